From an optimization exercise on the open Yosys and OpenROAD flow, aimed at small area; shortcuts taken in it are not production practice.
Where RTL was checked, it was by simulation tests only, not by an equivalence proof against the original.
Order is by start time. A run may have started before the one above it ended, and the first run may already hold edits.
The series may have gaps, and a smaller design here may also do less where the tests do not look.
For runs 1 and 3, only the layout was checked, not whether the RTL still works.
Power figures rest on the tool's default switching activity, not on a simulated workload.

==> flow/config.mk <==
export PLATFORM = sky130hd
export DESIGN_NAME = rds_group_decoder
export DESIGN_NICKNAME = rds_group_decoder
export VERILOG_FILES = /design/flow/design.v
export SDC_FILE = /design/flow/constraint.sdc
export NUM_CORES = 4
export LEC_CHECK = 0
export CAP_MARGIN = 20
export CORE_MARGIN = 2
export CORE_UTILIZATION = 30
export PLACE_DENSITY = 0.5
export SLEW_MARGIN = 20
==> flow/constraint.sdc <==
create_clock -name core_clock -period 12.0 [get_ports {clk}]
set_input_delay 2.4000 -clock core_clock [delete_from_list [all_inputs] [get_ports {clk}]]
set_output_delay 2.4000 -clock core_clock [all_outputs]
set_load 0.01 [all_outputs]
==> flow/design.v <==
module rds_burst_corr (
    input  wire [9:0]  s,
    input  wire        full,
    output reg         found,
    output reg         is_large,
    output reg  [25:0] e,
    output reg  [2:0]  nbits
);
    localparam [10:0] GPOLY = 11'h5B9;    
    function [9:0] rem26;
        input [25:0] v;
        reg   [25:0] t;
        integer      k;
        begin
            t = v;
            for (k = 25; k >= 10; k = k - 1)
                if (t[k])
                    t = t ^ ({15'd0, GPOLY} << (k - 10));
            rem26 = t[9:0];
        end
    endfunction
    localparam integer NPAT = 1 + 1 + 2 + 4 + 8;
    function [4:0] pat_bits;
        input integer idx;
        begin
            if (idx == 0)      pat_bits = 5'b00001;
            else if (idx == 1) pat_bits = 5'b00011;
            else if (idx < 4)  pat_bits = 5'b00101 | ((idx - 2) << 1);
            else if (idx < 8)  pat_bits = 5'b01001 | ((idx - 4) << 1);
            else               pat_bits = 5'b10001 | ((idx - 8) << 1);
        end
    endfunction
    function integer pat_len;
        input integer idx;
        begin
            if (idx == 0)      pat_len = 1;
            else if (idx == 1) pat_len = 2;
            else if (idx < 4)  pat_len = 3;
            else if (idx < 8)  pat_len = 4;
            else               pat_len = 5;
        end
    endfunction
    function [2:0] ones5;
        input [4:0] p;
        begin
            ones5 = p[0] + p[1] + p[2] + p[3] + p[4];
        end
    endfunction
    wire [25:0] e_acc  [0:NPAT*26];
    wire [2:0]  n_acc  [0:NPAT*26];
    wire        f_acc  [0:NPAT*26];
    wire        l_acc  [0:NPAT*26];
    assign e_acc[0] = 26'd0;
    assign n_acc[0] = 3'd0;
    assign f_acc[0] = 1'b0;
    assign l_acc[0] = 1'b0;
    genvar gp, gs;
    generate
        for (gp = 0; gp < NPAT; gp = gp + 1) begin : g_pat
            for (gs = 0; gs < 26; gs = gs + 1) begin : g_pos
                localparam integer    K   = gp * 26 + gs;
                localparam integer    LEN = pat_len(gp);
                localparam [25:0]     EV  = {21'd0, pat_bits(gp)} << gs;
                localparam [9:0]      SV  = rem26(EV);
                localparam [2:0]      NB  = ones5(pat_bits(gp));
                wire hit;
                if (gs + LEN <= 26) begin : g_ok
                    assign hit = (s == SV) && (full || LEN <= 2);
                end else begin : g_no
                    assign hit = 1'b0;
                end
                assign e_acc[K+1] = e_acc[K] | (hit ? EV : 26'd0);
                assign n_acc[K+1] = n_acc[K] | (hit ? NB : 3'd0);
                assign f_acc[K+1] = f_acc[K] | hit;
                assign l_acc[K+1] = l_acc[K] | (hit && LEN > 2);
            end
        end
    endgenerate
    always @* begin
        found    = f_acc[NPAT*26];
        is_large = l_acc[NPAT*26];
        e        = e_acc[NPAT*26];
        nbits    = n_acc[NPAT*26];
    end
endmodule
module rds_group_decoder (
    input  wire        clk,
    input  wire        rst,           
    input  wire [1:0]  mode,          
    input  wire [1:0]  corr,          
    input  wire [3:0]  loss_n,        
    input  wire        lock,          
    input  wire        bit_valid,
    input  wire        bit_in,
    output wire [1:0]  rds_sync,      
    output reg         rec_valid,
    output reg  [15:0] rec_blk_a,
    output reg  [15:0] rec_blk_b,
    output reg  [15:0] rec_blk_c,
    output reg  [15:0] rec_blk_d,
    output reg  [7:0]  rec_bstat,
    output reg  [5:0]  rec_flags,
    output reg  [4:0]  rec_cbits,
    output reg  [15:0] rec_pi_conf,
    output reg         sync_evt,
    output reg  [2:0]  sync_off,
    output reg         loss_evt,
    output reg         loss_cause,    
    output reg         pi_evt,
    output reg  [15:0] pi_new
);
    localparam [10:0] GPOLY = 11'h5B9;
    localparam [9:0] OFS_A  = 10'h0FC;
    localparam [9:0] OFS_B  = 10'h198;
    localparam [9:0] OFS_C  = 10'h168;
    localparam [9:0] OFS_CP = 10'h350;
    localparam [9:0] OFS_D  = 10'h1B4;
    localparam [9:0] OFS_E  = 10'h000;
    localparam [2:0] T_NONE = 3'd0;
    localparam [2:0] T_A    = 3'd1;
    localparam [2:0] T_B    = 3'd2;
    localparam [2:0] T_C    = 3'd3;
    localparam [2:0] T_CP   = 3'd4;
    localparam [2:0] T_D    = 3'd5;
    localparam [2:0] T_E    = 3'd6;
    localparam [1:0] ST_OK    = 2'd0;
    localparam [1:0] ST_SMALL = 2'd1;
    localparam [1:0] ST_LARGE = 2'd2;
    localparam [1:0] ST_BAD   = 2'd3;
    function [9:0] xpow;               
        input integer i;
        reg   [10:0] t;
        integer      k;
        begin
            t = 11'd1;
            for (k = 0; k < i; k = k + 1) begin
                t = t << 1;
                if (t[10])
                    t = t ^ GPOLY;
            end
            xpow = t[9:0];
        end
    endfunction
    function [9:0] ofs_of;
        input [2:0] t;
        begin
            case (t)
                T_A:     ofs_of = OFS_A;
                T_B:     ofs_of = OFS_B;
                T_C:     ofs_of = OFS_C;
                T_CP:    ofs_of = OFS_CP;
                T_D:     ofs_of = OFS_D;
                default: ofs_of = OFS_E;
            endcase
        end
    endfunction
    function [1:0] pos_of;
        input [2:0] t;
        begin
            case (t)
                T_A:     pos_of = 2'd0;
                T_B:     pos_of = 2'd1;
                T_C:     pos_of = 2'd2;
                T_CP:    pos_of = 2'd2;
                T_D:     pos_of = 2'd3;
                default: pos_of = 2'd1;    
            endcase
        end
    endfunction
    function follows;
        input [2:0] first;
        input [2:0] second;
        begin
            follows = (first == T_A  && second == T_B)  ||
                      (first == T_B  && second == T_C)  ||
                      (first == T_B  && second == T_CP) ||
                      (first == T_C  && second == T_D)  ||
                      (first == T_CP && second == T_D)  ||
                      (first == T_D  && second == T_A)  ||
                      (first == T_E  && second == T_E);
        end
    endfunction
    reg [51:0] sh;             
    reg [4:0]  fill;           
    reg [77:0] hist;           
    reg        insync;
    reg [4:0]  bitcnt;         
    reg [1:0]  pos;            
    reg        egrp;           
    reg        skip;           
    reg [3:0]  badcnt;
    reg        g_act;
    reg [15:0] g_blk0, g_blk1, g_blk2, g_blk3;
    reg [7:0]  g_bst;
    reg [4:0]  g_cbits;
    reg        g_pichg, g_cprime, g_resync;
    reg        g_from0;        
    reg        a_v;
    reg [15:0] a_pi;
    reg        conf_v;
    reg [15:0] conf_pi;
    reg        cand_v;
    reg [15:0] cand_pi;
    reg        cand_cur, cand_prev;
    wire [51:0] sh_in  = {sh[50:0], bit_in};
    wire [25:0] blk_in = sh_in[25:0];
    wire [9:0] xp_tab [0:25];
    genvar gi;
    generate
        for (gi = 0; gi < 26; gi = gi + 1) begin : g_xp
            localparam [9:0] XP = xpow(gi);
            assign xp_tab[gi] = XP;
        end
    endgenerate
    reg [9:0] syn;
    integer   ii;
    always @* begin
        syn = 10'd0;
        for (ii = 0; ii < 26; ii = ii + 1)
            syn = syn ^ ({10{blk_in[ii]}} & xp_tab[ii]);
    end
    wire rds_on  = (mode == 2'd1) || (mode == 2'd2);
    wire rbds    = (mode == 2'd2);
    wire use_cor = (corr == 2'd1) || (corr == 2'd2);
    wire full    = (corr == 2'd2);
    wire [3:0] loss_lim = (loss_n < 4'd2) ? 4'd2 : loss_n;
    reg [2:0] t_exact;
    always @* begin
        if (syn == OFS_A)              t_exact = T_A;
        else if (syn == OFS_B)         t_exact = T_B;
        else if (syn == OFS_C)         t_exact = T_C;
        else if (syn == OFS_CP)        t_exact = T_CP;
        else if (syn == OFS_D)         t_exact = T_D;
        else if (rbds && syn == OFS_E) t_exact = T_E;
        else                           t_exact = T_NONE;
    end
    wire [1:0] slot = pos + 2'd1;      
    reg [2:0] t1, t2;                  
    always @* begin
        t2 = T_NONE;
        case (slot)
            2'd0: begin t1 = T_A; if (rbds) t2 = T_E; end
            2'd1: t1 = egrp ? T_E : T_B;
            2'd2: begin t1 = egrp ? T_E : T_C; if (!egrp) t2 = T_CP; end
            default: t1 = egrp ? T_E : T_D;
        endcase
    end
    wire [9:0] s1 = syn ^ ofs_of(t1);
    wire [9:0] s2 = syn ^ ofs_of(t2);
    wire        c1_found, c1_large, c2_found, c2_large;
    wire [25:0] c1_e, c2_e;
    wire [2:0]  c1_n, c2_n;
    rds_burst_corr u_corr1 (.s(s1), .full(full), .found(c1_found), .is_large(c1_large), .e(c1_e), .nbits(c1_n));
    rds_burst_corr u_corr2 (.s(s2), .full(full), .found(c2_found), .is_large(c2_large), .e(c2_e), .nbits(c2_n));
    reg [2:0]  d_type;
    reg [1:0]  d_st;
    reg [25:0] d_e;
    reg [2:0]  d_n;
    always @* begin
        d_e = 26'd0;
        d_n = 3'd0;
        if (s1 == 10'd0) begin
            d_type = t1; d_st = ST_OK;
        end else if (t2 != T_NONE && s2 == 10'd0) begin
            d_type = t2; d_st = ST_OK;
        end else if (use_cor && c1_found) begin
            d_type = t1; d_st = c1_large ? ST_LARGE : ST_SMALL; d_e = c1_e; d_n = c1_n;
        end else if (use_cor && t2 != T_NONE && c2_found) begin
            d_type = t2; d_st = c2_large ? ST_LARGE : ST_SMALL; d_e = c2_e; d_n = c2_n;
        end else begin
            d_type = t1; d_st = ST_BAD;
        end
    end
    wire [25:0] d_word = blk_in ^ d_e;
    wire [15:0] d_info = d_word[25:10];
    reg [51:0] n_sh;
    reg [4:0]  n_fill;
    reg [77:0] n_hist;
    reg        n_insync;
    reg [4:0]  n_bitcnt;
    reg [1:0]  n_pos;
    reg        n_egrp, n_skip;
    reg [3:0]  n_badcnt;
    reg        n_g_act;
    reg [15:0] n_g_blk0, n_g_blk1, n_g_blk2, n_g_blk3;
    reg [7:0]  n_g_bst;
    reg [4:0]  n_g_cbits;
    reg        n_g_pichg, n_g_cprime, n_g_resync, n_g_from0;
    reg        n_a_v;
    reg [15:0] n_a_pi;
    reg        n_conf_v, n_cand_v, n_cand_cur, n_cand_prev;
    reg [15:0] n_conf_pi, n_cand_pi;
    reg        n_rec_valid;
    reg [15:0] n_rec_blk_a, n_rec_blk_b, n_rec_blk_c, n_rec_blk_d;
    reg [7:0]  n_rec_bstat;
    reg [5:0]  n_rec_flags;
    reg [4:0]  n_rec_cbits;
    reg [15:0] n_rec_pi_conf;
    reg        n_sync_evt, n_loss_evt, n_loss_cause, n_pi_evt;
    reg [2:0]  n_sync_off;
    reg [15:0] n_pi_new;
    reg [2:0]  t_new, t_prev;
    reg [1:0]  p_new;
    reg        pi_in;           
    reg [15:0] pi_val;
    reg        pi_at_cp;        
    reg        pi_raised;
    reg        end_cp;          
    reg        deliver;
    reg        complete;
    always @* begin
        n_sh        = sh;
        n_fill      = fill;
        n_hist      = hist;
        n_insync    = insync;
        n_bitcnt    = bitcnt;
        n_pos       = pos;
        n_egrp      = egrp;
        n_skip      = skip;
        n_badcnt    = badcnt;
        n_g_act     = g_act;
        n_g_blk0    = g_blk0;
        n_g_blk1    = g_blk1;
        n_g_blk2    = g_blk2;
        n_g_blk3    = g_blk3;
        n_g_bst     = g_bst;
        n_g_cbits   = g_cbits;
        n_g_pichg   = g_pichg;
        n_g_cprime  = g_cprime;
        n_g_resync  = g_resync;
        n_g_from0   = g_from0;
        n_a_v       = a_v;
        n_a_pi      = a_pi;
        n_conf_v    = conf_v;
        n_conf_pi   = conf_pi;
        n_cand_v    = cand_v;
        n_cand_pi   = cand_pi;
        n_cand_cur  = cand_cur;
        n_cand_prev = cand_prev;
        n_rec_valid   = 1'b0;
        n_rec_blk_a   = rec_blk_a;
        n_rec_blk_b   = rec_blk_b;
        n_rec_blk_c   = rec_blk_c;
        n_rec_blk_d   = rec_blk_d;
        n_rec_bstat   = rec_bstat;
        n_rec_flags   = rec_flags;
        n_rec_cbits   = rec_cbits;
        n_rec_pi_conf = rec_pi_conf;
        n_sync_evt    = 1'b0;
        n_sync_off    = sync_off;
        n_loss_evt    = 1'b0;
        n_loss_cause  = loss_cause;
        n_pi_evt      = 1'b0;
        n_pi_new      = pi_new;
        t_new     = T_NONE;
        t_prev    = T_NONE;
        p_new     = 2'd0;
        pi_in     = 1'b0;
        pi_val    = 16'd0;
        pi_at_cp  = 1'b0;
        pi_raised = 1'b0;
        end_cp    = 1'b0;
        deliver   = 1'b0;
        complete  = 1'b0;
        if (bit_valid && rds_on) begin
            n_sh   = sh_in;
            n_fill = (fill == 5'd26) ? 5'd26 : fill + 5'd1;
            if (!insync) begin
                if (lock && n_fill == 5'd26)
                    t_new = t_exact;
                t_prev = hist[77:75];
                n_hist = {hist[74:0], t_new};
                if (t_new != T_NONE && follows(t_prev, t_new)) begin
                    n_insync   = 1'b1;
                    n_bitcnt   = 5'd0;
                    n_badcnt   = 4'd0;
                    n_skip     = 1'b0;
                    n_sync_evt = 1'b1;
                    n_sync_off = t_new - 3'd1;
                    p_new      = pos_of(t_new);
                    n_pos      = p_new;
                    n_egrp     = (t_new == T_E);
                    n_g_act    = 1'b1;
                    n_g_bst    = 8'hFF;
                    n_g_cbits  = 5'd0;
                    n_g_pichg  = 1'b0;
                    n_g_resync = 1'b1;
                    n_g_from0  = (p_new <= 2'd1);
                    n_g_cprime = (t_new == T_CP) || (t_prev == T_CP);
                    n_a_v      = 1'b0;
                    if (t_new != T_A) begin
                        case (p_new - 2'd1)
                            2'd0: n_g_blk0 = sh_in[51:36];
                            2'd1: n_g_blk1 = sh_in[51:36];
                            2'd2: n_g_blk2 = sh_in[51:36];
                            default: n_g_blk3 = sh_in[51:36];
                        endcase
                        n_g_bst[2*(p_new-2'd1) +: 2] = ST_OK;
                    end
                    case (p_new)
                        2'd0: n_g_blk0 = sh_in[25:10];
                        2'd1: n_g_blk1 = sh_in[25:10];
                        2'd2: n_g_blk2 = sh_in[25:10];
                        default: n_g_blk3 = sh_in[25:10];
                    endcase
                    n_g_bst[2*p_new +: 2] = ST_OK;
                    if (t_new == T_A) begin
                        pi_in  = 1'b1;
                        pi_val = sh_in[25:10];
                        n_a_v  = 1'b1;
                        n_a_pi = sh_in[25:10];
                    end else if (t_new == T_CP) begin
                        pi_in    = 1'b1;
                        pi_val   = sh_in[25:10];
                        pi_at_cp = 1'b1;
                    end else if (t_prev == T_A) begin
                        pi_in  = 1'b1;
                        pi_val = sh_in[51:36];
                        n_a_v  = 1'b1;
                        n_a_pi = sh_in[51:36];
                    end else if (t_prev == T_CP) begin
                        pi_in    = 1'b1;
                        pi_val   = sh_in[51:36];
                        pi_at_cp = 1'b1;
                    end
                    complete = 1'b0;
                    deliver  = (p_new == 2'd3);
                end
            end else if (!lock) begin
                n_insync     = 1'b0;
                n_hist       = 78'd0;
                n_loss_evt   = 1'b1;
                n_loss_cause = 1'b1;
                deliver      = g_act;
                complete     = 1'b0;
            end else begin
                n_bitcnt = bitcnt + 5'd1;
                if (bitcnt == 5'd25) begin
                    n_bitcnt = 5'd0;
                    n_pos    = slot;
                    if (skip) begin
                        n_skip = 1'b0;
                    end else begin
                        if (slot == 2'd0) begin
                            n_egrp = (d_type == T_E);
                            n_g_resync = 1'b0;
                            n_g_from0  = 1'b1;
                        end
                        n_g_act = 1'b1;
                        case (slot)
                            2'd0: n_g_blk0 = d_info;
                            2'd1: n_g_blk1 = d_info;
                            2'd2: n_g_blk2 = d_info;
                            default: n_g_blk3 = d_info;
                        endcase
                        n_g_bst[2*slot +: 2] = d_st;
                        n_g_cbits = g_cbits + {2'd0, d_n};
                        if (d_type == T_CP)
                            n_g_cprime = 1'b1;
                        if (d_st == ST_BAD)
                            n_badcnt = badcnt + 4'd1;
                        else
                            n_badcnt = 4'd0;
                        if ((d_type == T_A || d_type == T_CP) &&
                            (d_st == ST_OK || d_st == ST_SMALL)) begin
                            pi_in    = 1'b1;
                            pi_val   = d_info;
                            pi_at_cp = (d_type == T_CP);
                            if (d_type == T_A) begin
                                n_a_v  = 1'b1;
                                n_a_pi = d_info;
                            end
                        end
                        complete = (slot == 2'd3) && n_g_from0;
                        if (n_badcnt >= loss_lim) begin
                            n_insync     = 1'b0;
                            n_hist       = 78'd0;
                            n_loss_evt   = 1'b1;
                            n_loss_cause = 1'b0;
                        end
                        deliver = (slot == 2'd3) || (n_badcnt >= loss_lim);
                    end
                end
            end
            if (pi_in) begin
                if (conf_v && pi_val == conf_pi) begin
                    n_cand_v    = 1'b0;
                    n_cand_cur  = 1'b0;
                    n_cand_prev = 1'b0;
                end else if (cand_v && pi_val == cand_pi) begin
                    if (cand_prev) begin
                        n_conf_v    = 1'b1;
                        n_conf_pi   = cand_pi;
                        n_cand_v    = 1'b0;
                        n_cand_cur  = 1'b0;
                        n_cand_prev = 1'b0;
                    end else begin
                        n_cand_cur  = 1'b1;
                    end
                end else begin
                    pi_raised   = 1'b1;
                    n_pi_evt    = 1'b1;
                    n_pi_new    = pi_val;
                    n_cand_v    = 1'b1;
                    n_cand_pi   = pi_val;
                    n_cand_cur  = 1'b1;
                    n_cand_prev = 1'b0;
                end
                if (pi_raised)
                    n_g_pichg = 1'b1;
                if (pi_at_cp && (pi_raised || (n_a_v && pi_val != n_a_pi))) begin
                    end_cp    = 1'b1;
                    n_g_pichg = 1'b1;
                end
            end
            if (end_cp && n_insync && !deliver) begin
                deliver = 1'b1;
                n_skip  = 1'b1;
                complete = 1'b0;
            end
            if (deliver) begin
                n_rec_valid   = 1'b1;
                n_rec_blk_a   = n_g_blk0;
                n_rec_blk_b   = n_g_blk1;
                n_rec_blk_c   = n_g_blk2;
                n_rec_blk_d   = n_g_blk3;
                n_rec_bstat   = n_g_bst;
                n_rec_flags   = {n_g_resync, n_egrp, n_g_cprime, n_g_pichg,
                                 !complete, complete && (n_g_bst[1:0] != ST_BAD) &&
                                 (n_g_bst[3:2] != ST_BAD) && (n_g_bst[5:4] != ST_BAD) &&
                                 (n_g_bst[7:6] != ST_BAD)};
                n_rec_cbits   = n_g_cbits;
                n_rec_pi_conf = n_conf_v ? n_conf_pi : 16'd0;
                n_g_act     = 1'b0;
                n_g_bst     = 8'hFF;
                n_g_cbits   = 5'd0;
                n_g_pichg   = 1'b0;
                n_g_cprime  = 1'b0;
                n_g_resync  = 1'b0;
                n_g_from0   = 1'b0;
                n_a_v       = 1'b0;
                n_cand_prev = n_cand_cur;
                n_cand_cur  = 1'b0;
            end
        end
    end
    always @(posedge clk) begin
        if (rst) begin
            sh          <= 52'd0;
            fill        <= 5'd0;
            hist        <= 78'd0;
            insync      <= 1'b0;
            bitcnt      <= 5'd0;
            pos         <= 2'd0;
            egrp        <= 1'b0;
            skip        <= 1'b0;
            badcnt      <= 4'd0;
            g_act       <= 1'b0;
            g_bst       <= 8'hFF;
            g_cbits     <= 5'd0;
            g_pichg     <= 1'b0;
            g_cprime    <= 1'b0;
            g_resync    <= 1'b0;
            g_from0     <= 1'b0;
            a_v         <= 1'b0;
            conf_v      <= 1'b0;
            conf_pi     <= 16'd0;
            cand_v      <= 1'b0;
            cand_pi     <= 16'd0;
            cand_cur    <= 1'b0;
            cand_prev   <= 1'b0;
            rec_valid   <= 1'b0;
            sync_evt    <= 1'b0;
            sync_off    <= 3'd0;
            loss_evt    <= 1'b0;
            loss_cause  <= 1'b0;
            pi_evt      <= 1'b0;
            pi_new      <= 16'd0;
        end else begin
            sh          <= n_sh;
            fill        <= n_fill;
            hist        <= n_hist;
            insync      <= n_insync;
            bitcnt      <= n_bitcnt;
            pos         <= n_pos;
            egrp        <= n_egrp;
            skip        <= n_skip;
            badcnt      <= n_badcnt;
            g_act       <= n_g_act;
            g_bst       <= n_g_bst;
            g_cbits     <= n_g_cbits;
            g_pichg     <= n_g_pichg;
            g_cprime    <= n_g_cprime;
            g_resync    <= n_g_resync;
            g_from0     <= n_g_from0;
            a_v         <= n_a_v;
            conf_v      <= n_conf_v;
            conf_pi     <= n_conf_pi;
            cand_v      <= n_cand_v;
            cand_pi     <= n_cand_pi;
            cand_cur    <= n_cand_cur;
            cand_prev   <= n_cand_prev;
            rec_valid   <= n_rec_valid;
            sync_evt    <= n_sync_evt;
            sync_off    <= n_sync_off;
            loss_evt    <= n_loss_evt;
            loss_cause  <= n_loss_cause;
            pi_evt      <= n_pi_evt;
            pi_new      <= n_pi_new;
        end
    end
    always @(posedge clk) begin
        g_blk0      <= n_g_blk0;
        g_blk1      <= n_g_blk1;
        g_blk2      <= n_g_blk2;
        g_blk3      <= n_g_blk3;
        a_pi        <= n_a_pi;
        rec_blk_a   <= n_rec_blk_a;
        rec_blk_b   <= n_rec_blk_b;
        rec_blk_c   <= n_rec_blk_c;
        rec_blk_d   <= n_rec_blk_d;
        rec_bstat   <= n_rec_bstat;
        rec_flags   <= n_rec_flags;
        rec_cbits   <= n_rec_cbits;
        rec_pi_conf <= n_rec_pi_conf;
    end
    assign rds_sync = !rds_on ? 2'd0 : (insync ? 2'd2 : 2'd1);
endmodule
==> flow/run.sh <==
#!/bin/bash
# synth_recipe.tcl (not shown) runs the flow's synth.tcl, then flattens the netlist and writes it again
# the make line also repeats each setting of config.mk as NAME=value (left out here)
make -C /OpenROAD-flow-scripts/flow DESIGN_CONFIG=/design/flow/config.mk WORK_HOME=/design/flow/orfs CLKGATE_MAP_FILE= SYNTH_SCRIPT=/design/flow/synth_recipe.tcl finish
==> impl_metrics.json, run 1 <==
{
  "final_cell_mix": "buf_4 (694), nor2_1 (544), nand2_1 (534)",
  "grt_pass1_wl_mm": 391.7,
  "switching_share": 0.2637,
  "clockBufferDepth": 3,
  "p_per_area_mw_per_mm2": 66.15,
  "p_clk_frac": 0.422,
  "peakVddDrop_mv": 0.08448,
  "synth_nets": 4739,
  "clock_skew_ns": 0.04783,
  "clock-sinks": 390,
  "core.rowCount": 125,
  "cp.required_ns": 12.27,
  "grtUsageTotal": 0.4638,
  "timing.final.crit_share": 0.9694,
  "fmax_ghz": 0.08596,
  "routedWlPerCell_um": 42.98,
  "critPathArrivalTime_ns": 11.91,
  "die_h_um": 346.7,
  "p_int_uw": 2159,
  "antenna_found_initial": 25,
  "cp-start-kind": "primary input",
  "dp.cells": 6680,
  "grt_overflow": 0,
  "synthFlopType": "dfxtp_1",
  "die_w_um": 346.7,
  "io_buffers": 137,
  "syn_inst": 4699,
  "cts_buffers": 37,
  "post_layout_nonfiller_instances": 6762,
  "tightest_slew_ns": 1.347,
  "cts_root_buffer": "clkbuf_16",
  "hold_slack_ns": 0.4484,
  "hpwlAfterDp_mm": 217.0,
  "core_area_sq_mm": 0.1164,
  "synth.distinct_cells": 123,
  "slew_viol_final": 0,
  "max_stage_delay_ns": 1.11,
  "start_util": 0.3028,
  "yosysWarnings": 2,
  "cts_tree": "built",
  "crit_top_cell": "buf_4",
  "vias": 48600,
  "ant_nets": 0,
  "synth_top_area_cell": "edfxtp_1",
  "drive_above_1_share": 0.1912,
  "r2r-start": "pos[0]$_SDFFE_PP0P_",
  "ys_ff_latch": 390,
  "finalSetupTns_ns": 0,
  "nNetsFinal": 5237,
  "post_cts_resized": 0,
  "setup_viol": 0,
  "synth_top_area_frac": 0.1526,
  "place_congestion": 1.169,
  "htree_levels": 2,
  "mostFrequentLayoutCell": "buf_4",
  "holdCritStartpoint": "sh[28]$_SDFFE_PP0P_",
  "drt_iter0_markers": 8987,
  "grt_max_degree": 107,
  "pwr-share-seq": 0.482,
  "cp-end-kind": "register",
  "status": "no timing/DRC/antenna violations",
  "crit_start": "mode[0]",
  "largestRegisters": "hist (78), sh (51)",
  "async_reset_ff_frac": 0,
  "crit_type": "in -> reg",
  "final_core_util": 0.3810,
  "holdBufCountCts": 0,
  "cp_slowest_cell": "a211oi_1",
  "ios": 138,
  "rsz0062_at_grt": "no",
  "drc": 0,
  "grt_pass1_vias": 44880,
  "switchingPower_uw": 773.2,
  "areaGrowthSynthToFinish_pct": 25.83,
  "max_flop_register": "hist",
  "pwr-share-comb": 0.096,
  "relSlewSlack": 0.09664,
  "drt_wl_total_mm": 290.6,
  "largest_register_ffs": 78,
  "max_cap_violations": 0,
  "hold_viol": 0,
  "via_per_inst": 7.187,
  "clk_pin_slew_ns": 0.07,
  "synth_area_sq_mm": 0.03523,
  "period_minus_slack_ns": 11.63,
  "p_leak_uw": 0.01552,
  "first_pass_iters": 9,
  "hp-class": "reg -> reg",
  "postCtsSetupBuffers": 0,
  "seq_area_frac_synth": 0.2725,
  "dieArea_sq_mm": 0.1202,
  "yosys-top-cells-area": "edfxtp_1 (15%), dfxtp_1 (12%), nor2_1 (6.0%), nand2_1 (5.7%), a21oi_1 (4.3%)",
  "synth_area_per_cell_sq_um": 7.497,
  "crit_fanout": 15,
  "clk_latency_ns": 0.57,
  "synth_edf_count": 179
}
==> worst max-delay path, delay by kind of cell <==
family | cells | cell delay, ns
AOI/OAI and AO/OA | 8 | 3.58
and+or+nand+nor | 10 | 2.39
buffers and inverters | 8 | 1.90
xor gates and xnor gates | 2 | 0.95
adders and majority gates | 2 | 0.59
==> layer usage <==
| layer | global-route usage | part of all wire |
|---|---|---|
| met3 | 0.1975 | 0.14 |
| met1 | 0.5674 | 0.37 |
| met2 | 0.6440 | 0.39 |
| met4 | 0.3398 | 0.096 |
| met5 | 0.0008003 | 0.00070 |
==> per-stage QoR <==
step	power [uW]	cell area [sq um]	worst slack, ns
after floorplan	1570	35230	0.8394
after global routing	3004	44300	0.4910
after global placement	1708	42940	0.5888
after CTS	2931	44210	1.229
final	2932	44330	0.3671
after detailed placement	1705	42970	0.6835
==> cell usage after synthesis (all sizes together) (16+ instances only) <==
library cell and n:
xor2 28, a31oi 83, and2 22, o22ai 129
mux2i 88, dfxtp 211, clkbuf 240, o211ai 79
nand3 248, mux2 19, a311oi 22, nand2b 16
nor2 562, buf 161, a21o 21, a2111oi 27
o2111ai 22, and3 30, or4 29, a221o 23
nor3 229, or3 24, nand2 540, o21ai 241
o21a 16, a211oi 92, ha 26, o32ai 46
o221ai 21, a32oi 34, xnor3 24, edfxtp 179
nor4 145, or2 17, a21oi 302, a22oi 105
inv 53, nand4 163, xnor2 81, o31ai 33
==> path summary, 6_finish.rpt <==
kind                                          endpoint  slack, ns  cells after the start
worst max-delay path            rec_bstat[2]$_DFFE_PP_       0.37                     30
worst min-delay path               sh[29]$_SDFFE_PP0P_       0.45                      2
worst max register to register  rec_bstat[2]$_DFFE_PP_       1.79                     28
worst min register to register     sh[29]$_SDFFE_PP0P_       0.45                      2
==> power by group through the flow <==
stage	logic [uW]	registers, uW	clock network, uW
6_report	281	1410	1240
5_1_grt	284	1410	1310
4_1_cts	263	1410	1250
3_5_place_dp	262	1440	0
3_3_place_gp	265	1440	0
2_1_floorplan	129	1440	0
==> cells by family after synthesis <==
| family | Yosys count | synth area share |
|---|---|---|
| AO/OA/AOI/OAI | 1469 | 0.2873 |
| buffers and inverters | 456 | 0.05494 |
| multiplexers | 108 | 0.03193 |
| flip-flops | 390 | 0.2725 |
| XOR/XNOR | 138 | 0.05242 |
| adder cells (fa/ha/maj) | 27 | 0.009802 |
| AND/OR/NAND/NOR | 2111 | 0.2911 |
==> final cells by class <==
class / count / area (sq um)
clock buffers: 48 / 1040
repair buffers: 860 / 7163
diodes: 14 / 35.03
fillers: 12420 / 72030
flip-flops and latches: 390 / 9603
clock inverters: 18 / 200.2
well taps: 1524 / 1907
inverters: 55 / 214.0
multi-input cells: 3853 / 24170
==> run 2, diff against run 1 <==
==> flow/design.v (replaced) <==
module rds_burst_corr (
    input  wire [9:0] t,
    input  wire [3:0] c,
    input  wire       full,
    output wire [9:0] t1,
    output wire [9:0] t2,
    output wire [9:0] tn,
    output wire [2:0] hit
);
    function [9:0] xinv;               
        input [9:0] v;
        reg   [10:0] u;
        begin
            u = {1'b0, v} ^ (v[0] ? 11'h5B9 : 11'h000);
            xinv = u[10:1];
        end
    endfunction
    assign t1 = xinv(t);
    assign t2 = xinv(t1);
    assign tn = xinv(t2);
    function ok;
        input [9:0] b;
        input [4:0] i;
        begin
            ok = b[0] && (b[9:5] == 5'd0) && (full || b[4:2] == 3'd0) &&
                 (i <= 5'd21 ||
                  (i == 5'd22 && !b[4]) ||
                  (i == 5'd23 && b[4:3] == 2'd0) ||
                  (i == 5'd24 && b[4:2] == 3'd0) ||
                  (i == 5'd25 && b[4:1] == 4'd0));
        end
    endfunction
    wire [4:0] i0 = {c, 1'b0} + {1'b0, c};
    assign hit[0] = ok(t,  i0);
    assign hit[1] = ok(t1, i0 + 5'd1);
    assign hit[2] = ok(t2, i0 + 5'd2);
endmodule
module rds_group_decoder (
    input  wire        clk,
    input  wire        rst,           
    input  wire [1:0]  mode,          
    input  wire [1:0]  corr,          
    input  wire [3:0]  loss_n,        
    input  wire        lock,          
    input  wire        bit_valid,
    input  wire        bit_in,
    output wire [1:0]  rds_sync,      
    output reg         rec_valid,
    output wire [15:0] rec_blk_a,
    output wire [15:0] rec_blk_b,
    output wire [15:0] rec_blk_c,
    output wire [15:0] rec_blk_d,
    output wire [7:0]  rec_bstat,
    output wire [5:0]  rec_flags,
    output wire [4:0]  rec_cbits,
    output wire [15:0] rec_pi_conf,
    output reg         sync_evt,
    output reg  [2:0]  sync_off,
    output reg         loss_evt,
    output reg         loss_cause,    
    output reg         pi_evt,
    output wire [15:0] pi_new
);
    localparam [9:0] OFS_A  = 10'h0FC;
    localparam [9:0] OFS_B  = 10'h198;
    localparam [9:0] OFS_C  = 10'h168;
    localparam [9:0] OFS_CP = 10'h350;
    localparam [9:0] OFS_D  = 10'h1B4;
    localparam [9:0] OFS_E  = 10'h000;
    localparam [9:0] X26    = 10'h0EE;    
    localparam [2:0] T_NONE = 3'd0;
    localparam [2:0] T_A    = 3'd1;
    localparam [2:0] T_B    = 3'd2;
    localparam [2:0] T_C    = 3'd3;
    localparam [2:0] T_CP   = 3'd4;
    localparam [2:0] T_D    = 3'd5;
    localparam [2:0] T_E    = 3'd6;
    localparam [1:0] ST_OK    = 2'd0;
    localparam [1:0] ST_SMALL = 2'd1;
    localparam [1:0] ST_LARGE = 2'd2;
    localparam [1:0] ST_BAD   = 2'd3;
    localparam [5:0] FULLCNT = 6'd52;
    localparam [2:0] S_IDLE  = 3'd0;
    localparam [2:0] S_SRCH  = 3'd1;    
    localparam [2:0] S_SYNC2 = 3'd2;    
    localparam [2:0] S_BLK   = 3'd3;    
    localparam [2:0] S_TRAP  = 3'd4;    
    localparam [2:0] S_CMT   = 3'd5;    
    function [9:0] ofs_of;
        input [2:0] t;
        begin
            case (t)
                T_A:     ofs_of = OFS_A;
                T_B:     ofs_of = OFS_B;
                T_C:     ofs_of = OFS_C;
                T_CP:    ofs_of = OFS_CP;
                T_D:     ofs_of = OFS_D;
                default: ofs_of = OFS_E;
            endcase
        end
    endfunction
    function [1:0] pos_of;
        input [2:0] t;
        begin
            case (t)
                T_A:     pos_of = 2'd0;
                T_B:     pos_of = 2'd1;
                T_C:     pos_of = 2'd2;
                T_CP:    pos_of = 2'd2;
                T_D:     pos_of = 2'd3;
                default: pos_of = 2'd1;
            endcase
        end
    endfunction
    function follows;
        input [2:0] first;
        input [2:0] second;
        begin
            follows = (first == T_A  && second == T_B)  ||
                      (first == T_B  && second == T_C)  ||
                      (first == T_B  && second == T_CP) ||
                      (first == T_C  && second == T_D)  ||
                      (first == T_CP && second == T_D)  ||
                      (first == T_D  && second == T_A)  ||
                      (first == T_E  && second == T_E);
        end
    endfunction
    function [9:0] slide;              
        input [9:0] s;
        input       bin;
        input       bout;
        reg   [10:0] u;
        begin
            u = {s, bin} ^ (s[9] ? 11'h5B9 : 11'h000);
            slide = u[9:0] ^ (bout ? X26 : 10'h000);
        end
    endfunction
    reg [51:0] sh;             
    reg [5:0]  cnt;            
    reg [9:0]  syn1;           
    reg [9:0]  syn2;           
    reg [25:0] flg;            
    reg        insync;
    reg [1:0]  pos;
    reg        egrp;
    reg        skip;
    reg [3:0]  badcnt;
    reg [15:0] g_blk0, g_blk1, g_blk2;
    reg [7:0]  g_bst;
    reg [4:0]  g_cbits;
    reg        g_pichg, g_cprime, g_resync, g_from0;
    reg        conf_v;
    reg [15:0] conf_pi;
    reg        cand_v;
    reg [15:0] cand_pi;
    reg        cand_cur, cand_prev;
    reg [2:0]  st;
    reg [9:0]  tr;             
    reg [3:0]  tc;             
    reg [1:0]  tj;             
    reg        ttry;           
    reg        found;          
    wire rds_on  = (mode == 2'd1) || (mode == 2'd2);
    wire rbds    = (mode == 2'd2);
    wire use_cor = (corr == 2'd1) || (corr == 2'd2);
    wire full    = (corr == 2'd2);
    wire [3:0] loss_lim = (loss_n < 4'd2) ? 4'd2 : loss_n;
    wire strobe = bit_valid && rds_on;
    function [2:0] classify;
        input [9:0] s;
        input       rb;
        begin
            if (s == OFS_A)              classify = T_A;
            else if (s == OFS_B)         classify = T_B;
            else if (s == OFS_C)         classify = T_C;
            else if (s == OFS_CP)        classify = T_CP;
            else if (s == OFS_D)         classify = T_D;
            else if (rb && s == OFS_E)   classify = T_E;
            else                         classify = T_NONE;
        end
    endfunction
    wire [2:0] cls1 = classify(syn1, rbds);
    wire [2:0] cls2 = classify(syn2, rbds);
    wire [1:0] slot = pos + 2'd1;
    reg  [2:0] t1, t2;
    always @* begin
        t2 = T_NONE;
        case (slot)
            2'd0: begin t1 = T_A; if (rbds) t2 = T_E; end
            2'd1: t1 = egrp ? T_E : T_B;
            2'd2: begin t1 = egrp ? T_E : T_C; if (!egrp) t2 = T_CP; end
            default: t1 = egrp ? T_E : T_D;
        endcase
    end
    wire [9:0] tr1, tr2, trn;
    wire [2:0] thit;
    rds_burst_corr u_corr (.t(tr), .c(tc), .full(full), .t1(tr1), .t2(tr2), .tn(trn), .hit(thit));
    wire [4:0] eb = (tj == 2'd0) ? tr[4:0] : (tj == 2'd1) ? tr1[4:0] : tr2[4:0];
    wire [4:0] ei = {tc, 1'b0} + {1'b0, tc} + {3'd0, tj};
    wire [2:0] enb = eb[0] + eb[1] + eb[2] + eb[3] + eb[4];
    reg [15:0] einfo;
    integer q, k;
    always @* begin
        einfo = 16'd0;
        for (q = 0; q < 16; q = q + 1)
            for (k = 0; k < 5; k = k + 1)
                if (q + 10 - k >= 0 && ei == q + 10 - k)
                    einfo[q] = einfo[q] | eb[k];
    end
    wire        wsel = (st == S_SRCH);
    wire [15:0] wraw = wsel ? sh[51:36] : sh[25:10];
    wire [15:0] word = wraw ^ (found ? einfo : 16'd0);
    reg        tk_en;
    reg [1:0]  tk_pos;
    reg [2:0]  tk_type;
    reg [1:0]  tk_st;
    reg [2:0]  tk_nb;
    reg        tk_first;       
    wire tk_pi    = tk_en && (tk_type == T_A || tk_type == T_CP) && !tk_st[1];
    wire eq_conf  = conf_v && (word == conf_pi);
    wire eq_cand  = cand_v && (word == cand_pi);
    wire pi_raise = tk_pi && !eq_conf && !eq_cand;
    wire a_diff   = !g_bst[1] && (word != g_blk0);
    wire end_cp   = tk_pi && !tk_first && (tk_type == T_CP) && (pi_raise || a_diff);
    wire [3:0] badcnt_n = (tk_st == ST_BAD) ? badcnt + 4'd1 : 4'd0;
    wire       bad_loss = badcnt_n >= loss_lim;
    wire [2:0] t2nd = cls1;    
    reg  lock_ok;
    wire search_hit = lock_ok && (cnt >= 6'd26) && (cls1 != T_NONE) && flg[25] &&
                      follows(cls2, cls1);
    always @* begin
        tk_en    = 1'b0;
        tk_pos   = slot;
        tk_type  = t1;
        tk_st    = ST_BAD;
        tk_nb    = 3'd0;
        tk_first = 1'b0;
        case (st)
            S_SRCH: begin
                tk_en    = search_hit;
                tk_first = 1'b1;
                tk_type  = cls2;
                tk_st    = ST_OK;
                tk_pos   = pos_of(cls1) - 2'd1;
            end
            S_SYNC2: begin
                tk_en   = 1'b1;
                tk_type = t2nd;
                tk_st   = ST_OK;
                tk_pos  = pos;
            end
            S_BLK: begin
                if (cls1 == t1) begin
                    tk_en = 1'b1; tk_st = ST_OK;
                end else if (t2 != T_NONE && cls1 == t2) begin
                    tk_en = 1'b1; tk_st = ST_OK; tk_type = t2;
                end else if (!use_cor) begin
                    tk_en = 1'b1;
                end
            end
            S_CMT: begin
                tk_en = 1'b1;
                if (found) begin
                    tk_type = ttry ? t2 : t1;
                    tk_st   = (eb[4:2] == 3'd0) ? ST_SMALL : ST_LARGE;
                    tk_nb   = enb;
                end
            end
            default: ;
        endcase
    end
    wire g_act = insync && (pos != 2'd3) && !skip;
    always @(posedge clk) begin
        rec_valid <= 1'b0;
        sync_evt  <= 1'b0;
        loss_evt  <= 1'b0;
        pi_evt    <= 1'b0;
        if (rst) begin
            cnt       <= 6'd0;
            syn1      <= 10'd0;
            syn2      <= 10'd0;
            flg       <= 26'd0;
            insync    <= 1'b0;
            pos       <= 2'd0;
            egrp      <= 1'b0;
            skip      <= 1'b0;
            badcnt    <= 4'd0;
            g_bst     <= 8'hFF;
            g_cbits   <= 5'd0;
            g_pichg   <= 1'b0;
            g_cprime  <= 1'b0;
            g_resync  <= 1'b0;
            g_from0   <= 1'b0;
            conf_v    <= 1'b0;
            conf_pi   <= 16'd0;
            cand_v    <= 1'b0;
            cand_cur  <= 1'b0;
            cand_prev <= 1'b0;
            st        <= S_IDLE;
            found     <= 1'b0;
            loss_cause <= 1'b0;
            sync_off  <= 3'd0;
            lock_ok   <= 1'b0;
        end else begin
            if (rec_valid) begin
                g_bst     <= 8'hFF;
                g_cbits   <= 5'd0;
                g_pichg   <= 1'b0;
                g_cprime  <= 1'b0;
                g_resync  <= 1'b0;
                g_from0   <= 1'b0;
                cand_prev <= cand_cur;
                cand_cur  <= 1'b0;
            end
            if (strobe) begin
                sh    <= {sh[50:0], bit_in};
                syn1  <= slide(syn1, bit_in, sh[25] && (insync || cnt >= 6'd26));
                syn2  <= slide(syn2, sh[25] && (insync || cnt >= 6'd26),
                               sh[51] && (insync || cnt == FULLCNT));
                found <= 1'b0;
                lock_ok <= lock;
                if (!insync) begin
                    cnt <= (cnt == FULLCNT) ? FULLCNT : cnt + 6'd1;
                    st  <= S_SRCH;
                end else if (!lock) begin
                    insync     <= 1'b0;
                    cnt        <= FULLCNT;
                    flg        <= 26'd0;
                    loss_evt   <= 1'b1;
                    loss_cause <= 1'b1;
                    rec_valid  <= g_act;
                end else if (cnt == 6'd25) begin
                    cnt <= 6'd0;
                    if (skip) begin
                        skip <= 1'b0;
                        pos  <= slot;
                    end else begin
                        st <= S_BLK;
                    end
                end else begin
                    cnt <= cnt + 6'd1;
                end
            end
            case (st)
                S_SRCH: begin
                    flg <= {flg[24:0], lock_ok && (cnt >= 6'd26) && (cls1 != T_NONE)};
                    st  <= S_IDLE;
                    if (search_hit) begin
                        st       <= S_SYNC2;
                        insync   <= 1'b1;
                        cnt      <= 6'd0;
                        badcnt   <= 4'd0;
                        skip     <= 1'b0;
                        pos      <= pos_of(cls1);
                        egrp     <= (cls1 == T_E);
                        g_resync <= 1'b1;
                        g_from0  <= (pos_of(cls1) <= 2'd1);
                        g_cprime <= (cls1 == T_CP) || (cls2 == T_CP);
                        sync_off <= cls1 - 3'd1;
                    end
                end
                S_SYNC2: begin
                    st <= S_IDLE;
                    sync_evt <= 1'b1;
                end
                S_BLK: begin
                    st <= S_IDLE;
                    if (!tk_en) begin
                        st   <= S_TRAP;
                        tr   <= syn1 ^ ofs_of(t1);
                        tc   <= 4'd0;
                        ttry <= 1'b0;
                    end
                end
                S_TRAP: begin
                    if (thit != 3'd0) begin
                        found <= 1'b1;
                        tj    <= thit[0] ? 2'd0 : thit[1] ? 2'd1 : 2'd2;
                        st    <= S_CMT;
                    end else if (tc == 4'd8) begin
                        if (!ttry && t2 != T_NONE) begin
                            tr   <= syn1 ^ ofs_of(t2);
                            tc   <= 4'd0;
                            ttry <= 1'b1;
                        end else begin
                            st <= S_CMT;
                        end
                    end else begin
                        tr <= trn;
                        tc <= tc + 4'd1;
                    end
                end
                S_CMT: begin
                    st <= S_IDLE;
                end
                default: ;
            endcase
            if (tk_en) begin
                if (!(tk_first && tk_type == T_D)) begin
                    case (tk_pos)
                        2'd0: g_blk0 <= word;
                        2'd1: g_blk1 <= word;
                        2'd2: g_blk2 <= word;
                        default: ;
                    endcase
                    g_bst[2*tk_pos +: 2] <= tk_st;
                end
                g_cbits <= g_cbits + {2'd0, tk_nb};
                if (tk_type == T_CP)
                    g_cprime <= 1'b1;
                if (tk_pi) begin
                    if (eq_conf) begin
                        cand_v    <= 1'b0;
                        cand_cur  <= 1'b0;
                        cand_prev <= 1'b0;
                    end else if (eq_cand) begin
                        if (cand_prev) begin
                            conf_v    <= 1'b1;
                            conf_pi   <= cand_pi;
                            cand_v    <= 1'b0;
                            cand_cur  <= 1'b0;
                            cand_prev <= 1'b0;
                        end else begin
                            cand_cur  <= 1'b1;
                        end
                    end else begin
                        pi_evt    <= 1'b1;
                        cand_v    <= 1'b1;
                        cand_pi   <= word;
                        cand_cur  <= 1'b1;
                        cand_prev <= 1'b0;
                        g_pichg   <= 1'b1;
                    end
                end
                if (end_cp)
                    g_pichg <= 1'b1;
                if (st == S_SYNC2) begin
                    if (pos == 2'd3) begin
                        rec_valid <= 1'b1;
                    end else if (end_cp) begin
                        rec_valid <= 1'b1;
                        skip      <= 1'b1;
                    end
                end else if (!tk_first) begin
                    pos    <= slot;
                    badcnt <= badcnt_n;
                    if (slot == 2'd0) begin
                        egrp     <= (tk_type == T_E);
                        g_resync <= 1'b0;
                        g_from0  <= 1'b1;
                    end
                    if (bad_loss) begin
                        insync     <= 1'b0;
                        cnt        <= FULLCNT;
                        flg        <= 26'd0;
                        loss_evt   <= 1'b1;
                        loss_cause <= 1'b0;
                        rec_valid  <= 1'b1;
                    end else if (slot == 2'd3) begin
                        rec_valid <= 1'b1;
                    end else if (end_cp) begin
                        rec_valid <= 1'b1;
                        skip      <= 1'b1;
                    end
                end
            end
        end
    end
    wire complete = (pos == 2'd3) && g_from0;
    assign rec_blk_a   = g_blk0;
    assign rec_blk_b   = g_blk1;
    assign rec_blk_c   = g_blk2;
    assign rec_blk_d   = word;
    assign rec_bstat   = g_bst;
    assign rec_flags   = {g_resync, egrp, g_cprime, g_pichg, !complete,
                          complete && (g_bst[1:0] != ST_BAD) && (g_bst[3:2] != ST_BAD) &&
                          (g_bst[5:4] != ST_BAD) && (g_bst[7:6] != ST_BAD)};
    assign rec_cbits   = g_cbits;
    assign rec_pi_conf = conf_v ? conf_pi : 16'd0;
    assign pi_new      = cand_pi;
    assign rds_sync = !rds_on ? 2'd0 : (insync ? 2'd2 : 2'd1);
endmodule
==> run 2 against run 1 <==
Effect of this change:
- synthesized area decreased by 60%
- sequential power down 36%
- combinational power decreased by 58%
- critical endpoint is now rec_blk_d[7]
- largest cell class unchanged
- largest power group unchanged
==> impl_metrics.json, run 2 <==
{
  "antenna_found_initial": 0,
  "synth_compound_area_frac": 0.1762,
  "yosys-top-cells-count": "edfxtp_1 (133), nor2_1 (122), dfxtp_1 (111)",
  "met1Wirelength_mm": 19.11,
  "num-fill-cells": 4682,
  "hpwlAfterDp_mm": 29.53,
  "post_layout_nonfiller_instances": 2155,
  "critPathArrivalTime_ns": 5.29,
  "first_pass_iters": 5,
  "grt_pass1_wl_mm": 62.80,
  "synth_nets": 1504,
  "synth-adder-area-share": 0.04980,
  "place_congestion": 0.9220,
  "synth_area_per_cell_sq_um": 9.785,
  "top_layer_used": "met4",
  "routedWlPerCell_um": 18.78,
  "via_per_inst": 5.225,
  "postCtsSetupBuffers": 0,
  "clock_skew_ns": 0.01272,
  "vias": 11260,
  "p_leak_uw": 0.005951,
  "yosysWarnings": 2,
  "max_flop_register": "sh",
  "cts_root_buffer": "clkbuf_16",
  "clockBufferDepth": 3,
  "die_w_um": 220.6,
  "nNetsFinal": 1594,
  "hp-class": "reg -> reg",
  "yosys-top-cells-area": "edfxtp_1 (28%), dfxtp_1 (16%), ha_1 (4.3%), xnor2_1 (4.2%), a21oi_1 (3.7%)",
  "antenna_cells": 0,
  "cp-start-kind": "register",
  "final_cell_mix": "clkdlybuf4s50_1 (136), edfxtp_1 (133), nor2_1 (121)",
  "fin_area_sq_mm": 0.01686,
  "dp.cells": 2106,
  "synth_most_common_cell": "edfxtp_1",
  "core_area_sq_mm": 0.04646,
  "drt_iter0_markers": 858,
  "die_h_um": 220.6,
  "cts_tree": "built",
  "ant_nets": 0,
  "peakVddDrop_mv": 0.1108,
  "ys_ff_latch": 244,
  "start_util": 0.3029,
  "rsz0062_at_grt": "no",
  "synth_edf_count": 133,
  "seq_area_frac_synth": 0.4418,
  "drive_above_1_share": 0.06008,
  "finalSetupTns_ns": 0,
  "ios": 138,
  "areaGrowthSynthToFinish_pct": 19.81,
  "synth_mux_area_frac": 0.02401,
  "max_cap_violations": 0,
  "htree_levels": 1,
  "async_reset_ff_frac": 0,
  "dieArea_sq_mm": 0.04865,
  "relSlewSlack": 0.3416,
  "cts_buffers": 27,
  "route.met3.wl_mm": 2.275,
  "grt_overflow": 0,
  "crit_type": "reg -> out",
  "crit_fanout": 11,
  "largestRegisters": "sh (52), flg (26)",
  "clk_latency_ns": 0.55,
  "mostFrequentLayoutCell": "clkdlybuf4s50_1",
  "grt_max_degree": 79,
  "drc": 0,
  "synth_comb_area_leader": "compound AO/OA/AOI/OAI gates",
  "synth.distinct_cells": 99,
  "cp-end-kind": "primary output",
  "setup_viol": 0,
  "hold_viol": 0,
  "clk_pin_slew_ns": 0.06,
  "status": "no timing/DRC/antenna violations",
  "synth_area_sq_mm": 0.01407,
  "grt_pass1_vias": 10800,
  "clock-sinks": 244,
  "worstPathCellList": "ha_1 > fa_1 > inv_1 > nor3_1 > xnor3_1 > nor2_2 > a311oi_1 > xor2_1 > clkdlybuf4s50_1",
  "syn_inst": 1438,
  "placedInstanceArea_sq_mm": 0.01593,
  "timing.final.crit_share": 0.6404,
  "slew_viol_final": 0,
  "drt_wl_total_mm": 40.47,
  "synthFlopType": "edfxtp_1",
  "cp.required_ns": 9.60,
  "io_buffers": 137,
  "synth_top_area_frac": 0.2838,
  "synth_xor_area_frac": 0.09346,
  "synthSimpleGateAreaFrac": 0.1718,
  "wl_met2_mm": 18.11,
  "max_stage_delay_ns": 0.87,
  "post_cts_resized": 0,
  "core.rowCount": 79,
  "tightest_slew_ns": 0.9810,
  "grtUsageTotal": 0.1626,
  "holdBufCountCts": 0,
  "synth_top_area_cell": "edfxtp_1",
  "period_minus_slack_ns": 7.685,
  "largest_register_ffs": 52,
  "p_per_area_mw_per_mm2": 111.9,
  "cp_slowest_cell": "a311oi_1",
  "fmax_ghz": 0.1301
}
## run 2: changes by cell type after synthesis, sizes merged, moves of 132 or more
cell / before / now
nand2: 540 / 106
clkbuf: 240 / 66
nor3: 229 / 33
a21oi: 302 / 105
nor2: 562 / 123
nor4: 145 / 13
o21ai: 241 / 68
buf: 161 / 21
nand4: 163 / 9
nand3: 248 / 29
## run 2: cell type report
| type | instances | area [sq um] | share of cell area |
|---|---|---|---|
| clock inverters | 11 | 145.1 | 0.008609 |
| repair buffers | 148 | 1451 | 0.08609 |
| multi-input cells | 1045 | 7276 | 0.4316 |
| clock buffers | 38 | 778.2 | 0.04616 |
| flip-flops and latches | 244 | 6216 | 0.3687 |
| well taps | 607 | 759.5 | 0.04505 |
| inverters | 62 | 232.7 | 0.01380 |
## run 2: path summary, 6_finish.rpt
check	start	cells past startpoint	slack (ns)	end
worst min-delay path	sh[26]$_DFFE_PP_	0	0.42	sh[27]$_DFFE_PP_
worst min register to register	sh[26]$_DFFE_PP_	0	0.42	sh[27]$_DFFE_PP_
worst max-delay path	tc[0]$_SDFFCE_PN0P_	9	4.31	rec_blk_d[7]
worst max register to register	tc[0]$_SDFFCE_PN0P_	15	5.71	rec_valid$_SDFF_PP0_
## run 2: where the power goes
group	total, uW	leakage, uW	switching (uW)	internal, uW
Combinational	118	0.00339	72.1	45.6
Clock	864	0.000453	346	518
Sequential	905	0.00211	13.9	891
Total	1890	0.00595	432	1450
## run 2: through the flow
stage	hold slack [ns]	worst slack (ns)	total power [uW]	utilization
2_1_floorplan	0.4003	5.793	1000	-
3_3_place_gp	0.4013	4.807	1040	0.3429
3_5_place_dp	0.4045	4.683	1041	0.3429
4_1_cts	0.4195	4.280	1914	0.3628
5_1_grt	0.4259	4.025	1956	0.3629
6_report	0.4181	4.315	1887	0.3629
## run 2: layer usage
| layer | global-route usage | vias up |
|---|---|---|
| met4 | 0.04022 | 0 |
| met2 | 0.2608 | 350 |
| met3 | 0.02351 | 65 |
| met1 | 0.2301 | 5429 |
| met5 | 0 | - |
| li1 | - | 5416 |
## run 2: logic make-up (layout without fill, tap and decap cells)
family	Yosys count	after routing
buffers and inverters	149	259
flip-flops	244	244
adder cells (fa/ha/maj)	53	53
AO/OA/AOI/OAI	368	368
multiplexers	32	32
AND/OR/NAND/NOR	468	468
XOR/XNOR	124	124
## run 2: critical path: cells and delay by family (launching register included)
| kind | cells | cell delay, ns |
|---|---|---|
| compound gates | 1 | 0.87 |
| xor+xnor | 2 | 0.88 |
| fa+ha+maj | 2 | 1.10 |
| simple gates | 2 | 0.52 |
| flops | 1 | 0.56 |
| buf+inv | 2 | 0.80 |
==> run 3, diff against run 2 <==
--- a/flow/design.v
+++ b/flow/design.v
@@ -20,20 +20,15 @@
     assign tn = xinv(t2);
     function ok;
         input [9:0] b;
-        input [4:0] i;
         begin
-            ok = b[0] && (b[9:5] == 5'd0) && (full || b[4:2] == 3'd0) &&
-                 (i <= 5'd21 ||
-                  (i == 5'd22 && !b[4]) ||
-                  (i == 5'd23 && b[4:3] == 2'd0) ||
-                  (i == 5'd24 && b[4:2] == 3'd0) ||
-                  (i == 5'd25 && b[4:1] == 4'd0));
+            ok = b[0] && (b[9:5] == 5'd0) && (full || b[4:2] == 3'd0);
         end
     endfunction
-    wire [4:0] i0 = {c, 1'b0} + {1'b0, c};
-    assign hit[0] = ok(t,  i0);
-    assign hit[1] = ok(t1, i0 + 5'd1);
-    assign hit[2] = ok(t2, i0 + 5'd2);
+    wire c7 = (c == 4'd7);
+    wire c8 = (c == 4'd8);
+    assign hit[0] = ok(t)  && !(c8 && t[4:2] != 3'd0);
+    assign hit[1] = ok(t1) && !(c7 && t1[4]) && !(c8 && t1[4:1] != 4'd0);
+    assign hit[2] = ok(t2) && !(c7 && t2[4:3] != 2'd0) && !c8;
 endmodule
 module rds_group_decoder (
     input  wire        clk,
@@ -145,7 +140,6 @@
     reg        egrp;
     reg        skip;
     reg [3:0]  badcnt;
-    reg [15:0] g_blk0, g_blk1, g_blk2;
     reg [7:0]  g_bst;
     reg [4:0]  g_cbits;
     reg        g_pichg, g_cprime, g_resync, g_from0;
@@ -155,11 +149,14 @@
     reg [15:0] cand_pi;
     reg        cand_cur, cand_prev;
     reg [2:0]  st;
-    reg [9:0]  tr;             
-    reg [3:0]  tc;             
     reg [1:0]  tj;             
     reg        ttry;           
     reg        found;          
+    wire [15:0] g_blk0 = sh[51:36];
+    wire [9:0]  tr     = sh[35:26];                
+    wire [15:0] g_blk1 = flg[15:0];
+    wire [15:0] g_blk2 = {flg[25:16], syn2[5:0]};
+    wire [3:0]  tc     = syn2[9:6];                
     wire rds_on  = (mode == 2'd1) || (mode == 2'd2);
     wire rbds    = (mode == 2'd2);
     wire use_cor = (corr == 2'd1) || (corr == 2'd2);
@@ -196,16 +193,16 @@
     wire [2:0] thit;
     rds_burst_corr u_corr (.t(tr), .c(tc), .full(full), .t1(tr1), .t2(tr2), .tn(trn), .hit(thit));
     wire [4:0] eb = (tj == 2'd0) ? tr[4:0] : (tj == 2'd1) ? tr1[4:0] : tr2[4:0];
-    wire [4:0] ei = {tc, 1'b0} + {1'b0, tc} + {3'd0, tj};
     wire [2:0] enb = eb[0] + eb[1] + eb[2] + eb[3] + eb[4];
+    wire [6:0] ebj = {2'd0, eb} << tj;
     reg [15:0] einfo;
-    integer q, k;
+    integer q, m;
     always @* begin
         einfo = 16'd0;
         for (q = 0; q < 16; q = q + 1)
-            for (k = 0; k < 5; k = k + 1)
-                if (q + 10 - k >= 0 && ei == q + 10 - k)
-                    einfo[q] = einfo[q] | eb[k];
+            for (m = 0; m < 7; m = m + 1)
+                if (q + 10 - m <= 24 && (q + 10 - m) % 3 == 0)
+                    einfo[q] = einfo[q] | (ebj[m] && tc == (q + 10 - m) / 3);
     end
     wire        wsel = (st == S_SRCH);
     wire [15:0] wraw = wsel ? sh[51:36] : sh[25:10];
@@ -216,18 +213,7 @@
     reg [1:0]  tk_st;
     reg [2:0]  tk_nb;
     reg        tk_first;       
-    wire tk_pi    = tk_en && (tk_type == T_A || tk_type == T_CP) && !tk_st[1];
-    wire eq_conf  = conf_v && (word == conf_pi);
-    wire eq_cand  = cand_v && (word == cand_pi);
-    wire pi_raise = tk_pi && !eq_conf && !eq_cand;
-    wire a_diff   = !g_bst[1] && (word != g_blk0);
-    wire end_cp   = tk_pi && !tk_first && (tk_type == T_CP) && (pi_raise || a_diff);
-    wire [3:0] badcnt_n = (tk_st == ST_BAD) ? badcnt + 4'd1 : 4'd0;
-    wire       bad_loss = badcnt_n >= loss_lim;
-    wire [2:0] t2nd = cls1;    
-    reg  lock_ok;
-    wire search_hit = lock_ok && (cnt >= 6'd26) && (cls1 != T_NONE) && flg[25] &&
-                      follows(cls2, cls1);
+    wire search_hit = (cnt >= 6'd26) && (cls1 != T_NONE) && flg[25] && follows(cls2, cls1);
     always @* begin
         tk_en    = 1'b0;
         tk_pos   = slot;
@@ -245,7 +231,7 @@
             end
             S_SYNC2: begin
                 tk_en   = 1'b1;
-                tk_type = t2nd;
+                tk_type = cls1;
                 tk_st   = ST_OK;
                 tk_pos  = pos;
             end
@@ -269,7 +255,17 @@
             default: ;
         endcase
     end
+    wire tk_pi    = tk_en && (tk_type == T_A || tk_type == T_CP) && !tk_st[1];
+    wire eq_conf  = conf_v && (word == conf_pi);
+    wire eq_cand  = cand_v && (word == cand_pi);
+    wire pi_raise = tk_pi && !eq_conf && !eq_cand;
+    wire a_diff   = !g_bst[1] && (word != g_blk0);
+    wire end_cp   = tk_pi && !tk_first && (tk_type == T_CP) && (pi_raise || a_diff);
+    wire [3:0] badcnt_n = (tk_st == ST_BAD) ? badcnt + 4'd1 : 4'd0;
+    wire       bad_loss = badcnt_n >= loss_lim;
     wire g_act = insync && (pos != 2'd3) && !skip;
+    wire ok26 = insync || cnt >= 6'd26;    
+    wire ok52 = cnt == FULLCNT;            
     always @(posedge clk) begin
         rec_valid <= 1'b0;
         sync_evt  <= 1'b0;
@@ -292,16 +288,17 @@
             g_resync  <= 1'b0;
             g_from0   <= 1'b0;
             conf_v    <= 1'b0;
-            conf_pi   <= 16'd0;
             cand_v    <= 1'b0;
             cand_cur  <= 1'b0;
             cand_prev <= 1'b0;
             st        <= S_IDLE;
             found     <= 1'b0;
             loss_cause <= 1'b0;
-            sync_off  <= 3'd0;
-            lock_ok   <= 1'b0;
         end else begin
+            if (loss_evt) begin
+                flg  <= 26'd0;
+                syn2 <= 10'd0;
+            end
             if (rec_valid) begin
                 g_bst     <= 8'hFF;
                 g_cbits   <= 5'd0;
@@ -313,19 +310,20 @@
                 cand_cur  <= 1'b0;
             end
             if (strobe) begin
-                sh    <= {sh[50:0], bit_in};
-                syn1  <= slide(syn1, bit_in, sh[25] && (insync || cnt >= 6'd26));
-                syn2  <= slide(syn2, sh[25] && (insync || cnt >= 6'd26),
-                               sh[51] && (insync || cnt == FULLCNT));
+                sh[25:0] <= {sh[24:0], bit_in};
+                syn1  <= slide(syn1, bit_in, sh[25] && ok26);
                 found <= 1'b0;
-                lock_ok <= lock;
                 if (!insync) begin
-                    cnt <= (cnt == FULLCNT) ? FULLCNT : cnt + 6'd1;
-                    st  <= S_SRCH;
+                    sh[51:26] <= sh[50:25];
+                    syn2 <= slide(syn2, sh[25] && ok26, sh[51] && ok52);
+                    cnt  <= (cnt == FULLCNT) ? FULLCNT : cnt + 6'd1;
+                    if (lock)
+                        st  <= S_SRCH;
+                    else
+                        flg <= {flg[24:0], 1'b0};
                 end else if (!lock) begin
                     insync     <= 1'b0;
-                    cnt        <= FULLCNT;
-                    flg        <= 26'd0;
+                    cnt        <= 6'd26;
                     loss_evt   <= 1'b1;
                     loss_cause <= 1'b1;
                     rec_valid  <= g_act;
@@ -343,7 +341,7 @@
             end
             case (st)
                 S_SRCH: begin
-                    flg <= {flg[24:0], lock_ok && (cnt >= 6'd26) && (cls1 != T_NONE)};
+                    flg <= {flg[24:0], (cnt >= 6'd26) && (cls1 != T_NONE)};
                     st  <= S_IDLE;
                     if (search_hit) begin
                         st       <= S_SYNC2;
@@ -356,7 +354,6 @@
                         g_resync <= 1'b1;
                         g_from0  <= (pos_of(cls1) <= 2'd1);
                         g_cprime <= (cls1 == T_CP) || (cls2 == T_CP);
-                        sync_off <= cls1 - 3'd1;
                     end
                 end
                 S_SYNC2: begin
@@ -366,10 +363,10 @@
                 S_BLK: begin
                     st <= S_IDLE;
                     if (!tk_en) begin
-                        st   <= S_TRAP;
-                        tr   <= syn1 ^ ofs_of(t1);
-                        tc   <= 4'd0;
-                        ttry <= 1'b0;
+                        st         <= S_TRAP;
+                        sh[35:26]  <= syn1 ^ ofs_of(t1);
+                        syn2[9:6]  <= 4'd0;
+                        ttry       <= 1'b0;
                     end
                 end
                 S_TRAP: begin
@@ -379,15 +376,15 @@
                         st    <= S_CMT;
                     end else if (tc == 4'd8) begin
                         if (!ttry && t2 != T_NONE) begin
-                            tr   <= syn1 ^ ofs_of(t2);
-                            tc   <= 4'd0;
-                            ttry <= 1'b1;
+                            sh[35:26] <= syn1 ^ ofs_of(t2);
+                            syn2[9:6] <= 4'd0;
+                            ttry      <= 1'b1;
                         end else begin
                             st <= S_CMT;
                         end
                     end else begin
-                        tr <= trn;
-                        tc <= tc + 4'd1;
+                        sh[35:26] <= trn;
+                        syn2[9:6] <= tc + 4'd1;
                     end
                 end
                 S_CMT: begin
@@ -398,9 +395,9 @@
             if (tk_en) begin
                 if (!(tk_first && tk_type == T_D)) begin
                     case (tk_pos)
-                        2'd0: g_blk0 <= word;
-                        2'd1: g_blk1 <= word;
-                        2'd2: g_blk2 <= word;
+                        2'd0: sh[51:36] <= word;
+                        2'd1: flg[15:0] <= word;
+                        2'd2: {flg[25:16], syn2[5:0]} <= word;
                         default: ;
                     endcase
                     g_bst[2*tk_pos +: 2] <= tk_st;
@@ -451,8 +448,7 @@
                     end
                     if (bad_loss) begin
                         insync     <= 1'b0;
-                        cnt        <= FULLCNT;
-                        flg        <= 26'd0;
+                        cnt        <= 6'd26;
                         loss_evt   <= 1'b1;
                         loss_cause <= 1'b0;
                         rec_valid  <= 1'b1;
@@ -478,5 +474,13 @@
     assign rec_cbits   = g_cbits;
     assign rec_pi_conf = conf_v ? conf_pi : 16'd0;
     assign pi_new      = cand_pi;
+    always @* begin
+        case (pos)
+            2'd0:    sync_off = 3'd0;
+            2'd1:    sync_off = egrp ? 3'd5 : 3'd1;
+            2'd2:    sync_off = g_cprime ? 3'd3 : 3'd2;
+            default: sync_off = 3'd4;
+        endcase
+    end
     assign rds_sync = !rds_on ? 2'd0 : (insync ? 2'd2 : 2'd1);
 endmodule
--- a/flow/config.mk
+++ b/flow/config.mk
@@ -5,6 +5,7 @@
 export SDC_FILE = /design/flow/constraint.sdc
 export NUM_CORES = 4
 export LEC_CHECK = 0
+export ABC_AREA = 1
 export CAP_MARGIN = 20
 export CORE_MARGIN = 2
 export CORE_UTILIZATION = 30
==> run 3 against run 2 <==
Effect of this change:
- synthesized area down 9.4%
- via count up 11%
- first-iteration DRC count up 21%
- sequential share of layout area down 7.3 points
- register-to-register slack better by 1.8 ns
- total power down 20%
- critical path type is now in -> reg
- largest cell class unchanged
- highest routed layer unchanged
==> impl_metrics.json, run 3 <==
{
  "timing.final.crit_share": 0.5602,
  "relSlewSlack": 0.2773,
  "num-fill-cells": 4414,
  "fmax_ghz": 0.1488,
  "areaGrowthSynthToFinish_pct": 17.73,
  "tightest_slew_ns": 1.077,
  "yosys-top-cells-count": "nand2_1 (389), inv_1 (237), nand3_1 (151)",
  "crit_fanout": 41,
  "first_pass_iters": 5,
  "drt_wl_total_mm": 44.91,
  "mostFrequentLayoutCell": "nand2_1",
  "hp-class": "reg -> reg",
  "syn_inst": 1778,
  "clk_latency_ns": 0.46,
  "critPathArrivalTime_ns": 7.04,
  "grt_max_degree": 64,
  "hold_viol": 0,
  "post_cts_resized": 0,
  "antenna_cells": 0,
  "die_w_um": 210.2,
  "async_reset_ff_frac": 0,
  "regArea_sq_mm": 0.004434,
  "synth_nets": 1825,
  "r2r_slack_ns": 7.56,
  "place_congestion": 0.9575,
  "io_buffers": 137,
  "via_per_inst": 5.173,
  "core_area_sq_mm": 0.04195,
  "r2r-start": "pos[0]$_SDFF_PP0_",
  "slew_viol_final": 0,
  "grt_pass1_vias": 11610,
  "finalSetupTns_ns": 0,
  "max_flop_register": "sh",
  "drive_above_1_share": 0.08387,
  "antenna_found_initial": 0,
  "yosys-top-cells-area": "edfxtp_1 (20%), dfxtp_1 (14%), nand2_1 (11%), inv_1 (7.0%), nand3_1 (5.9%)",
  "synth_top_area_frac": 0.2049,
  "p_leak_uw": 0.006394,
  "yosysWarnings": 2,
  "placedInstanceArea_sq_mm": 0.01440,
  "synth.distinct_cells": 66,
  "htree_levels": 4,
  "synth_edf_count": 87,
  "crit_start": "mode[0]",
  "die_h_um": 210.2,
  "grt_overflow": 0,
  "cp-end-kind": "register",
  "setup_viol": 0,
  "p_per_area_mw_per_mm2": 100.9,
  "clk_pin_slew_ns": 0.07,
  "largestRegisters": "sh (52), flg (26)",
  "ios": 138,
  "cp-start-kind": "primary input",
  "peakVddDrop_mv": 0.08388,
  "synth_top_area_cell": "edfxtp_1",
  "clock_skew_ns": 0.01514,
  "drc": 0,
  "crit_type": "in -> reg",
  "synth_area_per_cell_sq_um": 7.172,
  "rsz0062_at_grt": "no",
  "holdCritStartpoint": "sh[0]$_DFFE_PP_",
  "hpwlAfterDp_mm": 34.39,
  "multiInputGateArea_sq_mm": 0.006828,
  "ys_ff_latch": 178,
  "synthFlopType": "dfxtp_1",
  "final_cell_mix": "nand2_1 (389), inv_1 (236), nand3_1 (151)",
  "start_util": 0.3040,
  "cp.required_ns": 12.32,
  "seq_area_frac_synth": 0.3477,
  "vias": 12470,
  "max_cap_violations": 0,
  "grt_pass1_wl_mm": 69.18,
  "cts_tree": "built",
  "fin_area_sq_mm": 0.01501,
  "synth_area_sq_mm": 0.01275,
  "cts_root_buffer": "clkbuf_16",
  "routedWlPerCell_um": 18.63,
  "nNetsFinal": 1906,
  "cts_buffers": 17,
  "status": "no timing/DRC/antenna violations",
  "holdBufCountCts": 0,
  "drt_iter0_markers": 1037,
  "clockBufferDepth": 2,
  "clock-sinks": 178,
  "largest_register_ffs": 52,
  "ant_nets": 0,
  "core.rowCount": 75,
  "period_minus_slack_ns": 6.723,
  "grtUsageTotal": 0.2031,
  "postCtsSetupBuffers": 0,
  "dieArea_sq_mm": 0.04417,
  "synth_most_common_cell": "nand2_1"
}
## run 3: cell types whose count changed after synthesis, sizes merged, moves of 34 or more
cell	before	now
nand2	106	416
inv	60	266
nand3	29	163
o21ai	68	142
xnor2	68	15
edfxtp	133	87
clkbuf	66	31
buf	21	55
## run 3: report_power, final
part	switching, uW	internal, uW
logic	158	79.0
registers	25.6	655
clock network	272	325
total	455	1060
## run 3: path summary, 6_finish.rpt
path	endpoint	depth (start not counted)
worst min-delay path	sh[1]$_DFFE_PP_	0
worst max register to register	skip$_SDFF_PP0_	25
worst min register to register	sh[1]$_DFFE_PP_	0
worst max-delay path	flg[0]$_SDFF_PP0_	14
## run 3: metal layers
| layer | up-vias | track usage | routed length [um] |
|---|---|---|---|
| li1 | 6104 | - | - |
| met1 | 5899 | 0.2848 | 20980 |
| met2 | 423 | 0.3210 | 20290 |
| met3 | 45 | 0.03531 | 2742 |
| met4 | 0 | 0.05625 | 903 |
| met5 | - | 0 | 0 |
## run 3: stage by stage
stage	setup WS [ns]	hold WS [ns]	cells	utilization	total power, uW
after global placement	4.863	0.4004	2379	0.3433	927.3
after global routing	4.865	0.4312	2411	0.3579	1581
after floorplan	6.211	0.4003	1778	-	846.4
after detailed placement	4.825	0.4061	2379	0.3433	927.4
final	5.277	0.4231	2411	0.3579	1514
after CTS	5.318	0.4246	2411	0.3579	1529
## run 3: kinds of logic after synthesis
family / synth area share
and+or+nand+nor: 0.2874
AOI/OAI and AO/OA: 0.1664
buffers and inverters: 0.1176
DFF: 0.3477
xor gates and xnor gates: 0.04494
adders and majority gates: 0.03513
muxes: 0.0007850
## run 3: critical path, cell delays in order
cell             delay [ns]
clkdlybuf4s50_1        0.45
inv_1                  0.04
ha_1                   0.31
nor2_1                 0.52
inv_1                  0.56
nor2_2                 0.22
inv_1                  0.05
buf_4                  0.27
o21ai_0                0.24
clkinv_1               0.60
nand2_1                0.93
o22ai_1                0.14
o21ai_0                0.21
a21oi_1                0.06
## run 3: area by class of cell
type | instances | area share
sequential | 178 | 0.2954
clock buffer | 18 | 0.03000
tap | 539 | 0.04492
multi-input combinational | 1246 | 0.4548
clock inverter | 14 | 0.01092
timing repair buffer | 148 | 0.09651
inverter | 268 | 0.06751
==> run 4, diff against run 3 <==
--- a/flow/design.v
+++ b/flow/design.v
@@ -49,7 +49,7 @@
     output wire [5:0]  rec_flags,
     output wire [4:0]  rec_cbits,
     output wire [15:0] rec_pi_conf,
-    output reg         sync_evt,
+    output wire        sync_evt,
     output reg  [2:0]  sync_off,
     output reg         loss_evt,
     output reg         loss_cause,    
@@ -63,13 +63,6 @@
     localparam [9:0] OFS_D  = 10'h1B4;
     localparam [9:0] OFS_E  = 10'h000;
     localparam [9:0] X26    = 10'h0EE;    
-    localparam [2:0] T_NONE = 3'd0;
-    localparam [2:0] T_A    = 3'd1;
-    localparam [2:0] T_B    = 3'd2;
-    localparam [2:0] T_C    = 3'd3;
-    localparam [2:0] T_CP   = 3'd4;
-    localparam [2:0] T_D    = 3'd5;
-    localparam [2:0] T_E    = 3'd6;
     localparam [1:0] ST_OK    = 2'd0;
     localparam [1:0] ST_SMALL = 2'd1;
     localparam [1:0] ST_LARGE = 2'd2;
@@ -81,45 +74,6 @@
     localparam [2:0] S_BLK   = 3'd3;    
     localparam [2:0] S_TRAP  = 3'd4;    
     localparam [2:0] S_CMT   = 3'd5;    
-    function [9:0] ofs_of;
-        input [2:0] t;
-        begin
-            case (t)
-                T_A:     ofs_of = OFS_A;
-                T_B:     ofs_of = OFS_B;
-                T_C:     ofs_of = OFS_C;
-                T_CP:    ofs_of = OFS_CP;
-                T_D:     ofs_of = OFS_D;
-                default: ofs_of = OFS_E;
-            endcase
-        end
-    endfunction
-    function [1:0] pos_of;
-        input [2:0] t;
-        begin
-            case (t)
-                T_A:     pos_of = 2'd0;
-                T_B:     pos_of = 2'd1;
-                T_C:     pos_of = 2'd2;
-                T_CP:    pos_of = 2'd2;
-                T_D:     pos_of = 2'd3;
-                default: pos_of = 2'd1;
-            endcase
-        end
-    endfunction
-    function follows;
-        input [2:0] first;
-        input [2:0] second;
-        begin
-            follows = (first == T_A  && second == T_B)  ||
-                      (first == T_B  && second == T_C)  ||
-                      (first == T_B  && second == T_CP) ||
-                      (first == T_C  && second == T_D)  ||
-                      (first == T_CP && second == T_D)  ||
-                      (first == T_D  && second == T_A)  ||
-                      (first == T_E  && second == T_E);
-        end
-    endfunction
     function [9:0] slide;              
         input [9:0] s;
         input       bin;
@@ -163,32 +117,35 @@
     wire full    = (corr == 2'd2);
     wire [3:0] loss_lim = (loss_n < 4'd2) ? 4'd2 : loss_n;
     wire strobe = bit_valid && rds_on;
-    function [2:0] classify;
+    function [5:0] match;
         input [9:0] s;
         input       rb;
         begin
-            if (s == OFS_A)              classify = T_A;
-            else if (s == OFS_B)         classify = T_B;
-            else if (s == OFS_C)         classify = T_C;
-            else if (s == OFS_CP)        classify = T_CP;
-            else if (s == OFS_D)         classify = T_D;
-            else if (rb && s == OFS_E)   classify = T_E;
-            else                         classify = T_NONE;
+            match = {rb && s == OFS_E, s == OFS_D, s == OFS_CP, s == OFS_C,
+                     s == OFS_B, s == OFS_A};
         end
     endfunction
-    wire [2:0] cls1 = classify(syn1, rbds);
-    wire [2:0] cls2 = classify(syn2, rbds);
+    wire [5:0] m1 = match(syn1, rbds);
+    wire [5:0] m2 = match(syn2, rbds);
     wire [1:0] slot = pos + 2'd1;
-    reg  [2:0] t1, t2;
-    always @* begin
-        t2 = T_NONE;
-        case (slot)
-            2'd0: begin t1 = T_A; if (rbds) t2 = T_E; end
-            2'd1: t1 = egrp ? T_E : T_B;
-            2'd2: begin t1 = egrp ? T_E : T_C; if (!egrp) t2 = T_CP; end
-            default: t1 = egrp ? T_E : T_D;
-        endcase
-    end
+    wire       has2 = (slot == 2'd0) ? rbds : (slot == 2'd2) && !egrp;
+    wire       ex1  = (slot == 2'd0) ? m1[0] :
+                      egrp ? m1[5] :
+                      (slot == 2'd1) ? m1[1] : (slot == 2'd2) ? m1[2] : m1[4];
+    wire       ex2  = has2 && ((slot == 2'd0) ? m1[5] : m1[3]);
+    function [9:0] ofs_exp;
+        input [1:0] sl;
+        input       eg;
+        input       alt;
+        begin
+            case (sl)
+                2'd0:    ofs_exp = alt ? OFS_E : OFS_A;
+                2'd1:    ofs_exp = eg ? OFS_E : OFS_B;
+                2'd2:    ofs_exp = alt ? OFS_CP : eg ? OFS_E : OFS_C;
+                default: ofs_exp = eg ? OFS_E : OFS_D;
+            endcase
+        end
+    endfunction
     wire [9:0] tr1, tr2, trn;
     wire [2:0] thit;
     rds_burst_corr u_corr (.t(tr), .c(tc), .full(full), .t1(tr1), .t2(tr2), .tn(trn), .hit(thit));
@@ -209,37 +166,40 @@
     wire [15:0] word = wraw ^ (found ? einfo : 16'd0);
     reg        tk_en;
     reg [1:0]  tk_pos;
-    reg [2:0]  tk_type;
+    reg        tk_alt;         
     reg [1:0]  tk_st;
     reg [2:0]  tk_nb;
-    reg        tk_first;       
-    wire search_hit = (cnt >= 6'd26) && (cls1 != T_NONE) && flg[25] && follows(cls2, cls1);
+    reg        tk_a, tk_cp;    
+    reg        tk_store;       
+    wire search_hit = (cnt >= 6'd26) && flg[25] &&
+                      ((m2[0] && m1[1]) || (m2[1] && (m1[2] || m1[3])) ||
+                       ((m2[2] || m2[3]) && m1[4]) || (m2[4] && m1[0]) ||
+                       (m2[5] && m1[5]));
+    wire [1:0] p_new = {m1[2] || m1[3] || m1[4], m1[1] || m1[4] || m1[5]};
     always @* begin
         tk_en    = 1'b0;
         tk_pos   = slot;
-        tk_type  = t1;
+        tk_alt   = 1'b0;
         tk_st    = ST_BAD;
         tk_nb    = 3'd0;
-        tk_first = 1'b0;
+        tk_store = 1'b1;
         case (st)
             S_SRCH: begin
                 tk_en    = search_hit;
-                tk_first = 1'b1;
-                tk_type  = cls2;
                 tk_st    = ST_OK;
-                tk_pos   = pos_of(cls1) - 2'd1;
+                tk_pos   = p_new - 2'd1;
+                tk_store = !m2[4];
             end
             S_SYNC2: begin
                 tk_en   = 1'b1;
-                tk_type = cls1;
                 tk_st   = ST_OK;
                 tk_pos  = pos;
             end
             S_BLK: begin
-                if (cls1 == t1) begin
+                if (ex1) begin
                     tk_en = 1'b1; tk_st = ST_OK;
-                end else if (t2 != T_NONE && cls1 == t2) begin
-                    tk_en = 1'b1; tk_st = ST_OK; tk_type = t2;
+                end else if (ex2) begin
+                    tk_en = 1'b1; tk_st = ST_OK; tk_alt = 1'b1;
                 end else if (!use_cor) begin
                     tk_en = 1'b1;
                 end
@@ -247,20 +207,28 @@
             S_CMT: begin
                 tk_en = 1'b1;
                 if (found) begin
-                    tk_type = ttry ? t2 : t1;
-                    tk_st   = (eb[4:2] == 3'd0) ? ST_SMALL : ST_LARGE;
-                    tk_nb   = enb;
+                    tk_alt = ttry;
+                    tk_st  = (eb[4:2] == 3'd0) ? ST_SMALL : ST_LARGE;
+                    tk_nb  = enb;
                 end
             end
             default: ;
         endcase
+        case (st)
+            S_SRCH:  begin tk_a = m2[0]; tk_cp = m2[3]; end
+            S_SYNC2: begin tk_a = m1[0]; tk_cp = m1[3]; end
+            default: begin
+                tk_a  = (slot == 2'd0) && !tk_alt;
+                tk_cp = (slot == 2'd2) && tk_alt;
+            end
+        endcase
     end
-    wire tk_pi    = tk_en && (tk_type == T_A || tk_type == T_CP) && !tk_st[1];
+    wire tk_pi    = tk_en && (tk_a || tk_cp) && !tk_st[1];
     wire eq_conf  = conf_v && (word == conf_pi);
     wire eq_cand  = cand_v && (word == cand_pi);
     wire pi_raise = tk_pi && !eq_conf && !eq_cand;
-    wire a_diff   = !g_bst[1] && (word != g_blk0);
-    wire end_cp   = tk_pi && !tk_first && (tk_type == T_CP) && (pi_raise || a_diff);
+    wire a_diff   = !g_bst[1] && (cand_cur ? !eq_cand : !eq_conf);
+    wire end_cp   = tk_pi && (st != S_SRCH) && tk_cp && (pi_raise || a_diff);
     wire [3:0] badcnt_n = (tk_st == ST_BAD) ? badcnt + 4'd1 : 4'd0;
     wire       bad_loss = badcnt_n >= loss_lim;
     wire g_act = insync && (pos != 2'd3) && !skip;
@@ -268,7 +236,6 @@
     wire ok52 = cnt == FULLCNT;            
     always @(posedge clk) begin
         rec_valid <= 1'b0;
-        sync_evt  <= 1'b0;
         loss_evt  <= 1'b0;
         pi_evt    <= 1'b0;
         if (rst) begin
@@ -341,7 +308,7 @@
             end
             case (st)
                 S_SRCH: begin
-                    flg <= {flg[24:0], (cnt >= 6'd26) && (cls1 != T_NONE)};
+                    flg <= {flg[24:0], (cnt >= 6'd26) && (m1 != 6'd0)};
                     st  <= S_IDLE;
                     if (search_hit) begin
                         st       <= S_SYNC2;
@@ -349,22 +316,20 @@
                         cnt      <= 6'd0;
                         badcnt   <= 4'd0;
                         skip     <= 1'b0;
-                        pos      <= pos_of(cls1);
-                        egrp     <= (cls1 == T_E);
+                        pos      <= p_new;
+                        egrp     <= m1[5];
                         g_resync <= 1'b1;
-                        g_from0  <= (pos_of(cls1) <= 2'd1);
-                        g_cprime <= (cls1 == T_CP) || (cls2 == T_CP);
+                        g_from0  <= !p_new[1];
                     end
                 end
                 S_SYNC2: begin
                     st <= S_IDLE;
-                    sync_evt <= 1'b1;
                 end
                 S_BLK: begin
                     st <= S_IDLE;
                     if (!tk_en) begin
                         st         <= S_TRAP;
-                        sh[35:26]  <= syn1 ^ ofs_of(t1);
+                        sh[35:26]  <= syn1 ^ ofs_exp(slot, egrp, 1'b0);
                         syn2[9:6]  <= 4'd0;
                         ttry       <= 1'b0;
                     end
@@ -375,8 +340,8 @@
                         tj    <= thit[0] ? 2'd0 : thit[1] ? 2'd1 : 2'd2;
                         st    <= S_CMT;
                     end else if (tc == 4'd8) begin
-                        if (!ttry && t2 != T_NONE) begin
-                            sh[35:26] <= syn1 ^ ofs_of(t2);
+                        if (!ttry && has2) begin
+                            sh[35:26] <= syn1 ^ ofs_exp(slot, egrp, 1'b1);
                             syn2[9:6] <= 4'd0;
                             ttry      <= 1'b1;
                         end else begin
@@ -393,7 +358,7 @@
                 default: ;
             endcase
             if (tk_en) begin
-                if (!(tk_first && tk_type == T_D)) begin
+                if (tk_store) begin
                     case (tk_pos)
                         2'd0: sh[51:36] <= word;
                         2'd1: flg[15:0] <= word;
@@ -403,7 +368,7 @@
                     g_bst[2*tk_pos +: 2] <= tk_st;
                 end
                 g_cbits <= g_cbits + {2'd0, tk_nb};
-                if (tk_type == T_CP)
+                if (tk_cp)
                     g_cprime <= 1'b1;
                 if (tk_pi) begin
                     if (eq_conf) begin
@@ -438,11 +403,11 @@
                         rec_valid <= 1'b1;
                         skip      <= 1'b1;
                     end
-                end else if (!tk_first) begin
+                end else if (st != S_SRCH) begin
                     pos    <= slot;
                     badcnt <= badcnt_n;
                     if (slot == 2'd0) begin
-                        egrp     <= (tk_type == T_E);
+                        egrp     <= tk_alt;
                         g_resync <= 1'b0;
                         g_from0  <= 1'b1;
                     end
@@ -474,12 +439,15 @@
     assign rec_cbits   = g_cbits;
     assign rec_pi_conf = conf_v ? conf_pi : 16'd0;
     assign pi_new      = cand_pi;
+    assign sync_evt = (st == S_SYNC2);
     always @* begin
-        case (pos)
-            2'd0:    sync_off = 3'd0;
-            2'd1:    sync_off = egrp ? 3'd5 : 3'd1;
-            2'd2:    sync_off = g_cprime ? 3'd3 : 3'd2;
-            default: sync_off = 3'd4;
+        case (1'b1)
+            m1[0]:   sync_off = 3'd0;
+            m1[1]:   sync_off = 3'd1;
+            m1[2]:   sync_off = 3'd2;
+            m1[3]:   sync_off = 3'd3;
+            m1[4]:   sync_off = 3'd4;
+            default: sync_off = 3'd5;
         endcase
     end
     assign rds_sync = !rds_on ? 2'd0 : (insync ? 2'd2 : 2'd1);
==> flow/flow/run.sh (new file) <==
#!/bin/bash
# The standard layout, with two changes:
#  - synthesis maps the logic with an area-oriented ABC script (flow/area.abc);
#    everything else in the synthesis (registers, flattening, renaming) is
#    the standard flow's own synthesis script, flow/synth_area.tcl only swaps ABC's script;
#  - each input and output port gets the smallest buffer, buf_1.
set -euo pipefail
here=$(pwd)
export AREA_ABC_SCRIPT="$here/flow/area.abc"
bash standard.sh SYNTH_SCRIPT="$here/flow/synth_area.tcl" \
    BUFFER_PORTS_ARGS="-buffer_cell sky130_fd_sc_hd__buf_1" finish > standard_flow.log 2>&1
==> flow/flow/area.abc (new file) <==
strash
&get -n
&deepsyn -T 60
&put
dch -f
amap
topo
==> flow/flow/synth_area.tcl (new file) <==
# The standard flow's synthesis script, with ABC's technology mapping run for area
proc synth {args} { yosys synth -nofsm -noshare {*}$args }
proc abc {args} {
  set i [lsearch -exact $args -script]
  if { $i >= 0 } { lset args [expr {$i + 1}] $::env(AREA_ABC_SCRIPT) }
  yosys abc {*}$args
}
source $::env(SCRIPTS_DIR)/synth.tcl
# left out here: clear keep_hierarchy, flatten, clean up, hide names made inside functions, write 1_2_yosys.v
==> flow/standard.sh (new file) <==
#!/bin/bash
# synth_recipe.tcl (not shown) runs the flow's synth.tcl, then flattens the netlist and writes it again
# the make line also repeats each setting of config.mk as NAME=value (left out here)
make -C /OpenROAD-flow-scripts/flow DESIGN_CONFIG=/design/flow/config.mk WORK_HOME=/design/flow/orfs CLKGATE_MAP_FILE= SYNTH_SCRIPT=/design/flow/synth_recipe.tcl "${@:-finish}"
--- a/flow/config.mk
+++ b/flow/config.mk
@@ -8,6 +8,8 @@
 export ABC_AREA = 1
 export CAP_MARGIN = 20
 export CORE_MARGIN = 2
-export CORE_UTILIZATION = 30
-export PLACE_DENSITY = 0.5
+export CORE_UTILIZATION = 40
+export CTS_BUF_LIST = sky130_fd_sc_hd__clkbuf_8
+export CTS_CLUSTER_SIZE = 20
+export PLACE_DENSITY = 0.6
 export SLEW_MARGIN = 20
removed: flow/run.sh
==> run 4 against run 3 <==
Effect of this change:
- core utilization up 10 points
- largest power group unchanged
- largest cell class unchanged
- still clean on timing, DRC and antenna
- sequential share of layout area grew 10 points
- synthesized cell count down 34%
- worst setup slack gained 0.059 ns
- clock skew up 0.0051 ns
- fmax up 0.88%
- sequential power decreased by 2%
- first-iteration DRC count shrank 6.5%
- combinational power shrank 36%
- via count down 23%
- design area is 26% lower
==> impl_metrics.json, run 4 <==
{
  "fmax_ghz": 0.1501,
  "clk_latency_ns": 0.49,
  "cts_buffers": 17,
  "crit_type": "in -> reg",
  "rsz0062_at_grt": "no",
  "holdCritStartpoint": "sh[2]$_DFFE_PP_",
  "peakVddDrop_mv": 0.07317,
  "fin_total_pwr_uw": 1245,
  "clock-sinks": 177,
  "cts_root_buffer": "clkbuf_8",
  "cp-start-kind": "primary input",
  "syn_inst": 1166,
  "r2r_slack_ns": 5.76,
  "num-fill-cells": 2433,
  "mostFrequentLayoutCell": "clkinv_1",
  "largest_register_ffs": 52,
  "crit_fanout": 17,
  "slew_viol_final": 0,
  "max_flop_register": "sh",
  "tightest_slew_ns": 0.8644,
  "cp_slowest_cell": "nor2b_2",
  "clock_skew_ns": 0.02027,
  "r2r_end": "conf_pi[1]$_DFFE_PP_",
  "p_per_area_mw_per_mm2": 112.1,
  "areaGrowthSynthToFinish_pct": 13.19,
  "hold_end": "sh[3]$_DFFE_PP_",
  "antenna_cells": 0,
  "async_reset_ff_frac": 0,
  "routedWlPerCell_um": 19.51,
  "first_pass_iters": 7,
  "final_cell_mix": "clkinv_1 (186), nor2_1 (185), buf_1 (137)",
  "r2r-start": "sh[26]$_DFFE_PN_",
  "synth_edf_count": 87,
  "die_h_um": 160.7,
  "whs_path_depth": 0,
  "fin_area_sq_mm": 0.01111,
  "nNetsFinal": 1361,
  "drive_above_1_share": 0.04211,
  "post_cts_resized": 0,
  "synth_area_sq_mm": 0.009818,
  "drt_wl_total_mm": 32.27,
  "cp-end-kind": "register",
  "synth_area_per_cell_sq_um": 8.420,
  "hold_viol": 0,
  "critPathBufInv": 4,
  "grt_pass1_vias": 8942,
  "largestRegisters": "sh (52), flg (26)",
  "clk_pin_slew_ns": 0.11,
  "timing.final.crit_share": 0.5553,
  "grt_pass1_wl_mm": 50.14,
  "htree_levels": 4,
  "synth.distinct_cells": 53,
  "hp-class": "reg -> reg",
  "die_w_um": 160.7,
  "cp.required_ns": 12.35,
  "seq_area_frac_synth": 0.4496,
  "status": "no timing/DRC/antenna violations",
  "yosys-top-cells-area": "edfxtp_1 (27%), dfxtp_1 (18%), clkinv_1 (7.1%), nor2_1 (7.1%), o22ai_1 (5.0%)",
  "holdBufCountCts": 0,
  "hpwlAfterDp_mm": 24.73,
  "ant_nets": 0,
  "drt_iter0_markers": 970,
  "yosysWarnings": 2,
  "ys_ff_latch": 177,
  "setup_viol": 0,
  "finalSetupTns_ns": 0,
  "p_leak_uw": 0.003578,
  "antenna_found_initial": 0,
  "rr_worst_depth": 18,
  "max_stage_delay_ns": 0.57,
  "clockBufferDepth": 2,
  "drc": 0,
  "relSlewSlack": 0.4216,
  "grt_max_degree": 31,
  "core.rowCount": 57,
  "yosys-top-cells-count": "clkinv_1 (186), nor2_1 (186), o21ai_0 (97)",
  "place_congestion": 0.9915,
  "postCtsSetupBuffers": 0,
  "critPathArrivalTime_ns": 7.02,
  "synth_top_area_frac": 0.2661,
  "max_cap_violations": 0,
  "io_buffers": 137,
  "synth_nets": 1210,
  "via_per_inst": 5.836,
  "synth_top_area_cell": "edfxtp_1",
  "synthFlopType": "dfxtp_1",
  "placedInstanceArea_sq_mm": 0.01071,
  "crit_family": "simple AND/OR/NAND/NOR gates",
  "grtUsageTotal": 0.2483,
  "ios": 138,
  "start_util": 0.4061,
  "cts_tree": "built",
  "worstPathCellList": "buf_1 > clkinv_1 > ha_1 > nand4_1 > or3_1 > nor3_1 > nor4_1 > nor3_1 > nor3_1 > o21ai_0 > clkinv_1 > or3_1 > nor2b_2 > clkinv_1 > nand3_1 > nor2_1 > a21oi_1 > o21ai_0",
  "dieArea_sq_mm": 0.02581,
  "period_minus_slack_ns": 6.664,
  "grt_overflow": 0,
  "core_area_sq_mm": 0.02418,
  "vias": 9652
}
-- run 4: cell count changes after synthesis, sizes merged, moves of 47 or more --
cell	delta
nand3	-143
nor2	+59
inv	-266
clkinv	+184
xor2	-47
nand2	-355
-- run 4: final cells by class --
class	instances	area, sq um	area share
multi-input combinational	776	4517	0.4064
sequential	177	4414	0.3972
inverter	186	698.2	0.06282
timing repair buffer	159	679.4	0.06113
tap	324	405.4	0.03648
clock buffer	17	234.0	0.02105
clock inverter	15	165.2	0.01486
-- run 4: worst register-to-register path: cells and delay by family (launching register included) --
kind            cells  cell delay [ns]
compound gates      8             2.46
simple gates        6             1.63
flops               1             0.64
buf+inv             4             1.19
-- run 4: routing by layer --
layer,vias up,GRT usage,wire length [um]
li1,4585,-,-
met1,4564,0.3336,13860
met2,454,0.3944,14730
met3,49,0.06250,2876
met4,0,0.07862,803
met5,-,0,0
-- run 4: worst max-delay path by stage --
stage            start                  to  slack [ns]  depth (start not counted)
2_1_floorplan  mode[0]    sh[40]$_DFFE_PN_        5.58                         15
3_3_place_gp   mode[0]   flg[8]$_SDFF_PP0_        4.84                         18
3_5_place_dp   mode[0]  flg[12]$_SDFF_PP0_        4.42                         18
4_1_cts        mode[0]  flg[12]$_SDFF_PP0_        4.91                         18
5_1_grt        mode[0]   flg[3]$_SDFF_PP0_        4.72                         18
6_report       mode[0]  flg[12]$_SDFF_PP0_        5.34                         18
-- run 4: power breakdown --
part	total (uW)	internal (uW)	switching, uW
combinational	151	45.2	106
sequential	667	650	17.2
clock	427	175	252
total	1250	871	375
-- run 4: metrics by stage --
step	setup WS, ns	util	hold WS, ns	cells
after floorplan	5.580	-	0.4003	1166
after global placement	4.845	0.4430	0.4023	1622
after detailed placement	4.416	0.4430	0.4052	1622
after CTS	4.908	0.4596	0.4300	1654
after global routing	4.716	0.4597	0.4378	1654
final	5.336	0.4597	0.4271	1654
-- run 4: kinds of logic (layout without fill, tap and decap cells) --
logic type	count (synthesis)	after routing	share of synthesized area
AO/OA/AOI/OAI	380	380	0.2530
buffers and inverters	213	377	0.09137
adder cells (fa/ha/maj)	31	31	0.04180
flip-flops	177	177	0.4496
AND/OR/NAND/NOR	365	365	0.1643
==> run 5, diff against run 4 <==
==> flow/flow/run.sh (replaced) <==
#!/bin/bash
# The standard layout, with two changes:
#  - synthesis maps the logic with an area-oriented ABC script (flow/area.abc);
#    adders are left to ABC; registers, flattening and renaming are as in
#    the standard flow's own synthesis script (flow/synth_area.tcl);
#  - each input and output port gets the smallest buffer, buf_1.
set -euo pipefail
here=$(pwd)
export AREA_ABC_SCRIPT="$here/flow/area.abc"
bash standard.sh SYNTH_SCRIPT="$here/flow/synth_area.tcl" \
    BUFFER_PORTS_ARGS="-buffer_cell sky130_fd_sc_hd__buf_1" finish > standard_flow.log 2>&1
==> flow/flow/synth_area.tcl (replaced) <==
# The standard flow's synthesis script (synth_recipe.tcl), with the logic mapped for area:
# ABC runs flow/area.abc instead of ORFS's script, and adders are left to ABC
# rather than extracted as half and full adder cells. Registers, flattening
# and renaming are as in the standard flow's script.
proc synth {args} { yosys synth -nofsm -noshare {*}$args }
proc extract_fa {args} {}
proc abc {args} {
  set i [lsearch -exact $args -script]
  if { $i >= 0 } { lset args [expr {$i + 1}] $::env(AREA_ABC_SCRIPT) }
  yosys abc {*}$args
}
source $::env(SCRIPTS_DIR)/synth.tcl
# left out here: clear keep_hierarchy, flatten, clean up, hide names made inside functions, write 1_2_yosys.v
--- a/flow/config.mk
+++ b/flow/config.mk
@@ -6,10 +6,10 @@
 export NUM_CORES = 4
 export LEC_CHECK = 0
 export ABC_AREA = 1
-export CAP_MARGIN = 20
+export CAP_MARGIN = 0
 export CORE_MARGIN = 2
 export CORE_UTILIZATION = 40
 export CTS_BUF_LIST = sky130_fd_sc_hd__clkbuf_8
 export CTS_CLUSTER_SIZE = 20
 export PLACE_DENSITY = 0.6
-export SLEW_MARGIN = 20
+export SLEW_MARGIN = 0
==> run 5 against run 4 <==
Effect of this change:
- still clean
- cell count decreased by 7.1%
- global-route usage increased by 0.18 points
- fmax decreased by 5.4%
- core utilization increased by 0.27 points
- register-to-register slack improved by 0.15 ns
- critical endpoint is now sh[39]$_DFFE_PN_
==> impl_metrics.json, run 5 <==
{
  "status": "no timing/DRC/antenna violations",
  "period_minus_slack_ns": 7.041,
  "r2r_slack_ns": 5.91,
  "grt_pass1_wl_mm": 47.28,
  "p_leak_uw": 0.003274,
  "synth_top_area_frac": 0.2820,
  "grtUsageTotal": 0.2501,
  "drt_wl_total_mm": 30.56,
  "core_area_sq_mm": 0.02271,
  "nNetsFinal": 1251,
  "relSlewSlack": 0.1328,
  "synth.distinct_cells": 50,
  "ant_nets": 0,
  "max_flop_register": "sh",
  "grt_overflow": 0,
  "worstPathCellList": "buf_1 > clkinv_1 > nand2_1 > or4_1 > or4_1 > a21oi_1 > o21ai_0 > nand2_1 > nor2_1 > clkinv_1 > o221ai_1 > nor2_1 > clkinv_1 > nand2_1 > nor2_1 > a211oi_1",
  "synth_nets": 1104,
  "final_cell_mix": "clkinv_1 (155), nor2_1 (155), buf_1 (137)",
  "synth_edf_count": 87,
  "clock-sinks": 177,
  "largestRegisters": "sh (52), flg (26)",
  "areaGrowthSynthToFinish_pct": 13.33,
  "cp.required_ns": 12.30,
  "hold_viol": 0,
  "rsz0062_at_grt": "no",
  "first_pass_iters": 7,
  "whs_path_depth": 0,
  "hp-class": "reg -> reg",
  "postCtsSetupBuffers": 0,
  "clk_pin_slew_ns": 0.11,
  "core.rowCount": 55,
  "ys_ff_latch": 177,
  "vias": 9178,
  "post_cts_resized": 0,
  "synth_area_per_cell_sq_um": 8.491,
  "via_per_inst": 5.975,
  "max_cap_violations": 0,
  "start_util": 0.4079,
  "slew_viol_final": 0,
  "max_stage_delay_ns": 1.01,
  "crit_fanout": 17,
  "synth_top_area_cell": "edfxtp_1",
  "async_reset_ff_frac": 0,
  "drive_above_1_share": 0.04077,
  "antenna_found_initial": 0,
  "cts_root_buffer": "clkbuf_8",
  "antenna_cells": 0,
  "synth_area_sq_mm": 0.009264,
  "rr_worst_depth": 19,
  "grt_max_degree": 44,
  "drt_iter0_markers": 1108,
  "fmax_ghz": 0.1420,
  "htree_levels": 4,
  "crit_type": "in -> reg",
  "syn_inst": 1091,
  "fin_ws_ns": 4.959,
  "cts_buffers": 17,
  "seq_area_frac_synth": 0.4765,
  "clockBufferDepth": 2,
  "synthFlopType": "dfxtp_1",
  "setup_viol": 0,
  "drc": 0,
  "cp_slowest_cell": "nor2_1",
  "hpwlAfterDp_mm": 22.98,
  "place_congestion": 0.9896,
  "die_h_um": 156.2,
  "routedWlPerCell_um": 19.89,
  "dieArea_sq_mm": 0.02439,
  "dp_slack_ns": 4.647,
  "yosysWarnings": 2,
  "p_per_area_mw_per_mm2": 116.4,
  "peakVddDrop_mv": 0.06733,
  "timing.final.crit_share": 0.5867,
  "synth_most_common_cell": "nor2_1",
  "critPathArrivalTime_ns": 7.34,
  "io_buffers": 137,
  "largest_register_ffs": 52,
  "finalSetupTns_ns": 0,
  "holdBufCountCts": 0,
  "cp-start-kind": "primary input",
  "clock_skew_ns": 0.02418,
  "ios": 138,
  "die_w_um": 156.2,
  "yosys-top-cells-area": "edfxtp_1 (28%), dfxtp_1 (19%), nor2_1 (6.3%), clkinv_1 (6.3%), o21ai_0 (5.8%)",
  "tightest_slew_ns": 1.296,
  "grt_pass1_vias": 8236,
  "cp-end-kind": "register",
  "clk_latency_ns": 0.49,
  "yosys-top-cells-count": "nor2_1 (156), clkinv_1 (155), o21ai_0 (107)",
  "cts_tree": "built"
}
[run 5: changes by cell type after synthesis, sizes merged, moves of 10 or more]
cell | before | now
o22a | 5 | 39
ha | 28 | 0
o21ai | 97 | 107
nor2 | 186 | 156
o221ai | 27 | 11
a21oi | 64 | 51
a22oi | 16 | 6
nor3 | 32 | 21
clkinv | 186 | 155
nand2 | 61 | 90
nor2b | 16 | 4
[run 5: worst max-delay path, delay by kind of cell]
family	cells	cell delay (ns)
buf+inv	4	0.66
simple gates	8	3.36
compound gates	4	0.91
[run 5: metrics by stage]
| step | hold WS [ns] | instances | total power, uW | area, sq um | utilization |
|---|---|---|---|---|---|
| floorplan | 0.4003 | 1091 | 745.7 | 9264 | - |
| global placement | 0.4021 | 1504 | 789.0 | 10070 | 0.4436 |
| detailed placement | 0.4065 | 1504 | 790.0 | 10070 | 0.4436 |
| CTS | 0.4331 | 1536 | 1228 | 10500 | 0.4623 |
| global route | 0.4453 | 1536 | 1262 | 10500 | 0.4623 |
| finish | 0.4307 | 1536 | 1222 | 10500 | 0.4623 |
[run 5: layout make-up]
class	instances	area, sq um
Fill cell	2275	12210
Sequential cell	177	4414
Multi-Input combinational cell	732	4071
Timing Repair Buffer	155	649.4
Inverter	155	581.8
Tap cell	285	356.6
Clock buffer	17	234.0
Clock inverter	15	191.4
[run 5: worst paths after layout]
path	start	endpoint
min reg2reg	sh[3]$_DFFE_PP_	sh[4]$_DFFE_PP_
min	sh[3]$_DFFE_PP_	sh[4]$_DFFE_PP_
max	mode[0]	sh[39]$_DFFE_PN_
max reg2reg	pos[1]$_SDFF_PP0_	sh[39]$_DFFE_PN_
[run 5: layer usage]
metal	up-vias	GRT usage	wire length [um]
li1	4343	-	-
met1	4261	0.3528	13440
met2	511	0.3999	13830
met3	63	0.03333	2506
met4	0	0.07776	786
met5	-	0	0
[run 5: cell families (layout without fill, tap and decap cells)]
group / count (synthesis) / after routing / synth area share
AO/OA/AOI/OAI: 392 / 392 / 0.2803
XOR/XNOR: 1 / 1 / 0.0009456
buffers and inverters: 182 / 342 / 0.08428
flip-flops: 177 / 177 / 0.4765
AND/OR/NAND/NOR: 339 / 339 / 0.1580
[run 5: power by group]
part	internal (uW)	leakage [uW]	switching [uW]
registers	646	0.00153	14.6
logic	34.5	0.00153	83.4
clock network	179	0.000215	264
total	860	0.00327	362
==> run 6, diff against run 5 <==
--- a/flow/flow/run.sh
+++ b/flow/flow/run.sh
@@ -8,4 +8,4 @@
 here=$(pwd)
 export AREA_ABC_SCRIPT="$here/flow/area.abc"
 bash standard.sh SYNTH_SCRIPT="$here/flow/synth_area.tcl" \
-    BUFFER_PORTS_ARGS="-buffer_cell sky130_fd_sc_hd__buf_1" finish > standard_flow.log 2>&1
+    SYNTH_INSBUF=0 BUFFER_PORTS_ARGS="-buffer_cell sky130_fd_sc_hd__buf_1" finish > standard_flow.log 2>&1
--- a/flow/config.mk
+++ b/flow/config.mk
@@ -10,6 +10,7 @@
 export CORE_MARGIN = 2
 export CORE_UTILIZATION = 40
 export CTS_BUF_LIST = sky130_fd_sc_hd__clkbuf_8
-export CTS_CLUSTER_SIZE = 20
+export CTS_CLUSTER_SIZE = 16
+export GPL_TIMING_DRIVEN = 0
 export PLACE_DENSITY = 0.6
 export SLEW_MARGIN = 0
==> run 6 against run 5 <==
Effect of this change:
- fmax shrank 3.8%
- design area down 1.2%
- wire length shrank 2.8%
- critical path depth rose by 2
- combinational power about the same
- sequential power is essentially flat
- still clean
- critical endpoint is now conf_pi[5]$_DFFE_PP_
- highest routed layer unchanged
- die area decreased by 2.1%
- core utilization hardly changed
- synthesized area decreased by 2.1%
==> impl_metrics.json, run 6 <==
{
  "grt_max_degree": 46,
  "crit_fanout": 21,
  "place_congestion": 0.9399,
  "post_layout_nonfiller_instances": 1521,
  "antenna_found_initial": 0,
  "htree_levels": 4,
  "yosysWarnings": 2,
  "cts_buffers": 17,
  "synth_area_per_cell_sq_um": 8.515,
  "final_cell_mix": "clkinv_1 (154), nor2_1 (151), buf_1 (138)",
  "slew_viol_final": 0,
  "relSlewSlack": 0.1225,
  "synth_comb_area_leader": "compound AO/OA/AOI/OAI gates",
  "hpwlAfterDp_mm": 22.25,
  "cp-end-kind": "register",
  "io_buffers": 137,
  "nNetsFinal": 1236,
  "routedWlPerCell_um": 19.54,
  "synthSimpleGateAreaFrac": 0.1614,
  "grt_pass1_wl_mm": 46.55,
  "via_per_inst": 5.914,
  "die_w_um": 154.6,
  "largestRegisters": "sh (52), flg (26)",
  "syn_inst": 1065,
  "clock_skew_ns": 0.01681,
  "synth_edf_count": 87,
  "hold_viol": 0,
  "start_util": 0.4042,
  "synth_most_common_cell": "nor2_1",
  "timing.final.crit_share": 0.6100,
  "peakVddDrop_mv": 0.06150,
  "synth.distinct_cells": 49,
  "fin_area_sq_mm": 0.01038,
  "p_per_area_mw_per_mm2": 115.7,
  "p_leak_uw": 0.003183,
  "rsz0062_at_grt": "no",
  "synth_top_area_cell": "edfxtp_1",
  "setup_viol": 0,
  "clk_latency_ns": 0.48,
  "areaGrowthSynthToFinish_pct": 14.42,
  "finalSetupTns_ns": 0,
  "async_reset_ff_frac": 0,
  "synth_nets": 1078,
  "tightest_slew_ns": 1.316,
  "fmax_ghz": 0.1366,
  "final_core_util": 0.4625,
  "synth_area_sq_mm": 0.009069,
  "crit_type": "reg -> reg",
  "ys_ff_latch": 177,
  "cts_root_buffer": "clkbuf_8",
  "period_minus_slack_ns": 7.319,
  "synthFlopType": "dfxtp_1",
  "clk_pin_slew_ns": 0.11,
  "seq_area_frac_synth": 0.4868,
  "max_cap_violations": 0,
  "num-fill-cells": 2238,
  "max_flop_register": "sh",
  "hp-class": "reg -> reg",
  "dp.cells": 1489,
  "cp-start-kind": "register",
  "yosys-top-cells-area": "edfxtp_1 (29%), dfxtp_1 (20%), nor2_1 (6.5%), clkinv_1 (6.4%), o21ai_0 (5.9%)",
  "synth-adder-area-share": 0,
  "antenna_cells": 0,
  "mostFrequentLayoutCell": "clkinv_1",
  "drt_wl_total_mm": 29.71,
  "ant_nets": 0,
  "synth_top_area_frac": 0.2881,
  "core.rowCount": 55,
  "drive_above_1_share": 0.03236,
  "synth_mux_area_frac": 0,
  "ios": 138,
  "status": "no timing/DRC/antenna violations",
  "synth_xor_area_frac": 0.0009658,
  "grtUsageTotal": 0.2486,
  "grt_pass1_vias": 8170,
  "post_cts_resized": 0,
  "cts_tree": "built",
  "core_area_sq_mm": 0.02243,
  "largest_register_ffs": 52,
  "holdBufCountCts": 0,
  "clockBufferDepth": 2,
  "cp.required_ns": 12.10,
  "drc": 0,
  "yosys-top-cells-count": "nor2_1 (156), clkinv_1 (155), o21ai_0 (107)",
  "clock-sinks": 177,
  "first_pass_iters": 6,
  "postCtsSetupBuffers": 0,
  "placedInstanceArea_sq_mm": 0.009975,
  "die_h_um": 154.6,
  "dieArea_sq_mm": 0.02389,
  "vias": 8995,
  "critPathArrivalTime_ns": 7.42,
  "synth_compound_area_frac": 0.2863,
  "drt_iter0_markers": 955,
  "grt_overflow": 0
}
==> run 6: cell types whose count changed after synthesis, sizes merged <==
cell  previous run  this run
buf             27         1
==> run 6: metrics by stage <==
stage	hold slack [ns]	power [uW]	setup WS, ns
2_1_floorplan	0.4003	740.0	5.772
3_3_place_gp	0.4031	783.5	3.577
3_5_place_dp	0.4070	785.3	3.927
4_1_cts	0.4329	1206	4.377
5_1_grt	0.4372	1244	4.332
6_report	0.4299	1201	4.681
==> run 6: area by class of cell <==
| cell class | instances | area, sq um | area share |
|---|---|---|---|
| sequential | 177 | 4414 | 0.4254 |
| multi-input combinational | 732 | 4081 | 0.3933 |
| inverter | 155 | 583.1 | 0.05619 |
| timing repair buffer | 139 | 540.5 | 0.05209 |
| tap | 285 | 356.6 | 0.03437 |
| clock buffer | 17 | 234.0 | 0.02255 |
| clock inverter | 15 | 162.7 | 0.01568 |
| buffer | 1 | 3.754 | 0.0003618 |
==> run 6: layer usage <==
metal	part of all wire	up-vias	track usage
met2	0.45	433	0.3965
li1	-	4309	-
met1	0.44	4205	0.3478
met3	0.085	48	0.04147
met4	0.021	0	0.07540
met5	0	-	0
==> run 6: cell families after synthesis <==
family / Yosys count
buffers and inverters: 156
DFF: 177
xor gates and xnor gates: 1
and+or+nand+nor: 339
AOI/OAI and AO/OA: 392
==> run 6: critical path: stages (launching register included) <==
cell and delay, ns:
dfxtp_1 0.39, clkinv_1 0.12, nor2_1 0.19, clkinv_1 0.12, nor2_2 0.75, clkinv_1 0.90, o22ai_1 0.45, nand2_1 0.08
o21ai_0 0.33, clkinv_1 0.58, o22ai_1 0.35, o21ai_0 0.12, a221oi_1 0.31, o221ai_1 0.19, or4_1 0.65, nand3_1 0.22
nor2_2 0.21, a21o_1 0.29, nor2_2 0.66
==> run 6: path summary, 6_finish.rpt <==
kind               startpoint  cells past startpoint  slack, ns                   end
max          st[0]$_SDFF_PP0_                     18       4.68  conf_pi[5]$_DFFE_PP_
min           sh[6]$_DFFE_PP_                      0       0.43       sh[7]$_DFFE_PP_
max reg2reg  st[0]$_SDFF_PP0_                     18       4.68  conf_pi[5]$_DFFE_PP_
min reg2reg   sh[6]$_DFFE_PP_                      0       0.43       sh[7]$_DFFE_PP_
==> run 6: where the power goes <==
group          switching, uW  total [uW]  internal [uW]
Sequential              12.6         659            646
Clock                    253         428            175
Combinational           83.9         115           30.9
Total                    349        1200            852
==> run 7, diff against run 6 <==
--- a/flow/design.v
+++ b/flow/design.v
@@ -52,7 +52,7 @@
     output wire        sync_evt,
     output reg  [2:0]  sync_off,
     output reg         loss_evt,
-    output reg         loss_cause,    
+    output wire        loss_cause,    
     output reg         pi_evt,
     output wire [15:0] pi_new
 );
@@ -96,7 +96,7 @@
     reg [3:0]  badcnt;
     reg [7:0]  g_bst;
     reg [4:0]  g_cbits;
-    reg        g_pichg, g_cprime, g_resync, g_from0;
+    reg        g_pichg, g_cprime, g_resync;
     reg        conf_v;
     reg [15:0] conf_pi;
     reg        cand_v;
@@ -171,7 +171,7 @@
     reg [2:0]  tk_nb;
     reg        tk_a, tk_cp;    
     reg        tk_store;       
-    wire search_hit = (cnt >= 6'd26) && flg[25] &&
+    wire search_hit = (cnt == FULLCNT) && flg[25] &&
                       ((m2[0] && m1[1]) || (m2[1] && (m1[2] || m1[3])) ||
                        ((m2[2] || m2[3]) && m1[4]) || (m2[4] && m1[0]) ||
                        (m2[5] && m1[5]));
@@ -238,196 +238,186 @@
         rec_valid <= 1'b0;
         loss_evt  <= 1'b0;
         pi_evt    <= 1'b0;
-        if (rst) begin
-            cnt       <= 6'd0;
-            syn1      <= 10'd0;
-            syn2      <= 10'd0;
-            flg       <= 26'd0;
-            insync    <= 1'b0;
-            pos       <= 2'd0;
-            egrp      <= 1'b0;
-            skip      <= 1'b0;
-            badcnt    <= 4'd0;
+        if (loss_evt) begin
+            syn2   <= 10'd0;
+            flg[0] <= 1'b0;
+        end
+        if (rec_valid) begin
             g_bst     <= 8'hFF;
             g_cbits   <= 5'd0;
             g_pichg   <= 1'b0;
             g_cprime  <= 1'b0;
             g_resync  <= 1'b0;
-            g_from0   <= 1'b0;
-            conf_v    <= 1'b0;
-            cand_v    <= 1'b0;
+            cand_prev <= cand_cur;
             cand_cur  <= 1'b0;
-            cand_prev <= 1'b0;
-            st        <= S_IDLE;
-            found     <= 1'b0;
-            loss_cause <= 1'b0;
-        end else begin
-            if (loss_evt) begin
-                flg  <= 26'd0;
-                syn2 <= 10'd0;
-            end
-            if (rec_valid) begin
-                g_bst     <= 8'hFF;
-                g_cbits   <= 5'd0;
-                g_pichg   <= 1'b0;
-                g_cprime  <= 1'b0;
-                g_resync  <= 1'b0;
-                g_from0   <= 1'b0;
-                cand_prev <= cand_cur;
-                cand_cur  <= 1'b0;
-            end
-            if (strobe) begin
-                sh[25:0] <= {sh[24:0], bit_in};
-                syn1  <= slide(syn1, bit_in, sh[25] && ok26);
-                found <= 1'b0;
-                if (!insync) begin
-                    sh[51:26] <= sh[50:25];
-                    syn2 <= slide(syn2, sh[25] && ok26, sh[51] && ok52);
-                    cnt  <= (cnt == FULLCNT) ? FULLCNT : cnt + 6'd1;
-                    if (lock)
-                        st  <= S_SRCH;
-                    else
-                        flg <= {flg[24:0], 1'b0};
-                end else if (!lock) begin
-                    insync     <= 1'b0;
-                    cnt        <= 6'd26;
-                    loss_evt   <= 1'b1;
-                    loss_cause <= 1'b1;
-                    rec_valid  <= g_act;
-                end else if (cnt == 6'd25) begin
-                    cnt <= 6'd0;
-                    if (skip) begin
-                        skip <= 1'b0;
-                        pos  <= slot;
-                    end else begin
-                        st <= S_BLK;
-                    end
+        end
+        if (strobe) begin
+            sh[25:0] <= {sh[24:0], bit_in};
+            syn1  <= slide(syn1, bit_in, sh[25] && ok26);
+            found <= 1'b0;
+            if (!insync) begin
+                sh[51:26] <= sh[50:25];
+                syn2 <= slide(syn2, sh[25] && ok26, sh[51] && ok52);
+                cnt  <= (cnt == FULLCNT) ? FULLCNT : cnt + 6'd1;
+                if (lock)
+                    st  <= S_SRCH;
+                else
+                    flg <= {flg[24:0], 1'b0};
+            end else if (!lock) begin
+                insync     <= 1'b0;
+                cnt        <= 6'd26;
+                loss_evt   <= 1'b1;
+                rec_valid  <= g_act;
+            end else if (cnt == 6'd25) begin
+                cnt <= 6'd0;
+                if (skip) begin
+                    skip <= 1'b0;
+                    pos  <= slot;
                 end else begin
-                    cnt <= cnt + 6'd1;
+                    st <= S_BLK;
                 end
+            end else begin
+                cnt <= cnt + 6'd1;
             end
-            case (st)
-                S_SRCH: begin
-                    flg <= {flg[24:0], (cnt >= 6'd26) && (m1 != 6'd0)};
-                    st  <= S_IDLE;
-                    if (search_hit) begin
-                        st       <= S_SYNC2;
-                        insync   <= 1'b1;
-                        cnt      <= 6'd0;
-                        badcnt   <= 4'd0;
-                        skip     <= 1'b0;
-                        pos      <= p_new;
-                        egrp     <= m1[5];
-                        g_resync <= 1'b1;
-                        g_from0  <= !p_new[1];
-                    end
-                end
-                S_SYNC2: begin
-                    st <= S_IDLE;
+        end
+        case (st)
+            S_SRCH: begin
+                flg <= {flg[24:0], (cnt >= 6'd26) && (m1 != 6'd0)};
+                st  <= S_IDLE;
+                if (search_hit) begin
+                    st       <= S_SYNC2;
+                    insync   <= 1'b1;
+                    cnt      <= 6'd0;
+                    badcnt   <= 4'd0;
+                    skip     <= 1'b0;
+                    pos      <= p_new;
+                    egrp     <= m1[5];
+                    g_resync <= 1'b1;
                 end
-                S_BLK: begin
-                    st <= S_IDLE;
-                    if (!tk_en) begin
-                        st         <= S_TRAP;
-                        sh[35:26]  <= syn1 ^ ofs_exp(slot, egrp, 1'b0);
-                        syn2[9:6]  <= 4'd0;
-                        ttry       <= 1'b0;
-                    end
+            end
+            S_SYNC2: begin
+                st <= S_IDLE;
+            end
+            S_BLK: begin
+                st <= S_IDLE;
+                if (!tk_en) begin
+                    st         <= S_TRAP;
+                    sh[35:26]  <= syn1 ^ ofs_exp(slot, egrp, 1'b0);
+                    syn2[9:6]  <= 4'd0;
+                    ttry       <= 1'b0;
                 end
-                S_TRAP: begin
-                    if (thit != 3'd0) begin
-                        found <= 1'b1;
-                        tj    <= thit[0] ? 2'd0 : thit[1] ? 2'd1 : 2'd2;
-                        st    <= S_CMT;
-                    end else if (tc == 4'd8) begin
-                        if (!ttry && has2) begin
-                            sh[35:26] <= syn1 ^ ofs_exp(slot, egrp, 1'b1);
-                            syn2[9:6] <= 4'd0;
-                            ttry      <= 1'b1;
-                        end else begin
-                            st <= S_CMT;
-                        end
+            end
+            S_TRAP: begin
+                if (thit != 3'd0) begin
+                    found <= 1'b1;
+                    tj    <= thit[0] ? 2'd0 : thit[1] ? 2'd1 : 2'd2;
+                    st    <= S_CMT;
+                end else if (tc == 4'd8) begin
+                    if (!ttry && has2) begin
+                        sh[35:26] <= syn1 ^ ofs_exp(slot, egrp, 1'b1);
+                        syn2[9:6] <= 4'd0;
+                        ttry      <= 1'b1;
                     end else begin
-                        sh[35:26] <= trn;
-                        syn2[9:6] <= tc + 4'd1;
+                        st <= S_CMT;
                     end
+                end else begin
+                    sh[35:26] <= trn;
+                    syn2[9:6] <= tc + 4'd1;
                 end
-                S_CMT: begin
-                    st <= S_IDLE;
-                end
-                default: ;
-            endcase
-            if (tk_en) begin
-                if (tk_store) begin
-                    case (tk_pos)
-                        2'd0: sh[51:36] <= word;
-                        2'd1: flg[15:0] <= word;
-                        2'd2: {flg[25:16], syn2[5:0]} <= word;
-                        default: ;
-                    endcase
-                    g_bst[2*tk_pos +: 2] <= tk_st;
-                end
-                g_cbits <= g_cbits + {2'd0, tk_nb};
-                if (tk_cp)
-                    g_cprime <= 1'b1;
-                if (tk_pi) begin
-                    if (eq_conf) begin
+            end
+            S_CMT: begin
+                st <= S_IDLE;
+            end
+            default: ;
+        endcase
+        if (tk_en) begin
+            if (tk_store) begin
+                case (tk_pos)
+                    2'd0: sh[51:36] <= word;
+                    2'd1: flg[15:0] <= word;
+                    2'd2: {flg[25:16], syn2[5:0]} <= word;
+                    default: ;
+                endcase
+                g_bst[2*tk_pos +: 2] <= tk_st;
+            end
+            g_cbits <= g_cbits + {2'd0, tk_nb};
+            if (tk_cp)
+                g_cprime <= 1'b1;
+            if (tk_pi) begin
+                if (eq_conf) begin
+                    cand_v    <= 1'b0;
+                    cand_cur  <= 1'b0;
+                    cand_prev <= 1'b0;
+                end else if (eq_cand) begin
+                    if (cand_prev) begin
+                        conf_v    <= 1'b1;
+                        conf_pi   <= cand_pi;
                         cand_v    <= 1'b0;
                         cand_cur  <= 1'b0;
                         cand_prev <= 1'b0;
-                    end else if (eq_cand) begin
-                        if (cand_prev) begin
-                            conf_v    <= 1'b1;
-                            conf_pi   <= cand_pi;
-                            cand_v    <= 1'b0;
-                            cand_cur  <= 1'b0;
-                            cand_prev <= 1'b0;
-                        end else begin
-                            cand_cur  <= 1'b1;
-                        end
                     end else begin
-                        pi_evt    <= 1'b1;
-                        cand_v    <= 1'b1;
-                        cand_pi   <= word;
                         cand_cur  <= 1'b1;
-                        cand_prev <= 1'b0;
-                        g_pichg   <= 1'b1;
                     end
+                end else begin
+                    pi_evt    <= 1'b1;
+                    cand_v    <= 1'b1;
+                    cand_pi   <= word;
+                    cand_cur  <= 1'b1;
+                    cand_prev <= 1'b0;
+                    g_pichg   <= 1'b1;
                 end
-                if (end_cp)
-                    g_pichg <= 1'b1;
-                if (st == S_SYNC2) begin
-                    if (pos == 2'd3) begin
-                        rec_valid <= 1'b1;
-                    end else if (end_cp) begin
-                        rec_valid <= 1'b1;
-                        skip      <= 1'b1;
-                    end
-                end else if (st != S_SRCH) begin
-                    pos    <= slot;
-                    badcnt <= badcnt_n;
-                    if (slot == 2'd0) begin
-                        egrp     <= tk_alt;
-                        g_resync <= 1'b0;
-                        g_from0  <= 1'b1;
-                    end
-                    if (bad_loss) begin
-                        insync     <= 1'b0;
-                        cnt        <= 6'd26;
-                        loss_evt   <= 1'b1;
-                        loss_cause <= 1'b0;
-                        rec_valid  <= 1'b1;
-                    end else if (slot == 2'd3) begin
-                        rec_valid <= 1'b1;
-                    end else if (end_cp) begin
-                        rec_valid <= 1'b1;
-                        skip      <= 1'b1;
-                    end
+            end
+            if (end_cp)
+                g_pichg <= 1'b1;
+            if (st == S_SYNC2) begin
+                if (pos == 2'd3) begin
+                    rec_valid <= 1'b1;
+                end else if (end_cp) begin
+                    rec_valid <= 1'b1;
+                    skip      <= 1'b1;
+                end
+            end else if (st != S_SRCH) begin
+                pos    <= slot;
+                badcnt <= badcnt_n;
+                if (slot == 2'd0) begin
+                    egrp     <= tk_alt;
+                    g_resync <= 1'b0;
+                end
+                if (bad_loss) begin
+                    insync     <= 1'b0;
+                    cnt        <= 6'd26;
+                    loss_evt   <= 1'b1;
+                    rec_valid  <= 1'b1;
+                end else if (slot == 2'd3) begin
+                    rec_valid <= 1'b1;
+                end else if (end_cp) begin
+                    rec_valid <= 1'b1;
+                    skip      <= 1'b1;
                 end
             end
         end
+        if (rst) begin
+            rec_valid <= 1'b0;
+            loss_evt  <= 1'b0;
+            pi_evt    <= 1'b0;
+            cnt       <= 6'd0;
+            syn1      <= 10'd0;
+            syn2      <= 10'd0;
+            insync    <= 1'b0;
+            g_bst     <= 8'hFF;
+            g_cbits   <= 5'd0;
+            g_pichg   <= 1'b0;
+            g_cprime  <= 1'b0;
+            g_resync  <= 1'b0;
+            conf_v    <= 1'b0;
+            cand_v    <= 1'b0;
+            cand_cur  <= 1'b0;
+            cand_prev <= 1'b0;
+            st        <= S_IDLE;
+        end
     end
-    wire complete = (pos == 2'd3) && g_from0;
+    wire from0    = !g_resync || (g_bst[1:0] != ST_BAD);
+    wire complete = (pos == 2'd3) && from0;
     assign rec_blk_a   = g_blk0;
     assign rec_blk_b   = g_blk1;
     assign rec_blk_c   = g_blk2;
@@ -439,6 +429,7 @@
     assign rec_cbits   = g_cbits;
     assign rec_pi_conf = conf_v ? conf_pi : 16'd0;
     assign pi_new      = cand_pi;
+    assign loss_cause = !(badcnt >= loss_lim);
     assign sync_evt = (st == S_SYNC2);
     always @* begin
         case (1'b1)
==> flow/flow/run.sh (replaced) <==
#!/bin/bash
set -euo pipefail
here=$(pwd)
export AREA_ABC_SCRIPT="$here/flow/area.abc"
bash standard.sh SYNTH_SCRIPT="$here/flow/synth_area.tcl" \
    SYNTH_INSBUF=0 BUFFER_PORTS_ARGS="-buffer_cell sky130_fd_sc_hd__buf_1" finish > standard_flow.log 2>&1
==> run 7 against run 6 <==
Effect of this change:
- design area fell by 3.4%
- synthesized cell count rose by 0.94%
- first-iteration DRC count fell by 3.4%
- die area fell by 3.5%
- sequential cell count fell by 2
==> impl_metrics.json, run 7 <==
{
  "dieArea_sq_mm": 0.02305,
  "drc": 0,
  "htree_levels": 4,
  "yosys-top-cells-area": "dfxtp_1 (26%), edfxtp_1 (21%), nor2_1 (10%), clkinv_1 (6.4%), o22ai_1 (5.9%)",
  "drt_iter0_markers": 923,
  "crit_top_cell": "clkinv_1",
  "cp-start-kind": "primary input",
  "start_util": 0.4043,
  "hpwlAfterDp_mm": 21.72,
  "regArea_sq_mm": 0.004114,
  "clockBufferDepth": 2,
  "synthFlopType": "dfxtp_1",
  "critPathBufInv": 5,
  "cp.required_ns": 12.37,
  "drive_above_1_share": 0.02729,
  "crit_fanout": 14,
  "postCtsSetupBuffers": 0,
  "final_cell_mix": "nor2_1 (241), clkinv_1 (149), buf_1 (137)",
  "first_pass_iters": 6,
  "antenna_found_initial": 0,
  "vias": 9020,
  "die_h_um": 151.8,
  "period_minus_slack_ns": 7.327,
  "tightest_slew_ns": 1.338,
  "clk_latency_ns": 0.48,
  "hold_slack_ns": 0.4285,
  "place_congestion": 0.9460,
  "ys_ff_latch": 175,
  "grt_max_degree": 32,
  "p_int_uw": 969.1,
  "post_layout_nonfiller_instances": 1526,
  "switching_share": 0.3452,
  "setup_viol": 0,
  "hp-class": "reg -> reg",
  "cts_root_buffer": "clkbuf_8",
  "cp-end-kind": "register",
  "antenna_cells": 0,
  "yosys-top-cells-count": "nor2_1 (242), clkinv_1 (148), dfxtp_1 (114)",
  "final_core_util": 0.4638,
  "synth.distinct_cells": 46,
  "critPathArrivalTime_ns": 7.69,
  "synth_nets": 1088,
  "slew_viol_final": 0,
  "hold_viol": 0,
  "synth_top_area_cell": "dfxtp_1",
  "grt_pass1_vias": 8247,
  "cp_slowest_cell": "nor2b_1",
  "p_clk_frac": 0.282,
  "status": "no timing/DRC/antenna violations",
  "mostFrequentLayoutCell": "nor2_1",
  "cts_tree": "built",
  "async_reset_ff_frac": 0,
  "rsz0062_at_grt": "no",
  "grtUsageTotal": 0.2443,
  "routedWlPerCell_um": 18.68,
  "clock_skew_ns": 0.02460,
  "clock-sinks": 175,
  "max_flop_register": "sh",
  "core.rowCount": 54,
  "areaGrowthSynthToFinish_pct": 14.73,
  "drt_wl_total_mm": 28.50,
  "relSlewSlack": 0.1080,
  "seq_area_frac_synth": 0.4707,
  "pwr-share-seq": 0.510,
  "timing.final.crit_share": 0.6106,
  "cts_buffers": 17,
  "crit_family": "simple AND/OR/NAND/NOR gates",
  "pwr-share-comb": 0.208,
  "synth_edf_count": 61,
  "clk_pin_slew_ns": 0.08,
  "synth_area_per_cell_sq_um": 8.131,
  "max_stage_delay_ns": 0.87,
  "multiInputGateArea_sq_mm": 0.004079,
  "synth_area_sq_mm": 0.008741,
  "ios": 138,
  "switchingPower_uw": 511.0,
  "holdBufCountCts": 0,
  "syn_inst": 1075,
  "max_cap_violations": 0,
  "synth_most_common_cell": "nor2_1",
  "largest_register_ffs": 52,
  "crit_type": "in -> reg",
  "core_area_sq_mm": 0.02162,
  "ant_nets": 0,
  "dp.cells": 1494,
  "peakVddDrop_mv": 0.07302,
  "grt_pass1_wl_mm": 45.64,
  "num-fill-cells": 2192,
  "nNetsFinal": 1246,
  "synth_top_area_frac": 0.2611,
  "grt_overflow": 0,
  "p_per_area_mw_per_mm2": 147.6,
  "die_w_um": 151.8,
  "via_per_inst": 5.911,
  "io_buffers": 137,
  "post_cts_resized": 0,
  "yosysWarnings": 2,
  "worstPathCellList": "buf_1 > clkinv_1 > nand2_1 > or4_1 > nor3_1 > a31oi_1 > nor4_1 > nor2_1 > clkinv_1 > nor2_1 > clkinv_1 > o21ai_0 > nor2b_1 > clkinv_1 > nand2_1 > nor2_1 > a211oi_1",
  "p_leak_uw": 0.003270,
  "fmax_ghz": 0.1365,
  "largestRegisters": "sh (52), flg (26)",
  "finalSetupTns_ns": 0
}
## run 7: power by group through the flow
stage | Sequential (uW) | Clock [uW] | Combinational (uW)
2_1_floorplan | 772 | 0 | 181
3_3_place_gp | 768 | 0 | 300
3_5_place_dp | 767 | 0 | 303
4_1_cts | 754 | 425 | 305
5_1_grt | 765 | 446 | 342
6_report | 755 | 417 | 308
## run 7: metal layers
layer  GRT usage  share of wire  up-vias
met1      0.3494           0.45     4259
met4     0.06186          0.017        0
met2      0.3872           0.46      410
met5           0              0        -
li1            -              -     4307
met3     0.03965          0.073       44
## run 7: cell families (layout without fill, tap and decap cells)
kind of cell / after synthesis / count (layout) / share of synthesized area
simple gates: 408 / 408 / 0.1987
buf+inv: 148 / 319 / 0.06356
flops: 175 / 175 / 0.4707
compound gates: 344 / 344 / 0.2671
## run 7: stage by stage
stage | total power [uW] | cell area (sq um) | setup slack [ns]
finish | 1480 | 10030 | 4.673
global placement | 1068 | 9605 | 3.952
CTS | 1483 | 10030 | 4.828
detailed placement | 1070 | 9643 | 4.357
global route | 1554 | 10030 | 4.359
floorplan | 952.5 | 8741 | 5.539
## run 7: path summary, 6_finish.rpt
path / from / to / slack (ns) / cells after the start
max: mode[0] / sh[43]$_DFF_P_ / 4.67 / 17
min: sh[9]$_DFFE_PP_ / sh[10]$_DFFE_PP_ / 0.43 / 0
max reg2reg: st[2]$_SDFF_PP0_ / rec_valid$_SDFF_PP0_ / 5.19 / 17
min reg2reg: sh[9]$_DFFE_PP_ / sh[10]$_DFFE_PP_ / 0.43 / 0
## run 7: worst reg2reg max path: cells and delay by family (launching register included)
family | cells | cell delay (ns)
AOI/OAI and AO/OA | 7 | 2.57
buffers and inverters | 4 | 1.45
DFF | 1 | 0.41
and+or+nand+nor | 6 | 2.22
## run 7: layout make-up
type / count / share of cell area
repair buffers: 139 / 0.05427
clock inverters: 13 / 0.01235
well taps: 280 / 0.03493
multi-input cells: 752 / 0.4067
inverters: 148 / 0.05540
clock buffers: 19 / 0.02608
flip-flops and latches: 175 / 0.4102
==> run 8, diff against run 7 <==
==> flow/flow/run.sh (replaced) <==
#!/bin/bash
set -euo pipefail
here=$(pwd)
export AREA_ABC_SCRIPT="$here/flow/area.abc"
bash standard.sh SYNTH_SCRIPT="$here/flow/synth_area.tcl" \
    SYNTH_INSBUF=0 BUFFER_PORTS_ARGS="-buffer_cell sky130_fd_sc_hd__buf_1" \
    CTS_ARGS="-sink_clustering_enable -repair_clock_nets -sink_clustering_size 16 -buf_list sky130_fd_sc_hd__clkbuf_8 -root_buf sky130_fd_sc_hd__clkbuf_4 -dont_use_dummy_load" \
    finish > standard_flow.log 2>&1
==> run 8 against run 7 <==
Effect of this change:
- total power down 8.6%
- largest cell class is now multi-input combinational cells
- still clean
- first-iteration DRC count down 11%
- sequential cell count unchanged
- design area down 0.77%
- clock-buffer cell count down 2
- via count down 0.75%
- sequential share of layout area up 0.32 points
- critical path depth unchanged
- register-to-register slack better by 0.27 ns
- highest routed layer unchanged
==> impl_metrics.json, run 8 <==
{
  "grt_overflow": 0,
  "synth_top_area_frac": 0.2592,
  "nNetsFinal": 1262,
  "cp_slowest_cell": "nor2b_1",
  "max_flop_register": "sh",
  "timing.final.crit_share": 0.6470,
  "peakVddDrop_mv": 0.06668,
  "crit_top_cell": "nor2_1",
  "drive_above_1_share": 0.01844,
  "cts_root_buffer": "clkbuf_4",
  "clock_skew_ns": 0.05757,
  "synth_nets": 1102,
  "postCtsSetupBuffers": 0,
  "crit_family": "simple AND/OR/NAND/NOR gates",
  "core.rowCount": 54,
  "max_stage_delay_ns": 1.00,
  "grtUsageTotal": 0.2481,
  "largestRegisters": "sh (52), flg (26)",
  "dieArea_sq_mm": 0.02322,
  "fmax_ghz": 0.1288,
  "synth_area_sq_mm": 0.008806,
  "tightest_slew_ns": 1.297,
  "finalSetupTns_ns": 0,
  "async_reset_ff_frac": 0,
  "synth_top_area_cell": "dfxtp_1",
  "crit_type": "in -> reg",
  "first_pass_iters": 7,
  "crit_fanout": 13,
  "critPathBufInv": 4,
  "status": "no timing/DRC/antenna violations",
  "htree_levels": 4,
  "die_h_um": 152.4,
  "clock-sinks": 175,
  "core_area_sq_mm": 0.02169,
  "cts_buffers": 17,
  "cts_tree": "built",
  "slew_viol_final": 0,
  "holdBufCountCts": 0,
  "io_buffers": 137,
  "p_leak_uw": 0.003148,
  "ant_nets": 0,
  "drt_iter0_markers": 824,
  "hold_viol": 0,
  "start_util": 0.4060,
  "critPathArrivalTime_ns": 8.27,
  "drt_wl_total_mm": 29.41,
  "areaGrowthSynthToFinish_pct": 13.00,
  "drc": 0,
  "routedWlPerCell_um": 19.25,
  "num-fill-cells": 2232,
  "hp-class": "reg -> reg",
  "p_per_area_mw_per_mm2": 135.9,
  "via_per_inst": 5.859,
  "cp.required_ns": 12.50,
  "multiInputGateArea_sq_mm": 0.004145,
  "synth_most_common_cell": "nor2_1",
  "syn_inst": 1089,
  "cp-start-kind": "primary input",
  "clockBufferDepth": 2,
  "regArea_sq_mm": 0.004114,
  "largest_register_ffs": 52,
  "place_congestion": 0.9540,
  "grt_pass1_wl_mm": 45.59,
  "hpwlAfterDp_mm": 22.56,
  "synth_area_per_cell_sq_um": 8.086,
  "synthFlopType": "dfxtp_1",
  "synth.distinct_cells": 45,
  "die_w_um": 152.4,
  "ios": 138,
  "antenna_found_initial": 1,
  "max_cap_violations": 0,
  "relSlewSlack": 0.1276,
  "synth_edf_count": 61,
  "worstPathCellList": "buf_1 > nor2b_1 > nand2_1 > nor4_1 > a31oi_1 > nor4_1 > nor2_1 > clkinv_1 > nor2_1 > clkinv_1 > nor2_1 > or3_1 > nor2b_1 > clkinv_1 > nand2_1 > nor2_1 > a221oi_1",
  "vias": 8952,
  "post_cts_resized": 0,
  "cp-end-kind": "register",
  "mostFrequentLayoutCell": "nor2_1",
  "grt_max_degree": 31,
  "clk_pin_slew_ns": 0.07,
  "seq_area_frac_synth": 0.4672,
  "rsz0062_at_grt": "no",
  "final_cell_mix": "nor2_1 (239), clkinv_1 (148), buf_1 (137)",
  "post_layout_nonfiller_instances": 1528,
  "period_minus_slack_ns": 7.764,
  "setup_viol": 0,
  "clk_latency_ns": 0.64,
  "ys_ff_latch": 175,
  "hold_slack_ns": 0.4216,
  "yosysWarnings": 2,
  "yosys-top-cells-count": "nor2_1 (240), clkinv_1 (148), dfxtp_1 (114)",
  "dp.cells": 1509,
  "grt_pass1_vias": 8164,
  "yosys-top-cells-area": "dfxtp_1 (26%), edfxtp_1 (21%), nor2_1 (10%), clkinv_1 (6.3%), o22ai_1 (4.3%)"
}
[run 8: routing by layer]
layer	track usage	wire length, um
met4	0.09524	1082
met5	0	0
met2	0.3927	13120
met3	0.04807	2302
met1	0.3368	12900
[run 8: logic make-up after synthesis]
kind of cell | count (synthesis) | share of synthesized area
simple gates | 412 | 0.1957
compound gates | 353 | 0.2731
flops | 175 | 0.4672
buf+inv | 148 | 0.06309
xor+xnor | 1 | 0.0009948
[run 8: path summary, 6_finish.rpt]
| path | depth (start not counted) | end | slack (ns) | startpoint |
|---|---|---|---|---|
| setup / recovery | 17 | sh[36]$_DFF_P_ | 4.24 | mode[1] |
| hold / removal | 0 | sh[8]$_DFFE_PP_ | 0.42 | sh[7]$_DFFE_PP_ |
| setup reg to reg | 17 | sh[36]$_DFF_P_ | 5.46 | st[0]$_SDFF_PP0_ |
| hold reg to reg | 0 | sh[8]$_DFFE_PP_ | 0.42 | sh[7]$_DFFE_PP_ |
[run 8: area by class of cell]
type,count,share of cell area
antenna,1,0.0002515
clock buffer,17,0.02288
inverter,148,0.05583
multi-input combinational,766,0.4166
sequential,175,0.4134
tap,280,0.03521
timing repair buffer,141,0.05583
[run 8: power by group]
part	internal, uW	leakage, uW	switching (uW)
logic	99.8	0.00154	195
clock network	121	0.000120	192
registers	680	0.00149	65.1
total	900	0.00315	452
[run 8: per-stage QoR]
stage,total power (uW),utilization,setup slack (ns),instance area (sq um)
2_1_floorplan,930.3,-,5.704,8806
3_3_place_gp,1047,0.4459,3.775,9671
3_5_place_dp,1050,0.4477,3.752,9709
4_1_cts,1356,0.4582,4.333,9937
5_1_grt,1417,0.4588,3.709,9951
6_report,1353,0.4588,4.236,9951
==> run 9, diff against run 8 <==
==> flow/flow/run.sh (replaced) <==
#!/bin/bash
set -euo pipefail
here=$(pwd)
export AREA_ABC_SCRIPT="$here/flow/area.abc"
bash standard.sh SYNTH_SCRIPT="$here/flow/synth_area.tcl" \
    SYNTH_INSBUF=0 BUFFER_PORTS_ARGS="-buffer_cell sky130_fd_sc_hd__buf_1" \
    CTS_ARGS="-sink_clustering_enable -repair_clock_nets -sink_clustering_size 32 -sink_clustering_max_diameter 120 -buf_list sky130_fd_sc_hd__clkbuf_16 -root_buf sky130_fd_sc_hd__clkbuf_8 -dont_use_dummy_load" \
    finish > standard_flow.log 2>&1
==> run 9 against run 8 <==
Effect of this change:
- still clean on timing, DRC and antenna
- worst hold slack worse by 0.0019 ns
- sequential share of layout area down 0.44 points
- register-to-register slack lost 0.23 ns
- worst setup slack improved by 0.56 ns
- critical path depth did not move
- synthesized cell count fell by 1.3%
- clock skew is 0.025 ns lower
- largest power group unchanged
- highest routed layer unchanged
==> impl_metrics.json, run 9 <==
{
  "grt_pass1_vias": 8229,
  "hpwlAfterDp_mm": 21.72,
  "grt-busiest-layer": "met2",
  "use_met2": 0.3865,
  "largest_register_ffs": 52,
  "ios": 138,
  "r2r-start": "st[2]$_SDFF_PP0_",
  "max_cap_violations": 0,
  "routedWlPerCell_um": 18.74,
  "clk_pin_slew_ns": 0.05,
  "yosysWarnings": 2,
  "clockBufferDepth": 2,
  "clk_latency_ns": 0.56,
  "rr_worst_depth": 17,
  "cp-end-kind": "register",
  "async_reset_ff_frac": 0,
  "setup_viol": 0,
  "holdBufCountCts": 0,
  "vias": 8907,
  "ant_nets": 0,
  "p_per_area_mw_per_mm2": 150.2,
  "seq_area_frac_synth": 0.4707,
  "max_flop_register": "sh",
  "synth_edf_count": 61,
  "synthFlopType": "dfxtp_1",
  "antenna_cells": 0,
  "core.rowCount": 54,
  "finalSetupTns_ns": 0,
  "period_minus_slack_ns": 7.207,
  "yosys-top-cells-count": "nor2_1 (242), clkinv_1 (148), dfxtp_1 (114)",
  "synth_area_per_cell_sq_um": 8.131,
  "io_buffers": 137,
  "peakVddDrop_mv": 0.07513,
  "r2r_slack_ns": 5.23,
  "synth_top_area_frac": 0.2611,
  "largestRegisters": "sh (52), flg (26)",
  "holdCritStartpoint": "sh[9]$_DFFE_PP_",
  "synth_most_common_cell": "nor2_1",
  "rsz0062_at_grt": "no",
  "htree_levels": 4,
  "start_util": 0.4043,
  "antenna_found_initial": 0,
  "hold_end": "sh[10]$_DFFE_PP_",
  "slew_viol_final": 0,
  "drt_wl_total_mm": 28.32,
  "grt_pass1_wl_mm": 45.53,
  "critPathArrivalTime_ns": 7.65,
  "cts_tree": "built",
  "synth.distinct_cells": 46,
  "crit_type": "in -> reg",
  "use_met1": 0.3467,
  "grt_overflow": 0,
  "die_h_um": 151.8,
  "crit_fanout": 14,
  "post_cts_resized": 0,
  "status": "no timing/DRC/antenna violations",
  "first_pass_iters": 5,
  "drt_iter0_markers": 900,
  "clock-sinks": 175,
  "cts_buffers": 17,
  "hold_viol": 0,
  "synth_top_area_cell": "dfxtp_1",
  "hp-class": "reg -> reg",
  "postCtsSetupBuffers": 0,
  "cp.required_ns": 12.44,
  "dp_slack_ns": 4.357,
  "clock_skew_ns": 0.03233,
  "fin_ws_ns": 4.793,
  "core_area_sq_mm": 0.02162,
  "yosys-top-cells-area": "dfxtp_1 (26%), edfxtp_1 (21%), nor2_1 (10%), clkinv_1 (6.4%), o22ai_1 (5.9%)",
  "fmax_ghz": 0.1387,
  "drive_above_1_share": 0.01706,
  "whs_path_depth": 0,
  "via_per_inst": 5.895,
  "tightest_slew_ns": 1.327,
  "cts_root_buffer": "clkbuf_8",
  "areaGrowthSynthToFinish_pct": 15.06,
  "synth_area_sq_mm": 0.008741,
  "grt_max_degree": 32,
  "p_leak_uw": 0.003274,
  "final_cell_mix": "nor2_1 (241), clkinv_1 (148), buf_1 (137)",
  "grt_util_met3": 0.04022,
  "timing.final.crit_share": 0.6006,
  "place_congestion": 0.9460,
  "synth_nets": 1088,
  "dieArea_sq_mm": 0.02305,
  "syn_inst": 1075,
  "ys_ff_latch": 175,
  "num-fill-cells": 2181,
  "r2r_end": "rec_valid$_SDFF_PP0_",
  "die_w_um": 151.8,
  "drc": 0,
  "relSlewSlack": 0.1150,
  "grtUsageTotal": 0.2443,
  "nNetsFinal": 1246,
  "cp-start-kind": "primary input",
  "mostFrequentLayoutCell": "nor2_1"
}
run 9: changes by cell type in the layout (fill, tap and decap cells not counted), sizes merged, moves of 5 or more:
cell   delta
nand2    -17
nor3      +5
o21ai    -12
o22a      -5
o22ai    +21
o32ai     -6
run 9: routing by layer:
| metal | wire length, um | up-vias |
|---|---|---|
| met4 | 601 | 0 |
| met2 | 12700 | 350 |
| met1 | 13080 | 4202 |
| li1 | - | 4300 |
| met3 | 1933 | 55 |
| met5 | 0 | - |
run 9: final cells by class:
type	count	area (sq um)	area share
Sequential cell	175	4114	0.4091
Multi-Input combinational cell	752	4079	0.4056
Inverter	148	555.5	0.05524
Timing Repair Buffer	139	544.3	0.05412
Clock buffer	17	414.1	0.04118
Tap cell	280	350.3	0.03483
run 9: kinds of logic after synthesis:
kind of cell	count (synthesis)	synth area share
AO/OA/AOI/OAI	344	0.2671
AND/OR/NAND/NOR	408	0.1987
flip-flops	175	0.4707
buffers and inverters	148	0.06356
run 9: where the power goes:
part           total [uW]  switching, uW  internal [uW]
registers             756           71.7            684
logic                 308            202            106
clock network         447            211            236
run 9: worst max path at each step:
stage,depth (start not counted),slack [ns],start,end
final,17,4.79,mode[0],sh[43]$_DFF_P_
after global routing,17,4.40,mode[0],sh[42]$_DFF_P_
after CTS,16,4.90,mode[1],sh[42]$_DFF_P_
after detailed placement,16,4.36,mode[1],sh[43]$_DFF_P_
after global placement,16,3.95,mode[0],conf_pi[10]$_DFFE_PP_
after floorplan,15,5.54,mode[0],conf_pi[0]$_DFFE_PP_
run 9: metrics by stage:
step	std cells	hold WS (ns)	util	total power (uW)	cell area, sq um
6_report	1511	0.4197	0.4652	1511	10060
3_3_place_gp	1492	0.4084	0.4443	1068	9605
4_1_cts	1511	0.4229	0.4652	1512	10060
2_1_floorplan	1075	0.4003	-	952.5	8741
3_5_place_dp	1494	0.4064	0.4460	1070	9643
5_1_grt	1511	0.4365	0.4652	1583	10060
run 9: worst max-delay path, cell delays in order:
cell	delay, ns
buf_1	0.07
clkinv_1	0.05
nand2_1	0.12
or4_1	0.49
nor3_1	0.57
a31oi_1	0.17
nor4_1	0.47
nor2_1	0.26
clkinv_1	0.13
nor2_1	0.11
clkinv_1	0.12
o21ai_0	0.16
nor2b_1	0.85
clkinv_1	0.74
nand2_1	0.58
nor2_1	0.08
a211oi_1	0.25
==> run 10, diff against run 9 <==
==> flow/flow/run.sh (replaced) <==
#!/bin/bash
# The standard layout, with these changes:
#  - synthesis maps the logic with an area-oriented ABC script (flow/area.abc);
#    adders are left to ABC; registers, flattening and renaming are as in
#    the standard flow's own synthesis script (flow/synth_area.tcl);
#  - each input and output port gets the smallest buffer, buf_1;
#  - clock tree: buf_8 clock buffers for clusters of up to 16 registers, a
#    buf_4 at the root, and no dummy loads.
set -euo pipefail
here=$(pwd)
export AREA_ABC_SCRIPT="$here/flow/area.abc"
bash standard.sh SYNTH_SCRIPT="$here/flow/synth_area.tcl" \
    SYNTH_INSBUF=0 BUFFER_PORTS_ARGS="-buffer_cell sky130_fd_sc_hd__buf_1" \
    CTS_ARGS="-sink_clustering_enable -repair_clock_nets -sink_clustering_size 16 -buf_list sky130_fd_sc_hd__clkbuf_8 -root_buf sky130_fd_sc_hd__clkbuf_4 -dont_use_dummy_load" \
    finish > standard_flow.log 2>&1
==> run 10 against run 9 <==
Effect of this change:
- highest routed layer unchanged
- cell count rose by 1.5%
- fmax increased by 0.73%
- via count increased by 2.6%
- combinational power shrank 8.4%
- design area shrank 0.73%
- largest power group unchanged
- sequential power decreased by 1%
- core utilization down 0.63 points
- clock skew is 0.021 ns higher
- clock power fell by 29%
- critical path type is now reg -> out
- first-iteration DRC count rose by 15%
- synthesized area rose by 1.1%
- worst setup slack better by 0.052 ns
==> impl_metrics.json, run 10 <==
{
  "status": "no timing/DRC/antenna violations",
  "drc": 0,
  "antenna_found_initial": 1,
  "hpwlAfterDp_mm": 23.20,
  "peakVddDrop_mv": 0.06042,
  "slew_viol_final": 0,
  "ant_nets": 0,
  "postCtsSetupBuffers": 0,
  "pwr-share-comb": 0.210,
  "first_pass_iters": 6,
  "synthFlopType": "dfxtp_1",
  "grt_pass1_wl_mm": 47.71,
  "grtUsageTotal": 0.2574,
  "p_clk_frac": 0.236,
  "ys_ff_latch": 175,
  "yosys-top-cells-count": "nor2_1 (232), clkinv_1 (152), dfxtp_1 (114)",
  "via_per_inst": 5.962,
  "synth_top_area_frac": 0.2582,
  "syn_inst": 1092,
  "synth_area_per_cell_sq_um": 8.094,
  "synth_top_area_cell": "dfxtp_1",
  "period_minus_slack_ns": 7.155,
  "post_layout_nonfiller_instances": 1533,
  "clk_pin_slew_ns": 0.07,
  "synth_most_common_cell": "nor2_1",
  "crit_fanout": 24,
  "io_buffers": 137,
  "seq_area_frac_synth": 0.4655,
  "grt_overflow": 0,
  "die_h_um": 152.6,
  "cts_tree": "built",
  "drt_iter0_markers": 1032,
  "synth_nets": 1105,
  "die_w_um": 152.6,
  "met1Wirelength_mm": 14.09,
  "dieArea_sq_mm": 0.02330,
  "p_int_uw": 894.3,
  "htree_levels": 4,
  "largestRegisters": "sh (52), flg (26)",
  "clock-sinks": 175,
  "vias": 9139,
  "grt_max_degree": 29,
  "yosysWarnings": 2,
  "regArea_sq_mm": 0.004114,
  "final_cell_mix": "nor2_1 (230), clkinv_1 (152), buf_1 (137)",
  "post_cts_resized": 0,
  "cp.required_ns": 9.60,
  "dp.cells": 1511,
  "max_flop_register": "sh",
  "cts_root_buffer": "clkbuf_4",
  "clk_latency_ns": 0.64,
  "core_area_sq_mm": 0.02176,
  "synth_edf_count": 61,
  "hp-class": "reg -> reg",
  "holdBufCountCts": 0,
  "tightest_slew_ns": 1.240,
  "hold_slack_ns": 0.4245,
  "drt_wl_total_mm": 30.36,
  "start_util": 0.4063,
  "max_cap_violations": 0,
  "switching_share": 0.3345,
  "cp-end-kind": "primary output",
  "areaGrowthSynthToFinish_pct": 12.95,
  "critPathArrivalTime_ns": 4.76,
  "synth_area_sq_mm": 0.008838,
  "finalSetupTns_ns": 0,
  "largest_register_ffs": 52,
  "drive_above_1_share": 0.01843,
  "top_layer_used": "met4",
  "timing.final.crit_share": 0.5963,
  "cp-start-kind": "register",
  "pwr-share-seq": 0.555,
  "fmax_ghz": 0.1398,
  "route.met3.wl_mm": 2.518,
  "nNetsFinal": 1263,
  "p_leak_uw": 0.003131,
  "relSlewSlack": 0.1648,
  "synth.distinct_cells": 44,
  "final_core_util": 0.4589,
  "setup_viol": 0,
  "hold_viol": 0,
  "yosys-top-cells-area": "dfxtp_1 (26%), edfxtp_1 (21%), nor2_1 (9.9%), clkinv_1 (6.5%), o22ai_1 (5.2%)",
  "grt_pass1_vias": 8294,
  "place_congestion": 0.9243,
  "wl_met2_mm": 13.08,
  "crit_type": "reg -> out",
  "p_per_area_mw_per_mm2": 134.6,
  "async_reset_ff_frac": 0,
  "ios": 138,
  "cts_buffers": 17,
  "rsz0062_at_grt": "no",
  "routedWlPerCell_um": 19.81,
  "num-fill-cells": 2249,
  "mostFrequentLayoutCell": "nor2_1",
  "core.rowCount": 54,
  "clockBufferDepth": 2,
  "multiInputGateArea_sq_mm": 0.004172,
  "clock_skew_ns": 0.05308,
  "switchingPower_uw": 449.6
}
## run 10: cell count changes after synthesis, moves of 5 or more
| cell | change |
|---|---|
| o22ai_1 | -9 |
| nor2_1 | -10 |
| a22o_1 | +6 |
| o221ai_1 | -5 |
| nand2_1 | +9 |
| a22oi_1 | +7 |
| or2_0 | +6 |
| o21ai_0 | +8 |
| a221oi_1 | +5 |
## run 10: critical path, cell delays in order, from the launching register on
cell      delay (ns)
dfxtp_1         0.41
clkinv_1        0.26
nand2_1         0.78
clkinv_1        0.90
o22ai_1         0.40
nor2_1          0.07
a21oi_1         0.81
clkinv_1        0.31
buf_1           0.20
## run 10: through the flow
stage	setup slack [ns]	power [uW]	area, sq um
floorplan	5.912	919.6	8838
global placement	3.497	1032	9703
detailed placement	4.660	1035	9737
CTS	4.964	1342	9965
global route	4.329	1412	9983
finish	4.845	1344	9983
## run 10: layer usage
metal	up-vias	GRT usage
met3	54	0.05262
met2	470	0.3876
met1	4270	0.3765
met4	0	0.06922
li1	4345	-
met5	-	0
## run 10: area by class of cell
| type | instances | share of cell area |
|---|---|---|
| multi-input combinational | 765 | 0.4178 |
| sequential | 175 | 0.4121 |
| inverter | 152 | 0.05715 |
| timing repair buffer | 139 | 0.05377 |
| tap | 280 | 0.03509 |
| clock buffer | 17 | 0.02281 |
| antenna | 5 | 0.001253 |
## run 10: worst paths after layout
path               startpoint  cells after the start               end  slack, ns
max          st[2]$_SDFF_PP0_                      8      rec_blk_d[2]       4.84
min           sh[9]$_DFFE_PP_                      0  sh[10]$_DFFE_PP_       0.42
max reg2reg  st[2]$_SDFF_PP0_                     16   flg[14]$_DFF_P_       5.02
min reg2reg   sh[9]$_DFFE_PP_                      0  sh[10]$_DFFE_PP_       0.42
## run 10: power groups by stage
stage,combinational [uW],clock (uW),sequential [uW]
after global placement,274,0,757
after detailed placement,278,0,757
after global routing,314,344,755
after floorplan,159,0,760
final,282,317,746
after CTS,279,320,744
## run 10: cells by family (layout without fill, tap and decap cells)
kind of cell    count (synthesis)  after routing  synth area share
flops                         175            175            0.4655
other cells                     0              5                 0
compound gates                350            350            0.2673
xor+xnor                        1              1         0.0009911
buf+inv                       152            308           0.06455
simple gates                  414            414            0.2017
==> run 11, diff against run 10 <==
==> flow/flow/run.sh (replaced) <==
#!/bin/bash
# The standard layout, with these changes:
#  - synthesis maps the logic with an area-oriented ABC script (flow/area.abc);
#    adders are left to ABC; registers, flattening and renaming are as in
#    the standard flow's own synthesis script (flow/synth_area.tcl);
#  - each input and output port gets the smallest buffer, buf_1;
#  - clock tree: buf_8 clock buffers for clusters of up to 13 registers, a
#    buf_4 at the root, and no dummy loads.
set -euo pipefail
here=$(pwd)
export AREA_ABC_SCRIPT="$here/flow/area.abc"
bash standard.sh SYNTH_SCRIPT="$here/flow/synth_area.tcl" \
    SYNTH_INSBUF=0 BUFFER_PORTS_ARGS="-buffer_cell sky130_fd_sc_hd__buf_1" \
    CTS_ARGS="-sink_clustering_enable -repair_clock_nets -sink_clustering_size 13 -buf_list sky130_fd_sc_hd__clkbuf_8 -root_buf sky130_fd_sc_hd__clkbuf_4 -dont_use_dummy_load" \
    finish > standard_flow.log 2>&1
--- a/flow/config.mk
+++ b/flow/config.mk
@@ -10,7 +10,7 @@
 export CORE_MARGIN = 2
 export CORE_UTILIZATION = 40
 export CTS_BUF_LIST = sky130_fd_sc_hd__clkbuf_8
-export CTS_CLUSTER_SIZE = 16
+export CTS_CLUSTER_SIZE = 13
 export GPL_TIMING_DRIVEN = 0
 export PLACE_DENSITY = 0.6
 export SLEW_MARGIN = 0
==> run 11 against run 10 <==
Effect of this change:
- still clean
- sequential cell count is the same
- via count shrank 2.0%
- worst setup slack lost 0.61 ns
- first-iteration DRC count shrank 20%
- design area shrank 0.33%
==> impl_metrics.json, run 11 <==
{
  "antenna_found_initial": 1,
  "period_minus_slack_ns": 7.764,
  "ios": 138,
  "finalSetupTns_ns": 0,
  "synth_area_sq_mm": 0.008806,
  "yosys-top-cells-count": "nor2_1 (240), clkinv_1 (148), dfxtp_1 (114)",
  "ys_ff_latch": 175,
  "hp-class": "reg -> reg",
  "crit_fanout": 13,
  "synth_top_area_frac": 0.2592,
  "core.rowCount": 54,
  "num-fill-cells": 2232,
  "die_h_um": 152.4,
  "postCtsSetupBuffers": 0,
  "seq_area_frac_synth": 0.4672,
  "grtUsageTotal": 0.2481,
  "post_layout_nonfiller_instances": 1528,
  "die_w_um": 152.4,
  "mostFrequentLayoutCell": "nor2_1",
  "synth_nets": 1102,
  "cts_buffers": 17,
  "synthFlopType": "dfxtp_1",
  "final_cell_mix": "nor2_1 (239), clkinv_1 (148), buf_1 (137)",
  "grt_max_degree": 31,
  "dieArea_sq_mm": 0.02322,
  "nNetsFinal": 1262,
  "relSlewSlack": 0.1276,
  "htree_levels": 4,
  "hold_viol": 0,
  "crit_type": "in -> reg",
  "clock-sinks": 175,
  "grt_pass1_wl_mm": 45.59,
  "synth_area_per_cell_sq_um": 8.086,
  "max_flop_register": "sh",
  "clockBufferDepth": 2,
  "core_area_sq_mm": 0.02169,
  "slew_viol_final": 0,
  "fmax_ghz": 0.1288,
  "cp.required_ns": 12.50,
  "syn_inst": 1089,
  "clock_skew_ns": 0.05757,
  "p_per_area_mw_per_mm2": 135.9,
  "post_cts_resized": 0,
  "timing.final.crit_share": 0.6470,
  "hold_slack_ns": 0.4216,
  "start_util": 0.4060,
  "max_cap_violations": 0,
  "synth_top_area_cell": "dfxtp_1",
  "via_per_inst": 5.859,
  "ant_nets": 0,
  "p_leak_uw": 0.003148,
  "grt_overflow": 0,
  "hpwlAfterDp_mm": 22.56,
  "status": "no timing/DRC/antenna violations",
  "drt_wl_total_mm": 29.41,
  "async_reset_ff_frac": 0,
  "largestRegisters": "sh (52), flg (26)",
  "yosysWarnings": 2,
  "setup_viol": 0,
  "synth_most_common_cell": "nor2_1",
  "holdBufCountCts": 0,
  "areaGrowthSynthToFinish_pct": 13.00,
  "tightest_slew_ns": 1.297,
  "cts_tree": "built",
  "drc": 0,
  "critPathArrivalTime_ns": 8.27,
  "routedWlPerCell_um": 19.25,
  "clk_latency_ns": 0.64,
  "yosys-top-cells-area": "dfxtp_1 (26%), edfxtp_1 (21%), nor2_1 (10%), clkinv_1 (6.3%), o22ai_1 (4.3%)",
  "final_core_util": 0.4588,
  "rsz0062_at_grt": "no",
  "largest_register_ffs": 52,
  "cp-end-kind": "register",
  "synth.distinct_cells": 45,
  "clk_pin_slew_ns": 0.07,
  "dp.cells": 1509,
  "first_pass_iters": 7,
  "grt_pass1_vias": 8164,
  "drt_iter0_markers": 824,
  "place_congestion": 0.9540,
  "cts_root_buffer": "clkbuf_4",
  "synth_edf_count": 61,
  "drive_above_1_share": 0.01844,
  "vias": 8952,
  "cp-start-kind": "primary input",
  "io_buffers": 137,
  "peakVddDrop_mv": 0.06668
}
-- run 11: logic make-up after synthesis --
kind of cell / share of synthesized area
compound gates: 0.2731
xor+xnor: 0.0009948
buf+inv: 0.06309
flops: 0.4672
simple gates: 0.1957
-- run 11: report_power, final --
| group | internal (uW) | switching (uW) | leakage [uW] |
|---|---|---|---|
| Clock | 121 | 192 | 0.000120 |
| Combinational | 99.8 | 195 | 0.00154 |
| Sequential | 680 | 65.1 | 0.00149 |
| Total | 900 | 452 | 0.00315 |
-- run 11: routing by layer --
layer	vias up	routed length, um	share of wire	GRT usage
met5	-	0	0	0
met4	0	1082	0.037	0.09524
met3	69	2302	0.078	0.04807
met2	396	13120	0.45	0.3927
met1	4163	12900	0.44	0.3368
li1	4324	-	-	-
-- run 11: cell type report --
type	count	area, sq um	share of cell area
inverters	148	555.5	0.05583
flip-flops and latches	175	4114	0.4134
diodes	1	2.502	0.0002515
clock buffers	17	227.7	0.02288
well taps	280	350.3	0.03521
repair buffers	141	555.5	0.05583
multi-input cells	766	4145	0.4166
-- run 11: metrics by stage --
step                      cell area, sq um  setup WS [ns]  total power [uW]
after floorplan                       8806          5.704             930.3
after global placement                9671          3.775              1047
after detailed placement              9709          3.752              1050
after CTS                             9937          4.333              1356
after global routing                  9951          3.709              1417
final                                 9951          4.236              1353
-- run 11: path summary, 6_finish.rpt --
path	start	endpoint	slack [ns]	depth (start not counted)
worst max register to register	st[0]$_SDFF_PP0_	sh[36]$_DFF_P_	5.46	17
worst min-delay path	sh[7]$_DFFE_PP_	sh[8]$_DFFE_PP_	0.42	0
worst min register to register	sh[7]$_DFFE_PP_	sh[8]$_DFFE_PP_	0.42	0
worst max-delay path	mode[1]	sh[36]$_DFF_P_	4.24	17
-- run 11: critical path, stage by stage --
cell and delay [ns]:
buf_1 0.09, nor2b_1 0.34, nand2_1 0.09, nor4_1 0.92, a31oi_1 0.19, nor4_1 0.44, nor2_1 0.19, clkinv_1 0.14
nor2_1 0.09, clkinv_1 0.13, nor2_1 0.11, or3_1 0.38, nor2b_1 1.00, clkinv_1 0.75, nand2_1 0.67, nor2_1 0.08
a221oi_1 0.22

[port drivers added, routing unchanged]
The results above use ideal ports. As a check the final layouts listed here were re-extracted and re-timed, cells and wires unchanged.
Step 1: set_driving_cell puts a clkbuf_16 on clk and a buf_2 on each other input, an assumption about the parent block.
Step 2 times the ports against the registers' clock, not the clock port: input delays grow and output delays shrink by t, the midpoint of the rising clock arrivals with the driver on.
a / b / c = ideal / step 1 / step 2; a / b = the first two.
run	shift t [ns]	setup WS [ns]	latest minus earliest clock arrival (ns)	worst data-port slew with drivers (ns)
run 1	0.617	0.367 / 0.410 / -0.207	0.049 / 0.048	0.05
run 2	0.595	4.315 / 4.265 / 4.693	0.015 / 0.015	0.03
run 3	0.508	5.277 / 5.307 / 4.799	0.016 / 0.015	0.04
run 4	0.514	5.336 / 5.350 / 4.836	0.020 / 0.020	0.03
run 5	0.520	4.959 / 4.983 / 4.463	0.025 / 0.024	0.04
run 6	0.512	4.681 / 4.681 / 4.552	0.017 / 0.017	0.03
run 7	0.512	4.673 / 4.690 / 4.179	0.024 / 0.025	0.05
run 8	0.653	4.236 / 4.257 / 3.604	0.058 / 0.058	0.03
run 9	0.587	4.793 / 4.811 / 4.223	0.033 / 0.033	0.05
run 10	0.662	4.845 / 4.798 / 4.517	0.053 / 0.053	0.03
run 11	0.653	4.236 / 4.257 / 3.604	0.058 / 0.058	0.03
With both steps, setup timing fails in run 1, where it was met with ideal ports.
